Source: an optimization exercise on an open RTL-to-GDS flow (aim: small area). Production flows keep margins and buffers that such runs may drop.
In this exercise RTL edits were held to simulation tests only and were not proved equivalent to the original.
Runs are listed by start time; runs that overlapped did not see each other's results, and the first one shown may already differ from the original design.
Some runs may be left out. An edit can pass the tests and still lose a function that they never use.

$ cat run.sh
#!/bin/bash
# synth_recipe.tcl (not shown) runs the flow's synth.tcl, then flattens the netlist and writes it again
# the make line also repeats each setting of config.mk as NAME=value (left out here)
make -C /OpenROAD-flow-scripts/flow DESIGN_CONFIG=/design/flow/config.mk WORK_HOME=/design/flow/orfs CLKGATE_MAP_FILE= SYNTH_SCRIPT=/design/flow/synth_recipe.tcl finish
$ cat config.mk
export PLATFORM = sky130hd
export DESIGN_NAME = lane_rank_cic
export DESIGN_NICKNAME = lane_rank_cic
export VERILOG_FILES = /design/flow/design.v
export SDC_FILE = /design/flow/constraint.sdc
export NUM_CORES = 4
export LEC_CHECK = 0
export CAP_MARGIN = 20
export CORE_MARGIN = 2
export CORE_UTILIZATION = 40
export SLEW_MARGIN = 20
$ cat constraint.sdc
create_clock -name core_clock -period 16.0 [get_ports {clk}]
set_input_delay 3.2000 -clock core_clock [delete_from_list [all_inputs] [get_ports {clk}]]
set_output_delay 3.2000 -clock core_clock [all_outputs]
set_load 0.01 [all_outputs]
$ cat design.v
module lane_rank (
    input  wire               clk,
    input  wire               rst,
    input  wire [3:0]         taps,        
    input  wire               in_valid,
    input  wire signed [15:0] in_data,
    input  wire               in_strobe,   
    input  wire               in_ok,       
    input  wire               in_real,     
    output reg                out_valid,
    output reg signed [15:0]  out_data,    
    output reg                out_strobe,
    output reg                out_ok
);
    reg signed [15:0] win [0:8];
    reg               w_valid, w_strobe, w_ok, w_real;
    integer i, j;
    always @(posedge clk) begin
        if (in_valid) begin
            for (i = 8; i > 0; i = i - 1)
                win[i] <= win[i-1];
            win[0] <= in_data;
        end
    end
    always @(posedge clk) begin
        if (rst) begin
            w_valid <= 1'b0;
        end else begin
            w_valid <= in_valid;
        end
        w_strobe <= in_strobe;
        w_ok     <= in_ok;
        w_real   <= in_real;
    end
    reg [3:0]         ahead [0:8];
    reg signed [15:0] median;
    always @(*) begin
        median = 16'sd0;
        for (j = 0; j < 9; j = j + 1) begin
            ahead[j] = 4'd0;
            for (i = 0; i < 9; i = i + 1) begin
                if (i != j && i < taps && j < taps) begin
                    if (win[i] < win[j] || (win[i] == win[j] && i < j))
                        ahead[j] = ahead[j] + 4'd1;
                end
            end
        end
        for (j = 0; j < 9; j = j + 1) begin
            if (j < taps && ahead[j] == (taps >> 1))
                median = win[j];
        end
    end
    always @(posedge clk) begin
        if (rst) begin
            out_valid <= 1'b0;
        end else begin
            out_valid <= w_valid;
        end
        out_data   <= w_real ? median : 16'sd0;
        out_strobe <= w_strobe;
        out_ok     <= w_ok;
    end
endmodule
module lane_cic (
    input  wire               clk,
    input  wire               rst,
    input  wire [2:0]         order,       
    input  wire               m2,          
    input  wire [17:0]        gain,        
    input  wire [5:0]         shift,       
    input  wire               in_valid,
    input  wire signed [15:0] in_data,
    input  wire               in_strobe,
    input  wire               in_ok,
    output reg                out_valid,
    output reg signed [15:0]  out_data,
    output reg                out_sat
);
    integer s;
    reg  [63:0] integ [1:5];
    reg  [63:0] integ_next [1:5];
    always @(*) begin
        integ_next[1] = integ[1] + {{48{in_data[15]}}, in_data};
        for (s = 2; s <= 5; s = s + 1)
            integ_next[s] = integ[s] + integ_next[s-1];
    end
    always @(posedge clk) begin
        if (rst) begin
            for (s = 1; s <= 5; s = s + 1)
                integ[s] <= 64'd0;
        end else if (in_valid) begin
            for (s = 1; s <= 5; s = s + 1)
                integ[s] <= integ_next[s];
        end
    end
    reg         dec_valid, dec_ok;
    reg  [63:0] dec_data;
    always @(posedge clk) begin
        if (rst) begin
            dec_valid <= 1'b0;
        end else begin
            dec_valid <= in_valid && in_strobe;
        end
        dec_ok   <= in_ok;
        case (order)
            3'd1:    dec_data <= integ_next[1];
            3'd2:    dec_data <= integ_next[2];
            3'd3:    dec_data <= integ_next[3];
            3'd4:    dec_data <= integ_next[4];
            default: dec_data <= integ_next[5];
        endcase
    end
    reg         comb_valid [0:5];
    reg         comb_ok    [0:5];
    reg  [63:0] comb_data  [0:5];
    reg  [63:0] comb_d1    [1:5];
    reg  [63:0] comb_d2    [1:5];
    always @(*) begin
        comb_valid[0] = dec_valid;
        comb_ok[0]    = dec_ok;
        comb_data[0]  = dec_data;
    end
    always @(posedge clk) begin
        for (s = 1; s <= 5; s = s + 1) begin
            if (rst) begin
                comb_valid[s] <= 1'b0;
                comb_d1[s]    <= 64'd0;
                comb_d2[s]    <= 64'd0;
            end else begin
                comb_valid[s] <= comb_valid[s-1];
                if (comb_valid[s-1]) begin
                    comb_d1[s] <= comb_data[s-1];
                    comb_d2[s] <= comb_d1[s];
                end
            end
            comb_ok[s] <= comb_ok[s-1];
            if (s <= order)
                comb_data[s] <= comb_data[s-1] - (m2 ? comb_d2[s] : comb_d1[s]);
            else
                comb_data[s] <= comb_data[s-1];
        end
    end
    reg                mul_valid, mul_ok;
    reg signed [81:0]  product;
    always @(posedge clk) begin
        if (rst) begin
            mul_valid <= 1'b0;
        end else begin
            mul_valid <= comb_valid[5];
        end
        mul_ok  <= comb_ok[5];
        product <= $signed(comb_data[5]) * $signed({1'b0, gain});
    end
    wire signed [82:0] rounded = {product[81], product} + ({83'd1} << (shift + 7'd16));
    wire signed [82:0] scaled  = rounded >>> (shift + 7'd17);
    wire               too_big   = scaled > 83'sd32767;
    wire               too_small = scaled < -83'sd32768;
    always @(posedge clk) begin
        if (rst) begin
            out_valid <= 1'b0;
        end else begin
            out_valid <= mul_valid && mul_ok;
        end
        out_sat  <= too_big || too_small;
        out_data <= too_big   ? 16'sh7fff :
                    too_small ? 16'sh8000 : scaled[15:0];
    end
endmodule
module lane_rank_cic (
    input  wire               clk,
    input  wire               rst,
    input  wire [3:0]         cfg_rank_taps,    
    input  wire [2:0]         cfg_cic_order,    
    input  wire               cfg_cic_m,        
    input  wire [16:0]        cfg_cic_ratio,    
    input  wire [17:0]        cfg_cic_gain,     
    input  wire [5:0]         cfg_cic_shift,    
    input  wire               in_valid,
    input  wire signed [15:0] in_data,
    output wire               out_valid,
    output wire signed [15:0] out_data,
    output wire               out_sat
);
    reg  [19:0] index;
    reg  [16:0] phase;
    wire [17:0] span_rm = cfg_cic_m ? {cfg_cic_ratio, 1'b0} : {1'b0, cfg_cic_ratio};
    wire [20:0] span    = span_rm * cfg_cic_order;
    wire [20:0] first   = span + cfg_rank_taps - 21'd2;
    wire        real_in = {1'b0, index} >= cfg_rank_taps - 1;
    wire        ok_in   = {1'b0, index} >= first;
    wire        strobe  = phase == 17'd0;
    always @(posedge clk) begin
        if (rst) begin
            index <= 20'd0;
            phase <= 17'd0;
        end else if (in_valid) begin
            if (!ok_in)
                index <= index + 20'd1;
            if (phase == cfg_cic_ratio - 17'd1)
                phase <= 17'd0;
            else
                phase <= phase + 17'd1;
        end
    end
    wire               rank_valid, rank_strobe, rank_ok;
    wire signed [15:0] rank_data;
    lane_rank u_rank (
        .clk        (clk),
        .rst        (rst),
        .taps       (cfg_rank_taps),
        .in_valid   (in_valid),
        .in_data    (in_data),
        .in_strobe  (strobe),
        .in_ok      (ok_in),
        .in_real    (real_in),
        .out_valid  (rank_valid),
        .out_data   (rank_data),
        .out_strobe (rank_strobe),
        .out_ok     (rank_ok)
    );
    lane_cic u_cic (
        .clk        (clk),
        .rst        (rst),
        .order      (cfg_cic_order),
        .m2         (cfg_cic_m),
        .gain       (cfg_cic_gain),
        .shift      (cfg_cic_shift),
        .in_valid   (rank_valid),
        .in_data    (rank_data),
        .in_strobe  (rank_strobe),
        .in_ok      (rank_ok),
        .out_valid  (out_valid),
        .out_data   (out_data),
        .out_sat    (out_sat)
    );
endmodule
==> results of run 1 <==
## critical path, delay by kind of cell (launching register included)
kind	cells	cell delay, ns
AOI/OAI and AO/OA	28	7.37
xor gates and xnor gates	5	1.17
adders and majority gates	6	2.04
buffers and inverters	2	0.16
DFF	1	0.33
and+or+nand+nor	17	2.32
## layout make-up
cell class,count,area (sq um)
fillers,40690,233800
inverters,1569,5889
multi-input cells,15180,121700
repair buffers,326,2644
diodes,10,25.02
clock buffers,254,5468
clock inverters,106,1469
flip-flops and latches,1662,34740
well taps,5474,6849
## path summary, 6_finish.rpt
check | start | end | slack [ns] | cells after the start
max | u_cic.integ[1][0] | u_cic.dec_data[63] | 2.52 | 58
min | u_cic.comb_ok[4] | u_cic.comb_ok[5] | 0.32 | 0
max reg2reg | u_cic.integ[1][0] | u_cic.dec_data[63] | 2.52 | 58
min reg2reg | u_cic.comb_ok[4] | u_cic.comb_ok[5] | 0.32 | 0
## synth_stat cells, drive strengths merged, types with 51 or more instances
library cell	number
a211oi	183
a21boi	52
a21o	549
a21oi	1149
a31oi	138
and2	532
and3	126
buf	200
clkbuf	665
dfxtp	1518
edfxtp	144
fa	1095
ha	1653
inv	1567
mux2	119
mux2i	1403
mux4	51
nand2	1753
nand2b	156
nand3	266
nand4	235
nor2	1932
nor2b	200
nor3	256
nor4	70
o211ai	106
o21a	224
o21ai	797
o21bai	150
o221ai	59
o22ai	57
o31ai	90
or2	53
or3	78
xnor2	566
xor2	290
## metal layers
| layer | part of all wire | GRT usage |
|---|---|---|
| met1 | 0.44 | 0.3293 |
| met2 | 0.45 | 0.3997 |
| met3 | 0.068 | 0.03311 |
| met4 | 0.043 | 0.09448 |
| met5 | 0.000030 | 0 |
## cell families after synthesis
logic type / after synthesis
compound gates: 4152
buf+inv: 2434
xor+xnor: 878
simple gates: 5831
mux: 1573
fa+ha+maj: 2748
flops: 1662
## sequential cells by signal, summed over array words and instances, names as in the netlist, 5 cells and up
signal,count
phase,17
u_rank.out_data,16
u_cic.comb_d1,320
u_cic.comb_ok,5
u_cic.product,82
u_cic.comb_valid,5
u_rank.win,144
index,20
u_cic.dec_data,64
u_cic.integ,320
u_cic.comb_d2,320
u_cic.comb_data,320
u_cic.out_data,16
## through the flow
step | hold WS (ns) | setup slack (ns) | instance area, sq um
after CTS | 0.3084 | 2.772 | 178700
after detailed placement | 0.3121 | 2.825 | 171800
after global routing | 0.3162 | 1.045 | 178700
after floorplan | 0.3096 | 4.716 | 165400
after global placement | 0.3106 | 2.623 | 171800
final | 0.3159 | 2.524 | 178700
==> run_results.csv, run 1 <==
group,metric,value,unit
cts,root_buffer,"clkbuf_16",
global_route,grt_pass1_vias,136200,
final_layout,drive_gt1_frac,0.05016,
drt,firstDrtPassIters,6,
final_layout,fin_util,0.4333,
timing,maxSlewHeadroom,0.1125,
worst_setup_path,cp-end-kind,"register",
placed_design,port_buffers,85,
cts,htree_levels,4,
final_layout,area_growth,8.094,%
synthesis,synth.mux.area_fraction,0.09998,
synthesis,synth.distinct_cells,119,
synthesis,syn_area,0.1654,sq mm
timing,setup_violations,0,
cts,numCtsBuffers,199,
synthesis,synth_compound_area_frac,0.1650,
cts,cts.sinks,1662,
final_layout,finalNonFillerCells,24580,
synthesis,synth_top_cell_by_area,"dfxtp_1",
cts,hold_buffers,0,
cts,path_clk_slew,0.06,ns
floorplan,die_h,647.0,microns
global_route,grt_pass1_wl,810100,microns
floorplan,core,0.4125,sq mm
drt,ant_nets,0,
global_route,globalRouteOverflowTotal,0,
timing,fin_crit_sh,0.8422,
floorplan,start_util,0.4009,
floorplan,die_w,647.0,microns
timing,grt_setup_unrepaired,"false",
flow_run,drv_cap,0,
synthesis,synth-xor-area-share,0.04840,
cts,cts.path.max_buffers,4,
synthesis,synth_fa_ha_area_frac,0.2576,
timing,fin_skew,0.1285,ns
cts,clk-insertion-delay-late,0.97,ns
placed_design,globalplace.congestion,0.9833,
synthesis,ys_seq_area_frac,0.2099,
worst_setup_path,required,16.85,ns
cts,postCtsSetupRepairBufs,0,
synthesis,synth_ff_type,"dfxtp_1",
synthesis,async_reset_ff_frac,0,
synthesis,syn_inst,19280,
status,status,"timing/DRC/antenna clean",
timing,hold_viol,0,
timing,period_minus_slack,13.48,ns
worst_setup_path,crit_slowest_cell,"o311ai_0",
global_route,grt_max_degree,132,
global_route,track_usage,0.2456,
cts,cts_tree,"built",
timing,tightest_slew,1.331,ns
worst_setup_path,start_kind,"register",
worst_setup_path,cpPeakStageDelay,0.87,ns
cts,ctsResizeCount,0,
global_route,antenna_found_initial,14,
drt,wl_per_cell,21.41,microns
placed_design,dp_hpwl,401700,microns
worst_setup_path,worstSetupPathType,"register to register",
final_layout,finalNetCount,21760,
synthesis,synth_comb_area_leader,"adder cells",
drt,drt_iter0_drc,11500,
drt,wirelength,526300,microns
placed_design,dp.cells,24210,
synthesis,synth_seq_cells,1662,
final_layout,most-common-layout-cells,"nor2_1, nand2_1, ha_1",
timing,fin_setup_tns,0,ns
synthesis,synthSimpleGateAreaFrac,0.1635,
worst_setup_path,cp_data_arrival_time,14.32,ns
final_layout,final_common_cell,"nor2_1",
timing,slew_viol_final,0,
drt,drc,0,
hold_path,holdCritPathClass,"register to register",
synthesis,avgSynthCellArea,8.578,sq um
synthesis,yosysTopAreaCellShare,0.1838,
floorplan,ioPinCount,86,
synthesis,ys_warn_count,12,
worst_setup_path,path_max_fanout,5,
synthesis,synthTopCellsByArea,"dfxtp_1, fa_1, ha_1",
drt,vias,139700,
floorplan,row_count,236,
floorplan,die_area,0.4186,sq mm
drt,viasPerCell,5.682,
synthesis,synth_edf_count,144,
worst_setup_path,cpMostUsedCell,"o21ai_0",
timing,fmax,74.21,MHz
Power of run 1 is not shown: default switching activity piles up to over one toggle a cycle in this logic, so the estimate is an artifact.
==> run 2: changes to the inputs <==
==> design.v (replaced) <==
module lane_rank_cic (
    input  wire               clk,
    input  wire               rst,
    input  wire [3:0]         cfg_rank_taps,    
    input  wire [2:0]         cfg_cic_order,    
    input  wire               cfg_cic_m,        
    input  wire [16:0]        cfg_cic_ratio,    
    input  wire [17:0]        cfg_cic_gain,     
    input  wire [5:0]         cfg_cic_shift,    
    input  wire               in_valid,
    input  wire signed [15:0] in_data,
    output reg                out_valid,
    output reg  signed [15:0] out_data,
    output reg                out_sat
);
    integer i, j, s;
    wire take = in_valid & ~rst;
    wire l4   = |cfg_cic_ratio[16:2];           
    reg  [16:0] cnt;
    wire        strobe = (cnt == 17'd1);
    always @(posedge clk) begin
        if (rst)
            cnt <= 17'd1;
        else if (in_valid)
            cnt <= strobe ? cfg_cic_ratio : cnt - 17'd1;
    end
    reg  signed [15:0] win [0:8];        
    reg         [35:0] pb;               
    wire        [7:0]  le_new;           
    function integer pidx(input integer a, input integer b);
        pidx = b * (b - 1) / 2 + a;
    endfunction
    genvar g;
    generate
        for (g = 0; g < 8; g = g + 1) begin : g_cmp
            assign le_new[g] = in_data <= win[g];
        end
    endgenerate
    always @(posedge clk) begin
        if (in_valid) begin
            for (i = 8; i > 0; i = i - 1)
                win[i] <= win[i-1];
            win[0] <= in_data;
            for (j = 1; j < 8; j = j + 1)
                for (i = 0; i < j; i = i + 1)
                    pb[pidx(i + 1, j + 1)] <= pb[pidx(i, j)];
            for (j = 0; j < 8; j = j + 1)
                pb[pidx(0, j + 1)] <= le_new[j];
        end
    end
    wire [8:0] inc = {{2{cfg_rank_taps[3]}},
                      {2{cfg_rank_taps[3] | cfg_rank_taps[2] & cfg_rank_taps[1]}},
                      {2{cfg_rank_taps[3] | cfg_rank_taps[2]}}, 3'b111};
    wire [2:0] half = cfg_rank_taps[3:1];
    reg  [3:0]  ahead;
    reg  [8:0]  sel;
    reg  signed [15:0] median;
    always @(*) begin
        median = 16'sd0;
        for (j = 0; j < 9; j = j + 1) begin
            ahead = 4'd0;
            for (i = 0; i < 9; i = i + 1) begin
                if (i < j)
                    ahead = ahead + {3'd0, inc[i] & pb[pidx(i, j)]};
                else if (i > j)
                    ahead = ahead + {3'd0, inc[i] & ~pb[pidx(j, i)]};
            end
            sel[j] = inc[j] && ahead == {1'b0, half};
            median = median | (win[j] & {16{sel[j]}});
        end
    end
    reg  [3:0]  vd;                  
    reg  [3:1]  sd;                  
    reg  [15:0] ig [1:5][0:3];
    reg  [1:5]  cy [0:2];            
    reg  [15:0] isum [1:5][0:3];
    reg  [16:0] t17;
    reg  [15:0] addend;
    wire [5:1]  act;
    assign act[1] = cfg_cic_order >= 3'd5;
    assign act[2] = cfg_cic_order >= 3'd4;
    assign act[3] = cfg_cic_order >= 3'd3;
    assign act[4] = cfg_cic_order >= 3'd2;
    assign act[5] = 1'b1;
    reg  [1:5]  cout [0:3];
    always @(*) begin
        for (j = 0; j < 4; j = j + 1) begin
            for (s = 1; s <= 5; s = s + 1) begin
                if (s == 1)
                    addend = (j == 0) ? median : {16{sd[j]}};
                else
                    addend = isum[s-1][j];
                t17 = {1'b0, ig[s][j]} + {1'b0, addend & {16{vd[j]}}}
                      + ((j == 0) ? 17'd0 : {16'd0, cy[j-1][s]});
                isum[s][j] = t17[15:0];
                cout[j][s] = t17[16];
            end
        end
    end
    always @(posedge clk) begin
        if (rst)
            vd <= 4'd0;
        else
            vd <= {vd[2:0], take};
        sd <= {sd[2:1], median[15]};
        for (j = 0; j < 4; j = j + 1)
            for (s = 1; s <= 5; s = s + 1)
                ig[s][j] <= isum[s][j] & {16{act[s]}};
        for (j = 0; j < 3; j = j + 1)
            cy[j] <= cout[j];
    end
    reg         ev;                  
    reg  [3:0]  pr;                  
    always @(posedge clk) begin
        if (rst) begin
            ev <= 1'b0;
            pr <= 4'd0;
        end else begin
            ev <= take & strobe;
            pr <= {pr[2:0], ev};
        end
    end
    wire proc  = pr[0] | pr[1] | (l4 & (pr[2] | pr[3]));
    wire plast = l4 ? pr[3] : pr[1];
    wire [15:0] dig = ({16{pr[0]}} & ig[5][0]) | ({16{pr[1]}} & ig[5][1]) |
                      ({16{l4 & pr[2]}} & ig[5][2]) | ({16{l4 & pr[3]}} & ig[5][3]);
    reg  [15:0] dl [1:5][0:7];
    reg  [1:5]  bw;
    reg  [15:0] u [0:5];
    reg  [1:5]  bo;
    reg  [16:0] d17;
    wire [5:1] cact = {act[1], act[2], act[3], act[4], act[5]};    
    wire p3 = cfg_cic_m ^ l4;        
    wire p1 = ~cfg_cic_m & ~l4;      
    always @(*) begin
        u[0] = dig;
        for (s = 1; s <= 5; s = s + 1) begin
            d17 = {1'b0, u[s-1]} - {1'b0, dl[s][0] & {16{cact[s]}}}
                  - {16'd0, bw[s] & ~pr[0]};
            u[s]  = d17[15:0];
            bo[s] = d17[16];
        end
    end
    always @(posedge clk) begin
        bw <= bo;
        if (proc) begin
            for (s = 1; s <= 5; s = s + 1) begin
                dl[s][7] <= u[s-1];
                dl[s][6] <= dl[s][7];
                dl[s][5] <= dl[s][6];
                dl[s][4] <= dl[s][5];
                dl[s][3] <= p3 ? u[s-1] : dl[s][4];
                dl[s][2] <= dl[s][3];
                dl[s][1] <= p1 ? u[s-1] : dl[s][2];
                dl[s][0] <= dl[s][1];
            end
        end
    end
    reg         yv, yfirst, ylast;
    reg  [15:0] yd;
    always @(posedge clk) begin
        if (rst)
            yv <= 1'b0;
        else
            yv <= proc;
        yfirst <= pr[0];
        ylast  <= plast;
        yd     <= u[5];
    end
    reg  signed [19:0] hi;           
    reg         [47:0] dr;           
    wire signed [16:0] ys = {ylast & yd[15], yd};
    wire signed [34:0] pp = ys * $signed({1'b0, cfg_cic_gain});
    wire signed [35:0] an = {pp[34], pp} + (yfirst ? 36'd0 : {{16{hi[19]}}, hi});
    reg         xv;
    always @(posedge clk) begin
        if (rst)
            xv <= 1'b0;
        else
            xv <= yv & ylast;
        hi <= an[35:16];
        dr <= {an[15:0], dr[47:16]};
    end
    wire [65:0] wx = l4 ? {hi[17:0], dr} : {{32{hi[17]}}, hi[17:0], dr[47:32]};
    wire signed [65:0] q = $signed(wx) >>> cfg_cic_shift;
    wire        fits = (q[65:17] == {49{q[17]}});
    wire signed [18:0] z  = {q[17], q[17:0]} + 19'sd1;
    wire signed [17:0] ov = z[18:1];
    wire        neg   = wx[65];
    wire        over   = fits ? (ov > 18'sd32767)  : ~neg;
    wire        under = fits ? (ov < -18'sd32768) : neg;
    reg  [3:0]  qo;
    wire [4:0]  nm  = cfg_cic_m ? {1'b0, cfg_cic_order, 1'b0} : {2'b0, cfg_cic_order};
    wire [2:0]  km2 = cfg_rank_taps[2:0] - 3'd2;      
    wire        rs  = ~|cfg_cic_ratio[16:3];          
    wire [2:0]  r3  = cfg_cic_ratio[2:0];
    wire [2:0]  cc  = 3'd1 + {2'd0, rs & ({1'b0, km2} > {1'b0, r3})}
                           + {2'd0, rs & ({1'b0, km2} > {r3, 1'b0})}
                           + {2'd0, rs & ({2'b0, km2} > ({1'b0, r3, 1'b0} + {2'b0, r3}))};
    wire [4:0]  thr = nm + {2'd0, cc};
    wire        ok  = {1'b0, qo} >= thr;
    always @(posedge clk) begin
        if (rst) begin
            qo        <= 4'd0;
            out_valid <= 1'b0;
        end else begin
            if (xv && qo != 4'd15)
                qo <= qo + 4'd1;
            out_valid <= xv & ok;
        end
        out_sat  <= over | under;
        out_data <= over ? 16'sh7fff : under ? 16'sh8000 : ov[15:0];
    end
endmodule
==> run 2 against run 1 <==
Sequential cell count shrank 363. Global-route usage shrank 4.7 points. Die area shrank 49%. Sequential share of layout area increased by 18 points. Register-to-register slack improved by 2.8 ns. Non-clock buffer count decreased by 156.
==> run_results.csv, run 2 <==
group,metric,value,unit
hold_path,worstHoldStart,"sd[1]",
drt,ant_nets,0,
timing,fmax,71.43,MHz
synthesis,synth.distinct_cells,96,
cts,root_buffer,"clkbuf_16",
final_layout,n_fill_cell,19350,
flow_run,drv_cap,0,
floorplan,die_h,461.5,microns
timing,whs,0.3617,ns
floorplan,ioPinCount,86,
worst_setup_path,path_max_fanout,16,
synthesis,synth_edf_count,820,
drt,drt_iter0_drc,4620,
timing,fin_skew,0.04479,ns
worst_setup_path,regToRegSetupSlack,5.28,ns
worst_setup_path,cpPeakStageDelay,0.70,ns
final_layout,finalNetCount,9296,
timing,grt_setup_unrepaired,"false",
timing,fin_crit_sh,0.8749,
worst_setup_path,required,16.67,ns
cts,hold_buffers,0,
synthesis,ys_seq_area_frac,0.4087,
drt,wirelength,211400,microns
worst_setup_path,cp-end-kind,"register",
worst_setup_path,path_delay_family,"adder cells",
worst_setup_path,path_depth,49,
final_layout,biggestRegsByFlops,"dl x640, ig x320, win x144",
cts,clk-insertion-delay-late,0.81,ns
final_layout,n_antenna_cell,0,
timing,hold_viol,0,
hold_path,holdCritPathClass,"register to register",
final_layout,largest_register_ffs,640,
final_layout,most-common-layout-cells,"inv_1, edfxtp_1, ha_1",
synthesis,yosysTopAreaCellShare,0.2942,
timing,slew_viol_final,0,
worst_setup_path,endpoint,"cy[0][5]",
timing,setup_violations,0,
drt,vias,59800,
worst_setup_path,start_kind,"primary input",
floorplan,die_w,461.5,microns
worst_setup_path,critPathBufInv,5,
final_layout,area_growth,10.56,%
floorplan,row_count,167,
synthesis,syn_area,0.08371,sq mm
worst_setup_path,worstSetupPathType,"primary input to register",
synthesis,async_reset_ff_frac,0,
synthesis,syn_inst,8105,
placed_design,globalplace.congestion,0.9506,
synthesis,synthTopCellsByArea,"edfxtp_1, ha_1, dfxtp_1",
final_layout,final_common_cell,"inv_1",
global_route,track_usage,0.1983,
cts,numCtsBuffers,147,
placed_design,port_buffers,85,
global_route,grt_pass1_vias,59910,
final_layout,regMostFlops,"dl",
placed_design,dp_hpwl,153000,microns
synthesis,synth_ff_type,"edfxtp_1",
drt,firstDrtPassIters,8,
drt,wl_per_cell,19.15,microns
cts,cts_tree,"built",
floorplan,start_util,0.4034,
worst_setup_path,crit_start,"cfg_rank_taps[2]",
global_route,grt_pass1_wl,334700,microns
floorplan,die_area,0.2130,sq mm
global_route,antenna_found_initial,4,
placed_design,dp.cells,10770,
global_route,grt_max_degree,90,
synthesis,synth_top_cell_by_area,"edfxtp_1",
status,status,"timing/DRC/antenna clean",
timing,period_minus_slack,14.00,ns
worst_setup_path,reg2reg_to,"cy[0][5]",
worst_setup_path,crit_slowest_cell,"nor2_1",
worst_setup_path,cp_data_arrival_time,14.67,ns
timing,fin_setup_tns,0,ns
cts,postCtsSetupRepairBufs,0,
cts,ctsResizeCount,0,
synthesis,synth_seq_cells,1299,
synthesis,avgSynthCellArea,10.33,sq um
global_route,globalRouteOverflowTotal,0,
cts,path_clk_slew,0.06,ns
drt,drc,0,
final_layout,drive_gt1_frac,0.07493,
synthesis,synthMostInstantiatedCell,"inv_1",
final_layout,fin_util,0.4461,
worst_setup_path,r2r_cells,46,
synthesis,synthTopCellsByCount,"inv_1, edfxtp_1, ha_1",
worst_setup_path,r2r-start,"pb[6]",
cts,cts.sinks,1299,
synthesis,ys_warn_count,8,
timing,maxSlewHeadroom,0.2742,
floorplan,core,0.2075,sq mm
cts,cts.path.max_buffers,3,
drt,viasPerCell,5.418,
final_layout,finalNonFillerCells,11040,
timing,tightest_slew,1.086,ns
cts,htree_levels,4,
## run 2: changes by cell type in the layout (fill, tap and decap cells not counted), moves of 609 or more
cell	delta
nor2_1	-1521
mux2i_1	-1340
nand2_1	-1160
dfxtp_1	-1033
ha_1	-876
fa_1	-771
a21oi_1	-742
edfxtp_1	+676
inv_1	-609
## run 2: worst min-delay path by stage
stage	end	cells after the start	slack [ns]
after global routing	sd[2]	0	0.37
after global placement	sd[2]	0	0.36
after CTS	sd[2]	0	0.36
after floorplan	dr[29]	0	0.33
after detailed placement	sd[2]	0	0.36
final	sd[2]	0	0.36
## run 2: per-stage QoR
stage	instance area (sq um)	setup slack [ns]
global placement	87520	1.393
detailed placement	87540	1.259
floorplan	83720	1.028
finish	92550	2.001
CTS	92530	2.091
global route	92550	1.082
## run 2: cells by family after synthesis
kind of cell / after synthesis / share of synthesized area
AO/OA/AOI/OAI: 1495 / 0.1168
XOR/XNOR: 337 / 0.03542
adder cells (fa/ha/maj): 1100 / 0.1935
buffers and inverters: 1253 / 0.05728
flip-flops: 1299 / 0.4087
multiplexers: 279 / 0.04480
AND/OR/NAND/NOR: 2342 / 0.1435
## run 2: layout make-up
class                      instances  area [sq um]  area share
timing repair buffer             170          1470     0.01589
inverter                         957          3592     0.03881
sequential                      1299         34210      0.3697
clock buffer                     187          3929     0.04245
clock inverter                    82          1059     0.01144
tap                             2788          3488     0.03769
multi-input combinational       5553         44800      0.4840
## run 2: metal layers
layer	vias up	track usage	share of wire
li1	28490	-	-
met1	29270	0.2731	0.46
met2	1645	0.3183	0.46
met3	392	0.02810	0.054
met4	0	0.06880	0.033
met5	-	0	0
Power of run 2 is left out for the same reason.
==> run 3: changes to the inputs <==
==> design.v (replaced) <==
module lane_rank_cic (
    input  wire               clk,
    input  wire               rst,
    input  wire [3:0]         cfg_rank_taps,    
    input  wire [2:0]         cfg_cic_order,    
    input  wire               cfg_cic_m,        
    input  wire [16:0]        cfg_cic_ratio,    
    input  wire [17:0]        cfg_cic_gain,     
    input  wire [5:0]         cfg_cic_shift,    
    input  wire               in_valid,
    input  wire signed [15:0] in_data,
    output reg                out_valid,
    output reg  signed [15:0] out_data,
    output reg                out_sat
);
    integer i, j, s;
    genvar gs, gj;
    wire take = in_valid & ~rst;
    wire l4   = |cfg_cic_ratio[16:2];           
    reg  [16:0] cnt;
    wire        strobe = (cnt == 17'd1);
    always @(posedge clk) begin
        if (rst)
            cnt <= 17'd1;
        else if (in_valid)
            cnt <= strobe ? cfg_cic_ratio : cnt - 17'd1;
    end
    reg  signed [15:0] win [0:8];        
    reg         [35:0] pb;               
    wire        [7:0]  le_new;           
    function integer pidx(input integer a, input integer b);
        pidx = b * (b - 1) / 2 + a;
    endfunction
    generate
        for (gj = 0; gj < 8; gj = gj + 1) begin : g_cmp
            assign le_new[gj] = in_data <= win[gj];
        end
    endgenerate
    always @(posedge clk) begin
        if (in_valid) begin
            for (i = 8; i > 0; i = i - 1)
                win[i] <= win[i-1];
            win[0] <= in_data;
            for (j = 1; j < 8; j = j + 1)
                for (i = 0; i < j; i = i + 1)
                    pb[pidx(i + 1, j + 1)] <= pb[pidx(i, j)];
            for (j = 0; j < 8; j = j + 1)
                pb[pidx(0, j + 1)] <= le_new[j];
        end
    end
    reg  [3:1] kr;
    always @(posedge clk)
        kr <= cfg_rank_taps[3:1];
    wire [8:0] inc = {{2{kr[3]}}, {2{kr[3] | kr[2] & kr[1]}}, {2{kr[3] | kr[2]}}, 3'b111};
    wire [2:0] half = kr;
    reg  [3:0]  ahead;
    reg  [8:0]  sel;
    reg  signed [15:0] median;
    always @(*) begin
        median = 16'sd0;
        for (j = 0; j < 9; j = j + 1) begin
            ahead = 4'd0;
            for (i = 0; i < 9; i = i + 1) begin
                if (i < j)
                    ahead = ahead + {3'd0, inc[i] & pb[pidx(i, j)]};
                else if (i > j)
                    ahead = ahead + {3'd0, inc[i] & ~pb[pidx(j, i)]};
            end
            sel[j] = inc[j] && ahead == {1'b0, half};
            median = median | (win[j] & {16{sel[j]}});
        end
    end
    reg  [3:0]  vd;                  
    reg  [3:1]  sd;                  
    reg  [15:0] ig [1:5][0:3];
    reg  [2:0]  cy [1:5];            
    wire [5:2]  inj;                 
    assign inj[2] = cfg_cic_order == 3'd4;
    assign inj[3] = cfg_cic_order == 3'd3;
    assign inj[4] = cfg_cic_order == 3'd2;
    assign inj[5] = cfg_cic_order == 3'd1;
    wire [16*20-1:0] isum;
    wire [20-1:0]    ico;
    generate
        for (gs = 1; gs <= 5; gs = gs + 1) begin : g_is
            for (gj = 0; gj < 4; gj = gj + 1) begin : g_ij
                wire [15:0] med = (gj == 0) ? median : {16{sd[gj]}};
                wire [15:0] add;
                if (gs == 1) begin : b1
                    assign add = med & {16{vd[gj]}};
                end else begin : bn
                    assign add = (inj[gs] ? med : isum[16*((gs-2)*4+gj) +: 16]) & {16{vd[gj]}};
                end
                lane_add16 u_add (
                    .a  (ig[gs][gj]),
                    .b  (add),
                    .ci ((gj == 0) ? 1'b0 : cy[gs][gj-1]),
                    .s  (isum[16*((gs-1)*4+gj) +: 16]),
                    .co (ico[(gs-1)*4+gj])
                );
            end
        end
    endgenerate
    always @(posedge clk) begin
        if (rst)
            vd <= 4'd0;
        else
            vd <= {vd[2:0], take};
        sd <= {sd[2:1], median[15]};
        for (s = 1; s <= 5; s = s + 1) begin
            for (j = 0; j < 4; j = j + 1)
                ig[s][j] <= isum[16*((s-1)*4+j) +: 16];
            cy[s] <= ico[(s-1)*4 +: 3];
        end
    end
    reg         ev;                  
    reg  [3:0]  pr;                  
    always @(posedge clk) begin
        if (rst) begin
            ev <= 1'b0;
            pr <= 4'd0;
        end else begin
            ev <= take & strobe;
            pr <= {pr[2:0], ev};
        end
    end
    wire proc  = pr[0] | pr[1] | (l4 & (pr[2] | pr[3]));
    wire plast = l4 ? pr[3] : pr[1];
    wire [15:0] dig = ({16{pr[0]}} & ig[5][0]) | ({16{pr[1]}} & ig[5][1]) |
                      ({16{l4 & pr[2]}} & ig[5][2]) | ({16{l4 & pr[3]}} & ig[5][3]);
    reg  [15:0] dl [1:5][0:7];
    reg  [5:1]  cw;                  
    wire [5:1]  cco;
    wire [16*6-1:0] u;               
    wire [5:1]  cact;                
    assign cact[1] = 1'b1;
    assign cact[2] = cfg_cic_order >= 3'd2;
    assign cact[3] = cfg_cic_order >= 3'd3;
    assign cact[4] = cfg_cic_order >= 3'd4;
    assign cact[5] = cfg_cic_order >= 3'd5;
    wire p3 = cfg_cic_m ^ l4;        
    wire p1 = ~cfg_cic_m & ~l4;      
    assign u[15:0] = dig;
    generate
        for (gs = 1; gs <= 5; gs = gs + 1) begin : g_cs
            lane_add16 u_sub (
                .a  (u[16*(gs-1) +: 16]),
                .b  (~(dl[gs][0] & {16{cact[gs]}})),
                .ci (pr[0] | cw[gs]),
                .s  (u[16*gs +: 16]),
                .co (cco[gs])
            );
        end
    endgenerate
    always @(posedge clk) begin
        cw <= cco;
        if (proc) begin
            for (s = 1; s <= 5; s = s + 1) begin
                dl[s][7] <= u[16*(s-1) +: 16];
                dl[s][6] <= dl[s][7];
                dl[s][5] <= dl[s][6];
                dl[s][4] <= dl[s][5];
                dl[s][3] <= p3 ? u[16*(s-1) +: 16] : dl[s][4];
                dl[s][2] <= dl[s][3];
                dl[s][1] <= p1 ? u[16*(s-1) +: 16] : dl[s][2];
                dl[s][0] <= dl[s][1];
            end
        end
    end
    reg         yv, yfirst, ylast;
    reg  [15:0] yd;
    always @(posedge clk) begin
        if (rst)
            yv <= 1'b0;
        else
            yv <= proc;
        yfirst <= pr[0];
        ylast  <= plast;
        yd     <= u[16*5 +: 16];
    end
    reg  [19:0] hi;                  
    reg  [47:0] dr;                  
    wire [35:0] an;
    lane_mul u_mul (
        .yd  (yd),
        .sgn (ylast & yd[15]),
        .g   (cfg_cic_gain),
        .hin (hi & {20{~yfirst}}),
        .an  (an)
    );
    reg         xv;
    always @(posedge clk) begin
        if (rst)
            xv <= 1'b0;
        else
            xv <= yv & ylast;
        hi <= an[35:16];
        dr <= {an[15:0], dr[47:16]};
    end
    wire [65:0] w  = l4 ? {hi[17:0], dr} : {{32{hi[17]}}, hi[17:0], dr[47:32]};
    wire        neg = w[65];
    wire [65:0] wc = $signed(w) >>> {cfg_cic_shift[5:4], 4'd0};
    wire [17:0] q  = wc[32:0] >> cfg_cic_shift[3:0];
    reg  [48:0] msk;
    always @(*)
        for (i = 0; i < 49; i = i + 1)
            msk[i] = i >= cfg_cic_shift;
    wire        fits = ~|((w[65:17] ^ {49{neg}}) & msk);
    wire [18:0] z  = {q[17], q} + 19'd1;
    wire [17:0] ov = z[18:1];
    wire        over  = fits ? (~ov[17] & (ov[16] | ov[15])) : ~neg;
    wire        under = fits ? (ov[17] & ~(ov[16] & ov[15])) : neg;
    reg  [3:0]  qo;
    wire [4:0]  nm  = cfg_cic_m ? {1'b0, cfg_cic_order, 1'b0} : {2'b0, cfg_cic_order};
    wire [2:0]  km2 = cfg_rank_taps[2:0] - 3'd2;      
    wire        rs  = ~|cfg_cic_ratio[16:3];          
    wire [2:0]  r3  = cfg_cic_ratio[2:0];
    wire [2:0]  cc  = 3'd1 + {2'd0, rs & ({1'b0, km2} > {1'b0, r3})}
                           + {2'd0, rs & ({1'b0, km2} > {r3, 1'b0})}
                           + {2'd0, rs & ({2'b0, km2} > ({1'b0, r3, 1'b0} + {2'b0, r3}))};
    wire [4:0]  thr = nm + {2'd0, cc};
    wire        ok  = {1'b0, qo} >= thr;
    always @(posedge clk) begin
        if (rst) begin
            qo        <= 4'd0;
            out_valid <= 1'b0;
        end else begin
            if (xv && qo != 4'd15)
                qo <= qo + 4'd1;
            out_valid <= xv & ok;
        end
        out_sat  <= over | under;
        out_data <= over ? 16'sh7fff : under ? 16'sh8000 : ov[15:0];
    end
endmodule
module lane_add16 (
    input  wire [15:0] a,
    input  wire [15:0] b,
    input  wire        ci,
    output wire [15:0] s,
    output wire        co
);
    wire [16:0] c;
    assign c[0] = ci;
    assign co   = c[16];
    genvar k;
    generate
        for (k = 0; k < 16; k = k + 1) begin : g_b
            lane_fa f (.a(a[k]), .b(b[k]), .c(c[k]), .s(s[k]), .co(c[k+1]));
        end
    endgenerate
endmodule
module lane_fa (
    input  wire a,
    input  wire b,
    input  wire c,
    output wire s,
    output wire co
);
    assign s  = a ^ b ^ c;
    assign co = (a & b) | (a & c) | (b & c);
endmodule
module lane_ha (
    input  wire a,
    input  wire b,
    output wire s,
    output wire co
);
    assign s  = a ^ b;
    assign co = a & b;
endmodule
module lane_mul (
    input  wire [15:0] yd,
    input  wire        sgn,
    input  wire [17:0] g,
    input  wire [19:0] hin,
    output wire [35:0] an
);
    wire m1, m2;
    lane_ha hm1 (.a((yd[0] & g[12])), .b((yd[1] & g[11])), .s(m1), .co(m2));
    wire m3, m4;
    lane_fa fm3 (.a((yd[0] & g[13])), .b((yd[1] & g[12])), .c((yd[2] & g[11])), .s(m3), .co(m4));
    wire m5, m6;
    lane_ha hm5 (.a((yd[3] & g[10])), .b((yd[4] & g[9])), .s(m5), .co(m6));
    wire m7, m8;
    lane_fa fm7 (.a((yd[0] & g[14])), .b((yd[1] & g[13])), .c((yd[2] & g[12])), .s(m7), .co(m8));
    wire m9, m10;
    lane_fa fm9 (.a((yd[3] & g[11])), .b((yd[4] & g[10])), .c((yd[5] & g[9])), .s(m9), .co(m10));
    wire m11, m12;
    lane_ha hm11 (.a((yd[6] & g[8])), .b((yd[7] & g[7])), .s(m11), .co(m12));
    wire m13, m14;
    lane_fa fm13 (.a((yd[0] & g[15])), .b((yd[1] & g[14])), .c((yd[2] & g[13])), .s(m13), .co(m14));
    wire m15, m16;
    lane_fa fm15 (.a((yd[3] & g[12])), .b((yd[4] & g[11])), .c((yd[5] & g[10])), .s(m15), .co(m16));
    wire m17, m18;
    lane_fa fm17 (.a((yd[6] & g[9])), .b((yd[7] & g[8])), .c((yd[8] & g[7])), .s(m17), .co(m18));
    wire m19, m20;
    lane_ha hm19 (.a((yd[9] & g[6])), .b((yd[10] & g[5])), .s(m19), .co(m20));
    wire m21, m22;
    lane_fa fm21 (.a((yd[0] & g[16])), .b((yd[1] & g[15])), .c((yd[2] & g[14])), .s(m21), .co(m22));
    wire m23, m24;
    lane_fa fm23 (.a((yd[3] & g[13])), .b((yd[4] & g[12])), .c((yd[5] & g[11])), .s(m23), .co(m24));
    wire m25, m26;
    lane_fa fm25 (.a((yd[6] & g[10])), .b((yd[7] & g[9])), .c((yd[8] & g[8])), .s(m25), .co(m26));
    wire m27, m28;
    lane_fa fm27 (.a((yd[9] & g[7])), .b((yd[10] & g[6])), .c((yd[11] & g[5])), .s(m27), .co(m28));
    wire m29, m30;
    lane_fa fm29 (.a((yd[12] & g[4])), .b((yd[13] & g[3])), .c((yd[14] & g[2])), .s(m29), .co(m30));
    wire m31, m32;
    lane_fa fm31 (.a((yd[0] & g[17])), .b((yd[1] & g[16])), .c((yd[2] & g[15])), .s(m31), .co(m32));
    wire m33, m34;
    lane_fa fm33 (.a((yd[3] & g[14])), .b((yd[4] & g[13])), .c((yd[5] & g[12])), .s(m33), .co(m34));
    wire m35, m36;
    lane_fa fm35 (.a((yd[6] & g[11])), .b((yd[7] & g[10])), .c((yd[8] & g[9])), .s(m35), .co(m36));
    wire m37, m38;
    lane_fa fm37 (.a((yd[9] & g[8])), .b((yd[10] & g[7])), .c((yd[11] & g[6])), .s(m37), .co(m38));
    wire m39, m40;
    lane_fa fm39 (.a((yd[12] & g[5])), .b((yd[13] & g[4])), .c((yd[14] & g[3])), .s(m39), .co(m40));
    wire m41, m42;
    lane_fa fm41 (.a((yd[1] & g[17])), .b((yd[2] & g[16])), .c((yd[3] & g[15])), .s(m41), .co(m42));
    wire m43, m44;
    lane_fa fm43 (.a((yd[4] & g[14])), .b((yd[5] & g[13])), .c((yd[6] & g[12])), .s(m43), .co(m44));
    wire m45, m46;
    lane_fa fm45 (.a((yd[7] & g[11])), .b((yd[8] & g[10])), .c((yd[9] & g[9])), .s(m45), .co(m46));
    wire m47, m48;
    lane_fa fm47 (.a((yd[10] & g[8])), .b((yd[11] & g[7])), .c((yd[12] & g[6])), .s(m47), .co(m48));
    wire m49, m50;
    lane_ha hm49 (.a((yd[13] & g[5])), .b((yd[14] & g[4])), .s(m49), .co(m50));
    wire m51, m52;
    lane_fa fm51 (.a((yd[2] & g[17])), .b((yd[3] & g[16])), .c((yd[4] & g[15])), .s(m51), .co(m52));
    wire m53, m54;
    lane_fa fm53 (.a((yd[5] & g[14])), .b((yd[6] & g[13])), .c((yd[7] & g[12])), .s(m53), .co(m54));
    wire m55, m56;
    lane_fa fm55 (.a((yd[8] & g[11])), .b((yd[9] & g[10])), .c((yd[10] & g[9])), .s(m55), .co(m56));
    wire m57, m58;
    lane_fa fm57 (.a((yd[11] & g[8])), .b((yd[12] & g[7])), .c((yd[13] & g[6])), .s(m57), .co(m58));
    wire m59, m60;
    lane_ha hm59 (.a((yd[14] & g[5])), .b((yd[15] & g[4])), .s(m59), .co(m60));
    wire m61, m62;
    lane_fa fm61 (.a((yd[3] & g[17])), .b((yd[4] & g[16])), .c((yd[5] & g[15])), .s(m61), .co(m62));
    wire m63, m64;
    lane_fa fm63 (.a((yd[6] & g[14])), .b((yd[7] & g[13])), .c((yd[8] & g[12])), .s(m63), .co(m64));
    wire m65, m66;
    lane_fa fm65 (.a((yd[9] & g[11])), .b((yd[10] & g[10])), .c((yd[11] & g[9])), .s(m65), .co(m66));
    wire m67, m68;
    lane_ha hm67 (.a((yd[12] & g[8])), .b((yd[13] & g[7])), .s(m67), .co(m68));
    wire m69, m70;
    lane_fa fm69 (.a((yd[4] & g[17])), .b((yd[5] & g[16])), .c((yd[6] & g[15])), .s(m69), .co(m70));
    wire m71, m72;
    lane_fa fm71 (.a((yd[7] & g[14])), .b((yd[8] & g[13])), .c((yd[9] & g[12])), .s(m71), .co(m72));
    wire m73, m74;
    lane_ha hm73 (.a((yd[10] & g[11])), .b((yd[11] & g[10])), .s(m73), .co(m74));
    wire m75, m76;
    lane_fa fm75 (.a((yd[5] & g[17])), .b((yd[6] & g[16])), .c((yd[7] & g[15])), .s(m75), .co(m76));
    wire m77, m78;
    lane_ha hm77 (.a((yd[8] & g[14])), .b((yd[9] & g[13])), .s(m77), .co(m78));
    wire m79, m80;
    lane_ha hm79 (.a((yd[6] & g[17])), .b((yd[7] & g[16])), .s(m79), .co(m80));
    wire m81, m82;
    lane_ha hm81 (.a((yd[0] & g[8])), .b((yd[1] & g[7])), .s(m81), .co(m82));
    wire m83, m84;
    lane_fa fm83 (.a((yd[0] & g[9])), .b((yd[1] & g[8])), .c((yd[2] & g[7])), .s(m83), .co(m84));
    wire m85, m86;
    lane_ha hm85 (.a((yd[3] & g[6])), .b((yd[4] & g[5])), .s(m85), .co(m86));
    wire m87, m88;
    lane_fa fm87 (.a((yd[0] & g[10])), .b((yd[1] & g[9])), .c((yd[2] & g[8])), .s(m87), .co(m88));
    wire m89, m90;
    lane_fa fm89 (.a((yd[3] & g[7])), .b((yd[4] & g[6])), .c((yd[5] & g[5])), .s(m89), .co(m90));
    wire m91, m92;
    lane_ha hm91 (.a((yd[6] & g[4])), .b((yd[7] & g[3])), .s(m91), .co(m92));
    wire m93, m94;
    lane_fa fm93 (.a((yd[0] & g[11])), .b((yd[1] & g[10])), .c((yd[2] & g[9])), .s(m93), .co(m94));
    wire m95, m96;
    lane_fa fm95 (.a((yd[3] & g[8])), .b((yd[4] & g[7])), .c((yd[5] & g[6])), .s(m95), .co(m96));
    wire m97, m98;
    lane_fa fm97 (.a((yd[6] & g[5])), .b((yd[7] & g[4])), .c((yd[8] & g[3])), .s(m97), .co(m98));
    wire m99, m100;
    lane_ha hm99 (.a((yd[9] & g[2])), .b((yd[10] & g[1])), .s(m99), .co(m100));
    wire m101, m102;
    lane_fa fm101 (.a((yd[2] & g[10])), .b((yd[3] & g[9])), .c((yd[4] & g[8])), .s(m101), .co(m102));
    wire m103, m104;
    lane_fa fm103 (.a((yd[5] & g[7])), .b((yd[6] & g[6])), .c((yd[7] & g[5])), .s(m103), .co(m104));
    wire m105, m106;
    lane_fa fm105 (.a((yd[8] & g[4])), .b((yd[9] & g[3])), .c((yd[10] & g[2])), .s(m105), .co(m106));
    wire m107, m108;
    lane_fa fm107 (.a((yd[11] & g[1])), .b((yd[12] & g[0])), .c(hin[12]), .s(m107), .co(m108));
    wire m109, m110;
    lane_fa fm109 (.a((yd[5] & g[8])), .b((yd[6] & g[7])), .c((yd[7] & g[6])), .s(m109), .co(m110));
    wire m111, m112;
    lane_fa fm111 (.a((yd[8] & g[5])), .b((yd[9] & g[4])), .c((yd[10] & g[3])), .s(m111), .co(m112));
    wire m113, m114;
    lane_fa fm113 (.a((yd[11] & g[2])), .b((yd[12] & g[1])), .c((yd[13] & g[0])), .s(m113), .co(m114));
    wire m115, m116;
    lane_fa fm115 (.a(hin[13]), .b(m3), .c(m5), .s(m115), .co(m116));
    wire m117, m118;
    lane_fa fm117 (.a((yd[8] & g[6])), .b((yd[9] & g[5])), .c((yd[10] & g[4])), .s(m117), .co(m118));
    wire m119, m120;
    lane_fa fm119 (.a((yd[11] & g[3])), .b((yd[12] & g[2])), .c((yd[13] & g[1])), .s(m119), .co(m120));
    wire m121, m122;
    lane_fa fm121 (.a((yd[14] & g[0])), .b(hin[14]), .c(m7), .s(m121), .co(m122));
    wire m123, m124;
    lane_fa fm123 (.a(m9), .b(m11), .c(m4), .s(m123), .co(m124));
    wire m125, m126;
    lane_fa fm125 (.a((yd[11] & g[4])), .b((yd[12] & g[3])), .c((yd[13] & g[2])), .s(m125), .co(m126));
    wire m127, m128;
    lane_fa fm127 (.a((yd[14] & g[1])), .b((yd[15] & g[0])), .c(hin[15]), .s(m127), .co(m128));
    wire m129, m130;
    lane_fa fm129 (.a(m13), .b(m15), .c(m17), .s(m129), .co(m130));
    wire m131, m132;
    lane_fa fm131 (.a(m19), .b(m8), .c(m10), .s(m131), .co(m132));
    wire m133, m134;
    lane_fa fm133 (.a((yd[15] & g[1])), .b((sgn & ~g[0])), .c(sgn), .s(m133), .co(m134));
    wire m135, m136;
    lane_fa fm135 (.a(hin[16]), .b(m21), .c(m23), .s(m135), .co(m136));
    wire m137, m138;
    lane_fa fm137 (.a(m25), .b(m27), .c(m29), .s(m137), .co(m138));
    wire m139, m140;
    lane_fa fm139 (.a(m14), .b(m16), .c(m18), .s(m139), .co(m140));
    wire m141, m142;
    lane_fa fm141 (.a((yd[15] & g[2])), .b((sgn & ~g[1])), .c(hin[17]), .s(m141), .co(m142));
    wire m143, m144;
    lane_fa fm143 (.a(m31), .b(m33), .c(m35), .s(m143), .co(m144));
    wire m145, m146;
    lane_fa fm145 (.a(m37), .b(m39), .c(m22), .s(m145), .co(m146));
    wire m147, m148;
    lane_fa fm147 (.a(m24), .b(m26), .c(m28), .s(m147), .co(m148));
    wire m149, m150;
    lane_fa fm149 (.a((yd[15] & g[3])), .b((sgn & ~g[2])), .c(hin[18]), .s(m149), .co(m150));
    wire m151, m152;
    lane_fa fm151 (.a(m41), .b(m43), .c(m45), .s(m151), .co(m152));
    wire m153, m154;
    lane_fa fm153 (.a(m47), .b(m49), .c(m32), .s(m153), .co(m154));
    wire m155, m156;
    lane_fa fm155 (.a(m34), .b(m36), .c(m38), .s(m155), .co(m156));
    wire m157, m158;
    lane_fa fm157 (.a((sgn & ~g[3])), .b(~hin[19]), .c(1'b1), .s(m157), .co(m158));
    wire m159, m160;
    lane_fa fm159 (.a(m51), .b(m53), .c(m55), .s(m159), .co(m160));
    wire m161, m162;
    lane_fa fm161 (.a(m57), .b(m59), .c(m42), .s(m161), .co(m162));
    wire m163, m164;
    lane_fa fm163 (.a(m44), .b(m46), .c(m48), .s(m163), .co(m164));
    wire m165, m166;
    lane_fa fm165 (.a((yd[14] & g[6])), .b((yd[15] & g[5])), .c((sgn & ~g[4])), .s(m165), .co(m166));
    wire m167, m168;
    lane_fa fm167 (.a(1'b1), .b(m61), .c(m63), .s(m167), .co(m168));
    wire m169, m170;
    lane_fa fm169 (.a(m65), .b(m67), .c(m52), .s(m169), .co(m170));
    wire m171, m172;
    lane_fa fm171 (.a(m54), .b(m56), .c(m58), .s(m171), .co(m172));
    wire m173, m174;
    lane_fa fm173 (.a((yd[12] & g[9])), .b((yd[13] & g[8])), .c((yd[14] & g[7])), .s(m173), .co(m174));
    wire m175, m176;
    lane_fa fm175 (.a((yd[15] & g[6])), .b((sgn & ~g[5])), .c(1'b1), .s(m175), .co(m176));
    wire m177, m178;
    lane_fa fm177 (.a(m69), .b(m71), .c(m73), .s(m177), .co(m178));
    wire m179, m180;
    lane_fa fm179 (.a(m62), .b(m64), .c(m66), .s(m179), .co(m180));
    wire m181, m182;
    lane_fa fm181 (.a((yd[10] & g[12])), .b((yd[11] & g[11])), .c((yd[12] & g[10])), .s(m181), .co(m182));
    wire m183, m184;
    lane_fa fm183 (.a((yd[13] & g[9])), .b((yd[14] & g[8])), .c((yd[15] & g[7])), .s(m183), .co(m184));
    wire m185, m186;
    lane_fa fm185 (.a((sgn & ~g[6])), .b(1'b1), .c(m75), .s(m185), .co(m186));
    wire m187, m188;
    lane_fa fm187 (.a(m77), .b(m70), .c(m72), .s(m187), .co(m188));
    wire m189, m190;
    lane_fa fm189 (.a((yd[8] & g[15])), .b((yd[9] & g[14])), .c((yd[10] & g[13])), .s(m189), .co(m190));
    wire m191, m192;
    lane_fa fm191 (.a((yd[11] & g[12])), .b((yd[12] & g[11])), .c((yd[13] & g[10])), .s(m191), .co(m192));
    wire m193, m194;
    lane_fa fm193 (.a((yd[14] & g[9])), .b((yd[15] & g[8])), .c((sgn & ~g[7])), .s(m193), .co(m194));
    wire m195, m196;
    lane_fa fm195 (.a(1'b1), .b(m79), .c(m76), .s(m195), .co(m196));
    wire m197, m198;
    lane_fa fm197 (.a((yd[7] & g[17])), .b((yd[8] & g[16])), .c((yd[9] & g[15])), .s(m197), .co(m198));
    wire m199, m200;
    lane_fa fm199 (.a((yd[10] & g[14])), .b((yd[11] & g[13])), .c((yd[12] & g[12])), .s(m199), .co(m200));
    wire m201, m202;
    lane_fa fm201 (.a((yd[13] & g[11])), .b((yd[14] & g[10])), .c((yd[15] & g[9])), .s(m201), .co(m202));
    wire m203, m204;
    lane_ha hm203 (.a((sgn & ~g[8])), .b(1'b1), .s(m203), .co(m204));
    wire m205, m206;
    lane_fa fm205 (.a((yd[8] & g[17])), .b((yd[9] & g[16])), .c((yd[10] & g[15])), .s(m205), .co(m206));
    wire m207, m208;
    lane_fa fm207 (.a((yd[11] & g[14])), .b((yd[12] & g[13])), .c((yd[13] & g[12])), .s(m207), .co(m208));
    wire m209, m210;
    lane_ha hm209 (.a((yd[14] & g[11])), .b((yd[15] & g[10])), .s(m209), .co(m210));
    wire m211, m212;
    lane_fa fm211 (.a((yd[9] & g[17])), .b((yd[10] & g[16])), .c((yd[11] & g[15])), .s(m211), .co(m212));
    wire m213, m214;
    lane_ha hm213 (.a((yd[12] & g[14])), .b((yd[13] & g[13])), .s(m213), .co(m214));
    wire m215, m216;
    lane_ha hm215 (.a((yd[10] & g[17])), .b((yd[11] & g[16])), .s(m215), .co(m216));
    wire m217, m218;
    lane_ha hm217 (.a((yd[0] & g[5])), .b((yd[1] & g[4])), .s(m217), .co(m218));
    wire m219, m220;
    lane_fa fm219 (.a((yd[0] & g[6])), .b((yd[1] & g[5])), .c((yd[2] & g[4])), .s(m219), .co(m220));
    wire m221, m222;
    lane_ha hm221 (.a((yd[3] & g[3])), .b((yd[4] & g[2])), .s(m221), .co(m222));
    wire m223, m224;
    lane_fa fm223 (.a((yd[0] & g[7])), .b((yd[1] & g[6])), .c((yd[2] & g[5])), .s(m223), .co(m224));
    wire m225, m226;
    lane_fa fm225 (.a((yd[3] & g[4])), .b((yd[4] & g[3])), .c((yd[5] & g[2])), .s(m225), .co(m226));
    wire m227, m228;
    lane_ha hm227 (.a((yd[6] & g[1])), .b((yd[7] & g[0])), .s(m227), .co(m228));
    wire m229, m230;
    lane_fa fm229 (.a((yd[2] & g[6])), .b((yd[3] & g[5])), .c((yd[4] & g[4])), .s(m229), .co(m230));
    wire m231, m232;
    lane_fa fm231 (.a((yd[5] & g[3])), .b((yd[6] & g[2])), .c((yd[7] & g[1])), .s(m231), .co(m232));
    wire m233, m234;
    lane_fa fm233 (.a((yd[8] & g[0])), .b(hin[8]), .c(m81), .s(m233), .co(m234));
    wire m235, m236;
    lane_fa fm235 (.a((yd[5] & g[4])), .b((yd[6] & g[3])), .c((yd[7] & g[2])), .s(m235), .co(m236));
    wire m237, m238;
    lane_fa fm237 (.a((yd[8] & g[1])), .b((yd[9] & g[0])), .c(hin[9]), .s(m237), .co(m238));
    wire m239, m240;
    lane_fa fm239 (.a(m83), .b(m85), .c(m82), .s(m239), .co(m240));
    wire m241, m242;
    lane_fa fm241 (.a((yd[8] & g[2])), .b((yd[9] & g[1])), .c((yd[10] & g[0])), .s(m241), .co(m242));
    wire m243, m244;
    lane_fa fm243 (.a(hin[10]), .b(m87), .c(m89), .s(m243), .co(m244));
    wire m245, m246;
    lane_fa fm245 (.a(m91), .b(m84), .c(m86), .s(m245), .co(m246));
    wire m247, m248;
    lane_fa fm247 (.a((yd[11] & g[0])), .b(hin[11]), .c(m93), .s(m247), .co(m248));
    wire m249, m250;
    lane_fa fm249 (.a(m95), .b(m97), .c(m99), .s(m249), .co(m250));
    wire m251, m252;
    lane_fa fm251 (.a(m88), .b(m90), .c(m92), .s(m251), .co(m252));
    wire m253, m254;
    lane_fa fm253 (.a(m1), .b(m101), .c(m103), .s(m253), .co(m254));
    wire m255, m256;
    lane_fa fm255 (.a(m105), .b(m107), .c(m94), .s(m255), .co(m256));
    wire m257, m258;
    lane_fa fm257 (.a(m96), .b(m98), .c(m100), .s(m257), .co(m258));
    wire m259, m260;
    lane_fa fm259 (.a(m2), .b(m109), .c(m111), .s(m259), .co(m260));
    wire m261, m262;
    lane_fa fm261 (.a(m113), .b(m115), .c(m102), .s(m261), .co(m262));
    wire m263, m264;
    lane_fa fm263 (.a(m104), .b(m106), .c(m108), .s(m263), .co(m264));
    wire m265, m266;
    lane_fa fm265 (.a(m6), .b(m117), .c(m119), .s(m265), .co(m266));
    wire m267, m268;
    lane_fa fm267 (.a(m121), .b(m123), .c(m110), .s(m267), .co(m268));
    wire m269, m270;
    lane_fa fm269 (.a(m112), .b(m114), .c(m116), .s(m269), .co(m270));
    wire m271, m272;
    lane_fa fm271 (.a(m12), .b(m125), .c(m127), .s(m271), .co(m272));
    wire m273, m274;
    lane_fa fm273 (.a(m129), .b(m131), .c(m118), .s(m273), .co(m274));
    wire m275, m276;
    lane_fa fm275 (.a(m120), .b(m122), .c(m124), .s(m275), .co(m276));
    wire m277, m278;
    lane_fa fm277 (.a(m20), .b(m133), .c(m135), .s(m277), .co(m278));
    wire m279, m280;
    lane_fa fm279 (.a(m137), .b(m139), .c(m126), .s(m279), .co(m280));
    wire m281, m282;
    lane_fa fm281 (.a(m128), .b(m130), .c(m132), .s(m281), .co(m282));
    wire m283, m284;
    lane_fa fm283 (.a(m30), .b(m141), .c(m143), .s(m283), .co(m284));
    wire m285, m286;
    lane_fa fm285 (.a(m145), .b(m147), .c(m134), .s(m285), .co(m286));
    wire m287, m288;
    lane_fa fm287 (.a(m136), .b(m138), .c(m140), .s(m287), .co(m288));
    wire m289, m290;
    lane_fa fm289 (.a(m40), .b(m149), .c(m151), .s(m289), .co(m290));
    wire m291, m292;
    lane_fa fm291 (.a(m153), .b(m155), .c(m142), .s(m291), .co(m292));
    wire m293, m294;
    lane_fa fm293 (.a(m144), .b(m146), .c(m148), .s(m293), .co(m294));
    wire m295, m296;
    lane_fa fm295 (.a(m50), .b(m157), .c(m159), .s(m295), .co(m296));
    wire m297, m298;
    lane_fa fm297 (.a(m161), .b(m163), .c(m150), .s(m297), .co(m298));
    wire m299, m300;
    lane_fa fm299 (.a(m152), .b(m154), .c(m156), .s(m299), .co(m300));
    wire m301, m302;
    lane_fa fm301 (.a(m60), .b(m165), .c(m167), .s(m301), .co(m302));
    wire m303, m304;
    lane_fa fm303 (.a(m169), .b(m171), .c(m158), .s(m303), .co(m304));
    wire m305, m306;
    lane_fa fm305 (.a(m160), .b(m162), .c(m164), .s(m305), .co(m306));
    wire m307, m308;
    lane_fa fm307 (.a(m68), .b(m173), .c(m175), .s(m307), .co(m308));
    wire m309, m310;
    lane_fa fm309 (.a(m177), .b(m179), .c(m166), .s(m309), .co(m310));
    wire m311, m312;
    lane_fa fm311 (.a(m168), .b(m170), .c(m172), .s(m311), .co(m312));
    wire m313, m314;
    lane_fa fm313 (.a(m74), .b(m181), .c(m183), .s(m313), .co(m314));
    wire m315, m316;
    lane_fa fm315 (.a(m185), .b(m187), .c(m174), .s(m315), .co(m316));
    wire m317, m318;
    lane_fa fm317 (.a(m176), .b(m178), .c(m180), .s(m317), .co(m318));
    wire m319, m320;
    lane_fa fm319 (.a(m78), .b(m189), .c(m191), .s(m319), .co(m320));
    wire m321, m322;
    lane_fa fm321 (.a(m193), .b(m195), .c(m182), .s(m321), .co(m322));
    wire m323, m324;
    lane_fa fm323 (.a(m184), .b(m186), .c(m188), .s(m323), .co(m324));
    wire m325, m326;
    lane_fa fm325 (.a(m80), .b(m197), .c(m199), .s(m325), .co(m326));
    wire m327, m328;
    lane_fa fm327 (.a(m201), .b(m203), .c(m190), .s(m327), .co(m328));
    wire m329, m330;
    lane_fa fm329 (.a(m192), .b(m194), .c(m196), .s(m329), .co(m330));
    wire m331, m332;
    lane_fa fm331 (.a((sgn & ~g[9])), .b(1'b1), .c(m205), .s(m331), .co(m332));
    wire m333, m334;
    lane_fa fm333 (.a(m207), .b(m209), .c(m198), .s(m333), .co(m334));
    wire m335, m336;
    lane_fa fm335 (.a(m200), .b(m202), .c(m204), .s(m335), .co(m336));
    wire m337, m338;
    lane_fa fm337 (.a((yd[14] & g[12])), .b((yd[15] & g[11])), .c((sgn & ~g[10])), .s(m337), .co(m338));
    wire m339, m340;
    lane_fa fm339 (.a(1'b1), .b(m211), .c(m213), .s(m339), .co(m340));
    wire m341, m342;
    lane_fa fm341 (.a(m206), .b(m208), .c(m210), .s(m341), .co(m342));
    wire m343, m344;
    lane_fa fm343 (.a((yd[12] & g[15])), .b((yd[13] & g[14])), .c((yd[14] & g[13])), .s(m343), .co(m344));
    wire m345, m346;
    lane_fa fm345 (.a((yd[15] & g[12])), .b((sgn & ~g[11])), .c(1'b1), .s(m345), .co(m346));
    wire m347, m348;
    lane_fa fm347 (.a(m215), .b(m212), .c(m214), .s(m347), .co(m348));
    wire m349, m350;
    lane_fa fm349 (.a((yd[11] & g[17])), .b((yd[12] & g[16])), .c((yd[13] & g[15])), .s(m349), .co(m350));
    wire m351, m352;
    lane_fa fm351 (.a((yd[14] & g[14])), .b((yd[15] & g[13])), .c((sgn & ~g[12])), .s(m351), .co(m352));
    wire m353, m354;
    lane_ha hm353 (.a(1'b1), .b(m216), .s(m353), .co(m354));
    wire m355, m356;
    lane_fa fm355 (.a((yd[12] & g[17])), .b((yd[13] & g[16])), .c((yd[14] & g[15])), .s(m355), .co(m356));
    wire m357, m358;
    lane_ha hm357 (.a((yd[15] & g[14])), .b((sgn & ~g[13])), .s(m357), .co(m358));
    wire m359, m360;
    lane_ha hm359 (.a((yd[13] & g[17])), .b((yd[14] & g[16])), .s(m359), .co(m360));
    wire m361, m362;
    lane_ha hm361 (.a((yd[0] & g[3])), .b((yd[1] & g[2])), .s(m361), .co(m362));
    wire m363, m364;
    lane_fa fm363 (.a((yd[0] & g[4])), .b((yd[1] & g[3])), .c((yd[2] & g[2])), .s(m363), .co(m364));
    wire m365, m366;
    lane_ha hm365 (.a((yd[3] & g[1])), .b((yd[4] & g[0])), .s(m365), .co(m366));
    wire m367, m368;
    lane_fa fm367 (.a((yd[2] & g[3])), .b((yd[3] & g[2])), .c((yd[4] & g[1])), .s(m367), .co(m368));
    wire m369, m370;
    lane_fa fm369 (.a((yd[5] & g[0])), .b(hin[5]), .c(m217), .s(m369), .co(m370));
    wire m371, m372;
    lane_fa fm371 (.a((yd[5] & g[1])), .b((yd[6] & g[0])), .c(hin[6]), .s(m371), .co(m372));
    wire m373, m374;
    lane_fa fm373 (.a(m219), .b(m221), .c(m218), .s(m373), .co(m374));
    wire m375, m376;
    lane_fa fm375 (.a(hin[7]), .b(m223), .c(m225), .s(m375), .co(m376));
    wire m377, m378;
    lane_fa fm377 (.a(m227), .b(m220), .c(m222), .s(m377), .co(m378));
    wire m379, m380;
    lane_fa fm379 (.a(m229), .b(m231), .c(m233), .s(m379), .co(m380));
    wire m381, m382;
    lane_fa fm381 (.a(m224), .b(m226), .c(m228), .s(m381), .co(m382));
    wire m383, m384;
    lane_fa fm383 (.a(m235), .b(m237), .c(m239), .s(m383), .co(m384));
    wire m385, m386;
    lane_fa fm385 (.a(m230), .b(m232), .c(m234), .s(m385), .co(m386));
    wire m387, m388;
    lane_fa fm387 (.a(m241), .b(m243), .c(m245), .s(m387), .co(m388));
    wire m389, m390;
    lane_fa fm389 (.a(m236), .b(m238), .c(m240), .s(m389), .co(m390));
    wire m391, m392;
    lane_fa fm391 (.a(m247), .b(m249), .c(m251), .s(m391), .co(m392));
    wire m393, m394;
    lane_fa fm393 (.a(m242), .b(m244), .c(m246), .s(m393), .co(m394));
    wire m395, m396;
    lane_fa fm395 (.a(m253), .b(m255), .c(m257), .s(m395), .co(m396));
    wire m397, m398;
    lane_fa fm397 (.a(m248), .b(m250), .c(m252), .s(m397), .co(m398));
    wire m399, m400;
    lane_fa fm399 (.a(m259), .b(m261), .c(m263), .s(m399), .co(m400));
    wire m401, m402;
    lane_fa fm401 (.a(m254), .b(m256), .c(m258), .s(m401), .co(m402));
    wire m403, m404;
    lane_fa fm403 (.a(m265), .b(m267), .c(m269), .s(m403), .co(m404));
    wire m405, m406;
    lane_fa fm405 (.a(m260), .b(m262), .c(m264), .s(m405), .co(m406));
    wire m407, m408;
    lane_fa fm407 (.a(m271), .b(m273), .c(m275), .s(m407), .co(m408));
    wire m409, m410;
    lane_fa fm409 (.a(m266), .b(m268), .c(m270), .s(m409), .co(m410));
    wire m411, m412;
    lane_fa fm411 (.a(m277), .b(m279), .c(m281), .s(m411), .co(m412));
    wire m413, m414;
    lane_fa fm413 (.a(m272), .b(m274), .c(m276), .s(m413), .co(m414));
    wire m415, m416;
    lane_fa fm415 (.a(m283), .b(m285), .c(m287), .s(m415), .co(m416));
    wire m417, m418;
    lane_fa fm417 (.a(m278), .b(m280), .c(m282), .s(m417), .co(m418));
    wire m419, m420;
    lane_fa fm419 (.a(m289), .b(m291), .c(m293), .s(m419), .co(m420));
    wire m421, m422;
    lane_fa fm421 (.a(m284), .b(m286), .c(m288), .s(m421), .co(m422));
    wire m423, m424;
    lane_fa fm423 (.a(m295), .b(m297), .c(m299), .s(m423), .co(m424));
    wire m425, m426;
    lane_fa fm425 (.a(m290), .b(m292), .c(m294), .s(m425), .co(m426));
    wire m427, m428;
    lane_fa fm427 (.a(m301), .b(m303), .c(m305), .s(m427), .co(m428));
    wire m429, m430;
    lane_fa fm429 (.a(m296), .b(m298), .c(m300), .s(m429), .co(m430));
    wire m431, m432;
    lane_fa fm431 (.a(m307), .b(m309), .c(m311), .s(m431), .co(m432));
    wire m433, m434;
    lane_fa fm433 (.a(m302), .b(m304), .c(m306), .s(m433), .co(m434));
    wire m435, m436;
    lane_fa fm435 (.a(m313), .b(m315), .c(m317), .s(m435), .co(m436));
    wire m437, m438;
    lane_fa fm437 (.a(m308), .b(m310), .c(m312), .s(m437), .co(m438));
    wire m439, m440;
    lane_fa fm439 (.a(m319), .b(m321), .c(m323), .s(m439), .co(m440));
    wire m441, m442;
    lane_fa fm441 (.a(m314), .b(m316), .c(m318), .s(m441), .co(m442));
    wire m443, m444;
    lane_fa fm443 (.a(m325), .b(m327), .c(m329), .s(m443), .co(m444));
    wire m445, m446;
    lane_fa fm445 (.a(m320), .b(m322), .c(m324), .s(m445), .co(m446));
    wire m447, m448;
    lane_fa fm447 (.a(m331), .b(m333), .c(m335), .s(m447), .co(m448));
    wire m449, m450;
    lane_fa fm449 (.a(m326), .b(m328), .c(m330), .s(m449), .co(m450));
    wire m451, m452;
    lane_fa fm451 (.a(m337), .b(m339), .c(m341), .s(m451), .co(m452));
    wire m453, m454;
    lane_fa fm453 (.a(m332), .b(m334), .c(m336), .s(m453), .co(m454));
    wire m455, m456;
    lane_fa fm455 (.a(m343), .b(m345), .c(m347), .s(m455), .co(m456));
    wire m457, m458;
    lane_fa fm457 (.a(m338), .b(m340), .c(m342), .s(m457), .co(m458));
    wire m459, m460;
    lane_fa fm459 (.a(m349), .b(m351), .c(m353), .s(m459), .co(m460));
    wire m461, m462;
    lane_fa fm461 (.a(m344), .b(m346), .c(m348), .s(m461), .co(m462));
    wire m463, m464;
    lane_fa fm463 (.a(1'b1), .b(m355), .c(m357), .s(m463), .co(m464));
    wire m465, m466;
    lane_fa fm465 (.a(m350), .b(m352), .c(m354), .s(m465), .co(m466));
    wire m467, m468;
    lane_fa fm467 (.a((yd[15] & g[15])), .b((sgn & ~g[14])), .c(1'b1), .s(m467), .co(m468));
    wire m469, m470;
    lane_fa fm469 (.a(m359), .b(m356), .c(m358), .s(m469), .co(m470));
    wire m471, m472;
    lane_fa fm471 (.a((yd[14] & g[17])), .b((yd[15] & g[16])), .c((sgn & ~g[15])), .s(m471), .co(m472));
    wire m473, m474;
    lane_ha hm473 (.a(1'b1), .b(m360), .s(m473), .co(m474));
    wire m475, m476;
    lane_ha hm475 (.a((yd[15] & g[17])), .b((sgn & ~g[16])), .s(m475), .co(m476));
    wire m477, m478;
    lane_ha hm477 (.a((yd[0] & g[2])), .b((yd[1] & g[1])), .s(m477), .co(m478));
    wire m479, m480;
    lane_fa fm479 (.a((yd[2] & g[1])), .b((yd[3] & g[0])), .c(hin[3]), .s(m479), .co(m480));
    wire m481, m482;
    lane_fa fm481 (.a(hin[4]), .b(m363), .c(m365), .s(m481), .co(m482));
    wire m483, m484;
    lane_fa fm483 (.a(m367), .b(m369), .c(m364), .s(m483), .co(m484));
    wire m485, m486;
    lane_fa fm485 (.a(m371), .b(m373), .c(m368), .s(m485), .co(m486));
    wire m487, m488;
    lane_fa fm487 (.a(m375), .b(m377), .c(m372), .s(m487), .co(m488));
    wire m489, m490;
    lane_fa fm489 (.a(m379), .b(m381), .c(m376), .s(m489), .co(m490));
    wire m491, m492;
    lane_fa fm491 (.a(m383), .b(m385), .c(m380), .s(m491), .co(m492));
    wire m493, m494;
    lane_fa fm493 (.a(m387), .b(m389), .c(m384), .s(m493), .co(m494));
    wire m495, m496;
    lane_fa fm495 (.a(m391), .b(m393), .c(m388), .s(m495), .co(m496));
    wire m497, m498;
    lane_fa fm497 (.a(m395), .b(m397), .c(m392), .s(m497), .co(m498));
    wire m499, m500;
    lane_fa fm499 (.a(m399), .b(m401), .c(m396), .s(m499), .co(m500));
    wire m501, m502;
    lane_fa fm501 (.a(m403), .b(m405), .c(m400), .s(m501), .co(m502));
    wire m503, m504;
    lane_fa fm503 (.a(m407), .b(m409), .c(m404), .s(m503), .co(m504));
    wire m505, m506;
    lane_fa fm505 (.a(m411), .b(m413), .c(m408), .s(m505), .co(m506));
    wire m507, m508;
    lane_fa fm507 (.a(m415), .b(m417), .c(m412), .s(m507), .co(m508));
    wire m509, m510;
    lane_fa fm509 (.a(m419), .b(m421), .c(m416), .s(m509), .co(m510));
    wire m511, m512;
    lane_fa fm511 (.a(m423), .b(m425), .c(m420), .s(m511), .co(m512));
    wire m513, m514;
    lane_fa fm513 (.a(m427), .b(m429), .c(m424), .s(m513), .co(m514));
    wire m515, m516;
    lane_fa fm515 (.a(m431), .b(m433), .c(m428), .s(m515), .co(m516));
    wire m517, m518;
    lane_fa fm517 (.a(m435), .b(m437), .c(m432), .s(m517), .co(m518));
    wire m519, m520;
    lane_fa fm519 (.a(m439), .b(m441), .c(m436), .s(m519), .co(m520));
    wire m521, m522;
    lane_fa fm521 (.a(m443), .b(m445), .c(m440), .s(m521), .co(m522));
    wire m523, m524;
    lane_fa fm523 (.a(m447), .b(m449), .c(m444), .s(m523), .co(m524));
    wire m525, m526;
    lane_fa fm525 (.a(m451), .b(m453), .c(m448), .s(m525), .co(m526));
    wire m527, m528;
    lane_fa fm527 (.a(m455), .b(m457), .c(m452), .s(m527), .co(m528));
    wire m529, m530;
    lane_fa fm529 (.a(m459), .b(m461), .c(m456), .s(m529), .co(m530));
    wire m531, m532;
    lane_fa fm531 (.a(m463), .b(m465), .c(m460), .s(m531), .co(m532));
    wire m533, m534;
    lane_fa fm533 (.a(m467), .b(m469), .c(m464), .s(m533), .co(m534));
    wire m535, m536;
    lane_fa fm535 (.a(m471), .b(m473), .c(m468), .s(m535), .co(m536));
    wire m537, m538;
    lane_fa fm537 (.a(1'b1), .b(m475), .c(m472), .s(m537), .co(m538));
    wire m539, m540;
    lane_ha hm539 (.a((sgn & ~g[17])), .b(1'b1), .s(m539), .co(m540));
    wire m541, m542;
    lane_ha hm541 (.a((yd[0] & g[1])), .b((yd[1] & g[0])), .s(m541), .co(m542));
    wire m543, m544;
    lane_fa fm543 (.a((yd[2] & g[0])), .b(hin[2]), .c(m477), .s(m543), .co(m544));
    wire m545, m546;
    lane_fa fm545 (.a(m361), .b(m479), .c(m478), .s(m545), .co(m546));
    wire m547, m548;
    lane_fa fm547 (.a(m362), .b(m481), .c(m480), .s(m547), .co(m548));
    wire m549, m550;
    lane_fa fm549 (.a(m366), .b(m483), .c(m482), .s(m549), .co(m550));
    wire m551, m552;
    lane_fa fm551 (.a(m370), .b(m485), .c(m484), .s(m551), .co(m552));
    wire m553, m554;
    lane_fa fm553 (.a(m374), .b(m487), .c(m486), .s(m553), .co(m554));
    wire m555, m556;
    lane_fa fm555 (.a(m378), .b(m489), .c(m488), .s(m555), .co(m556));
    wire m557, m558;
    lane_fa fm557 (.a(m382), .b(m491), .c(m490), .s(m557), .co(m558));
    wire m559, m560;
    lane_fa fm559 (.a(m386), .b(m493), .c(m492), .s(m559), .co(m560));
    wire m561, m562;
    lane_fa fm561 (.a(m390), .b(m495), .c(m494), .s(m561), .co(m562));
    wire m563, m564;
    lane_fa fm563 (.a(m394), .b(m497), .c(m496), .s(m563), .co(m564));
    wire m565, m566;
    lane_fa fm565 (.a(m398), .b(m499), .c(m498), .s(m565), .co(m566));
    wire m567, m568;
    lane_fa fm567 (.a(m402), .b(m501), .c(m500), .s(m567), .co(m568));
    wire m569, m570;
    lane_fa fm569 (.a(m406), .b(m503), .c(m502), .s(m569), .co(m570));
    wire m571, m572;
    lane_fa fm571 (.a(m410), .b(m505), .c(m504), .s(m571), .co(m572));
    wire m573, m574;
    lane_fa fm573 (.a(m414), .b(m507), .c(m506), .s(m573), .co(m574));
    wire m575, m576;
    lane_fa fm575 (.a(m418), .b(m509), .c(m508), .s(m575), .co(m576));
    wire m577, m578;
    lane_fa fm577 (.a(m422), .b(m511), .c(m510), .s(m577), .co(m578));
    wire m579, m580;
    lane_fa fm579 (.a(m426), .b(m513), .c(m512), .s(m579), .co(m580));
    wire m581, m582;
    lane_fa fm581 (.a(m430), .b(m515), .c(m514), .s(m581), .co(m582));
    wire m583, m584;
    lane_fa fm583 (.a(m434), .b(m517), .c(m516), .s(m583), .co(m584));
    wire m585, m586;
    lane_fa fm585 (.a(m438), .b(m519), .c(m518), .s(m585), .co(m586));
    wire m587, m588;
    lane_fa fm587 (.a(m442), .b(m521), .c(m520), .s(m587), .co(m588));
    wire m589, m590;
    lane_fa fm589 (.a(m446), .b(m523), .c(m522), .s(m589), .co(m590));
    wire m591, m592;
    lane_fa fm591 (.a(m450), .b(m525), .c(m524), .s(m591), .co(m592));
    wire m593, m594;
    lane_fa fm593 (.a(m454), .b(m527), .c(m526), .s(m593), .co(m594));
    wire m595, m596;
    lane_fa fm595 (.a(m458), .b(m529), .c(m528), .s(m595), .co(m596));
    wire m597, m598;
    lane_fa fm597 (.a(m462), .b(m531), .c(m530), .s(m597), .co(m598));
    wire m599, m600;
    lane_fa fm599 (.a(m466), .b(m533), .c(m532), .s(m599), .co(m600));
    wire m601, m602;
    lane_fa fm601 (.a(m470), .b(m535), .c(m534), .s(m601), .co(m602));
    wire m603, m604;
    lane_fa fm603 (.a(m474), .b(m537), .c(m536), .s(m603), .co(m604));
    wire m605, m606;
    lane_fa fm605 (.a(m476), .b(m539), .c(m538), .s(m605), .co(m606));
    wire m607, m608;
    lane_fa fm607 (.a(sgn), .b(1'b1), .c(m540), .s(m607), .co(m608));
    wire m609, m610;
    lane_ha hm609 (.a(sgn), .b(1'b1), .s(m609), .co(m610));
    wire [35:0] ra = {m609, m607, m605, m603, m601, m599, m597, m595, m593, m591, m589, m587, m585, m583, m581, m579, m577, m575, m573, m571, m569, m567, m565, m563, m561, m559, m557, m555, m553, m551, m549, m547, m545, m543, hin[1], (yd[0] & g[0])};
    wire [35:0] rb = {m608, m606, m604, m602, m600, m598, m596, m594, m592, m590, m588, m586, m584, m582, m580, m578, m576, m574, m572, m570, m568, m566, m564, m562, m560, m558, m556, m554, m552, m550, m548, m546, m544, m542, m541, hin[0]};
    wire [16:0] lo;
    wire [20:0] h0, h1;
    wire [19:0] s0, s1;
    assign lo[0] = 1'b0;
    assign h0[0] = 1'b0;
    assign h1[0] = 1'b1;
    genvar k;
    generate
        for (k = 0; k < 16; k = k + 1) begin : g_lo
            lane_fa f (.a(ra[k]), .b(rb[k]), .c(lo[k]), .s(an[k]), .co(lo[k+1]));
        end
        for (k = 0; k < 20; k = k + 1) begin : g_hi
            lane_fa f0 (.a(ra[k+16]), .b(rb[k+16]), .c(h0[k]), .s(s0[k]), .co(h0[k+1]));
            lane_fa f1 (.a(ra[k+16]), .b(rb[k+16]), .c(h1[k]), .s(s1[k]), .co(h1[k+1]));
        end
    endgenerate
    assign an[35:16] = lo[16] ? s1 : s0;
endmodule
--- a/config.mk
+++ b/config.mk
@@ -10,2 +10,4 @@
 export CORE_UTILIZATION = 40
 export SLEW_MARGIN = 20
+export SYNTH_HIERARCHICAL = 1
+export SYNTH_MINIMUM_KEEP_SIZE = 0
==> run 3 against run 2 <==
Still clean on timing, DRC and antenna. Clock skew down 0.015 ns. Count of clock-buffer cells in the layout decreased by 1. First-iteration DRC count fell by 20%. Global-route usage down 1.6 points. Sequential cell count rose by 3. Die area down 15%. Area after synthesis fell by 15%. Design area fell by 15%. Via count down 31%.
==> run_results.csv, run 3 <==
group,metric,value,unit
status,status,"timing/DRC/antenna clean",
global_route,globalRouteOverflowTotal,0,
final_layout,final_common_cell,"edfxtp_1",
final_layout,largest_register_ffs,640,
drt,wirelength,161000,microns
final_layout,fin_area,0.07909,sq mm
drt,drc,0,
floorplan,die_h,424.7,microns
synthesis,synthTopCellsByCount,"edfxtp_1, fa_1, dfxtp_1",
drt,firstDrtPassIters,7,
floorplan,row_count,154,
timing,setup_violations,0,
timing,slew_viol_final,0,
cts,htree_levels,4,
hold_path,holdCritPathClass,"register to register",
cts,root_buffer,"clkbuf_16",
placed_design,port_buffers,85,
worst_setup_path,start_kind,"register",
placed_design,placed_area,0.07437,sq mm
final_layout,finalNetCount,6403,
synthesis,synth_ff_type,"edfxtp_1",
timing,maxSlewHeadroom,0.2258,
timing,fin_crit_sh,0.9283,
floorplan,ioPinCount,86,
final_layout,regMostFlops,"dl",
placed_design,dp_slack,0.3446,ns
final_layout,most-common-layout-cells,"edfxtp_1, fa_1, dfxtp_1",
cts,hold_buffers,0,
synthesis,synthMostInstantiatedCell,"edfxtp_1",
worst_setup_path,cpPeakStageDelay,0.52,ns
cts,postCtsSetupRepairBufs,0,
drt,wl_per_cell,20.60,microns
synthesis,synth_edf_count,820,
floorplan,core,0.1759,sq mm
synthesis,ys_seq_area_frac,0.4841,
synthesis,avgSynthCellArea,13.44,sq um
global_route,use_met2,0.2965,
cts,cts.sinks,1302,
floorplan,die_area,0.1804,sq mm
synthesis,synth.distinct_cells,98,
placed_design,dp_hpwl,112400,microns
timing,fin_setup_tns,0,ns
cts,cts.path.max_buffers,3,
timing,fin_skew,0.02960,ns
placed_design,globalplace.congestion,0.9026,
global_route,grt_max_degree,214,
cts,numCtsBuffers,141,
cts,clk-insertion-delay-late,0.76,ns
global_route,gr-max-usage-layer,"met2",
worst_setup_path,cp-end-kind,"register",
cts,cts_tree,"built",
global_route,use_met1,0.2552,
timing,whs,0.3722,ns
worst_setup_path,worstSetupPathType,"register to register",
floorplan,die_w,424.7,microns
synthesis,synth_seq_cells,1302,
drt,vias,41300,
global_route,grt_use_met3,0.02600,
worst_setup_path,crit_slowest_cell,"fa_1",
synthesis,async_reset_ff_frac,0,
synthesis,ys_warn_count,15,
flow_run,drv_cap,0,
synthesis,syn_inst,5268,
global_route,antenna_found_initial,2,
timing,grt_setup_unrepaired,"false",
synthesis,yosysTopAreaCellShare,0.3478,
synthesis,syn_area,0.07079,sq mm
floorplan,start_util,0.4024,
global_route,grt_pass1_wl,258300,microns
cts,path_clk_slew,0.06,ns
synthesis,synthTopCellsByArea,"edfxtp_1, fa_1, dfxtp_1",
final_layout,area_growth,11.72,%
timing,tightest_slew,1.152,ns
worst_setup_path,cp_data_arrival_time,15.47,ns
global_route,track_usage,0.1826,
timing,fmax,67.32,MHz
final_layout,drive_gt1_frac,0.1045,
drt,ant_nets,0,
timing,hold_viol,0,
worst_setup_path,cpMostUsedCell,"fa_1",
worst_setup_path,required,16.62,ns
drt,viasPerCell,5.285,
synthesis,synth_top_cell_by_area,"edfxtp_1",
final_layout,biggestRegsByFlops,"dl x640, ig x320, win x144",
global_route,grt_pass1_vias,44050,
timing,period_minus_slack,14.85,ns
cts,ctsResizeCount,0,
worst_setup_path,path_max_fanout,32,
drt,drt_iter0_drc,3688,
timing,setup_ws,1.146,ns
-- run 3: cell families after synthesis --
logic type / Yosys count / share of synthesized area
AND/OR/NAND/NOR: 1303 / 0.09263
flip-flops: 1302 / 0.4841
adder cells (fa/ha/maj): 975 / 0.2538
AO/OA/AOI/OAI: 883 / 0.09137
buffers and inverters: 495 / 0.02858
multiplexers: 262 / 0.04371
XOR/XNOR: 45 / 0.005673
other: 3 / 0.0001591
-- run 3: through the flow --
stage,util,std cells
finish,0.4496,7815
global route,0.4496,7814
CTS,0.4494,7811
detailed placement,0.4228,7555
global placement,0.4227,7554
floorplan,-,5290
-- run 3: final cells by class --
cell class | count | area [sq um]
clock buffers | 186 | 3809
diodes | 2 | 5.005
repair buffers | 198 | 1730
multi-input cells | 3493 | 34630
inverters | 224 | 842.1
well taps | 2340 | 2928
flip-flops and latches | 1302 | 34280
fillers | 15750 | 96830
clock inverters | 70 | 873.3
-- run 3: routing by layer --
metal / part of all wire / vias to the layer above
met5: 0 / -
met4: 0.026 / 0
met3: 0.051 / 244
met2: 0.48 / 1068
met1: 0.44 / 21290
li1: - / 18700
-- run 3: critical path, delay by kind of cell (launching register included) --
kind,cells,cell delay (ns)
compound gates,7,1.84
xor+xnor,1,0.18
fa+ha+maj,25,10.68
buf+inv,4,1.03
flops,1,0.31
simple gates,6,0.67
-- run 3: modules after synthesis, one instance, submodules excluded, a selection --
module         flops+latches  area, sq um
lane_ha                    0        12.51
lane_fa                    0        20.02
lane_rank_cic           1302        53360
lane_mul                   0         2436
-- run 3: worst paths after layout --
path / from / to / slack [ns] / cells past startpoint
max: kr[3] / ig[16][15] / 1.15 / 43
min reg2reg: dr[16] / dr[0] / 0.37 / 0
max reg2reg: kr[3] / ig[16][15] / 1.15 / 43
min: dr[16] / dr[0] / 0.37 / 0
Power of run 3 is left out for the same reason.
==> run 4: changes to the inputs <==
--- a/config.mk
+++ b/config.mk
@@ -8,5 +8,6 @@
 export CAP_MARGIN = 20
 export CORE_MARGIN = 2
-export CORE_UTILIZATION = 40
+export CORE_UTILIZATION = 55
+export CTS_BUF_LIST = sky130_fd_sc_hd__clkbuf_4 sky130_fd_sc_hd__clkbuf_8
 export SLEW_MARGIN = 20
 export SYNTH_HIERARCHICAL = 1
==> run 4 against run 3 <==
Register-to-register slack improved by 0.10 ns. Clock skew grew 0.031 ns. Cell count is 6.9% lower. Setup slack improved by 0.085 ns. Maximum frequency rose by 0.58%. Worst hold slack worse by 0.00077 ns. Synthesized cell count stayed put. Critical path depth is 14 lower. Area after synthesis did not move. Critical endpoint is now hi[19]. Largest cell class unchanged.
==> run_results.csv, run 4 <==
group,metric,value,unit
timing,grt_setup_unrepaired,"false",
worst_setup_path,r2r-start,"kr[2]",
global_route,grt_max_degree,207,
global_route,grt_pass1_vias,43660,
final_layout,biggestRegsByFlops,"dl x640, ig x320, win x144",
synthesis,synth_ff_type,"edfxtp_1",
worst_setup_path,r2r_cells,42,
synthesis,synth.distinct_cells,98,
floorplan,die_h,362.8,microns
drt,ant_nets,0,
drt,firstDrtPassIters,9,
floorplan,start_util,0.5544,
synthesis,synthTopCellsByCount,"edfxtp_1, fa_1, dfxtp_1",
cts,htree_levels,4,
synthesis,syn_inst,5268,
worst_setup_path,worstSetupPathType,"primary input to register",
worst_setup_path,cpMostUsedCell,"fa_1",
drt,vias,41470,
final_layout,finalNetCount,6467,
cts,clk-insertion-delay-late,0.91,ns
timing,slew_viol_final,0,
global_route,grt_pass1_wl,257500,microns
floorplan,die_area,0.1316,sq mm
synthesis,synthMostInstantiatedCell,"edfxtp_1",
timing,fin_skew,0.06013,ns
timing,fin_setup_tns,0,ns
synthesis,ys_seq_area_frac,0.4841,
synthesis,ys_warn_count,15,
synthesis,async_reset_ff_frac,0,
cts,numCtsBuffers,213,
placed_design,port_buffers,85,
synthesis,synth_edf_count,820,
final_layout,area_growth,10.17,%
drt,viasPerCell,5.701,
synthesis,synthTopCellsByArea,"edfxtp_1, fa_1, dfxtp_1",
worst_setup_path,crit_start,"cfg_cic_gain[9]",
worst_setup_path,cp-end-kind,"register",
worst_setup_path,path_max_fanout,9,
cts,path_clk_slew,0.06,ns
cts,root_buffer,"clkbuf_8",
placed_design,dp_hpwl,111700,microns
timing,fmax,67.71,MHz
timing,period_minus_slack,14.77,ns
cts,cts.path.max_buffers,3,
cts,cts_tree,"built",
timing,maxSlewHeadroom,0.2808,
drt,drc,0,
floorplan,die_w,362.8,microns
synthesis,avgSynthCellArea,13.44,sq um
final_layout,finalNonFillerCells,7274,
worst_setup_path,regToRegSetupSlack,1.25,ns
hold_path,holdCritPathClass,"register to register",
final_layout,drive_gt1_frac,0.1293,
drt,wirelength,161000,microns
final_layout,regMostFlops,"dl",
placed_design,dp.cells,6871,
synthesis,synth_seq_cells,1302,
drt,drt_iter0_drc,3720,
placed_design,globalplace.congestion,0.9130,
final_layout,most-common-layout-cells,"edfxtp_1, fa_1, dfxtp_1",
synthesis,yosysTopAreaCellShare,0.3478,
timing,tightest_slew,1.079,ns
worst_setup_path,crit_slowest_cell,"clkdlybuf4s50_1",
cts,cts.sinks,1302,
status,status,"timing/DRC/antenna clean",
worst_setup_path,required,16.74,ns
final_layout,final_common_cell,"edfxtp_1",
timing,setup_violations,0,
global_route,globalRouteOverflowTotal,0,
synthesis,syn_area,0.07079,sq mm
final_layout,largest_register_ffs,640,
floorplan,ioPinCount,86,
synthesis,synth_comb_area_leader,"adder cells",
worst_setup_path,cp_data_arrival_time,15.51,ns
global_route,track_usage,0.2541,
synthesis,synth_top_cell_by_area,"edfxtp_1",
synthesis,synth_fa_ha_area_frac,0.2538,
floorplan,row_count,131,
floorplan,core,0.1277,sq mm
cts,postCtsSetupRepairBufs,0,
synthesis,synth-xor-area-share,0.005673,
worst_setup_path,cpPeakStageDelay,0.74,ns
worst_setup_path,start_kind,"primary input",
synthesis,synthSimpleGateAreaFrac,0.09263,
worst_setup_path,endpoint,"hi[19]",
cts,hold_buffers,0,
worst_setup_path,reg2reg_to,"ig[16][15]",
synthesis,synth.mux.area_fraction,0.04371,
timing,hold_viol,0,
timing,fin_crit_sh,0.9230,
flow_run,drv_cap,0,
synthesis,synth_compound_area_frac,0.09137,
global_route,antenna_found_initial,8,
drt,wl_per_cell,22.13,microns
cts,ctsResizeCount,0,
[run 4: cell count changes in the layout (fill, tap and decap cells not counted), moves of 5 or more]
cell       delta
clkinv_2      -5
clkbuf_4     +92
buf_4         -7
clkbuf_8    +230
clkinv_1     +17
clkbuf_16   -142
clkbuf_1     -35
bufinv_16    -12
[run 4: how the worst min path moves through the flow]
stage / from / cells after the start / slack (ns) / to
floorplan: dr[16] / 0 / 0.34 / dr[0]
global placement: dr[16] / 0 / 0.36 / dr[0]
detailed placement: dr[16] / 0 / 0.36 / dr[0]
CTS: dr[16] / 0 / 0.37 / dr[0]
global route: dr[16] / 0 / 0.38 / dr[0]
finish: dr[16] / 0 / 0.37 / dr[0]
[run 4: final cells by class]
class / count / area [sq um]
clock inverter: 68 / 538.0
timing repair buffer: 190 / 1645
sequential: 1302 / 34270
antenna: 4 / 10.01
tap: 1662 / 2079
inverter: 224 / 842.1
fill: 10090 / 49690
multi-input combinational: 3493 / 34630
clock buffer: 331 / 3980
[run 4: per-layer routing]
metal,global-route usage,share of wire,up-vias
met5,0,0.00017,-
met2,0.3896,0.46,1211
met4,0.06183,0.019,4
met3,0.04429,0.062,236
met1,0.3792,0.46,21160
li1,-,-,18860
[run 4: per-module statistics from Yosys, one instance, submodules excluded, excerpt]
module,area (sq um),copies in the design,flops+latches
lane_fa,20.02,729,0
lane_rank_cic,53360,1,1302
lane_mul,2436,1,0
lane_ha,12.51,32,0
[run 4: cells by family after synthesis]
kind of cell | count (synthesis)
AOI/OAI and AO/OA | 883
xor gates and xnor gates | 45
adders and majority gates | 975
buffers and inverters | 495
DFF | 1302
muxes | 262
other | 3
and+or+nand+nor | 1303
[run 4: per-stage QoR]
step,util,instance area [sq um],setup WS [ns],hold WS (ns)
3_5_place_dp,0.5754,73470,0.3039,0.3579
5_1_grt,0.6108,77990,0.5745,0.3792
2_1_floorplan,-,70890,0.9705,0.3425
4_1_cts,0.6108,77980,1.184,0.3687
6_report,0.6109,78000,1.231,0.3714
3_3_place_gp,0.5753,73460,0.3834,0.3570
[run 4: worst max-delay path: cells and delay by family]
family        cells  cell delay, ns
fa+ha+maj        26           11.05
mux               1            0.27
simple gates      1            0.23
buf+inv           1            0.74
Power of run 4 is left out for the same reason.
==> run 5: changes to the inputs <==
--- a/design.v
+++ b/design.v
@@ -32,7 +32,8 @@
         pidx = b * (b - 1) / 2 + a;
     endfunction
+    wire [15:0] nin = ~in_data;
     generate
         for (gj = 0; gj < 8; gj = gj + 1) begin : g_cmp
-            assign le_new[gj] = in_data <= win[gj];
+            lane_le u_le (.na(nin), .b(win[gj]), .le(le_new[gj]));
         end
     endgenerate
@@ -54,18 +55,25 @@
     wire [8:0] inc = {{2{kr[3]}}, {2{kr[3] | kr[2] & kr[1]}}, {2{kr[3] | kr[2]}}, 3'b111};
     wire [2:0] half = kr;
-    reg  [3:0]  ahead;
+    reg  [8*9-1:0] abits;
+    wire [4*9-1:0] ahead;
     reg  [8:0]  sel;
     reg  signed [15:0] median;
     always @(*) begin
-        median = 16'sd0;
-        for (j = 0; j < 9; j = j + 1) begin
-            ahead = 4'd0;
-            for (i = 0; i < 9; i = i + 1) begin
+        for (j = 0; j < 9; j = j + 1)
+            for (i = 0; i < 9; i = i + 1)
                 if (i < j)
-                    ahead = ahead + {3'd0, inc[i] & pb[pidx(i, j)]};
+                    abits[8*j+i] = inc[i] & pb[pidx(i, j)];
                 else if (i > j)
-                    ahead = ahead + {3'd0, inc[i] & ~pb[pidx(j, i)]};
-            end
-            sel[j] = inc[j] && ahead == {1'b0, half};
+                    abits[8*j+i-1] = inc[i] & ~pb[pidx(j, i)];
+    end
+    generate
+        for (gj = 0; gj < 9; gj = gj + 1) begin : g_pc
+            lane_pop8 u_pc (.b(abits[8*gj +: 8]), .n(ahead[4*gj +: 4]));
+        end
+    endgenerate
+    always @(*) begin
+        median = 16'sd0;
+        for (j = 0; j < 9; j = j + 1) begin
+            sel[j] = inc[j] && ahead[4*j +: 4] == {1'b0, half};
             median = median | (win[j] & {16{sel[j]}});
         end
@@ -198,12 +206,23 @@
         dr <= {an[15:0], dr[47:16]};
     end
-    wire [65:0] w  = l4 ? {hi[17:0], dr} : {{32{hi[17]}}, hi[17:0], dr[47:32]};
-    wire        neg = w[65];
-    wire [65:0] wc = $signed(w) >>> {cfg_cic_shift[5:4], 4'd0};
-    wire [17:0] q  = wc[32:0] >> cfg_cic_shift[3:0];
+    wire [65:0] w   = {hi[17:0], dr};
+    wire        neg = hi[17];
+    wire [6:0]  sh  = {1'b0, cfg_cic_shift} + {1'b0, ~l4, 5'd0};
+    reg  [32:0] v;                   
+    always @(*) begin
+        case (sh[6:4])
+            3'd0:    v = w[32:0];
+            3'd1:    v = w[48:16];
+            3'd2:    v = w[64:32];
+            3'd3:    v = {{15{neg}}, w[65:48]};
+            3'd4:    v = {{31{neg}}, w[65:64]};
+            default: v = {33{neg}};
+        endcase
+    end
+    wire [17:0] q   = v >> sh[3:0];
     reg  [48:0] msk;
     always @(*)
         for (i = 0; i < 49; i = i + 1)
-            msk[i] = i >= cfg_cic_shift;
+            msk[i] = i >= sh;
     wire        fits = ~|((w[65:17] ^ {49{neg}}) & msk);
     wire [18:0] z  = {q[17], q} + 19'd1;
@@ -234,4 +253,44 @@
     end
 endmodule
+module lane_le (
+    input  wire [15:0] na,
+    input  wire [15:0] b,
+    output wire        le
+);
+    wire [16:0] c;
+    assign c[0] = 1'b1;
+    genvar k;
+    generate
+        for (k = 0; k < 16; k = k + 1) begin : g_b
+            if (k == 15) begin : s
+                lane_maj m (.a(~b[k]), .b(~na[k]), .c(c[k]), .y(c[k+1]));
+            end else begin : u
+                lane_maj m (.a(b[k]), .b(na[k]), .c(c[k]), .y(c[k+1]));
+            end
+        end
+    endgenerate
+    assign le = c[16];
+endmodule
+module lane_maj (
+    input  wire a,
+    input  wire b,
+    input  wire c,
+    output wire y
+);
+    assign y = (a & b) | (a & c) | (b & c);
+endmodule
+module lane_pop8 (
+    input  wire [7:0] b,
+    output wire [3:0] n
+);
+    wire s1, c1, s2, c2, s3, c3, c4, s5, c5, c6;
+    lane_fa f1 (.a(b[0]), .b(b[1]), .c(b[2]), .s(s1), .co(c1));
+    lane_fa f2 (.a(b[3]), .b(b[4]), .c(b[5]), .s(s2), .co(c2));
+    lane_fa f3 (.a(s1), .b(s2), .c(b[6]), .s(s3), .co(c3));
+    lane_ha h4 (.a(s3), .b(b[7]), .s(n[0]), .co(c4));
+    lane_fa f5 (.a(c1), .b(c2), .c(c3), .s(s5), .co(c5));
+    lane_ha h6 (.a(s5), .b(c4), .s(n[1]), .co(c6));
+    lane_ha h7 (.a(c5), .b(c6), .s(n[2]), .co(n[3]));
+endmodule
 module lane_add16 (
     input  wire [15:0] a,
--- a/config.mk
+++ b/config.mk
@@ -8,6 +8,5 @@
 export CAP_MARGIN = 20
 export CORE_MARGIN = 2
-export CORE_UTILIZATION = 55
-export CTS_BUF_LIST = sky130_fd_sc_hd__clkbuf_4 sky130_fd_sc_hd__clkbuf_8
+export CORE_UTILIZATION = 40
 export SLEW_MARGIN = 20
 export SYNTH_HIERARCHICAL = 1
==> run 5 against run 4 <==
Clock skew shrank 0.030 ns. Global-route usage decreased by 8.0 points. Non-clock buffer count fell by 3. Setup slack worse by 0.053 ns. Count of clock-buffer cells in the layout down 135. Die area grew 31%. Highest routed layer unchanged. Core utilization shrank 16 points. Maximum frequency shrank 0.36%. Still clean on timing, DRC and antenna. Register-to-register slack improved by 0.13 ns. Critical path depth unchanged. Synthesized cell count shrank 8.4%. Sequential cell count did not move.
==> run_results.csv, run 5 <==
group,metric,value,unit
synthesis,yosysTopAreaCellShare,0.3634,
synthesis,syn_area,0.06776,sq mm
synthesis,synth.distinct_cells,97,
cts,cts_tree,"built",
synthesis,avgSynthCellArea,14.04,sq um
timing,maxSlewHeadroom,0.2489,
timing,fmax,67.47,MHz
drt,wirelength,147300,microns
placed_design,port_buffers,85,
synthesis,synth_seq_cells,1302,
timing,grt_setup_unrepaired,"false",
timing,period_minus_slack,14.82,ns
worst_setup_path,start_kind,"primary input",
floorplan,start_util,0.4012,
drt,wl_met2,70340,microns
final_layout,area_growth,12.28,%
placed_design,dp_hpwl,102700,microns
timing,fin_skew,0.02971,ns
cts,path_clk_slew,0.06,ns
final_layout,regMostFlops,"dl",
final_layout,largest_register_ffs,640,
final_layout,drive_gt1_frac,0.1310,
global_route,globalRouteOverflowTotal,0,
status,status,"timing/DRC/antenna clean",
global_route,grt_max_degree,204,
drt,wl_per_cell,20.25,microns
cts,numCtsBuffers,144,
global_route,antenna_found_initial,6,
final_layout,fin_util,0.4505,
drt,wl_met1,65770,microns
floorplan,die_area,0.1727,sq mm
cts,ctsResizeCount,0,
timing,hold_viol,0,
placed_design,globalplace.congestion,0.9075,
floorplan,core,0.1689,sq mm
final_layout,biggestRegsByFlops,"dl x640, ig x320, win x144",
worst_setup_path,critPathBufInv,1,
floorplan,die_w,415.6,microns
worst_setup_path,cpMostUsedCell,"fa_1",
final_layout,finalNetCount,5856,
timing,slew_viol_final,0,
worst_setup_path,path_max_fanout,11,
flow_run,drv_cap,0,
final_layout,finalNonFillerCells,7274,
drt,highest_layer,"met5",
timing,fin_crit_sh,0.9263,
synthesis,synth_ff_type,"edfxtp_1",
final_layout,final_common_cell,"edfxtp_1",
timing,fin_setup_tns,0,ns
cts,hold_buffers,0,
synthesis,synthMostInstantiatedCell,"edfxtp_1",
timing,setup_violations,0,
worst_setup_path,cpPeakStageDelay,0.68,ns
timing,tightest_slew,1.127,ns
final_layout,n_fill_cell,15190,
drt,drc,0,
synthesis,synthTopCellsByArea,"edfxtp_1, fa_1, dfxtp_1",
worst_setup_path,crit_slowest_cell,"clkdlybuf4s50_1",
floorplan,die_h,415.6,microns
cts,postCtsSetupRepairBufs,0,
cts,htree_levels,4,
drt,viasPerCell,5.238,
worst_setup_path,required,16.65,ns
drt,firstDrtPassIters,10,
synthesis,async_reset_ff_frac,0,
global_route,grt_pass1_wl,236400,microns
synthesis,syn_inst,4825,
worst_setup_path,cp-end-kind,"register",
placed_design,dp.cells,7009,
cts,clk-insertion-delay-late,0.78,ns
global_route,track_usage,0.1736,
synthesis,synthTopCellsByCount,"edfxtp_1, fa_1, dfxtp_1",
drt,wl_met3,7568,microns
worst_setup_path,path_delay_family,"adder cells",
global_route,grt_pass1_vias,40810,
final_layout,most-common-layout-cells,"edfxtp_1, fa_1, dfxtp_1",
drt,ant_nets,0,
synthesis,ys_warn_count,15,
floorplan,row_count,151,
worst_setup_path,worstSetupPathType,"primary input to register",
cts,cts.sinks,1302,
synthesis,synth_edf_count,820,
drt,vias,38100,
synthesis,synth_top_cell_by_area,"edfxtp_1",
cts,cts.path.max_buffers,3,
worst_setup_path,cp_data_arrival_time,15.47,ns
hold_path,holdCritPathClass,"register to register",
synthesis,ys_seq_area_frac,0.5058,
floorplan,ioPinCount,86,
cts,root_buffer,"clkbuf_16",
drt,drt_iter0_drc,3223,
## run 5: stage by stage
stage	instance area [sq um]	setup WS, ns	hold WS [ns]
floorplan	67850	1.366	0.3291
global placement	71320	0.5141	0.3612
global route	76090	0.6767	0.3819
finish	76090	1.179	0.3772
CTS	76060	1.198	0.3717
detailed placement	71320	0.3717	0.3638
## run 5: path summary, 6_finish.rpt
| check | start | to | slack (ns) | depth (start not counted) |
|---|---|---|---|---|
| max reg2reg | kr[2] | ig[16][15] | 1.38 | 41 |
| max | cfg_cic_gain[13] | hi[19] | 1.18 | 29 |
| min | dr[16] | dr[0] | 0.38 | 0 |
| min reg2reg | dr[16] | dr[0] | 0.38 | 0 |
## run 5: kinds of logic (layout without fill, tap and decap cells)
group           after synthesis  in the layout  share of synthesized area
fa+ha+maj                   978            978                     0.2633
xor+xnor                     49             49                   0.006333
other cells                  11             34                  0.0006093
flops                      1302           1302                     0.5058
compound gates              770            770                    0.08532
simple gates               1177           1177                    0.08706
buf+inv                     364            572                    0.02190
mux                         174            174                    0.02969
## run 5: cell type report
type,instances,area (sq um),share of cell area
clock buffer,196,3993,0.05247
timing repair buffer,187,1658,0.02179
tap,2218,2775,0.03647
multi-input combinational,3181,32170,0.4229
antenna,1,2.502,0.00003289
clock inverter,67,749.5,0.009850
sequential,1302,34280,0.4505
inverter,122,457.9,0.006019
## run 5: modules after synthesis (local to each module, per instance), excerpt
module | cells | flip-flops and latches | area, sq um
lane_rank_cic | 3483 | 1302 | 47740
lane_maj | 1 | 0 | 11.26
lane_fa | 1 | 0 | 20.02
lane_mul | 366 | 0 | 2436
lane_ha | 1 | 0 | 12.51
lane_le | 3 | 0 | 11.26
## run 5: routing by layer
layer,vias to the layer above,global-route usage
met1,19630,0.2429
met3,232,0.02941
li1,17210,-
met2,1025,0.2791
met4,2,0.04937
met5,-,0
Power of run 5 is left out for the same reason.
==> run 6: changes to the inputs <==
==> design.v (replaced) <==
module lane_rank_cic (
    input  wire               clk,
    input  wire               rst,
    input  wire [3:0]         cfg_rank_taps,    
    input  wire [2:0]         cfg_cic_order,    
    input  wire               cfg_cic_m,        
    input  wire [16:0]        cfg_cic_ratio,    
    input  wire [17:0]        cfg_cic_gain,     
    input  wire [5:0]         cfg_cic_shift,    
    input  wire               in_valid,
    input  wire signed [15:0] in_data,
    output reg                out_valid,
    output reg  signed [15:0] out_data,
    output reg                out_sat
);
    integer i, j, s;
    genvar gs, gj;
    wire take = in_valid & ~rst;
    wire l4   = |cfg_cic_ratio[16:2];           
    reg  [16:0] cnt;
    wire        strobe = (cnt == 17'd1);
    always @(posedge clk) begin
        if (rst)
            cnt <= 17'd1;
        else if (in_valid)
            cnt <= strobe ? cfg_cic_ratio : cnt - 17'd1;
    end
    reg  signed [15:0] win [0:8];        
    reg         [35:0] pb;               
    wire        [7:0]  le_new;           
    function integer pidx(input integer a, input integer b);
        pidx = b * (b - 1) / 2 + a;
    endfunction
    wire [15:0] nin = ~in_data;
    generate
        for (gj = 0; gj < 8; gj = gj + 1) begin : g_cmp
            lane_le u_le (.na(nin), .b(win[gj]), .le(le_new[gj]));
        end
    endgenerate
    always @(posedge clk) begin
        if (in_valid) begin
            for (i = 8; i > 0; i = i - 1)
                win[i] <= win[i-1];
            win[0] <= in_data;
            for (j = 1; j < 8; j = j + 1)
                for (i = 0; i < j; i = i + 1)
                    pb[pidx(i + 1, j + 1)] <= pb[pidx(i, j)];
            for (j = 0; j < 8; j = j + 1)
                pb[pidx(0, j + 1)] <= le_new[j];
        end
    end
    reg  [3:1] kr;
    always @(posedge clk)
        kr <= cfg_rank_taps[3:1];
    wire [8:0] inc = {{2{kr[3]}}, {2{kr[3] | kr[2] & kr[1]}}, {2{kr[3] | kr[2]}}, 3'b111};
    wire [2:0] half = kr;
    reg  [8*9-1:0] abits;
    wire [4*9-1:0] ahead;
    reg  [8:0]  sel;
    reg  signed [15:0] median;
    always @(*) begin
        for (j = 0; j < 9; j = j + 1)
            for (i = 0; i < 9; i = i + 1)
                if (i < j)
                    abits[8*j+i] = inc[i] & pb[pidx(i, j)];
                else if (i > j)
                    abits[8*j+i-1] = inc[i] & ~pb[pidx(j, i)];
    end
    generate
        for (gj = 0; gj < 9; gj = gj + 1) begin : g_pc
            lane_pop8 u_pc (.b(abits[8*gj +: 8]), .n(ahead[4*gj +: 4]));
        end
    endgenerate
    always @(*) begin
        median = 16'sd0;
        for (j = 0; j < 9; j = j + 1) begin
            sel[j] = inc[j] && ahead[4*j +: 4] == {1'b0, half};
            median = median | (win[j] & {16{sel[j]}});
        end
    end
    reg  [3:0]  vd;                  
    reg  [3:1]  sd;                  
    reg  [15:0] ig [1:5][0:3];
    reg  [2:0]  cy [1:5];            
    wire [5:2]  inj;                 
    assign inj[2] = cfg_cic_order == 3'd4;
    assign inj[3] = cfg_cic_order == 3'd3;
    assign inj[4] = cfg_cic_order == 3'd2;
    assign inj[5] = cfg_cic_order == 3'd1;
    wire [16*20-1:0] isum;
    wire [20-1:0]    ico;
    generate
        for (gs = 1; gs <= 5; gs = gs + 1) begin : g_is
            for (gj = 0; gj < 4; gj = gj + 1) begin : g_ij
                wire [15:0] med = (gj == 0) ? median : {16{sd[gj]}};
                wire [15:0] add;
                if (gs == 1) begin : b1
                    assign add = med & {16{vd[gj]}};
                end else begin : bn
                    assign add = (inj[gs] ? med : isum[16*((gs-2)*4+gj) +: 16]) & {16{vd[gj]}};
                end
                lane_add16 u_add (
                    .a  (ig[gs][gj]),
                    .b  (add),
                    .ci ((gj == 0) ? 1'b0 : cy[gs][gj-1]),
                    .s  (isum[16*((gs-1)*4+gj) +: 16]),
                    .co (ico[(gs-1)*4+gj])
                );
            end
        end
    endgenerate
    always @(posedge clk) begin
        if (rst)
            vd <= 4'd0;
        else
            vd <= {vd[2:0], take};
        sd <= {sd[2:1], median[15]};
        for (s = 1; s <= 5; s = s + 1) begin
            for (j = 0; j < 4; j = j + 1)
                ig[s][j] <= isum[16*((s-1)*4+j) +: 16];
            cy[s] <= ico[(s-1)*4 +: 3];
        end
    end
    reg         ev;                  
    reg  [3:0]  pr;                  
    always @(posedge clk) begin
        if (rst) begin
            ev <= 1'b0;
            pr <= 4'd0;
        end else begin
            ev <= take & strobe;
            pr <= {pr[2:0], ev};
        end
    end
    wire proc  = pr[0] | pr[1] | (l4 & (pr[2] | pr[3]));
    wire plast = l4 ? pr[3] : pr[1];
    wire [15:0] dig = ({16{pr[0]}} & ig[5][0]) | ({16{pr[1]}} & ig[5][1]) |
                      ({16{l4 & pr[2]}} & ig[5][2]) | ({16{l4 & pr[3]}} & ig[5][3]);
    reg  [15:0] dl [1:5][0:7];
    reg  [5:1]  cw;                  
    wire [5:1]  cco;
    wire [16*6-1:0] u;               
    wire [5:1]  cact;                
    assign cact[1] = 1'b1;
    assign cact[2] = cfg_cic_order >= 3'd2;
    assign cact[3] = cfg_cic_order >= 3'd3;
    assign cact[4] = cfg_cic_order >= 3'd4;
    assign cact[5] = cfg_cic_order >= 3'd5;
    wire p3 = cfg_cic_m ^ l4;        
    wire p1 = ~cfg_cic_m & ~l4;      
    assign u[15:0] = dig;
    generate
        for (gs = 1; gs <= 5; gs = gs + 1) begin : g_cs
            lane_add16 u_sub (
                .a  (u[16*(gs-1) +: 16]),
                .b  (~(dl[gs][0] & {16{cact[gs]}})),
                .ci (pr[0] | cw[gs]),
                .s  (u[16*gs +: 16]),
                .co (cco[gs])
            );
        end
    endgenerate
    always @(posedge clk) begin
        cw <= cco;
        if (proc) begin
            for (s = 1; s <= 5; s = s + 1) begin
                dl[s][7] <= u[16*(s-1) +: 16];
                dl[s][6] <= dl[s][7];
                dl[s][5] <= dl[s][6];
                dl[s][4] <= dl[s][5];
                dl[s][3] <= p3 ? u[16*(s-1) +: 16] : dl[s][4];
                dl[s][2] <= dl[s][3];
                dl[s][1] <= p1 ? u[16*(s-1) +: 16] : dl[s][2];
                dl[s][0] <= dl[s][1];
            end
        end
    end
    reg         yv, yfirst, ylast;
    reg  [15:0] yd;
    always @(posedge clk) begin
        if (rst)
            yv <= 1'b0;
        else
            yv <= proc;
        yfirst <= pr[0];
        ylast  <= plast;
        yd     <= u[16*5 +: 16];
    end
    reg  [19:0] g3;
    wire [19:0] g3n;
    wire [18:0] g3c;
    assign g3c[0] = 1'b0;
    generate
        for (gj = 0; gj < 18; gj = gj + 1) begin : g_g3
            lane_fa f (.a(cfg_cic_gain[gj]), .b((gj == 0) ? 1'b0 : cfg_cic_gain[gj-1]),
                       .c(g3c[gj]), .s(g3n[gj]), .co(g3c[gj+1]));
        end
    endgenerate
    lane_ha u_g3h (.a(cfg_cic_gain[17]), .b(g3c[18]), .s(g3n[18]), .co(g3n[19]));
    always @(posedge clk)
        g3 <= g3n;
    reg  [19:0] nhi;                 
    reg  [47:0] ndr;                 
    wire [35:0] nan;
    lane_mul u_mul (
        .yd   (yd),
        .sgn  (ylast & yd[15]),
        .g    (cfg_cic_gain),
        .g3   (g3),
        .nhin (nhi | {20{yfirst}}),
        .nan  (nan)
    );
    reg         xv;
    always @(posedge clk) begin
        if (rst)
            xv <= 1'b0;
        else
            xv <= yv & ylast;
        nhi <= nan[35:16];
        ndr <= {nan[15:0], ndr[47:16]};
    end
    wire [19:0] hi = ~nhi;
    wire [47:0] dr = ~ndr;
    wire [65:0] w   = {hi[17:0], dr};
    wire        neg = hi[17];
    wire [6:0]  sh  = {1'b0, cfg_cic_shift} + {1'b0, ~l4, 5'd0};
    reg  [32:0] v;                   
    always @(*) begin
        case (sh[6:4])
            3'd0:    v = w[32:0];
            3'd1:    v = w[48:16];
            3'd2:    v = w[64:32];
            3'd3:    v = {{15{neg}}, w[65:48]};
            3'd4:    v = {{31{neg}}, w[65:64]};
            default: v = {33{neg}};
        endcase
    end
    wire [17:0] q   = v >> sh[3:0];
    reg  [48:0] msk;
    always @(*)
        for (i = 0; i < 49; i = i + 1)
            msk[i] = i >= sh;
    wire        fits = ~|((w[65:17] ^ {49{neg}}) & msk);
    wire [18:0] z  = {q[17], q} + 19'd1;
    wire [17:0] ov = z[18:1];
    wire        over  = fits ? (~ov[17] & (ov[16] | ov[15])) : ~neg;
    wire        under = fits ? (ov[17] & ~(ov[16] & ov[15])) : neg;
    reg  [3:0]  qo;
    wire [4:0]  nm  = cfg_cic_m ? {1'b0, cfg_cic_order, 1'b0} : {2'b0, cfg_cic_order};
    wire [2:0]  km2 = cfg_rank_taps[2:0] - 3'd2;      
    wire        rs  = ~|cfg_cic_ratio[16:3];          
    wire [2:0]  r3  = cfg_cic_ratio[2:0];
    wire [2:0]  cc  = 3'd1 + {2'd0, rs & ({1'b0, km2} > {1'b0, r3})}
                           + {2'd0, rs & ({1'b0, km2} > {r3, 1'b0})}
                           + {2'd0, rs & ({2'b0, km2} > ({1'b0, r3, 1'b0} + {2'b0, r3}))};
    wire [4:0]  thr = nm + {2'd0, cc};
    wire        ok  = {1'b0, qo} >= thr;
    always @(posedge clk) begin
        if (rst) begin
            qo        <= 4'd0;
            out_valid <= 1'b0;
        end else begin
            if (xv && qo != 4'd15)
                qo <= qo + 4'd1;
            out_valid <= xv & ok;
        end
        out_sat  <= over | under;
        out_data <= over ? 16'sh7fff : under ? 16'sh8000 : ov[15:0];
    end
endmodule
module lane_le (
    input  wire [15:0] na,
    input  wire [15:0] b,
    output wire        le
);
    wire [16:0] c;
    assign c[0] = 1'b1;
    genvar k;
    generate
        for (k = 0; k < 16; k = k + 1) begin : g_b
            if (k == 15) begin : s
                lane_maj m (.a(~b[k]), .b(~na[k]), .c(c[k]), .y(c[k+1]));
            end else begin : u
                lane_maj m (.a(b[k]), .b(na[k]), .c(c[k]), .y(c[k+1]));
            end
        end
    endgenerate
    assign le = c[16];
endmodule
module lane_maj (
    input  wire a,
    input  wire b,
    input  wire c,
    output wire y
);
    assign y = (a & b) | (a & c) | (b & c);
endmodule
module lane_pop8 (
    input  wire [7:0] b,
    output wire [3:0] n
);
    wire s1, c1, s2, c2, s3, c3, c4, s5, c5, c6;
    lane_fa f1 (.a(b[0]), .b(b[1]), .c(b[2]), .s(s1), .co(c1));
    lane_fa f2 (.a(b[3]), .b(b[4]), .c(b[5]), .s(s2), .co(c2));
    lane_fa f3 (.a(s1), .b(s2), .c(b[6]), .s(s3), .co(c3));
    lane_ha h4 (.a(s3), .b(b[7]), .s(n[0]), .co(c4));
    lane_fa f5 (.a(c1), .b(c2), .c(c3), .s(s5), .co(c5));
    lane_ha h6 (.a(s5), .b(c4), .s(n[1]), .co(c6));
    lane_ha h7 (.a(c5), .b(c6), .s(n[2]), .co(n[3]));
endmodule
module lane_add16 (
    input  wire [15:0] a,
    input  wire [15:0] b,
    input  wire        ci,
    output wire [15:0] s,
    output wire        co
);
    wire [16:0] c;
    assign c[0] = ci;
    assign co   = c[16];
    genvar k;
    generate
        for (k = 0; k < 16; k = k + 1) begin : g_b
            lane_fa f (.a(a[k]), .b(b[k]), .c(c[k]), .s(s[k]), .co(c[k+1]));
        end
    endgenerate
endmodule
module lane_fa (
    input  wire a,
    input  wire b,
    input  wire c,
    output wire s,
    output wire co
);
    assign s  = a ^ b ^ c;
    assign co = (a & b) | (a & c) | (b & c);
endmodule
module lane_ha (
    input  wire a,
    input  wire b,
    output wire s,
    output wire co
);
    assign s  = a ^ b;
    assign co = a & b;
endmodule
module lane_mul (
    input  wire [15:0] yd,
    input  wire        sgn,
    input  wire [17:0] g,
    input  wire [19:0] g3,
    input  wire [19:0] nhin,
    output wire [35:0] nan
);
    wire [19:0] g1 = {2'b00, g};
    wire [19:0] g2 = {1'b0, g, 1'b0};
    genvar j;
    wire [19:0] npr0;
    wire s1_0 = ~yd[1] & yd[0];
    wire s2_0 = yd[1] & ~yd[0];
    wire s3_0 = yd[1] & yd[0];
    generate
        for (j = 0; j < 20; j = j + 1) begin : g_p0
            lane_aoi222 u (.s1(s1_0), .a(g1[j]), .s2(s2_0), .b(g2[j]), .s3(s3_0), .c(g3[j]), .y(npr0[j]));
        end
    endgenerate
    wire [19:0] npr1;
    wire s1_1 = ~yd[3] & yd[2];
    wire s2_1 = yd[3] & ~yd[2];
    wire s3_1 = yd[3] & yd[2];
    generate
        for (j = 0; j < 20; j = j + 1) begin : g_p1
            lane_aoi222 u (.s1(s1_1), .a(g1[j]), .s2(s2_1), .b(g2[j]), .s3(s3_1), .c(g3[j]), .y(npr1[j]));
        end
    endgenerate
    wire [19:0] npr2;
    wire s1_2 = ~yd[5] & yd[4];
    wire s2_2 = yd[5] & ~yd[4];
    wire s3_2 = yd[5] & yd[4];
    generate
        for (j = 0; j < 20; j = j + 1) begin : g_p2
            lane_aoi222 u (.s1(s1_2), .a(g1[j]), .s2(s2_2), .b(g2[j]), .s3(s3_2), .c(g3[j]), .y(npr2[j]));
        end
    endgenerate
    wire [19:0] npr3;
    wire s1_3 = ~yd[7] & yd[6];
    wire s2_3 = yd[7] & ~yd[6];
    wire s3_3 = yd[7] & yd[6];
    generate
        for (j = 0; j < 20; j = j + 1) begin : g_p3
            lane_aoi222 u (.s1(s1_3), .a(g1[j]), .s2(s2_3), .b(g2[j]), .s3(s3_3), .c(g3[j]), .y(npr3[j]));
        end
    endgenerate
    wire [19:0] npr4;
    wire s1_4 = ~yd[9] & yd[8];
    wire s2_4 = yd[9] & ~yd[8];
    wire s3_4 = yd[9] & yd[8];
    generate
        for (j = 0; j < 20; j = j + 1) begin : g_p4
            lane_aoi222 u (.s1(s1_4), .a(g1[j]), .s2(s2_4), .b(g2[j]), .s3(s3_4), .c(g3[j]), .y(npr4[j]));
        end
    endgenerate
    wire [19:0] npr5;
    wire s1_5 = ~yd[11] & yd[10];
    wire s2_5 = yd[11] & ~yd[10];
    wire s3_5 = yd[11] & yd[10];
    generate
        for (j = 0; j < 20; j = j + 1) begin : g_p5
            lane_aoi222 u (.s1(s1_5), .a(g1[j]), .s2(s2_5), .b(g2[j]), .s3(s3_5), .c(g3[j]), .y(npr5[j]));
        end
    endgenerate
    wire [19:0] npr6;
    wire s1_6 = ~yd[13] & yd[12];
    wire s2_6 = yd[13] & ~yd[12];
    wire s3_6 = yd[13] & yd[12];
    generate
        for (j = 0; j < 20; j = j + 1) begin : g_p6
            lane_aoi222 u (.s1(s1_6), .a(g1[j]), .s2(s2_6), .b(g2[j]), .s3(s3_6), .c(g3[j]), .y(npr6[j]));
        end
    endgenerate
    wire [19:0] npr7;
    wire s1_7 = ~yd[15] & yd[14];
    wire s2_7 = yd[15] & ~yd[14];
    wire s3_7 = yd[15] & yd[14];
    generate
        for (j = 0; j < 20; j = j + 1) begin : g_p7
            lane_aoi222 u (.s1(s1_7), .a(g1[j]), .s2(s2_7), .b(g2[j]), .s3(s3_7), .c(g3[j]), .y(npr7[j]));
        end
    endgenerate
    wire m1, m2;
    lane_fa fm1 (.a(npr0[16]), .b(npr1[14]), .c(npr2[12]), .s(m1), .co(m2));
    wire m3, m4;
    lane_fa fm3 (.a(npr0[17]), .b(npr1[15]), .c(npr2[13]), .s(m3), .co(m4));
    wire m5, m6;
    lane_fa fm5 (.a(npr0[18]), .b(npr1[16]), .c(npr2[14]), .s(m5), .co(m6));
    wire m7, m8;
    lane_fa fm7 (.a(npr0[19]), .b(npr1[17]), .c(npr2[15]), .s(m7), .co(m8));
    wire m9, m10;
    lane_fa fm9 (.a(npr3[13]), .b(npr4[11]), .c(1'b1), .s(m9), .co(m10));
    wire m11, m12;
    lane_fa fm11 (.a(npr1[18]), .b(npr2[16]), .c(npr3[14]), .s(m11), .co(m12));
    wire m13, m14;
    lane_fa fm13 (.a(npr1[19]), .b(npr2[17]), .c(1'b1), .s(m13), .co(m14));
    wire m15, m16;
    lane_fa fm15 (.a(npr0[10]), .b(npr1[8]), .c(1'b1), .s(m15), .co(m16));
    wire m17, m18;
    lane_fa fm17 (.a(npr0[11]), .b(npr1[9]), .c(npr2[7]), .s(m17), .co(m18));
    wire m19, m20;
    lane_fa fm19 (.a(npr0[12]), .b(npr1[10]), .c(npr2[8]), .s(m19), .co(m20));
    wire m21, m22;
    lane_fa fm21 (.a(npr3[6]), .b(npr4[4]), .c(1'b1), .s(m21), .co(m22));
    wire m23, m24;
    lane_fa fm23 (.a(npr0[13]), .b(npr1[11]), .c(npr2[9]), .s(m23), .co(m24));
    wire m25, m26;
    lane_fa fm25 (.a(npr3[7]), .b(npr4[5]), .c(npr5[3]), .s(m25), .co(m26));
    wire m27, m28;
    lane_fa fm27 (.a(npr0[14]), .b(npr1[12]), .c(npr2[10]), .s(m27), .co(m28));
    wire m29, m30;
    lane_fa fm29 (.a(npr3[8]), .b(npr4[6]), .c(npr5[4]), .s(m29), .co(m30));
    wire m31, m32;
    lane_fa fm31 (.a(npr6[2]), .b(npr7[0]), .c(1'b1), .s(m31), .co(m32));
    wire m33, m34;
    lane_fa fm33 (.a(npr0[15]), .b(npr1[13]), .c(npr2[11]), .s(m33), .co(m34));
    wire m35, m36;
    lane_fa fm35 (.a(npr3[9]), .b(npr4[7]), .c(npr5[5]), .s(m35), .co(m36));
    wire m37, m38;
    lane_fa fm37 (.a(npr6[3]), .b(npr7[1]), .c(nhin[15]), .s(m37), .co(m38));
    wire m39, m40;
    lane_fa fm39 (.a(npr3[10]), .b(npr4[8]), .c(npr5[6]), .s(m39), .co(m40));
    wire m41, m42;
    lane_fa fm41 (.a(npr6[4]), .b(npr7[2]), .c(~(sgn & ~g[0])), .s(m41), .co(m42));
    wire m43, m44;
    lane_fa fm43 (.a(~sgn), .b(nhin[16]), .c(m1), .s(m43), .co(m44));
    wire m45, m46;
    lane_fa fm45 (.a(npr3[11]), .b(npr4[9]), .c(npr5[7]), .s(m45), .co(m46));
    wire m47, m48;
    lane_fa fm47 (.a(npr6[5]), .b(npr7[3]), .c(~(sgn & ~g[1])), .s(m47), .co(m48));
    wire m49, m50;
    lane_fa fm49 (.a(nhin[17]), .b(m3), .c(m2), .s(m49), .co(m50));
    wire m51, m52;
    lane_fa fm51 (.a(npr3[12]), .b(npr4[10]), .c(npr5[8]), .s(m51), .co(m52));
    wire m53, m54;
    lane_fa fm53 (.a(npr6[6]), .b(npr7[4]), .c(~(sgn & ~g[2])), .s(m53), .co(m54));
    wire m55, m56;
    lane_fa fm55 (.a(nhin[18]), .b(m5), .c(m4), .s(m55), .co(m56));
    wire m57, m58;
    lane_fa fm57 (.a(npr5[9]), .b(npr6[7]), .c(npr7[5]), .s(m57), .co(m58));
    wire m59, m60;
    lane_fa fm59 (.a(~(sgn & ~g[3])), .b(~nhin[19]), .c(1'b0), .s(m59), .co(m60));
    wire m61, m62;
    lane_fa fm61 (.a(m7), .b(m9), .c(m6), .s(m61), .co(m62));
    wire m63, m64;
    lane_fa fm63 (.a(npr4[12]), .b(npr5[10]), .c(npr6[8]), .s(m63), .co(m64));
    wire m65, m66;
    lane_fa fm65 (.a(npr7[6]), .b(~(sgn & ~g[4])), .c(1'b0), .s(m65), .co(m66));
    wire m67, m68;
    lane_fa fm67 (.a(m11), .b(m8), .c(m10), .s(m67), .co(m68));
    wire m69, m70;
    lane_fa fm69 (.a(npr3[15]), .b(npr4[13]), .c(npr5[11]), .s(m69), .co(m70));
    wire m71, m72;
    lane_fa fm71 (.a(npr6[9]), .b(npr7[7]), .c(~(sgn & ~g[5])), .s(m71), .co(m72));
    wire m73, m74;
    lane_fa fm73 (.a(1'b0), .b(m13), .c(m12), .s(m73), .co(m74));
    wire m75, m76;
    lane_fa fm75 (.a(npr2[18]), .b(npr3[16]), .c(npr4[14]), .s(m75), .co(m76));
    wire m77, m78;
    lane_fa fm77 (.a(npr5[12]), .b(npr6[10]), .c(npr7[8]), .s(m77), .co(m78));
    wire m79, m80;
    lane_fa fm79 (.a(~(sgn & ~g[6])), .b(1'b0), .c(m14), .s(m79), .co(m80));
    wire m81, m82;
    lane_fa fm81 (.a(npr2[19]), .b(npr3[17]), .c(npr4[15]), .s(m81), .co(m82));
    wire m83, m84;
    lane_fa fm83 (.a(npr5[13]), .b(npr6[11]), .c(npr7[9]), .s(m83), .co(m84));
    wire m85, m86;
    lane_fa fm85 (.a(~(sgn & ~g[7])), .b(1'b0), .c(1'b1), .s(m85), .co(m86));
    wire m87, m88;
    lane_fa fm87 (.a(npr3[18]), .b(npr4[16]), .c(npr5[14]), .s(m87), .co(m88));
    wire m89, m90;
    lane_fa fm89 (.a(npr6[12]), .b(npr7[10]), .c(~(sgn & ~g[8])), .s(m89), .co(m90));
    wire m91, m92;
    lane_fa fm91 (.a(npr3[19]), .b(npr4[17]), .c(npr5[15]), .s(m91), .co(m92));
    wire m93, m94;
    lane_fa fm93 (.a(npr6[13]), .b(npr7[11]), .c(1'b1), .s(m93), .co(m94));
    wire m95, m96;
    lane_fa fm95 (.a(npr4[18]), .b(npr5[16]), .c(npr6[14]), .s(m95), .co(m96));
    wire m97, m98;
    lane_fa fm97 (.a(npr4[19]), .b(npr5[17]), .c(1'b1), .s(m97), .co(m98));
    wire m99, m100;
    lane_fa fm99 (.a(npr0[6]), .b(npr1[4]), .c(1'b1), .s(m99), .co(m100));
    wire m101, m102;
    lane_fa fm101 (.a(npr0[7]), .b(npr1[5]), .c(npr2[3]), .s(m101), .co(m102));
    wire m103, m104;
    lane_fa fm103 (.a(npr0[8]), .b(npr1[6]), .c(npr2[4]), .s(m103), .co(m104));
    wire m105, m106;
    lane_fa fm105 (.a(npr3[2]), .b(npr4[0]), .c(1'b1), .s(m105), .co(m106));
    wire m107, m108;
    lane_fa fm107 (.a(npr0[9]), .b(npr1[7]), .c(npr2[5]), .s(m107), .co(m108));
    wire m109, m110;
    lane_fa fm109 (.a(npr3[3]), .b(npr4[1]), .c(nhin[9]), .s(m109), .co(m110));
    wire m111, m112;
    lane_fa fm111 (.a(npr2[6]), .b(npr3[4]), .c(npr4[2]), .s(m111), .co(m112));
    wire m113, m114;
    lane_fa fm113 (.a(npr5[0]), .b(nhin[10]), .c(m15), .s(m113), .co(m114));
    wire m115, m116;
    lane_fa fm115 (.a(npr3[5]), .b(npr4[3]), .c(npr5[1]), .s(m115), .co(m116));
    wire m117, m118;
    lane_fa fm117 (.a(nhin[11]), .b(m17), .c(m16), .s(m117), .co(m118));
    wire m119, m120;
    lane_fa fm119 (.a(npr5[2]), .b(npr6[0]), .c(nhin[12]), .s(m119), .co(m120));
    wire m121, m122;
    lane_fa fm121 (.a(m19), .b(m21), .c(m18), .s(m121), .co(m122));
    wire m123, m124;
    lane_fa fm123 (.a(npr6[1]), .b(nhin[13]), .c(m23), .s(m123), .co(m124));
    wire m125, m126;
    lane_fa fm125 (.a(m25), .b(m20), .c(m22), .s(m125), .co(m126));
    wire m127, m128;
    lane_fa fm127 (.a(nhin[14]), .b(m27), .c(m29), .s(m127), .co(m128));
    wire m129, m130;
    lane_fa fm129 (.a(m31), .b(m24), .c(m26), .s(m129), .co(m130));
    wire m131, m132;
    lane_fa fm131 (.a(m33), .b(m35), .c(m37), .s(m131), .co(m132));
    wire m133, m134;
    lane_fa fm133 (.a(m28), .b(m30), .c(m32), .s(m133), .co(m134));
    wire m135, m136;
    lane_fa fm135 (.a(m39), .b(m41), .c(m43), .s(m135), .co(m136));
    wire m137, m138;
    lane_fa fm137 (.a(m34), .b(m36), .c(m38), .s(m137), .co(m138));
    wire m139, m140;
    lane_fa fm139 (.a(m45), .b(m47), .c(m49), .s(m139), .co(m140));
    wire m141, m142;
    lane_fa fm141 (.a(m40), .b(m42), .c(m44), .s(m141), .co(m142));
    wire m143, m144;
    lane_fa fm143 (.a(m51), .b(m53), .c(m55), .s(m143), .co(m144));
    wire m145, m146;
    lane_fa fm145 (.a(m46), .b(m48), .c(m50), .s(m145), .co(m146));
    wire m147, m148;
    lane_fa fm147 (.a(m57), .b(m59), .c(m61), .s(m147), .co(m148));
    wire m149, m150;
    lane_fa fm149 (.a(m52), .b(m54), .c(m56), .s(m149), .co(m150));
    wire m151, m152;
    lane_fa fm151 (.a(m63), .b(m65), .c(m67), .s(m151), .co(m152));
    wire m153, m154;
    lane_fa fm153 (.a(m58), .b(m60), .c(m62), .s(m153), .co(m154));
    wire m155, m156;
    lane_fa fm155 (.a(m69), .b(m71), .c(m73), .s(m155), .co(m156));
    wire m157, m158;
    lane_fa fm157 (.a(m64), .b(m66), .c(m68), .s(m157), .co(m158));
    wire m159, m160;
    lane_fa fm159 (.a(m75), .b(m77), .c(m79), .s(m159), .co(m160));
    wire m161, m162;
    lane_fa fm161 (.a(m70), .b(m72), .c(m74), .s(m161), .co(m162));
    wire m163, m164;
    lane_fa fm163 (.a(m81), .b(m83), .c(m85), .s(m163), .co(m164));
    wire m165, m166;
    lane_fa fm165 (.a(m76), .b(m78), .c(m80), .s(m165), .co(m166));
    wire m167, m168;
    lane_fa fm167 (.a(1'b0), .b(m87), .c(m89), .s(m167), .co(m168));
    wire m169, m170;
    lane_fa fm169 (.a(m82), .b(m84), .c(m86), .s(m169), .co(m170));
    wire m171, m172;
    lane_fa fm171 (.a(~(sgn & ~g[9])), .b(1'b0), .c(m91), .s(m171), .co(m172));
    wire m173, m174;
    lane_fa fm173 (.a(m93), .b(m88), .c(m90), .s(m173), .co(m174));
    wire m175, m176;
    lane_fa fm175 (.a(npr7[12]), .b(~(sgn & ~g[10])), .c(1'b0), .s(m175), .co(m176));
    wire m177, m178;
    lane_fa fm177 (.a(m95), .b(m92), .c(m94), .s(m177), .co(m178));
    wire m179, m180;
    lane_fa fm179 (.a(npr6[15]), .b(npr7[13]), .c(~(sgn & ~g[11])), .s(m179), .co(m180));
    wire m181, m182;
    lane_fa fm181 (.a(1'b0), .b(m97), .c(m96), .s(m181), .co(m182));
    wire m183, m184;
    lane_fa fm183 (.a(npr5[18]), .b(npr6[16]), .c(npr7[14]), .s(m183), .co(m184));
    wire m185, m186;
    lane_fa fm185 (.a(~(sgn & ~g[12])), .b(1'b0), .c(m98), .s(m185), .co(m186));
    wire m187, m188;
    lane_fa fm187 (.a(npr5[19]), .b(npr6[17]), .c(npr7[15]), .s(m187), .co(m188));
    wire m189, m190;
    lane_fa fm189 (.a(~(sgn & ~g[13])), .b(1'b0), .c(1'b1), .s(m189), .co(m190));
    wire m191, m192;
    lane_fa fm191 (.a(npr6[18]), .b(npr7[16]), .c(~(sgn & ~g[14])), .s(m191), .co(m192));
    wire m193, m194;
    lane_fa fm193 (.a(npr6[19]), .b(npr7[17]), .c(1'b1), .s(m193), .co(m194));
    wire m195, m196;
    lane_fa fm195 (.a(npr0[4]), .b(npr1[2]), .c(1'b1), .s(m195), .co(m196));
    wire m197, m198;
    lane_fa fm197 (.a(npr0[5]), .b(npr1[3]), .c(npr2[1]), .s(m197), .co(m198));
    wire m199, m200;
    lane_fa fm199 (.a(npr2[2]), .b(npr3[0]), .c(nhin[6]), .s(m199), .co(m200));
    wire m201, m202;
    lane_fa fm201 (.a(npr3[1]), .b(nhin[7]), .c(m101), .s(m201), .co(m202));
    wire m203, m204;
    lane_fa fm203 (.a(nhin[8]), .b(m103), .c(m105), .s(m203), .co(m204));
    wire m205, m206;
    lane_fa fm205 (.a(m107), .b(m109), .c(m104), .s(m205), .co(m206));
    wire m207, m208;
    lane_fa fm207 (.a(m111), .b(m113), .c(m108), .s(m207), .co(m208));
    wire m209, m210;
    lane_fa fm209 (.a(m115), .b(m117), .c(m112), .s(m209), .co(m210));
    wire m211, m212;
    lane_fa fm211 (.a(m119), .b(m121), .c(m116), .s(m211), .co(m212));
    wire m213, m214;
    lane_fa fm213 (.a(m123), .b(m125), .c(m120), .s(m213), .co(m214));
    wire m215, m216;
    lane_fa fm215 (.a(m127), .b(m129), .c(m124), .s(m215), .co(m216));
    wire m217, m218;
    lane_fa fm217 (.a(m131), .b(m133), .c(m128), .s(m217), .co(m218));
    wire m219, m220;
    lane_fa fm219 (.a(m135), .b(m137), .c(m132), .s(m219), .co(m220));
    wire m221, m222;
    lane_fa fm221 (.a(m139), .b(m141), .c(m136), .s(m221), .co(m222));
    wire m223, m224;
    lane_fa fm223 (.a(m143), .b(m145), .c(m140), .s(m223), .co(m224));
    wire m225, m226;
    lane_fa fm225 (.a(m147), .b(m149), .c(m144), .s(m225), .co(m226));
    wire m227, m228;
    lane_fa fm227 (.a(m151), .b(m153), .c(m148), .s(m227), .co(m228));
    wire m229, m230;
    lane_fa fm229 (.a(m155), .b(m157), .c(m152), .s(m229), .co(m230));
    wire m231, m232;
    lane_fa fm231 (.a(m159), .b(m161), .c(m156), .s(m231), .co(m232));
    wire m233, m234;
    lane_fa fm233 (.a(m163), .b(m165), .c(m160), .s(m233), .co(m234));
    wire m235, m236;
    lane_fa fm235 (.a(m167), .b(m169), .c(m164), .s(m235), .co(m236));
    wire m237, m238;
    lane_fa fm237 (.a(m171), .b(m173), .c(m168), .s(m237), .co(m238));
    wire m239, m240;
    lane_fa fm239 (.a(m175), .b(m177), .c(m172), .s(m239), .co(m240));
    wire m241, m242;
    lane_fa fm241 (.a(m179), .b(m181), .c(m176), .s(m241), .co(m242));
    wire m243, m244;
    lane_fa fm243 (.a(m183), .b(m185), .c(m180), .s(m243), .co(m244));
    wire m245, m246;
    lane_fa fm245 (.a(m187), .b(m189), .c(m184), .s(m245), .co(m246));
    wire m247, m248;
    lane_fa fm247 (.a(1'b0), .b(m191), .c(m188), .s(m247), .co(m248));
    wire m249, m250;
    lane_fa fm249 (.a(~(sgn & ~g[15])), .b(1'b0), .c(m193), .s(m249), .co(m250));
    wire m251, m252;
    lane_fa fm251 (.a(npr7[18]), .b(~(sgn & ~g[16])), .c(1'b0), .s(m251), .co(m252));
    wire m253, m254;
    lane_fa fm253 (.a(npr7[19]), .b(~(sgn & ~g[17])), .c(1'b1), .s(m253), .co(m254));
    wire m255, m256;
    lane_fa fm255 (.a(npr0[2]), .b(npr1[0]), .c(1'b1), .s(m255), .co(m256));
    wire m257, m258;
    lane_fa fm257 (.a(npr0[3]), .b(npr1[1]), .c(nhin[3]), .s(m257), .co(m258));
    wire m259, m260;
    lane_fa fm259 (.a(npr2[0]), .b(nhin[4]), .c(m195), .s(m259), .co(m260));
    wire m261, m262;
    lane_fa fm261 (.a(nhin[5]), .b(m197), .c(m196), .s(m261), .co(m262));
    wire m263, m264;
    lane_fa fm263 (.a(m99), .b(m199), .c(m198), .s(m263), .co(m264));
    wire m265, m266;
    lane_fa fm265 (.a(m100), .b(m201), .c(m200), .s(m265), .co(m266));
    wire m267, m268;
    lane_fa fm267 (.a(m102), .b(m203), .c(m202), .s(m267), .co(m268));
    wire m269, m270;
    lane_fa fm269 (.a(m106), .b(m205), .c(m204), .s(m269), .co(m270));
    wire m271, m272;
    lane_fa fm271 (.a(m110), .b(m207), .c(m206), .s(m271), .co(m272));
    wire m273, m274;
    lane_fa fm273 (.a(m114), .b(m209), .c(m208), .s(m273), .co(m274));
    wire m275, m276;
    lane_fa fm275 (.a(m118), .b(m211), .c(m210), .s(m275), .co(m276));
    wire m277, m278;
    lane_fa fm277 (.a(m122), .b(m213), .c(m212), .s(m277), .co(m278));
    wire m279, m280;
    lane_fa fm279 (.a(m126), .b(m215), .c(m214), .s(m279), .co(m280));
    wire m281, m282;
    lane_fa fm281 (.a(m130), .b(m217), .c(m216), .s(m281), .co(m282));
    wire m283, m284;
    lane_fa fm283 (.a(m134), .b(m219), .c(m218), .s(m283), .co(m284));
    wire m285, m286;
    lane_fa fm285 (.a(m138), .b(m221), .c(m220), .s(m285), .co(m286));
    wire m287, m288;
    lane_fa fm287 (.a(m142), .b(m223), .c(m222), .s(m287), .co(m288));
    wire m289, m290;
    lane_fa fm289 (.a(m146), .b(m225), .c(m224), .s(m289), .co(m290));
    wire m291, m292;
    lane_fa fm291 (.a(m150), .b(m227), .c(m226), .s(m291), .co(m292));
    wire m293, m294;
    lane_fa fm293 (.a(m154), .b(m229), .c(m228), .s(m293), .co(m294));
    wire m295, m296;
    lane_fa fm295 (.a(m158), .b(m231), .c(m230), .s(m295), .co(m296));
    wire m297, m298;
    lane_fa fm297 (.a(m162), .b(m233), .c(m232), .s(m297), .co(m298));
    wire m299, m300;
    lane_fa fm299 (.a(m166), .b(m235), .c(m234), .s(m299), .co(m300));
    wire m301, m302;
    lane_fa fm301 (.a(m170), .b(m237), .c(m236), .s(m301), .co(m302));
    wire m303, m304;
    lane_fa fm303 (.a(m174), .b(m239), .c(m238), .s(m303), .co(m304));
    wire m305, m306;
    lane_fa fm305 (.a(m178), .b(m241), .c(m240), .s(m305), .co(m306));
    wire m307, m308;
    lane_fa fm307 (.a(m182), .b(m243), .c(m242), .s(m307), .co(m308));
    wire m309, m310;
    lane_fa fm309 (.a(m186), .b(m245), .c(m244), .s(m309), .co(m310));
    wire m311, m312;
    lane_fa fm311 (.a(m190), .b(m247), .c(m246), .s(m311), .co(m312));
    wire m313, m314;
    lane_fa fm313 (.a(m192), .b(m249), .c(m248), .s(m313), .co(m314));
    wire m315, m316;
    lane_fa fm315 (.a(m194), .b(m251), .c(m250), .s(m315), .co(m316));
    wire m317, m318;
    lane_fa fm317 (.a(1'b0), .b(m253), .c(m252), .s(m317), .co(m318));
    wire m319, m320;
    lane_fa fm319 (.a(~sgn), .b(1'b0), .c(m254), .s(m319), .co(m320));
    wire m321, m322;
    lane_fa fm321 (.a(~sgn), .b(1'b0), .c(1'b1), .s(m321), .co(m322));
    wire [35:0] ra = {m321, m319, m317, m315, m313, m311, m309, m307, m305, m303, m301, m299, m297, m295, m293, m291, m289, m287, m285, m283, m281, m279, m277, m275, m273, m271, m269, m267, m265, m263, m261, m259, m257, nhin[2], npr0[1], npr0[0]};
    wire [35:0] rb = {m320, m318, m316, m314, m312, m310, m308, m306, m304, m302, m300, m298, m296, m294, m292, m290, m288, m286, m284, m282, m280, m278, m276, m274, m272, m270, m268, m266, m264, m262, m260, m258, m256, m255, nhin[1], nhin[0]};
    wire [16:0] lo;
    wire [20:0] h0, h1;
    wire [19:0] s0, s1;
    assign lo[0] = 1'b1;
    assign h0[0] = 1'b1;
    assign h1[0] = 1'b0;
    genvar k;
    generate
        for (k = 0; k < 16; k = k + 1) begin : g_lo
            lane_fa f (.a(ra[k]), .b(rb[k]), .c(lo[k]), .s(nan[k]), .co(lo[k+1]));
        end
        for (k = 0; k < 20; k = k + 1) begin : g_hi
            lane_fa f0 (.a(ra[k+16]), .b(rb[k+16]), .c(h0[k]), .s(s0[k]), .co(h0[k+1]));
            lane_fa f1 (.a(ra[k+16]), .b(rb[k+16]), .c(h1[k]), .s(s1[k]), .co(h1[k+1]));
        end
    endgenerate
    assign nan[35:16] = lo[16] ? s0 : s1;
endmodule
module lane_aoi222 (
    input  wire s1,
    input  wire a,
    input  wire s2,
    input  wire b,
    input  wire s3,
    input  wire c,
    output wire y
);
    assign y = ~((s1 & a) | (s2 & b) | (s3 & c));
endmodule
--- a/config.mk
+++ b/config.mk
@@ -9,4 +9,6 @@
 export CORE_MARGIN = 2
 export CORE_UTILIZATION = 40
+export CTS_CLUSTER_DIAMETER = 100
+export CTS_CLUSTER_SIZE = 20
 export SLEW_MARGIN = 20
 export SYNTH_HIERARCHICAL = 1
==> run 6 against run 5 <==
Still clean. Critical path depth grew 10. Setup slack gained 0.22 ns. Non-clock buffer count up 6. Critical path type is now register to register. Largest cell class unchanged. Highest routed layer unchanged.
==> run_results.csv, run 6 <==
group,metric,value,unit
synthesis,syn_area,0.06559,sq mm
floorplan,die_area,0.1672,sq mm
synthesis,async_reset_ff_frac,0,
global_route,antenna_found_initial,9,
floorplan,start_util,0.4030,
worst_setup_path,worstSetupPathType,"register to register",
cts,htree_levels,3,
timing,fin_crit_sh,0.9128,
global_route,grt_pass1_vias,39700,
worst_setup_path,r2r_cells,39,
status,status,"timing/DRC/antenna clean",
synthesis,synthTopCellsByCount,"edfxtp_1, fa_1, dfxtp_1",
synthesis,syn_inst,4561,
worst_setup_path,cp-end-kind,"register",
final_layout,regMostFlops,"dl",
cts,cts.sinks,1322,
synthesis,avgSynthCellArea,14.38,sq um
drt,wirelength,150400,microns
cts,postCtsSetupRepairBufs,0,
drt,wl_per_cell,21.67,microns
worst_setup_path,required,16.56,ns
timing,fin_setup_tns,0,ns
synthesis,synth_seq_cells,1322,
global_route,grt_max_degree,191,
worst_setup_path,cpPeakStageDelay,0.67,ns
floorplan,core,0.1628,sq mm
hold_path,worstHoldStart,"ndr[31]",
flow_run,drv_cap,0,
cts,cts.path.max_buffers,3,
timing,grt_setup_unrepaired,"false",
floorplan,die_w,408.9,microns
timing,hold_viol,0,
drt,ant_nets,0,
drt,drt_iter0_drc,4743,
synthesis,synth_edf_count,820,
worst_setup_path,path_max_fanout,16,
global_route,globalRouteOverflowTotal,0,
placed_design,dp_slack,0.8095,ns
worst_setup_path,r2r-start,"kr[3]",
cts,ctsResizeCount,0,
synthesis,ys_warn_count,15,
timing,fmax,68.47,MHz
timing,maxSlewHeadroom,0.1488,
placed_design,globalplace.congestion,0.9390,
drt,viasPerCell,5.502,
final_layout,most-common-layout-cells,"edfxtp_1, fa_1, dfxtp_1",
final_layout,largest_register_ffs,640,
final_layout,drive_gt1_frac,0.1215,
synthesis,synthTopCellsByArea,"edfxtp_1, fa_1, dfxtp_1",
hold_path,hold_end,"ndr[15]",
drt,firstDrtPassIters,17,
drt,vias,38190,
floorplan,die_h,408.9,microns
global_route,track_usage,0.1812,
final_layout,area_growth,9.803,%
hold_path,hold_depth,0,
worst_setup_path,cpMostUsedCell,"fa_1",
timing,slew_viol_final,0,
final_layout,multi_input_area,0.03006,sq mm
worst_setup_path,reg2reg_to,"ig[16][15]",
timing,setup_ws,1.395,ns
placed_design,dp_hpwl,103900,microns
hold_path,holdCritPathClass,"register to register",
final_layout,biggestRegsByFlops,"dl x640, ig x320, win x144",
timing,period_minus_slack,14.60,ns
cts,path_clk_slew,0.08,ns
cts,cts_tree,"built",
synthesis,synth_ff_type,"edfxtp_1",
synthesis,synth.distinct_cells,95,
timing,setup_violations,0,
final_layout,finalNetCount,5498,
cts,root_buffer,"clkbuf_16",
final_layout,final_common_cell,"edfxtp_1",
worst_setup_path,regToRegSetupSlack,1.40,ns
placed_design,dp.cells,6797,
final_layout,finalNonFillerCells,6941,
final_layout,seq_area,0.03468,sq mm
drt,drc,0,
cts,clk-insertion-delay-late,0.71,ns
worst_setup_path,start_kind,"register",
synthesis,yosysTopAreaCellShare,0.3754,
timing,fin_skew,0.03703,ns
timing,tightest_slew,1.259,ns
synthesis,synth_top_cell_by_area,"edfxtp_1",
worst_setup_path,crit_slowest_cell,"nor2_1",
synthesis,synthMostInstantiatedCell,"edfxtp_1",
floorplan,row_count,148,
worst_setup_path,path_depth,39,
worst_setup_path,critPathBufInv,1,
worst_setup_path,path_delay_family,"adder cells",
floorplan,ioPinCount,86,
final_layout,n_fill_cell,14560,
worst_setup_path,cp_data_arrival_time,15.16,ns
placed_design,port_buffers,85,
synthesis,ys_seq_area_frac,0.5286,
cts,numCtsBuffers,81,
global_route,grt_pass1_wl,239000,microns
cts,hold_buffers,0,
-- run 6: area by class of cell --
| type | count | area share |
|---|---|---|
| Antenna cell | 1 | 0.00003475 |
| Clock buffer | 127 | 0.03113 |
| Clock inverter | 16 | 0.003058 |
| Inverter | 110 | 0.005733 |
| Multi-Input combinational cell | 2997 | 0.4174 |
| Sequential cell | 1322 | 0.4815 |
| Tap cell | 2175 | 0.03779 |
| Timing Repair Buffer | 193 | 0.02333 |
-- run 6: worst register-to-register path, delay by kind of cell (launching register included) --
family	cells	cell delay, ns
simple gates	4	1.07
fa+ha+maj	25	10.35
buf+inv	1	0.25
mux	1	0.28
flops	1	0.55
compound gates	8	1.98
-- run 6: cells by family after synthesis --
group           count (synthesis)  synth area share
mux                           168           0.02997
fa+ha+maj                     853            0.2374
buf+inv                       314           0.01898
other cells                    11         0.0006295
xor+xnor                       61          0.008146
flops                        1322            0.5286
compound gates                937            0.1128
simple gates                  895           0.06337
-- run 6: layer usage --
layer,routed length [microns],global-route usage,vias to the layer above
met5,63,0,-
met4,3317,0.04619,12
met3,10000,0.03206,234
met2,69810,0.2842,1253
met1,67240,0.2605,19690
li1,-,-,17010
-- run 6: per-module statistics from Yosys (local to each module, per instance), excerpt --
module,flops+latches,cells,times used
lane_mul,0,69,1
lane_ha,0,1,28
lane_rank_cic,1322,3481,1
lane_aoi222,0,1,160
lane_fa,0,1,671
lane_le,0,3,8
lane_maj,0,1,128
-- run 6: how the worst max path moves through the flow --
stage	start	to	slack, ns
finish	kr[3]	ig[16][15]	1.40
CTS	kr[3]	ig[16][15]	1.25
global placement	cfg_cic_ratio[8]	yd[15]	0.59
floorplan	cfg_cic_gain[14]	nhi[19]	1.88
detailed placement	cfg_cic_gain[12]	nhi[19]	0.81
global route	kr[3]	ig[16][15]	0.66
-- run 6: through the flow --
| stage | utilization | hold WS, ns | area (sq um) |
|---|---|---|---|
| finish | 0.4425 | 0.3858 | 72020 |
| global route | 0.4424 | 0.3921 | 72020 |
| CTS | 0.4424 | 0.3848 | 72010 |
| detailed placement | 0.4273 | 0.3670 | 69550 |
| global placement | 0.4272 | 0.3653 | 69540 |
| floorplan | - | 0.3509 | 65860 |
Power of run 6 is left out for the same reason.
==> run 7: changes to the inputs <==
--- a/config.mk
+++ b/config.mk
@@ -10,5 +10,5 @@
 export CORE_UTILIZATION = 40
 export CTS_CLUSTER_DIAMETER = 100
-export CTS_CLUSTER_SIZE = 20
+export CTS_CLUSTER_SIZE = 28
 export SLEW_MARGIN = 20
 export SYNTH_HIERARCHICAL = 1
==> run 7 against run 6 <==
Count of clock-buffer cells in the layout is 36 lower. Critical path depth stayed put. Clock skew is 0.031 ns higher. Worst hold slack worse by 0.020 ns. Setup slack better by 0.033 ns. First-iteration DRC count is 1.3% lower. Area after synthesis stayed put. Design area is 0.73% lower. Non-clock buffer count stayed put. Critical path type unchanged.
==> run_results.csv, run 7 <==
group,metric,value,unit
status,status,"timing/DRC/antenna clean",
cts,hold_buffers,0,
floorplan,core,0.1628,sq mm
worst_setup_path,worstSetupPathType,"register to register",
global_route,antenna_found_initial,9,
drt,wirelength,150000,microns
floorplan,die_h,408.9,microns
cts,clk-insertion-delay-late,0.75,ns
floorplan,row_count,148,
floorplan,ioPinCount,86,
timing,tightest_slew,1.169,ns
final_layout,finalNetCount,5477,
final_layout,most-common-layout-cells,"edfxtp_1, fa_1, dfxtp_1",
synthesis,synth_top_cell_by_area,"edfxtp_1",
synthesis,syn_area,0.06559,sq mm
final_layout,drive_gt1_frac,0.1182,
hold_path,hold_end,"dl[18][7]",
flow_run,drv_cap,0,
timing,fin_setup_tns,0,ns
worst_setup_path,cpMostUsedCell,"fa_1",
drt,firstDrtPassIters,21,
final_layout,n_fill_cell,14600,
worst_setup_path,cpPeakStageDelay,0.67,ns
timing,fin_crit_sh,0.9107,
worst_setup_path,reg2reg_to,"ig[16][15]",
drt,viasPerCell,5.520,
synthesis,yosysTopAreaCellShare,0.3754,
drt,drt_iter0_drc,4682,
global_route,grt_pass1_vias,39520,
timing,grt_setup_unrepaired,"false",
synthesis,synth_ff_type,"edfxtp_1",
final_layout,final_common_cell,"edfxtp_1",
floorplan,die_w,408.9,microns
synthesis,synthTopCellsByArea,"edfxtp_1, fa_1, dfxtp_1",
worst_setup_path,critPathBufInv,1,
global_route,track_usage,0.1797,
worst_setup_path,required,16.60,ns
placed_design,dp_hpwl,103900,microns
placed_design,port_buffers,85,
synthesis,ys_warn_count,15,
synthesis,synth_edf_count,820,
synthesis,synthTopCellsByCount,"edfxtp_1, fa_1, dfxtp_1",
worst_setup_path,crit_slowest_cell,"nor2_1",
cts,numCtsBuffers,60,
timing,hold_viol,0,
floorplan,start_util,0.4030,
drt,ant_nets,0,
synthesis,synth.distinct_cells,95,
worst_setup_path,start_kind,"register",
cts,cts_tree,"built",
timing,setup_violations,0,
synthesis,avgSynthCellArea,14.38,sq um
cts,postCtsSetupRepairBufs,0,
synthesis,async_reset_ff_frac,0,
hold_path,hold_depth,0,
global_route,globalRouteOverflowTotal,0,
hold_path,worstHoldStart,"dl[19][7]",
cts,cts.sinks,1322,
drt,drc,0,
synthesis,synth_seq_cells,1322,
final_layout,multi_input_area,0.03006,sq mm
synthesis,ys_seq_area_frac,0.5286,
worst_setup_path,regToRegSetupSlack,1.43,ns
floorplan,die_area,0.1672,sq mm
final_layout,biggestRegsByFlops,"dl x640, ig x320, win x144",
worst_setup_path,path_max_fanout,16,
worst_setup_path,cp_data_arrival_time,15.18,ns
cts,root_buffer,"clkbuf_16",
final_layout,regMostFlops,"dl",
cts,htree_levels,2,
cts,ctsResizeCount,0,
timing,maxSlewHeadroom,0.2097,
placed_design,globalplace.congestion,0.9390,
worst_setup_path,r2r-start,"kr[3]",
cts,cts.path.max_buffers,3,
drt,wl_per_cell,21.72,microns
worst_setup_path,path_delay_family,"adder cells",
timing,slew_viol_final,0,
timing,fmax,68.63,MHz
synthesis,synthMostInstantiatedCell,"edfxtp_1",
final_layout,largest_register_ffs,640,
timing,period_minus_slack,14.57,ns
final_layout,seq_area,0.03468,sq mm
worst_setup_path,r2r_cells,39,
timing,fin_skew,0.06803,ns
global_route,grt_max_degree,191,
cts,path_clk_slew,0.11,ns
hold_path,holdCritPathClass,"register to register",
final_layout,area_growth,9.000,%
worst_setup_path,cp-end-kind,"register",
global_route,grt_pass1_wl,238200,microns
drt,vias,38120,
synthesis,syn_inst,4561,
[run 7: cell types whose count changed in the layout (fill, tap and decap cells not counted), sizes merged]
cell,delta
clkinvlp,-1
inv,+2
clkbuf,-36
[run 7: metrics by stage]
step                  util  instances  instance area, sq um  hold slack [ns]  worst slack (ns)
CTS                 0.4392       6905                 71490           0.3693             1.294
global route        0.4392       6905                 71490           0.3916            0.7013
global placement    0.4272       6797                 69540           0.3653            0.5929
finish              0.4392       6906                 71490           0.3662             1.428
detailed placement  0.4273       6797                 69550           0.3670            0.8095
floorplan                -       4633                 65860           0.3509             1.882
[run 7: worst max path at each step]
| stage | from | end | slack (ns) | depth (start not counted) |
|---|---|---|---|---|
| CTS | kr[3] | ig[16][15] | 1.29 | 39 |
| finish | kr[3] | ig[16][15] | 1.43 | 39 |
| global route | kr[3] | ig[16][15] | 0.70 | 39 |
| global placement | cfg_cic_ratio[8] | yd[15] | 0.59 | 29 |
| floorplan | cfg_cic_gain[14] | nhi[19] | 1.88 | 27 |
| detailed placement | cfg_cic_gain[12] | nhi[19] | 0.81 | 29 |
[run 7: layout make-up]
class / instances / area share
clock inverter: 17 / 0.003850
antenna: 1 / 0.00003500
sequential: 1322 / 0.4850
timing repair buffer: 193 / 0.02350
inverter: 110 / 0.005775
clock buffer: 91 / 0.02322
multi-input combinational: 2997 / 0.4205
tap: 2175 / 0.03807
[run 7: cells by family (layout without fill, tap and decap cells)]
| family | count (synthesis) | in the layout | synth area share |
|---|---|---|---|
| adders and majority gates | 853 | 853 | 0.2374 |
| xor gates and xnor gates | 61 | 61 | 0.008146 |
| and+or+nand+nor | 895 | 895 | 0.06337 |
| muxes | 168 | 168 | 0.02997 |
| DFF | 1322 | 1322 | 0.5286 |
| AOI/OAI and AO/OA | 937 | 937 | 0.1128 |
| buffers and inverters | 314 | 411 | 0.01898 |
| other | 11 | 84 | 0.0006295 |
[run 7: per-module statistics from Yosys (local to each module, per instance), excerpt]
module / copies in the design / area (sq um) / flip-flops and latches
lane_ha: 28 / 12.51 / 0
lane_le: 8 / 11.26 / 0
lane_mul: 1 / 611.8 / 0
lane_fa: 671 / 20.02 / 0
lane_rank_cic: 1 / 48060 / 1322
lane_maj: 128 / 11.26 / 0
lane_aoi222: 160 / 10.01 / 0
[run 7: per-layer routing]
layer | wire [microns] | share of wire | global-route usage
met5 | 64 | 0.00043 | 0
met4 | 3073 | 0.020 | 0.04059
met3 | 9109 | 0.061 | 0.02886
met2 | 69890 | 0.47 | 0.2828
met1 | 67870 | 0.45 | 0.2617
Power of run 7 is left out for the same reason.
==> run 8: changes to the inputs <==
--- a/design.v
+++ b/design.v
@@ -10,7 +10,7 @@
     input  wire               in_valid,
     input  wire signed [15:0] in_data,
-    output reg                out_valid,
-    output reg  signed [15:0] out_data,
-    output reg                out_sat
+    output wire               out_valid,
+    output wire signed [15:0] out_data,
+    output wire               out_sat
 );
     integer i, j, s;
@@ -88,4 +88,5 @@
     assign inj[4] = cfg_cic_order == 3'd2;
     assign inj[5] = cfg_cic_order == 3'd1;
+    localparam [5:1] INV = 5'b01010;   
     wire [16*20-1:0] isum;
     wire [20-1:0]    ico;
@@ -94,14 +95,15 @@
             for (gj = 0; gj < 4; gj = gj + 1) begin : g_ij
                 wire [15:0] med = (gj == 0) ? median : {16{sd[gj]}};
-                wire [15:0] add;
+                wire [15:0] add;             
                 if (gs == 1) begin : b1
                     assign add = med & {16{vd[gj]}};
                 end else begin : bn
-                    assign add = (inj[gs] ? med : isum[16*((gs-2)*4+gj) +: 16]) & {16{vd[gj]}};
+                    wire [15:0] prev = isum[16*((gs-2)*4+gj) +: 16] ^ {16{INV[gs-1]}};
+                    assign add = (inj[gs] ? med : prev) & {16{vd[gj]}};
                 end
                 lane_add16 u_add (
                     .a  (ig[gs][gj]),
-                    .b  (add),
-                    .ci ((gj == 0) ? 1'b0 : cy[gs][gj-1]),
+                    .b  (add ^ {16{INV[gs]}}),
+                    .ci ((gj == 0) ? INV[gs] : cy[gs][gj-1]),
                     .s  (isum[16*((gs-1)*4+gj) +: 16]),
                     .co (ico[(gs-1)*4+gj])
@@ -147,12 +149,23 @@
     assign cact[4] = cfg_cic_order >= 3'd4;
     assign cact[5] = cfg_cic_order >= 3'd5;
-    wire p3 = cfg_cic_m ^ l4;        
-    wire p1 = ~cfg_cic_m & ~l4;      
+    wire t0 = cfg_cic_m & l4;        
+    wire t4 = cfg_cic_m ^ l4;        
+    wire t6 = ~cfg_cic_m & ~l4;      
     assign u[15:0] = dig;
     generate
         for (gs = 1; gs <= 5; gs = gs + 1) begin : g_cs
+            wire [15:0] nsub;            
+            genvar gb;
+            for (gb = 0; gb < 16; gb = gb + 1) begin : g_t
+                lane_aoi222 u_t (
+                    .s1 (t0 & cact[gs]), .a (dl[gs][0][gb]),
+                    .s2 (t4 & cact[gs]), .b (dl[gs][4][gb]),
+                    .s3 (t6 & cact[gs]), .c (dl[gs][6][gb]),
+                    .y  (nsub[gb])
+                );
+            end
             lane_add16 u_sub (
                 .a  (u[16*(gs-1) +: 16]),
-                .b  (~(dl[gs][0] & {16{cact[gs]}})),
+                .b  (nsub),
                 .ci (pr[0] | cw[gs]),
                 .s  (u[16*gs +: 16]),
@@ -166,11 +179,6 @@
             for (s = 1; s <= 5; s = s + 1) begin
                 dl[s][7] <= u[16*(s-1) +: 16];
-                dl[s][6] <= dl[s][7];
-                dl[s][5] <= dl[s][6];
-                dl[s][4] <= dl[s][5];
-                dl[s][3] <= p3 ? u[16*(s-1) +: 16] : dl[s][4];
-                dl[s][2] <= dl[s][3];
-                dl[s][1] <= p1 ? u[16*(s-1) +: 16] : dl[s][2];
-                dl[s][0] <= dl[s][1];
+                for (i = 0; i < 7; i = i + 1)
+                    dl[s][i] <= dl[s][i+1];
             end
         end
@@ -225,21 +233,24 @@
     wire        neg = hi[17];
     wire [6:0]  sh  = {1'b0, cfg_cic_shift} + {1'b0, ~l4, 5'd0};
-    reg  [32:0] v;                   
-    always @(*) begin
-        case (sh[6:4])
-            3'd0:    v = w[32:0];
-            3'd1:    v = w[48:16];
-            3'd2:    v = w[64:32];
-            3'd3:    v = {{15{neg}}, w[65:48]};
-            3'd4:    v = {{31{neg}}, w[65:64]};
-            default: v = {33{neg}};
-        endcase
-    end
-    wire [17:0] q   = v >> sh[3:0];
-    reg  [48:0] msk;
+    wire [5:0]  cs = 6'd1 << sh[6:4];
+    wire [98:0] wx = {{33{neg}}, w};
+    reg  [32:0] v;
+    always @(*)
+        for (i = 0; i < 33; i = i + 1)
+            v[i] = (cs[0] & wx[i]) | (cs[1] & wx[i+16]) | (cs[2] & wx[i+32]) |
+                   (cs[3] & wx[i+48]) | (cs[4] & wx[i+64]) | (cs[5] & neg);
+    wire [24:0] f8 = sh[3] ? v[32:8] : v[24:0];
+    wire [20:0] f4 = sh[2] ? f8[24:4] : f8[20:0];
+    wire [18:0] f2 = sh[1] ? f4[20:2] : f4[18:0];
+    wire [17:0] q  = sh[0] ? f2[18:1] : f2[17:0];
+    wire [3:0]  b4  = sh[3:0];
+    wire        e49 = &(w[64:49] ~^ {16{neg}});
+    wire        e33 = e49 & (&(w[48:33] ~^ {16{neg}}));
+    wire        upper = (sh[6:4] == 3'd0) ? e33 : (sh[6:4] == 3'd1) ? e49 : 1'b1;
+    reg  [15:0] mmsk;
     always @(*)
-        for (i = 0; i < 49; i = i + 1)
-            msk[i] = i >= sh;
-    wire        fits = ~|((w[65:17] ^ {49{neg}}) & msk);
+        for (i = 0; i < 16; i = i + 1)
+            mmsk[i] = i >= b4;
+    wire        fits = upper & ~|((v[32:17] ^ {16{neg}}) & mmsk);
     wire [18:0] z  = {q[17], q} + 19'd1;
     wire [17:0] ov = z[18:1];
@@ -257,15 +268,12 @@
     wire        ok  = {1'b0, qo} >= thr;
     always @(posedge clk) begin
-        if (rst) begin
-            qo        <= 4'd0;
-            out_valid <= 1'b0;
-        end else begin
-            if (xv && qo != 4'd15)
-                qo <= qo + 4'd1;
-            out_valid <= xv & ok;
-        end
-        out_sat  <= over | under;
-        out_data <= over ? 16'sh7fff : under ? 16'sh8000 : ov[15:0];
-    end
+        if (rst)
+            qo <= 4'd0;
+        else if (xv && qo != 4'd15)
+            qo <= qo + 4'd1;
+    end
+    assign out_valid = xv & ok;
+    assign out_sat   = over | under;
+    assign out_data  = over ? 16'sh7fff : under ? 16'sh8000 : ov[15:0];
 endmodule
 module lane_le (
--- a/config.mk
+++ b/config.mk
@@ -10,5 +10,5 @@
 export CORE_UTILIZATION = 40
 export CTS_CLUSTER_DIAMETER = 100
-export CTS_CLUSTER_SIZE = 28
+export CTS_CLUSTER_SIZE = 24
 export SLEW_MARGIN = 20
 export SYNTH_HIERARCHICAL = 1
==> run 8 against run 7 <==
Still clean on timing, DRC and antenna. Die area fell by 4.1%. Sequential cell count down 18. Via count decreased by 6.8%. Non-clock buffer count grew 6.
==> run_results.csv, run 8 <==
group,metric,value,unit
status,status,"timing/DRC/antenna clean",
timing,fin_crit_sh,0.9141,
synthesis,avgSynthCellArea,15.32,sq um
global_route,antenna_found_initial,7,
drt,drc,0,
synthesis,async_reset_ff_frac,0,
placed_design,globalplace.congestion,0.8983,
synthesis,ys_seq_area_frac,0.5459,
worst_setup_path,cp-end-kind,"output pin",
timing,setup_ws,1.375,ns
timing,tightest_slew,1.117,ns
synthesis,syn_area,0.06286,sq mm
floorplan,core,0.1562,sq mm
drt,vias,35520,
worst_setup_path,path_max_fanout,25,
floorplan,start_util,0.4024,
cts,cts.sinks,1304,
cts,hold_buffers,0,
floorplan,die_h,400.4,microns
cts,cts_tree,"built",
floorplan,ioPinCount,86,
worst_setup_path,regToRegSetupSlack,1.68,ns
final_layout,finalNetCount,5074,
synthesis,synthTopCellsByCount,"edfxtp_1, fa_1, dfxtp_1",
drt,wl_per_cell,21.98,microns
final_layout,biggestRegsByFlops,"dl x640, ig x320, win x144",
flow_run,drv_cap,0,
timing,period_minus_slack,14.63,ns
cts,root_buffer,"clkbuf_16",
drt,firstDrtPassIters,13,
final_layout,final_common_cell,"edfxtp_1",
cts,htree_levels,3,
synthesis,yosysTopAreaCellShare,0.3917,
global_route,grt_pass1_vias,36400,
drt,ant_nets,0,
final_layout,area_growth,9.596,%
final_layout,drive_gt1_frac,0.1047,
global_route,grt_max_degree,214,
timing,hold_viol,0,
global_route,track_usage,0.1759,
final_layout,most-common-layout-cells,"edfxtp_1, fa_1, dfxtp_1",
synthesis,ys_warn_count,15,
global_route,globalRouteOverflowTotal,0,
timing,slew_viol_final,0,
hold_path,holdCritPathClass,"register to register",
synthesis,synthMostInstantiatedCell,"edfxtp_1",
worst_setup_path,worstSetupPathType,"primary input to output pin",
synthesis,synthTopCellsByArea,"edfxtp_1, fa_1, dfxtp_1",
cts,ctsResizeCount,0,
synthesis,synth_seq_cells,1304,
placed_design,placed_area,0.06679,sq mm
drt,viasPerCell,5.562,
timing,setup_violations,0,
placed_design,dp_slack,0.8309,ns
final_layout,n_fill_cell,13850,
cts,path_clk_slew,0.09,ns
worst_setup_path,start_kind,"primary input",
floorplan,row_count,145,
synthesis,synth_ff_type,"edfxtp_1",
synthesis,synth_top_cell_by_area,"edfxtp_1",
timing,fin_skew,0.03899,ns
cts,postCtsSetupRepairBufs,0,
synthesis,syn_inst,4104,
cts,numCtsBuffers,67,
timing,maxSlewHeadroom,0.2554,
synthesis,synth_edf_count,820,
final_layout,largest_register_ffs,640,
final_layout,regMostFlops,"dl",
timing,fmax,68.38,MHz
worst_setup_path,cp_data_arrival_time,11.43,ns
final_layout,n_antenna_cell,0,
drt,wirelength,140400,microns
timing,grt_setup_unrepaired,"false",
floorplan,die_w,400.4,microns
synthesis,synth.distinct_cells,97,
placed_design,port_buffers,85,
floorplan,die_area,0.1603,sq mm
placed_design,dp_hpwl,99500,microns
global_route,grt_pass1_wl,222100,microns
cts,clk-insertion-delay-late,0.69,ns
worst_setup_path,required,12.80,ns
drt,drt_iter0_drc,4851,
timing,fin_setup_tns,0,ns
final_layout,fin_area,0.06889,sq mm
cts,cts.path.max_buffers,3,
[run 8: path summary, 6_finish.rpt]
kind / startpoint / end / cells past startpoint
max: cfg_cic_ratio[12] / out_data[3] / 22
min: ndr[19] / ndr[3] / 0
max reg2reg: kr[1] / cy[5][0] / 43
min reg2reg: ndr[19] / ndr[3] / 0
[run 8: metrics by stage]
stage,instances,hold slack [ns],utilization
2_1_floorplan,4175,0.3441,-
3_3_place_gp,6269,0.3547,0.4276
3_5_place_dp,6269,0.3586,0.4276
4_1_cts,6385,0.3529,0.4408
5_1_grt,6386,0.3597,0.4410
6_report,6386,0.3620,0.4410
[run 8: worst max-delay path, stage by stage]
cell             delay (ns)
clkdlybuf4s50_1        0.45
nor4_1                 0.94
nand4_1                0.38
nor2_1                 0.28
ha_1                   0.31
buf_4                  0.24
nor2_2                 0.70
a22oi_1                0.41
a22oi_1                0.45
o2111ai_1              0.14
and2_1                 0.24
mux2i_1                0.17
ha_1                   0.22
nand2_1                0.06
o32ai_1                0.50
o2111ai_1              0.43
nor4_1                 0.50
xnor2_1                0.21
mux2i_4                0.13
a21oi_2                0.70
o21ai_0                0.20
clkdlybuf4s50_1        0.53
[run 8: layer usage]
layer,up-vias,wire length [microns],global-route usage
li1,15860,-,-
met1,18240,65450,0.2687
met2,1250,61770,0.2608
met3,166,10540,0.03350
met4,8,2548,0.03708
met5,-,41,0
[run 8: final cells by class]
| class | instances | area (sq um) | area share |
|---|---|---|---|
| flip-flops and latches | 1304 | 34310 | 0.4981 |
| multi-input cells | 2630 | 27900 | 0.4049 |
| well taps | 2058 | 2575 | 0.03738 |
| clock buffers | 103 | 1876 | 0.02722 |
| repair buffers | 199 | 1750 | 0.02541 |
| inverters | 79 | 296.5 | 0.004304 |
| clock inverters | 13 | 185.2 | 0.002688 |
[run 8: kinds of logic (layout without fill, tap and decap cells)]
family	after synthesis	after routing	synth area share
multiplexers	83	83	0.01545
AND/OR/NAND/NOR	728	728	0.06326
adder cells (fa/ha/maj)	853	853	0.2477
AO/OA/AOI/OAI	845	845	0.1055
buffers and inverters	241	394	0.01620
XOR/XNOR	38	38	0.005295
other	12	83	0.0007165
flip-flops	1304	1304	0.5459
[run 8: modules after synthesis (local to each module, per instance), a selection]
module | flip-flops and latches | cells inside | cell area, sq um | times used
lane_ha | 0 | 1 | 12.51 | 28
lane_rank_cic | 1304 | 2944 | 44530 | 1
lane_le | 0 | 3 | 11.26 | 8
lane_fa | 0 | 1 | 20.02 | 671
lane_mul | 0 | 69 | 611.8 | 1
lane_aoi222 | 0 | 1 | 10.01 | 240
lane_maj | 0 | 1 | 11.26 | 128
Power of run 8 is left out for the same reason.
==> run 9: changes to the inputs <==
--- a/design.v
+++ b/design.v
@@ -208,7 +208,7 @@
     always @(posedge clk)
         g3 <= g3n;
-    reg  [19:0] nhi;                 
+    reg  [18:0] nhi;                 
     reg  [47:0] ndr;                 
-    wire [35:0] nan;
+    wire [34:0] nan;
     lane_mul u_mul (
         .yd   (yd),
@@ -216,5 +216,5 @@
         .g    (cfg_cic_gain),
         .g3   (g3),
-        .nhin (nhi | {20{yfirst}}),
+        .nhin (nhi | {19{yfirst}}),
         .nan  (nan)
     );
@@ -225,8 +225,8 @@
         else
             xv <= yv & ylast;
-        nhi <= nan[35:16];
+        nhi <= nan[34:16];
         ndr <= {nan[15:0], ndr[47:16]};
     end
-    wire [19:0] hi = ~nhi;
+    wire [18:0] hi = ~nhi;
     wire [47:0] dr = ~ndr;
     wire [65:0] w   = {hi[17:0], dr};
@@ -284,7 +284,8 @@
     wire [16:0] c;
     assign c[0] = 1'b1;
+    assign c[1] = b[0] | na[0];
     genvar k;
     generate
-        for (k = 0; k < 16; k = k + 1) begin : g_b
+        for (k = 1; k < 16; k = k + 1) begin : g_b
             if (k == 15) begin : s
                 lane_maj m (.a(~b[k]), .b(~na[k]), .c(c[k]), .y(c[k+1]));
@@ -358,6 +359,6 @@
     input  wire [17:0] g,
     input  wire [19:0] g3,
-    input  wire [19:0] nhin,
-    output wire [35:0] nan
+    input  wire [18:0] nhin,
+    output wire [34:0] nan
 );
     wire [19:0] g1 = {2'b00, g};
@@ -443,338 +444,313 @@
     lane_fa fm5 (.a(npr0[18]), .b(npr1[16]), .c(npr2[14]), .s(m5), .co(m6));
     wire m7, m8;
-    lane_fa fm7 (.a(npr0[19]), .b(npr1[17]), .c(npr2[15]), .s(m7), .co(m8));
+    lane_fa1 hm7 (.a(npr0[19]), .b(npr1[17]), .s(m7), .co(m8));
     wire m9, m10;
-    lane_fa fm9 (.a(npr3[13]), .b(npr4[11]), .c(1'b1), .s(m9), .co(m10));
+    lane_fa1 hm9 (.a(npr0[10]), .b(npr1[8]), .s(m9), .co(m10));
     wire m11, m12;
-    lane_fa fm11 (.a(npr1[18]), .b(npr2[16]), .c(npr3[14]), .s(m11), .co(m12));
+    lane_fa fm11 (.a(npr0[11]), .b(npr1[9]), .c(npr2[7]), .s(m11), .co(m12));
     wire m13, m14;
-    lane_fa fm13 (.a(npr1[19]), .b(npr2[17]), .c(1'b1), .s(m13), .co(m14));
+    lane_fa fm13 (.a(npr0[12]), .b(npr1[10]), .c(npr2[8]), .s(m13), .co(m14));
     wire m15, m16;
-    lane_fa fm15 (.a(npr0[10]), .b(npr1[8]), .c(1'b1), .s(m15), .co(m16));
+    lane_fa1 hm15 (.a(npr3[6]), .b(npr4[4]), .s(m15), .co(m16));
     wire m17, m18;
-    lane_fa fm17 (.a(npr0[11]), .b(npr1[9]), .c(npr2[7]), .s(m17), .co(m18));
+    lane_fa fm17 (.a(npr0[13]), .b(npr1[11]), .c(npr2[9]), .s(m17), .co(m18));
     wire m19, m20;
-    lane_fa fm19 (.a(npr0[12]), .b(npr1[10]), .c(npr2[8]), .s(m19), .co(m20));
+    lane_fa fm19 (.a(npr3[7]), .b(npr4[5]), .c(npr5[3]), .s(m19), .co(m20));
     wire m21, m22;
-    lane_fa fm21 (.a(npr3[6]), .b(npr4[4]), .c(1'b1), .s(m21), .co(m22));
+    lane_fa fm21 (.a(npr0[14]), .b(npr1[12]), .c(npr2[10]), .s(m21), .co(m22));
     wire m23, m24;
-    lane_fa fm23 (.a(npr0[13]), .b(npr1[11]), .c(npr2[9]), .s(m23), .co(m24));
+    lane_fa fm23 (.a(npr3[8]), .b(npr4[6]), .c(npr5[4]), .s(m23), .co(m24));
     wire m25, m26;
-    lane_fa fm25 (.a(npr3[7]), .b(npr4[5]), .c(npr5[3]), .s(m25), .co(m26));
+    lane_fa1 hm25 (.a(npr6[2]), .b(npr7[0]), .s(m25), .co(m26));
     wire m27, m28;
-    lane_fa fm27 (.a(npr0[14]), .b(npr1[12]), .c(npr2[10]), .s(m27), .co(m28));
+    lane_fa fm27 (.a(npr0[15]), .b(npr1[13]), .c(npr2[11]), .s(m27), .co(m28));
     wire m29, m30;
-    lane_fa fm29 (.a(npr3[8]), .b(npr4[6]), .c(npr5[4]), .s(m29), .co(m30));
+    lane_fa fm29 (.a(npr3[9]), .b(npr4[7]), .c(npr5[5]), .s(m29), .co(m30));
     wire m31, m32;
-    lane_fa fm31 (.a(npr6[2]), .b(npr7[0]), .c(1'b1), .s(m31), .co(m32));
+    lane_fa fm31 (.a(npr6[3]), .b(npr7[1]), .c(nhin[15]), .s(m31), .co(m32));
     wire m33, m34;
-    lane_fa fm33 (.a(npr0[15]), .b(npr1[13]), .c(npr2[11]), .s(m33), .co(m34));
+    lane_fa fm33 (.a(npr3[10]), .b(npr4[8]), .c(npr5[6]), .s(m33), .co(m34));
     wire m35, m36;
-    lane_fa fm35 (.a(npr3[9]), .b(npr4[7]), .c(npr5[5]), .s(m35), .co(m36));
+    lane_fa fm35 (.a(npr6[4]), .b(npr7[2]), .c(~(sgn & ~g[0])), .s(m35), .co(m36));
     wire m37, m38;
-    lane_fa fm37 (.a(npr6[3]), .b(npr7[1]), .c(nhin[15]), .s(m37), .co(m38));
+    lane_fa fm37 (.a(~sgn), .b(nhin[16]), .c(m1), .s(m37), .co(m38));
     wire m39, m40;
-    lane_fa fm39 (.a(npr3[10]), .b(npr4[8]), .c(npr5[6]), .s(m39), .co(m40));
+    lane_fa fm39 (.a(npr3[11]), .b(npr4[9]), .c(npr5[7]), .s(m39), .co(m40));
     wire m41, m42;
-    lane_fa fm41 (.a(npr6[4]), .b(npr7[2]), .c(~(sgn & ~g[0])), .s(m41), .co(m42));
+    lane_fa fm41 (.a(npr6[5]), .b(npr7[3]), .c(~(sgn & ~g[1])), .s(m41), .co(m42));
     wire m43, m44;
-    lane_fa fm43 (.a(~sgn), .b(nhin[16]), .c(m1), .s(m43), .co(m44));
+    lane_fa fm43 (.a(nhin[17]), .b(m3), .c(m2), .s(m43), .co(m44));
     wire m45, m46;
-    lane_fa fm45 (.a(npr3[11]), .b(npr4[9]), .c(npr5[7]), .s(m45), .co(m46));
+    lane_fa fm45 (.a(npr3[12]), .b(npr4[10]), .c(npr5[8]), .s(m45), .co(m46));
     wire m47, m48;
-    lane_fa fm47 (.a(npr6[5]), .b(npr7[3]), .c(~(sgn & ~g[1])), .s(m47), .co(m48));
+    lane_fa fm47 (.a(npr6[6]), .b(npr7[4]), .c(~(sgn & ~g[2])), .s(m47), .co(m48));
     wire m49, m50;
-    lane_fa fm49 (.a(nhin[17]), .b(m3), .c(m2), .s(m49), .co(m50));
+    lane_fa fm49 (.a(nhin[18]), .b(m5), .c(m4), .s(m49), .co(m50));
     wire m51, m52;
-    lane_fa fm51 (.a(npr3[12]), .b(npr4[10]), .c(npr5[8]), .s(m51), .co(m52));
+    lane_fa fm51 (.a(npr2[15]), .b(npr3[13]), .c(npr4[11]), .s(m51), .co(m52));
     wire m53, m54;
-    lane_fa fm53 (.a(npr6[6]), .b(npr7[4]), .c(~(sgn & ~g[2])), .s(m53), .co(m54));
+    lane_fa fm53 (.a(npr5[9]), .b(npr6[7]), .c(npr7[5]), .s(m53), .co(m54));
     wire m55, m56;
-    lane_fa fm55 (.a(nhin[18]), .b(m5), .c(m4), .s(m55), .co(m56));
+    lane_fa fm55 (.a(~(sgn & ~g[3])), .b(m7), .c(m6), .s(m55), .co(m56));
     wire m57, m58;
-    lane_fa fm57 (.a(npr5[9]), .b(npr6[7]), .c(npr7[5]), .s(m57), .co(m58));
+    lane_fa fm57 (.a(npr1[18]), .b(npr2[16]), .c(npr3[14]), .s(m57), .co(m58));
     wire m59, m60;
-    lane_fa fm59 (.a(~(sgn & ~g[3])), .b(~nhin[19]), .c(1'b0), .s(m59), .co(m60));
+    lane_fa fm59 (.a(npr4[12]), .b(npr5[10]), .c(npr6[8]), .s(m59), .co(m60));
     wire m61, m62;
-    lane_fa fm61 (.a(m7), .b(m9), .c(m6), .s(m61), .co(m62));
+    lane_fa fm61 (.a(npr7[6]), .b(~(sgn & ~g[4])), .c(m8), .s(m61), .co(m62));
     wire m63, m64;
-    lane_fa fm63 (.a(npr4[12]), .b(npr5[10]), .c(npr6[8]), .s(m63), .co(m64));
+    lane_fa fm63 (.a(npr1[19]), .b(npr2[17]), .c(npr3[15]), .s(m63), .co(m64));
     wire m65, m66;
-    lane_fa fm65 (.a(npr7[6]), .b(~(sgn & ~g[4])), .c(1'b0), .s(m65), .co(m66));
+    lane_fa fm65 (.a(npr4[13]), .b(npr5[11]), .c(npr6[9]), .s(m65), .co(m66));
     wire m67, m68;
-    lane_fa fm67 (.a(m11), .b(m8), .c(m10), .s(m67), .co(m68));
+    lane_fa1 hm67 (.a(npr7[7]), .b(~(sgn & ~g[5])), .s(m67), .co(m68));
     wire m69, m70;
-    lane_fa fm69 (.a(npr3[15]), .b(npr4[13]), .c(npr5[11]), .s(m69), .co(m70));
+    lane_fa fm69 (.a(npr2[18]), .b(npr3[16]), .c(npr4[14]), .s(m69), .co(m70));
     wire m71, m72;
-    lane_fa fm71 (.a(npr6[9]), .b(npr7[7]), .c(~(sgn & ~g[5])), .s(m71), .co(m72));
+    lane_fa fm71 (.a(npr5[12]), .b(npr6[10]), .c(npr7[8]), .s(m71), .co(m72));
     wire m73, m74;
-    lane_fa fm73 (.a(1'b0), .b(m13), .c(m12), .s(m73), .co(m74));
+    lane_fa fm73 (.a(npr2[19]), .b(npr3[17]), .c(npr4[15]), .s(m73), .co(m74));
     wire m75, m76;
-    lane_fa fm75 (.a(npr2[18]), .b(npr3[16]), .c(npr4[14]), .s(m75), .co(m76));
+    lane_fa1 hm75 (.a(npr5[13]), .b(npr6[11]), .s(m75), .co(m76));
     wire m77, m78;
-    lane_fa fm77 (.a(npr5[12]), .b(npr6[10]), .c(npr7[8]), .s(m77), .co(m78));
+    lane_fa fm77 (.a(npr3[18]), .b(npr4[16]), .c(npr5[14]), .s(m77), .co(m78));
     wire m79, m80;
-    lane_fa fm79 (.a(~(sgn & ~g[6])), .b(1'b0), .c(m14), .s(m79), .co(m80));
+    lane_fa1 hm79 (.a(npr3[19]), .b(npr4[17]), .s(m79), .co(m80));
     wire m81, m82;
-    lane_fa fm81 (.a(npr2[19]), .b(npr3[17]), .c(npr4[15]), .s(m81), .co(m82));
+    lane_fa1 hm81 (.a(npr0[6]), .b(npr1[4]), .s(m81), .co(m82));
     wire m83, m84;
-    lane_fa fm83 (.a(npr5[13]), .b(npr6[11]), .c(npr7[9]), .s(m83), .co(m84));
+    lane_fa fm83 (.a(npr0[7]), .b(npr1[5]), .c(npr2[3]), .s(m83), .co(m84));
     wire m85, m86;
-    lane_fa fm85 (.a(~(sgn & ~g[7])), .b(1'b0), .c(1'b1), .s(m85), .co(m86));
+    lane_fa fm85 (.a(npr0[8]), .b(npr1[6]), .c(npr2[4]), .s(m85), .co(m86));
     wire m87, m88;
-    lane_fa fm87 (.a(npr3[18]), .b(npr4[16]), .c(npr5[14]), .s(m87), .co(m88));
+    lane_fa1 hm87 (.a(npr3[2]), .b(npr4[0]), .s(m87), .co(m88));
     wire m89, m90;
-    lane_fa fm89 (.a(npr6[12]), .b(npr7[10]), .c(~(sgn & ~g[8])), .s(m89), .co(m90));
+    lane_fa fm89 (.a(npr0[9]), .b(npr1[7]), .c(npr2[5]), .s(m89), .co(m90));
     wire m91, m92;
-    lane_fa fm91 (.a(npr3[19]), .b(npr4[17]), .c(npr5[15]), .s(m91), .co(m92));
+    lane_fa fm91 (.a(npr3[3]), .b(npr4[1]), .c(nhin[9]), .s(m91), .co(m92));
     wire m93, m94;
-    lane_fa fm93 (.a(npr6[13]), .b(npr7[11]), .c(1'b1), .s(m93), .co(m94));
+    lane_fa fm93 (.a(npr2[6]), .b(npr3[4]), .c(npr4[2]), .s(m93), .co(m94));
     wire m95, m96;
-    lane_fa fm95 (.a(npr4[18]), .b(npr5[16]), .c(npr6[14]), .s(m95), .co(m96));
+    lane_fa fm95 (.a(npr5[0]), .b(nhin[10]), .c(m9), .s(m95), .co(m96));
     wire m97, m98;
-    lane_fa fm97 (.a(npr4[19]), .b(npr5[17]), .c(1'b1), .s(m97), .co(m98));
+    lane_fa fm97 (.a(npr3[5]), .b(npr4[3]), .c(npr5[1]), .s(m97), .co(m98));
     wire m99, m100;
-    lane_fa fm99 (.a(npr0[6]), .b(npr1[4]), .c(1'b1), .s(m99), .co(m100));
+    lane_fa fm99 (.a(nhin[11]), .b(m11), .c(m10), .s(m99), .co(m100));
     wire m101, m102;
-    lane_fa fm101 (.a(npr0[7]), .b(npr1[5]), .c(npr2[3]), .s(m101), .co(m102));
+    lane_fa fm101 (.a(npr5[2]), .b(npr6[0]), .c(nhin[12]), .s(m101), .co(m102));
     wire m103, m104;
-    lane_fa fm103 (.a(npr0[8]), .b(npr1[6]), .c(npr2[4]), .s(m103), .co(m104));
+    lane_fa fm103 (.a(m13), .b(m15), .c(m12), .s(m103), .co(m104));
     wire m105, m106;
-    lane_fa fm105 (.a(npr3[2]), .b(npr4[0]), .c(1'b1), .s(m105), .co(m106));
+    lane_fa fm105 (.a(npr6[1]), .b(nhin[13]), .c(m17), .s(m105), .co(m106));
     wire m107, m108;
-    lane_fa fm107 (.a(npr0[9]), .b(npr1[7]), .c(npr2[5]), .s(m107), .co(m108));
+    lane_fa fm107 (.a(m19), .b(m14), .c(m16), .s(m107), .co(m108));
     wire m109, m110;
-    lane_fa fm109 (.a(npr3[3]), .b(npr4[1]), .c(nhin[9]), .s(m109), .co(m110));
+    lane_fa fm109 (.a(nhin[14]), .b(m21), .c(m23), .s(m109), .co(m110));
     wire m111, m112;
-    lane_fa fm111 (.a(npr2[6]), .b(npr3[4]), .c(npr4[2]), .s(m111), .co(m112));
+    lane_fa fm111 (.a(m25), .b(m18), .c(m20), .s(m111), .co(m112));
     wire m113, m114;
-    lane_fa fm113 (.a(npr5[0]), .b(nhin[10]), .c(m15), .s(m113), .co(m114));
+    lane_fa fm113 (.a(m27), .b(m29), .c(m31), .s(m113), .co(m114));
     wire m115, m116;
-    lane_fa fm115 (.a(npr3[5]), .b(npr4[3]), .c(npr5[1]), .s(m115), .co(m116));
+    lane_fa fm115 (.a(m22), .b(m24), .c(m26), .s(m115), .co(m116));
     wire m117, m118;
-    lane_fa fm117 (.a(nhin[11]), .b(m17), .c(m16), .s(m117), .co(m118));
+    lane_fa fm117 (.a(m33), .b(m35), .c(m37), .s(m117), .co(m118));
     wire m119, m120;
-    lane_fa fm119 (.a(npr5[2]), .b(npr6[0]), .c(nhin[12]), .s(m119), .co(m120));
+    lane_fa fm119 (.a(m28), .b(m30), .c(m32), .s(m119), .co(m120));
     wire m121, m122;
-    lane_fa fm121 (.a(m19), .b(m21), .c(m18), .s(m121), .co(m122));
+    lane_fa fm121 (.a(m39), .b(m41), .c(m43), .s(m121), .co(m122));
     wire m123, m124;
-    lane_fa fm123 (.a(npr6[1]), .b(nhin[13]), .c(m23), .s(m123), .co(m124));
+    lane_fa fm123 (.a(m34), .b(m36), .c(m38), .s(m123), .co(m124));
     wire m125, m126;
-    lane_fa fm125 (.a(m25), .b(m20), .c(m22), .s(m125), .co(m126));
+    lane_fa fm125 (.a(m45), .b(m47), .c(m49), .s(m125), .co(m126));
     wire m127, m128;
-    lane_fa fm127 (.a(nhin[14]), .b(m27), .c(m29), .s(m127), .co(m128));
+    lane_fa fm127 (.a(m40), .b(m42), .c(m44), .s(m127), .co(m128));
     wire m129, m130;
-    lane_fa fm129 (.a(m31), .b(m24), .c(m26), .s(m129), .co(m130));
+    lane_fa fm129 (.a(m51), .b(m53), .c(m55), .s(m129), .co(m130));
     wire m131, m132;
-    lane_fa fm131 (.a(m33), .b(m35), .c(m37), .s(m131), .co(m132));
+    lane_fa fm131 (.a(m46), .b(m48), .c(m50), .s(m131), .co(m132));
     wire m133, m134;
-    lane_fa fm133 (.a(m28), .b(m30), .c(m32), .s(m133), .co(m134));
+    lane_fa fm133 (.a(m57), .b(m59), .c(m61), .s(m133), .co(m134));
     wire m135, m136;
-    lane_fa fm135 (.a(m39), .b(m41), .c(m43), .s(m135), .co(m136));
+    lane_fa fm135 (.a(m52), .b(m54), .c(m56), .s(m135), .co(m136));
     wire m137, m138;
-    lane_fa fm137 (.a(m34), .b(m36), .c(m38), .s(m137), .co(m138));
+    lane_fa fm137 (.a(m63), .b(m65), .c(m67), .s(m137), .co(m138));
     wire m139, m140;
-    lane_fa fm139 (.a(m45), .b(m47), .c(m49), .s(m139), .co(m140));
+    lane_fa fm139 (.a(m58), .b(m60), .c(m62), .s(m139), .co(m140));
     wire m141, m142;
-    lane_fa fm141 (.a(m40), .b(m42), .c(m44), .s(m141), .co(m142));
+    lane_fa fm141 (.a(~(sgn & ~g[6])), .b(m69), .c(m71), .s(m141), .co(m142));
     wire m143, m144;
-    lane_fa fm143 (.a(m51), .b(m53), .c(m55), .s(m143), .co(m144));
+    lane_fa fm143 (.a(m64), .b(m66), .c(m68), .s(m143), .co(m144));
     wire m145, m146;
-    lane_fa fm145 (.a(m46), .b(m48), .c(m50), .s(m145), .co(m146));
+    lane_fa fm145 (.a(npr7[9]), .b(~(sgn & ~g[7])), .c(m73), .s(m145), .co(m146));
     wire m147, m148;
-    lane_fa fm147 (.a(m57), .b(m59), .c(m61), .s(m147), .co(m148));
+    lane_fa fm147 (.a(m75), .b(m70), .c(m72), .s(m147), .co(m148));
     wire m149, m150;
-    lane_fa fm149 (.a(m52), .b(m54), .c(m56), .s(m149), .co(m150));
+    lane_fa fm149 (.a(npr6[12]), .b(npr7[10]), .c(~(sgn & ~g[8])), .s(m149), .co(m150));
     wire m151, m152;
-    lane_fa fm151 (.a(m63), .b(m65), .c(m67), .s(m151), .co(m152));
+    lane_fa fm151 (.a(m77), .b(m74), .c(m76), .s(m151), .co(m152));
     wire m153, m154;
-    lane_fa fm153 (.a(m58), .b(m60), .c(m62), .s(m153), .co(m154));
+    lane_fa fm153 (.a(npr5[15]), .b(npr6[13]), .c(npr7[11]), .s(m153), .co(m154));
     wire m155, m156;
-    lane_fa fm155 (.a(m69), .b(m71), .c(m73), .s(m155), .co(m156));
+    lane_fa fm155 (.a(~(sgn & ~g[9])), .b(m79), .c(m78), .s(m155), .co(m156));
     wire m157, m158;
-    lane_fa fm157 (.a(m64), .b(m66), .c(m68), .s(m157), .co(m158));
+    lane_fa fm157 (.a(npr4[18]), .b(npr5[16]), .c(npr6[14]), .s(m157), .co(m158));
     wire m159, m160;
-    lane_fa fm159 (.a(m75), .b(m77), .c(m79), .s(m159), .co(m160));
+    lane_fa fm159 (.a(npr7[12]), .b(~(sgn & ~g[10])), .c(m80), .s(m159), .co(m160));
     wire m161, m162;
-    lane_fa fm161 (.a(m70), .b(m72), .c(m74), .s(m161), .co(m162));
+    lane_fa fm161 (.a(npr4[19]), .b(npr5[17]), .c(npr6[15]), .s(m161), .co(m162));
     wire m163, m164;
-    lane_fa fm163 (.a(m81), .b(m83), .c(m85), .s(m163), .co(m164));
+    lane_fa1 hm163 (.a(npr7[13]), .b(~(sgn & ~g[11])), .s(m163), .co(m164));
     wire m165, m166;
-    lane_fa fm165 (.a(m76), .b(m78), .c(m80), .s(m165), .co(m166));
+    lane_fa fm165 (.a(npr5[18]), .b(npr6[16]), .c(npr7[14]), .s(m165), .co(m166));
     wire m167, m168;
-    lane_fa fm167 (.a(1'b0), .b(m87), .c(m89), .s(m167), .co(m168));
+    lane_fa1 hm167 (.a(npr5[19]), .b(npr6[17]), .s(m167), .co(m168));
     wire m169, m170;
-    lane_fa fm169 (.a(m82), .b(m84), .c(m86), .s(m169), .co(m170));
+    lane_fa1 hm169 (.a(npr0[4]), .b(npr1[2]), .s(m169), .co(m170));
     wire m171, m172;
-    lane_fa fm171 (.a(~(sgn & ~g[9])), .b(1'b0), .c(m91), .s(m171), .co(m172));
+    lane_fa fm171 (.a(npr0[5]), .b(npr1[3]), .c(npr2[1]), .s(m171), .co(m172));
     wire m173, m174;
-    lane_fa fm173 (.a(m93), .b(m88), .c(m90), .s(m173), .co(m174));
+    lane_fa fm173 (.a(npr2[2]), .b(npr3[0]), .c(nhin[6]), .s(m173), .co(m174));
     wire m175, m176;
-    lane_fa fm175 (.a(npr7[12]), .b(~(sgn & ~g[10])), .c(1'b0), .s(m175), .co(m176));
+    lane_fa fm175 (.a(npr3[1]), .b(nhin[7]), .c(m83), .s(m175), .co(m176));
     wire m177, m178;
-    lane_fa fm177 (.a(m95), .b(m92), .c(m94), .s(m177), .co(m178));
+    lane_fa fm177 (.a(nhin[8]), .b(m85), .c(m87), .s(m177), .co(m178));
     wire m179, m180;
-    lane_fa fm179 (.a(npr6[15]), .b(npr7[13]), .c(~(sgn & ~g[11])), .s(m179), .co(m180));
+    lane_fa fm179 (.a(m89), .b(m91), .c(m86), .s(m179), .co(m180));
     wire m181, m182;
-    lane_fa fm181 (.a(1'b0), .b(m97), .c(m96), .s(m181), .co(m182));
+    lane_fa fm181 (.a(m93), .b(m95), .c(m90), .s(m181), .co(m182));
     wire m183, m184;
-    lane_fa fm183 (.a(npr5[18]), .b(npr6[16]), .c(npr7[14]), .s(m183), .co(m184));
+    lane_fa fm183 (.a(m97), .b(m99), .c(m94), .s(m183), .co(m184));
     wire m185, m186;
-    lane_fa fm185 (.a(~(sgn & ~g[12])), .b(1'b0), .c(m98), .s(m185), .co(m186));
+    lane_fa fm185 (.a(m101), .b(m103), .c(m98), .s(m185), .co(m186));
     wire m187, m188;
-    lane_fa fm187 (.a(npr5[19]), .b(npr6[17]), .c(npr7[15]), .s(m187), .co(m188));
+    lane_fa fm187 (.a(m105), .b(m107), .c(m102), .s(m187), .co(m188));
     wire m189, m190;
-    lane_fa fm189 (.a(~(sgn & ~g[13])), .b(1'b0), .c(1'b1), .s(m189), .co(m190));
+    lane_fa fm189 (.a(m109), .b(m111), .c(m106), .s(m189), .co(m190));
     wire m191, m192;
-    lane_fa fm191 (.a(npr6[18]), .b(npr7[16]), .c(~(sgn & ~g[14])), .s(m191), .co(m192));
+    lane_fa fm191 (.a(m113), .b(m115), .c(m110), .s(m191), .co(m192));
     wire m193, m194;
-    lane_fa fm193 (.a(npr6[19]), .b(npr7[17]), .c(1'b1), .s(m193), .co(m194));
+    lane_fa fm193 (.a(m117), .b(m119), .c(m114), .s(m193), .co(m194));
     wire m195, m196;
-    lane_fa fm195 (.a(npr0[4]), .b(npr1[2]), .c(1'b1), .s(m195), .co(m196));
+    lane_fa fm195 (.a(m121), .b(m123), .c(m118), .s(m195), .co(m196));
     wire m197, m198;
-    lane_fa fm197 (.a(npr0[5]), .b(npr1[3]), .c(npr2[1]), .s(m197), .co(m198));
+    lane_fa fm197 (.a(m125), .b(m127), .c(m122), .s(m197), .co(m198));
     wire m199, m200;
-    lane_fa fm199 (.a(npr2[2]), .b(npr3[0]), .c(nhin[6]), .s(m199), .co(m200));
+    lane_fa fm199 (.a(m129), .b(m131), .c(m126), .s(m199), .co(m200));
     wire m201, m202;
-    lane_fa fm201 (.a(npr3[1]), .b(nhin[7]), .c(m101), .s(m201), .co(m202));
+    lane_fa fm201 (.a(m133), .b(m135), .c(m130), .s(m201), .co(m202));
     wire m203, m204;
-    lane_fa fm203 (.a(nhin[8]), .b(m103), .c(m105), .s(m203), .co(m204));
+    lane_fa fm203 (.a(m137), .b(m139), .c(m134), .s(m203), .co(m204));
     wire m205, m206;
-    lane_fa fm205 (.a(m107), .b(m109), .c(m104), .s(m205), .co(m206));
+    lane_fa fm205 (.a(m141), .b(m143), .c(m138), .s(m205), .co(m206));
     wire m207, m208;
-    lane_fa fm207 (.a(m111), .b(m113), .c(m108), .s(m207), .co(m208));
+    lane_fa fm207 (.a(m145), .b(m147), .c(m142), .s(m207), .co(m208));
     wire m209, m210;
-    lane_fa fm209 (.a(m115), .b(m117), .c(m112), .s(m209), .co(m210));
+    lane_fa fm209 (.a(m149), .b(m151), .c(m146), .s(m209), .co(m210));
     wire m211, m212;
-    lane_fa fm211 (.a(m119), .b(m121), .c(m116), .s(m211), .co(m212));
+    lane_fa fm211 (.a(m153), .b(m155), .c(m150), .s(m211), .co(m212));
     wire m213, m214;
-    lane_fa fm213 (.a(m123), .b(m125), .c(m120), .s(m213), .co(m214));
+    lane_fa fm213 (.a(m157), .b(m159), .c(m154), .s(m213), .co(m214));
     wire m215, m216;
-    lane_fa fm215 (.a(m127), .b(m129), .c(m124), .s(m215), .co(m216));
+    lane_fa fm215 (.a(m161), .b(m163), .c(m158), .s(m215), .co(m216));
     wire m217, m218;
-    lane_fa fm217 (.a(m131), .b(m133), .c(m128), .s(m217), .co(m218));
+    lane_fa fm217 (.a(~(sgn & ~g[12])), .b(m165), .c(m162), .s(m217), .co(m218));
     wire m219, m220;
-    lane_fa fm219 (.a(m135), .b(m137), .c(m132), .s(m219), .co(m220));
+    lane_fa fm219 (.a(npr7[15]), .b(~(sgn & ~g[13])), .c(m167), .s(m219), .co(m220));
     wire m221, m222;
-    lane_fa fm221 (.a(m139), .b(m141), .c(m136), .s(m221), .co(m222));
+    lane_fa fm221 (.a(npr6[18]), .b(npr7[16]), .c(~(sgn & ~g[14])), .s(m221), .co(m222));
     wire m223, m224;
-    lane_fa fm223 (.a(m143), .b(m145), .c(m140), .s(m223), .co(m224));
+    lane_fa1 hm223 (.a(npr6[19]), .b(npr7[17]), .s(m223), .co(m224));
     wire m225, m226;
-    lane_fa fm225 (.a(m147), .b(m149), .c(m144), .s(m225), .co(m226));
+    lane_fa1 hm225 (.a(npr0[2]), .b(npr1[0]), .s(m225), .co(m226));
     wire m227, m228;
-    lane_fa fm227 (.a(m151), .b(m153), .c(m148), .s(m227), .co(m228));
+    lane_fa fm227 (.a(npr0[3]), .b(npr1[1]), .c(nhin[3]), .s(m227), .co(m228));
     wire m229, m230;
-    lane_fa fm229 (.a(m155), .b(m157), .c(m152), .s(m229), .co(m230));
+    lane_fa fm229 (.a(npr2[0]), .b(nhin[4]), .c(m169), .s(m229), .co(m230));
     wire m231, m232;
-    lane_fa fm231 (.a(m159), .b(m161), .c(m156), .s(m231), .co(m232));
+    lane_fa fm231 (.a(nhin[5]), .b(m171), .c(m170), .s(m231), .co(m232));
     wire m233, m234;
-    lane_fa fm233 (.a(m163), .b(m165), .c(m160), .s(m233), .co(m234));
+    lane_fa fm233 (.a(m81), .b(m173), .c(m172), .s(m233), .co(m234));
     wire m235, m236;
-    lane_fa fm235 (.a(m167), .b(m169), .c(m164), .s(m235), .co(m236));
+    lane_fa fm235 (.a(m82), .b(m175), .c(m174), .s(m235), .co(m236));
     wire m237, m238;
-    lane_fa fm237 (.a(m171), .b(m173), .c(m168), .s(m237), .co(m238));
+    lane_fa fm237 (.a(m84), .b(m177), .c(m176), .s(m237), .co(m238));
     wire m239, m240;
-    lane_fa fm239 (.a(m175), .b(m177), .c(m172), .s(m239), .co(m240));
+    lane_fa fm239 (.a(m88), .b(m179), .c(m178), .s(m239), .co(m240));
     wire m241, m242;
-    lane_fa fm241 (.a(m179), .b(m181), .c(m176), .s(m241), .co(m242));
+    lane_fa fm241 (.a(m92), .b(m181), .c(m180), .s(m241), .co(m242));
     wire m243, m244;
-    lane_fa fm243 (.a(m183), .b(m185), .c(m180), .s(m243), .co(m244));
+    lane_fa fm243 (.a(m96), .b(m183), .c(m182), .s(m243), .co(m244));
     wire m245, m246;
-    lane_fa fm245 (.a(m187), .b(m189), .c(m184), .s(m245), .co(m246));
+    lane_fa fm245 (.a(m100), .b(m185), .c(m184), .s(m245), .co(m246));
     wire m247, m248;
-    lane_fa fm247 (.a(1'b0), .b(m191), .c(m188), .s(m247), .co(m248));
+    lane_fa fm247 (.a(m104), .b(m187), .c(m186), .s(m247), .co(m248));
     wire m249, m250;
-    lane_fa fm249 (.a(~(sgn & ~g[15])), .b(1'b0), .c(m193), .s(m249), .co(m250));
+    lane_fa fm249 (.a(m108), .b(m189), .c(m188), .s(m249), .co(m250));
     wire m251, m252;
-    lane_fa fm251 (.a(npr7[18]), .b(~(sgn & ~g[16])), .c(1'b0), .s(m251), .co(m252));
+    lane_fa fm251 (.a(m112), .b(m191), .c(m190), .s(m251), .co(m252));
     wire m253, m254;
-    lane_fa fm253 (.a(npr7[19]), .b(~(sgn & ~g[17])), .c(1'b1), .s(m253), .co(m254));
+    lane_fa fm253 (.a(m116), .b(m193), .c(m192), .s(m253), .co(m254));
     wire m255, m256;
-    lane_fa fm255 (.a(npr0[2]), .b(npr1[0]), .c(1'b1), .s(m255), .co(m256));
+    lane_fa fm255 (.a(m120), .b(m195), .c(m194), .s(m255), .co(m256));
     wire m257, m258;
-    lane_fa fm257 (.a(npr0[3]), .b(npr1[1]), .c(nhin[3]), .s(m257), .co(m258));
+    lane_fa fm257 (.a(m124), .b(m197), .c(m196), .s(m257), .co(m258));
     wire m259, m260;
-    lane_fa fm259 (.a(npr2[0]), .b(nhin[4]), .c(m195), .s(m259), .co(m260));
+    lane_fa fm259 (.a(m128), .b(m199), .c(m198), .s(m259), .co(m260));
     wire m261, m262;
-    lane_fa fm261 (.a(nhin[5]), .b(m197), .c(m196), .s(m261), .co(m262));
+    lane_fa fm261 (.a(m132), .b(m201), .c(m200), .s(m261), .co(m262));
     wire m263, m264;
-    lane_fa fm263 (.a(m99), .b(m199), .c(m198), .s(m263), .co(m264));
+    lane_fa fm263 (.a(m136), .b(m203), .c(m202), .s(m263), .co(m264));
     wire m265, m266;
-    lane_fa fm265 (.a(m100), .b(m201), .c(m200), .s(m265), .co(m266));
+    lane_fa fm265 (.a(m140), .b(m205), .c(m204), .s(m265), .co(m266));
     wire m267, m268;
-    lane_fa fm267 (.a(m102), .b(m203), .c(m202), .s(m267), .co(m268));
+    lane_fa fm267 (.a(m144), .b(m207), .c(m206), .s(m267), .co(m268));
     wire m269, m270;
-    lane_fa fm269 (.a(m106), .b(m205), .c(m204), .s(m269), .co(m270));
+    lane_fa fm269 (.a(m148), .b(m209), .c(m208), .s(m269), .co(m270));
     wire m271, m272;
-    lane_fa fm271 (.a(m110), .b(m207), .c(m206), .s(m271), .co(m272));
+    lane_fa fm271 (.a(m152), .b(m211), .c(m210), .s(m271), .co(m272));
     wire m273, m274;
-    lane_fa fm273 (.a(m114), .b(m209), .c(m208), .s(m273), .co(m274));
+    lane_fa fm273 (.a(m156), .b(m213), .c(m212), .s(m273), .co(m274));
     wire m275, m276;
-    lane_fa fm275 (.a(m118), .b(m211), .c(m210), .s(m275), .co(m276));
+    lane_fa fm275 (.a(m160), .b(m215), .c(m214), .s(m275), .co(m276));
     wire m277, m278;
-    lane_fa fm277 (.a(m122), .b(m213), .c(m212), .s(m277), .co(m278));
+    lane_fa fm277 (.a(m164), .b(m217), .c(m216), .s(m277), .co(m278));
     wire m279, m280;
-    lane_fa fm279 (.a(m126), .b(m215), .c(m214), .s(m279), .co(m280));
+    lane_fa fm279 (.a(m166), .b(m219), .c(m218), .s(m279), .co(m280));
     wire m281, m282;
-    lane_fa fm281 (.a(m130), .b(m217), .c(m216), .s(m281), .co(m282));
+    lane_fa fm281 (.a(m168), .b(m221), .c(m220), .s(m281), .co(m282));
     wire m283, m284;
-    lane_fa fm283 (.a(m134), .b(m219), .c(m218), .s(m283), .co(m284));
+    lane_fa fm283 (.a(~(sgn & ~g[15])), .b(m223), .c(m222), .s(m283), .co(m284));
     wire m285, m286;
-    lane_fa fm285 (.a(m138), .b(m221), .c(m220), .s(m285), .co(m286));
+    lane_fa fm285 (.a(npr7[18]), .b(~(sgn & ~g[16])), .c(m224), .s(m285), .co(m286));
     wire m287, m288;
-    lane_fa fm287 (.a(m142), .b(m223), .c(m222), .s(m287), .co(m288));
-    wire m289, m290;
-    lane_fa fm289 (.a(m146), .b(m225), .c(m224), .s(m289), .co(m290));
-    wire m291, m292;
-    lane_fa fm291 (.a(m150), .b(m227), .c(m226), .s(m291), .co(m292));
-    wire m293, m294;
-    lane_fa fm293 (.a(m154), .b(m229), .c(m228), .s(m293), .co(m294));
-    wire m295, m296;
-    lane_fa fm295 (.a(m158), .b(m231), .c(m230), .s(m295), .co(m296));
-    wire m297, m298;
-    lane_fa fm297 (.a(m162), .b(m233), .c(m232), .s(m297), .co(m298));
-    wire m299, m300;
-    lane_fa fm299 (.a(m166), .b(m235), .c(m234), .s(m299), .co(m300));
-    wire m301, m302;
-    lane_fa fm301 (.a(m170), .b(m237), .c(m236), .s(m301), .co(m302));
-    wire m303, m304;
-    lane_fa fm303 (.a(m174), .b(m239), .c(m238), .s(m303), .co(m304));
-    wire m305, m306;
-    lane_fa fm305 (.a(m178), .b(m241), .c(m240), .s(m305), .co(m306));
-    wire m307, m308;
-    lane_fa fm307 (.a(m182), .b(m243), .c(m242), .s(m307), .co(m308));
-    wire m309, m310;
-    lane_fa fm309 (.a(m186), .b(m245), .c(m244), .s(m309), .co(m310));
-    wire m311, m312;
-    lane_fa fm311 (.a(m190), .b(m247), .c(m246), .s(m311), .co(m312));
-    wire m313, m314;
-    lane_fa fm313 (.a(m192), .b(m249), .c(m248), .s(m313), .co(m314));
-    wire m315, m316;
-    lane_fa fm315 (.a(m194), .b(m251), .c(m250), .s(m315), .co(m316));
-    wire m317, m318;
-    lane_fa fm317 (.a(1'b0), .b(m253), .c(m252), .s(m317), .co(m318));
-    wire m319, m320;
-    lane_fa fm319 (.a(~sgn), .b(1'b0), .c(m254), .s(m319), .co(m320));
-    wire m321, m322;
-    lane_fa fm321 (.a(~sgn), .b(1'b0), .c(1'b1), .s(m321), .co(m322));
-    wire [35:0] ra = {m321, m319, m317, m315, m313, m311, m309, m307, m305, m303, m301, m299, m297, m295, m293, m291, m289, m287, m285, m283, m281, m279, m277, m275, m273, m271, m269, m267, m265, m263, m261, m259, m257, nhin[2], npr0[1], npr0[0]};
-    wire [35:0] rb = {m320, m318, m316, m314, m312, m310, m308, m306, m304, m302, m300, m298, m296, m294, m292, m290, m288, m286, m284, m282, m280, m278, m276, m274, m272, m270, m268, m266, m264, m262, m260, m258, m256, m255, nhin[1], nhin[0]};
+    lane_fa1 hm287 (.a(npr7[19]), .b(~(sgn & ~g[17])), .s(m287), .co(m288));
+    wire [34:0] ra = {~sgn, m287, m285, m283, m281, m279, m277, m275, m273, m271, m269, m267, m265, m263, m261, m259, m257, m255, m253, m251, m249, m247, m245, m243, m241, m239, m237, m235, m233, m231, m229, m227, nhin[2], npr0[1], npr0[0]};
+    wire [34:0] rb = {m288, m286, m284, m282, m280, m278, m276, m274, m272, m270, m268, m266, m264, m262, m260, m258, m256, m254, m252, m250, m248, m246, m244, m242, m240, m238, m236, m234, m232, m230, m228, m226, m225, nhin[1], nhin[0]};
     wire [16:0] lo;
-    wire [20:0] h0, h1;
-    wire [19:0] s0, s1;
-    assign lo[0] = 1'b1;
-    assign h0[0] = 1'b1;
-    assign h1[0] = 1'b0;
+    wire [19:0] h0, h1;
+    wire [18:0] s0, s1;
+    lane_fa1 l0 (.a(ra[0]), .b(rb[0]), .s(nan[0]), .co(lo[1]));
+    lane_fa1 c0 (.a(ra[16]), .b(rb[16]), .s(s0[0]), .co(h0[1]));
+    lane_ha  c1 (.a(ra[16]), .b(rb[16]), .s(s1[0]), .co(h1[1]));
     genvar k;
     generate
-        for (k = 0; k < 16; k = k + 1) begin : g_lo
+        for (k = 1; k < 16; k = k + 1) begin : g_lo
             lane_fa f (.a(ra[k]), .b(rb[k]), .c(lo[k]), .s(nan[k]), .co(lo[k+1]));
         end
-        for (k = 0; k < 20; k = k + 1) begin : g_hi
+        for (k = 1; k < 19; k = k + 1) begin : g_hi
             lane_fa f0 (.a(ra[k+16]), .b(rb[k+16]), .c(h0[k]), .s(s0[k]), .co(h0[k+1]));
             lane_fa f1 (.a(ra[k+16]), .b(rb[k+16]), .c(h1[k]), .s(s1[k]), .co(h1[k+1]));
         end
     endgenerate
-    assign nan[35:16] = lo[16] ? s0 : s1;
+    assign nan[34:16] = lo[16] ? s0 : s1;
+endmodule
+module lane_fa1 (
+    input  wire a,
+    input  wire b,
+    output wire s,
+    output wire co
+);
+    assign s  = ~(a ^ b);
+    assign co = a | b;
 endmodule
 module lane_aoi222 (
--- a/config.mk
+++ b/config.mk
@@ -10,5 +10,5 @@
 export CORE_UTILIZATION = 40
 export CTS_CLUSTER_DIAMETER = 100
-export CTS_CLUSTER_SIZE = 24
+export CTS_CLUSTER_SIZE = 26
 export SLEW_MARGIN = 20
 export SYNTH_HIERARCHICAL = 1
==> run 9 against run 8 <==
Routed wire length decreased by 1.8%. First-iteration DRC count increased by 3.4%. Still clean. Core utilization decreased by 0.12 points. Critical path type is now register to register. Setup slack improved by 0.20 ns.
==> run_results.csv, run 9 <==
group,metric,value,unit
drt,vias,35470,
worst_setup_path,required,16.62,ns
synthesis,avgSynthCellArea,14.99,sq um
cts,cts.path.max_buffers,3,
cts,cts.sinks,1303,
synthesis,ys_warn_count,15,
hold_path,worstHoldStart,"ndr[22]",
final_layout,n_fill_cell,13780,
drt,viasPerCell,5.562,
synthesis,yosysTopAreaCellShare,0.3955,
worst_setup_path,worstSetupPathType,"register to register",
drt,drt_iter0_drc,5015,
cts,clk-insertion-delay-late,0.74,ns
placed_design,globalplace.congestion,0.9189,
final_layout,drive_gt1_frac,0.1025,
worst_setup_path,cp_data_arrival_time,15.05,ns
cts,htree_levels,2,
synthesis,synth_top_cell_by_area,"edfxtp_1",
global_route,track_usage,0.1753,
timing,setup_violations,0,
floorplan,die_area,0.1588,sq mm
final_layout,finalNonFillerCells,6377,
cts,ctsResizeCount,0,
final_layout,final_common_cell,"edfxtp_1",
final_layout,finalNetCount,5062,
synthesis,synth_ff_type,"edfxtp_1",
drt,firstDrtPassIters,13,
global_route,globalRouteOverflowTotal,0,
worst_setup_path,cpMostUsedCell,"fa_1",
synthesis,synthTopCellsByCount,"edfxtp_1, fa_1, dfxtp_1",
timing,period_minus_slack,14.43,ns
worst_setup_path,crit_slowest_cell,"dfxtp_1",
cts,hold_buffers,0,
flow_run,drv_cap,0,
cts,postCtsSetupRepairBufs,0,
timing,whs,0.3525,ns
global_route,grt_pass1_wl,219000,microns
final_layout,regMostFlops,"dl",
timing,slew_viol_final,0,
timing,maxSlewHeadroom,0.2789,
synthesis,synthMostInstantiatedCell,"edfxtp_1",
timing,fmax,69.32,MHz
floorplan,die_h,398.5,microns
timing,hold_viol,0,
final_layout,most-common-layout-cells,"edfxtp_1, fa_1, dfxtp_1",
worst_setup_path,path_max_fanout,16,
hold_path,holdCritPathClass,"register to register",
global_route,grt_max_degree,209,
status,status,"timing/DRC/antenna clean",
floorplan,core,0.1544,sq mm
final_layout,largest_register_ffs,640,
synthesis,synth_edf_count,820,
cts,root_buffer,"clkbuf_16",
cts,cts_tree,"built",
cts,path_clk_slew,0.11,ns
final_layout,biggestRegsByFlops,"dl x640, ig x320, win x144",
synthesis,syn_area,0.06227,sq mm
synthesis,synthTopCellsByArea,"edfxtp_1, fa_1, dfxtp_1",
synthesis,synth_seq_cells,1303,
placed_design,dp.cells,6270,
synthesis,async_reset_ff_frac,0,
global_route,antenna_found_initial,3,
placed_design,port_buffers,85,
worst_setup_path,r2r_cells,42,
final_layout,area_growth,9.060,%
timing,tightest_slew,1.082,ns
floorplan,ioPinCount,86,
floorplan,die_w,398.5,microns
cts,numCtsBuffers,59,
timing,grt_setup_unrepaired,"false",
drt,wirelength,137800,microns
synthesis,syn_inst,4154,
worst_setup_path,reg2reg_to,"ig[16][15]",
hold_path,hold_depth,0,
timing,fin_skew,0.05941,ns
floorplan,start_util,0.4033,
worst_setup_path,r2r-start,"kr[1]",
floorplan,row_count,144,
worst_setup_path,cpPeakStageDelay,0.80,ns
worst_setup_path,crit_start,"kr[1]",
drt,wl_per_cell,21.61,microns
worst_setup_path,cp-end-kind,"register",
timing,fin_setup_tns,0,ns
placed_design,dp_hpwl,97150,microns
drt,ant_nets,0,
synthesis,synth.distinct_cells,97,
global_route,grt_pass1_vias,36260,
drt,drc,0,
worst_setup_path,regToRegSetupSlack,1.57,ns
timing,fin_crit_sh,0.9016,
synthesis,ys_seq_area_frac,0.5507,
hold_path,hold_end,"ndr[6]",
worst_setup_path,start_kind,"register",
==> run 9: worst max-delay path, delay by kind of cell, from the launching register on <==
kind,cells,cell delay (ns)
buf+inv,2,0.50
fa+ha+maj,25,10.55
flops,1,0.80
simple gates,7,0.86
mux,1,0.28
compound gates,7,1.30
==> run 9: layout make-up <==
cell class                 instances  area (sq um)  share of cell area
sequential                      1303         34290              0.5050
clock buffer                      93          1625             0.02393
tap                             2044          2557             0.03766
inverter                         142         533.0            0.007849
clock inverter                    12         187.7            0.002764
multi-input combinational       2589         26990              0.3975
timing repair buffer             193          1718             0.02530
antenna                            1         2.502          0.00003685
==> run 9: worst max-delay path by stage <==
stage                       to  depth (start not counted)
finish              ig[16][15]                         42
global route        ig[16][15]                         42
CTS                 ig[16][15]                         42
detailed placement      yd[15]                         28
global placement        yd[15]                         28
floorplan           ig[16][15]                         43
==> run 9: cells by family after synthesis <==
kind of cell    count (synthesis)  synth area share
flops                        1303            0.5507
other cells                     3         0.0001808
mux                            75           0.01589
compound gates                844            0.1037
xor+xnor                       36          0.005064
fa+ha+maj                     827            0.2405
buf+inv                       298           0.01929
simple gates                  768           0.06456
==> run 9: layer usage <==
layer,up-vias,routed length [microns],GRT usage
li1,15920,-,-
met1,18040,62400,0.2642
met2,1321,62460,0.2678
met3,189,9843,0.02531
met4,2,3064,0.04124
met5,-,12,0
==> run 9: stage by stage <==
stage            util  cell area [sq um]  setup WS, ns
6_report       0.4398              67910         1.575
5_1_grt        0.4398              67910        0.8821
4_1_cts        0.4396              67880         1.414
3_5_place_dp   0.4278              66060        0.9841
3_3_place_gp   0.4278              66060         1.176
2_1_floorplan       -              62400         2.311
==> run 9: modules after synthesis, one instance, submodules excluded, excerpt <==
module,cell area (sq um),flops+latches,copies in the design,cells
lane_aoi222,10.01,0,240,1
lane_ha,12.51,0,29,1
lane_rank_cic,44320,1303,1,2956
lane_fa1,27.53,0,17,5
lane_le,13.76,0,8,3
lane_fa,20.02,0,634,1
lane_maj,11.26,0,120,1
lane_mul,563.0,0,1,66
Power of run 9 is left out for the same reason.
==> run 10: changes to the inputs <==
--- a/design.v
+++ b/design.v
@@ -80,4 +80,6 @@
     end
     reg  [3:0]  vd;                  
+    reg  [3:0]  dd;                  
+    reg         ls;                  
     reg  [3:1]  sd;                  
     reg  [15:0] ig [1:5][0:3];
@@ -102,11 +104,21 @@
                     assign add = (inj[gs] ? med : prev) & {16{vd[gj]}};
                 end
-                lane_add16 u_add (
-                    .a  (ig[gs][gj]),
-                    .b  (add ^ {16{INV[gs]}}),
-                    .ci ((gj == 0) ? INV[gs] : cy[gs][gj-1]),
-                    .s  (isum[16*((gs-1)*4+gj) +: 16]),
-                    .co (ico[(gs-1)*4+gj])
-                );
+                wire [15:0] fb = (gs == 5) ? ig[gs][gj] & ~{16{dd[gj] & vd[gj]}} : ig[gs][gj];
+                if (gj == 0) begin : c0
+                    lane_add16k #(.CI(INV[gs])) u_add (
+                        .a  (fb),
+                        .b  (add ^ {16{INV[gs]}}),
+                        .s  (isum[16*((gs-1)*4+gj) +: 16]),
+                        .co (ico[(gs-1)*4+gj])
+                    );
+                end else begin : cn
+                    lane_add16 u_add (
+                        .a  (fb),
+                        .b  (add ^ {16{INV[gs]}}),
+                        .ci (cy[gs][gj-1]),
+                        .s  (isum[16*((gs-1)*4+gj) +: 16]),
+                        .co (ico[(gs-1)*4+gj])
+                    );
+                end
             end
         end
@@ -118,4 +130,7 @@
             vd <= {vd[2:0], take};
         sd <= {sd[2:1], median[15]};
+        dd <= {dd[2:0], ls};
+        if (take)
+            ls <= strobe;
         for (s = 1; s <= 5; s = s + 1) begin
             for (j = 0; j < 4; j = j + 1)
@@ -139,10 +154,10 @@
     wire [15:0] dig = ({16{pr[0]}} & ig[5][0]) | ({16{pr[1]}} & ig[5][1]) |
                       ({16{l4 & pr[2]}} & ig[5][2]) | ({16{l4 & pr[3]}} & ig[5][3]);
-    reg  [15:0] dl [1:5][0:7];
+    reg  [15:0] dl1 [0:3];
+    reg  [15:0] dl [2:5][0:7];
     reg  [5:1]  cw;                  
     wire [5:1]  cco;
     wire [16*6-1:0] u;               
-    wire [5:1]  cact;                
-    assign cact[1] = 1'b1;
+    wire [5:2]  cact;                
     assign cact[2] = cfg_cic_order >= 3'd2;
     assign cact[3] = cfg_cic_order >= 3'd3;
@@ -153,6 +168,14 @@
     wire t6 = ~cfg_cic_m & ~l4;      
     assign u[15:0] = dig;
+    wire [15:0] add1 = ({16{cfg_cic_m & l4}} & dl1[0]) | ({16{cfg_cic_m & ~l4}} & dl1[2]);
+    lane_add16 u_add1 (
+        .a  (dig),
+        .b  (add1),
+        .ci (~pr[0] & cw[1]),
+        .s  (u[31:16]),
+        .co (cco[1])
+    );
     generate
-        for (gs = 1; gs <= 5; gs = gs + 1) begin : g_cs
+        for (gs = 2; gs <= 5; gs = gs + 1) begin : g_cs
             wire [15:0] nsub;            
             genvar gb;
@@ -177,5 +200,8 @@
         cw <= cco;
         if (proc) begin
-            for (s = 1; s <= 5; s = s + 1) begin
+            dl1[3] <= dig;
+            for (i = 0; i < 3; i = i + 1)
+                dl1[i] <= dl1[i+1];
+            for (s = 2; s <= 5; s = s + 1) begin
                 dl[s][7] <= u[16*(s-1) +: 16];
                 for (i = 0; i < 7; i = i + 1)
@@ -199,8 +225,15 @@
     wire [18:0] g3c;
     assign g3c[0] = 1'b0;
+    assign g3n[0] = cfg_cic_gain[0];
+    assign g3c[1] = 1'b0;
     generate
-        for (gj = 0; gj < 18; gj = gj + 1) begin : g_g3
-            lane_fa f (.a(cfg_cic_gain[gj]), .b((gj == 0) ? 1'b0 : cfg_cic_gain[gj-1]),
-                       .c(g3c[gj]), .s(g3n[gj]), .co(g3c[gj+1]));
+        for (gj = 1; gj < 18; gj = gj + 1) begin : g_g3
+            if (gj == 1) begin : h
+                lane_ha f (.a(cfg_cic_gain[1]), .b(cfg_cic_gain[0]),
+                           .s(g3n[1]), .co(g3c[2]));
+            end else begin : f
+                lane_fa f (.a(cfg_cic_gain[gj]), .b(cfg_cic_gain[gj-1]),
+                           .c(g3c[gj]), .s(g3n[gj]), .co(g3c[gj+1]));
+            end
         end
     endgenerate
@@ -335,4 +368,23 @@
     endgenerate
 endmodule
+module lane_add16k #(
+    parameter CI = 1'b0
+) (
+    input  wire [15:0] a,
+    input  wire [15:0] b,
+    output wire [15:0] s,
+    output wire        co
+);
+    wire [16:0] c;
+    assign co = c[16];
+    assign s[0] = a[0] ^ b[0] ^ CI;
+    assign c[1] = CI ? (a[0] | b[0]) : (a[0] & b[0]);
+    genvar k;
+    generate
+        for (k = 1; k < 16; k = k + 1) begin : g_b
+            lane_fa f (.a(a[k]), .b(b[k]), .c(c[k]), .s(s[k]), .co(c[k+1]));
+        end
+    endgenerate
+endmodule
 module lane_fa (
     input  wire a,
@@ -369,72 +421,96 @@
     wire s2_0 = yd[1] & ~yd[0];
     wire s3_0 = yd[1] & yd[0];
+    lane_aoi22 u_p0_0 (.s1(s1_0), .a(g1[0]), .s2(s3_0), .b(g3[0]), .y(npr0[0]));
     generate
-        for (j = 0; j < 20; j = j + 1) begin : g_p0
+        for (j = 1; j < 18; j = j + 1) begin : g_p0
             lane_aoi222 u (.s1(s1_0), .a(g1[j]), .s2(s2_0), .b(g2[j]), .s3(s3_0), .c(g3[j]), .y(npr0[j]));
         end
     endgenerate
+    lane_aoi22 u_p0_18 (.s1(s2_0), .a(g2[18]), .s2(s3_0), .b(g3[18]), .y(npr0[18]));
+    assign npr0[19] = ~(s3_0 & g3[19]);
     wire [19:0] npr1;
     wire s1_1 = ~yd[3] & yd[2];
     wire s2_1 = yd[3] & ~yd[2];
     wire s3_1 = yd[3] & yd[2];
+    lane_aoi22 u_p1_0 (.s1(s1_1), .a(g1[0]), .s2(s3_1), .b(g3[0]), .y(npr1[0]));
     generate
-        for (j = 0; j < 20; j = j + 1) begin : g_p1
+        for (j = 1; j < 18; j = j + 1) begin : g_p1
             lane_aoi222 u (.s1(s1_1), .a(g1[j]), .s2(s2_1), .b(g2[j]), .s3(s3_1), .c(g3[j]), .y(npr1[j]));
         end
     endgenerate
+    lane_aoi22 u_p1_18 (.s1(s2_1), .a(g2[18]), .s2(s3_1), .b(g3[18]), .y(npr1[18]));
+    assign npr1[19] = ~(s3_1 & g3[19]);
     wire [19:0] npr2;
     wire s1_2 = ~yd[5] & yd[4];
     wire s2_2 = yd[5] & ~yd[4];
     wire s3_2 = yd[5] & yd[4];
+    lane_aoi22 u_p2_0 (.s1(s1_2), .a(g1[0]), .s2(s3_2), .b(g3[0]), .y(npr2[0]));
     generate
-        for (j = 0; j < 20; j = j + 1) begin : g_p2
+        for (j = 1; j < 18; j = j + 1) begin : g_p2
             lane_aoi222 u (.s1(s1_2), .a(g1[j]), .s2(s2_2), .b(g2[j]), .s3(s3_2), .c(g3[j]), .y(npr2[j]));
         end
     endgenerate
+    lane_aoi22 u_p2_18 (.s1(s2_2), .a(g2[18]), .s2(s3_2), .b(g3[18]), .y(npr2[18]));
+    assign npr2[19] = ~(s3_2 & g3[19]);
     wire [19:0] npr3;
     wire s1_3 = ~yd[7] & yd[6];
     wire s2_3 = yd[7] & ~yd[6];
     wire s3_3 = yd[7] & yd[6];
+    lane_aoi22 u_p3_0 (.s1(s1_3), .a(g1[0]), .s2(s3_3), .b(g3[0]), .y(npr3[0]));
     generate
-        for (j = 0; j < 20; j = j + 1) begin : g_p3
+        for (j = 1; j < 18; j = j + 1) begin : g_p3
             lane_aoi222 u (.s1(s1_3), .a(g1[j]), .s2(s2_3), .b(g2[j]), .s3(s3_3), .c(g3[j]), .y(npr3[j]));
         end
     endgenerate
+    lane_aoi22 u_p3_18 (.s1(s2_3), .a(g2[18]), .s2(s3_3), .b(g3[18]), .y(npr3[18]));
+    assign npr3[19] = ~(s3_3 & g3[19]);
     wire [19:0] npr4;
     wire s1_4 = ~yd[9] & yd[8];
     wire s2_4 = yd[9] & ~yd[8];
     wire s3_4 = yd[9] & yd[8];
+    lane_aoi22 u_p4_0 (.s1(s1_4), .a(g1[0]), .s2(s3_4), .b(g3[0]), .y(npr4[0]));
     generate
-        for (j = 0; j < 20; j = j + 1) begin : g_p4
+        for (j = 1; j < 18; j = j + 1) begin : g_p4
             lane_aoi222 u (.s1(s1_4), .a(g1[j]), .s2(s2_4), .b(g2[j]), .s3(s3_4), .c(g3[j]), .y(npr4[j]));
         end
     endgenerate
+    lane_aoi22 u_p4_18 (.s1(s2_4), .a(g2[18]), .s2(s3_4), .b(g3[18]), .y(npr4[18]));
+    assign npr4[19] = ~(s3_4 & g3[19]);
     wire [19:0] npr5;
     wire s1_5 = ~yd[11] & yd[10];
     wire s2_5 = yd[11] & ~yd[10];
     wire s3_5 = yd[11] & yd[10];
+    lane_aoi22 u_p5_0 (.s1(s1_5), .a(g1[0]), .s2(s3_5), .b(g3[0]), .y(npr5[0]));
     generate
-        for (j = 0; j < 20; j = j + 1) begin : g_p5
+        for (j = 1; j < 18; j = j + 1) begin : g_p5
             lane_aoi222 u (.s1(s1_5), .a(g1[j]), .s2(s2_5), .b(g2[j]), .s3(s3_5), .c(g3[j]), .y(npr5[j]));
         end
     endgenerate
+    lane_aoi22 u_p5_18 (.s1(s2_5), .a(g2[18]), .s2(s3_5), .b(g3[18]), .y(npr5[18]));
+    assign npr5[19] = ~(s3_5 & g3[19]);
     wire [19:0] npr6;
     wire s1_6 = ~yd[13] & yd[12];
     wire s2_6 = yd[13] & ~yd[12];
     wire s3_6 = yd[13] & yd[12];
+    lane_aoi22 u_p6_0 (.s1(s1_6), .a(g1[0]), .s2(s3_6), .b(g3[0]), .y(npr6[0]));
     generate
-        for (j = 0; j < 20; j = j + 1) begin : g_p6
+        for (j = 1; j < 18; j = j + 1) begin : g_p6
             lane_aoi222 u (.s1(s1_6), .a(g1[j]), .s2(s2_6), .b(g2[j]), .s3(s3_6), .c(g3[j]), .y(npr6[j]));
         end
     endgenerate
+    lane_aoi22 u_p6_18 (.s1(s2_6), .a(g2[18]), .s2(s3_6), .b(g3[18]), .y(npr6[18]));
+    assign npr6[19] = ~(s3_6 & g3[19]);
     wire [19:0] npr7;
     wire s1_7 = ~yd[15] & yd[14];
     wire s2_7 = yd[15] & ~yd[14];
     wire s3_7 = yd[15] & yd[14];
+    lane_aoi22 u_p7_0 (.s1(s1_7), .a(g1[0]), .s2(s3_7), .b(g3[0]), .y(npr7[0]));
     generate
-        for (j = 0; j < 20; j = j + 1) begin : g_p7
+        for (j = 1; j < 18; j = j + 1) begin : g_p7
             lane_aoi222 u (.s1(s1_7), .a(g1[j]), .s2(s2_7), .b(g2[j]), .s3(s3_7), .c(g3[j]), .y(npr7[j]));
         end
     endgenerate
+    lane_aoi22 u_p7_18 (.s1(s2_7), .a(g2[18]), .s2(s3_7), .b(g3[18]), .y(npr7[18]));
+    assign npr7[19] = ~(s3_7 & g3[19]);
     wire m1, m2;
     lane_fa fm1 (.a(npr0[16]), .b(npr1[14]), .c(npr2[12]), .s(m1), .co(m2));
@@ -754,4 +830,13 @@
     assign co = a | b;
 endmodule
+module lane_aoi22 (
+    input  wire s1,
+    input  wire a,
+    input  wire s2,
+    input  wire b,
+    output wire y
+);
+    assign y = ~((s1 & a) | (s2 & b));
+endmodule
 module lane_aoi222 (
     input  wire s1,
--- a/config.mk
+++ b/config.mk
@@ -10,5 +10,5 @@
 export CORE_UTILIZATION = 40
 export CTS_CLUSTER_DIAMETER = 100
-export CTS_CLUSTER_SIZE = 26
+export CTS_CLUSTER_SIZE = 27
 export SLEW_MARGIN = 20
 export SYNTH_HIERARCHICAL = 1
==> run 10 against run 9 <==
Still clean. Sequential share of layout area is 1.5 points lower. Register-to-register slack better by 0.16 ns. Design area is 2.4% lower. Critical path depth is 12 lower. Critical path type is now primary input to register. Highest routed layer unchanged.
==> run_results.csv, run 10 <==
group,metric,value,unit
global_route,use_met1,0.2583,
floorplan,row_count,143,
timing,grt_setup_unrepaired,"false",
cts,htree_levels,2,
cts,clk-insertion-delay-late,0.71,ns
global_route,antenna_found_initial,5,
cts,cts.sinks,1244,
global_route,grt_pass1_vias,36310,
synthesis,synthTopCellsByCount,"edfxtp_1, fa_1, dfxtp_1",
global_route,globalRouteOverflowTotal,0,
placed_design,dp_hpwl,99340,microns
timing,fin_setup_tns,0,ns
final_layout,area_growth,8.598,%
synthesis,ys_seq_area_frac,0.5325,
global_route,grt_pass1_wl,221400,microns
synthesis,yosysTopAreaCellShare,0.3726,
synthesis,synthMostInstantiatedCell,"edfxtp_1",
cts,ctsResizeCount,0,
drt,wirelength,140600,microns
worst_setup_path,worstSetupPathType,"primary input to register",
timing,slew_viol_final,0,
final_layout,largest_register_ffs,512,
drt,vias,35110,
timing,maxSlewHeadroom,0.2636,
floorplan,ioPinCount,86,
cts,numCtsBuffers,55,
floorplan,start_util,0.4020,
final_layout,regMostFlops,"dl",
drt,ant_nets,0,
timing,tightest_slew,1.105,ns
final_layout,n_antenna_cell,0,
worst_setup_path,path_max_fanout,20,
cts,path_clk_slew,0.10,ns
synthesis,synth_seq_cells,1244,
timing,setup_violations,0,
global_route,grt_use_met3,0.03018,
placed_design,globalplace.congestion,0.8975,
synthesis,synth.distinct_cells,99,
drt,wl_per_cell,22.11,microns
drt,drt_iter0_drc,4298,
worst_setup_path,crit_slowest_cell,"nor2_1",
timing,period_minus_slack,14.55,ns
cts,cts.path.max_buffers,3,
timing,hold_viol,0,
final_layout,n_fill_cell,13860,
synthesis,synth_edf_count,757,
synthesis,syn_area,0.06100,sq mm
final_layout,most-common-layout-cells,"edfxtp_1, fa_1, dfxtp_1",
global_route,use_met2,0.2867,
global_route,track_usage,0.1810,
synthesis,syn_inst,4205,
synthesis,async_reset_ff_frac,0,
drt,viasPerCell,5.522,
worst_setup_path,required,16.55,ns
synthesis,avgSynthCellArea,14.51,sq um
synthesis,synth_top_cell_by_area,"edfxtp_1",
floorplan,die_w,394.5,microns
cts,root_buffer,"clkbuf_16",
worst_setup_path,cpMostUsedCell,"fa_1",
worst_setup_path,start_kind,"primary input",
worst_setup_path,cpPeakStageDelay,0.71,ns
cts,cts_tree,"built",
global_route,gr-max-usage-layer,"met2",
final_layout,drive_gt1_frac,0.1026,
global_route,grt_max_degree,195,
timing,fin_crit_sh,0.9091,
synthesis,synthTopCellsByArea,"edfxtp_1, fa_1, dfxtp_1",
synthesis,ys_warn_count,17,
cts,hold_buffers,0,
timing,fin_skew,0.04787,ns
synthesis,synth_ff_type,"edfxtp_1",
final_layout,biggestRegsByFlops,"dl x512, ig x320, win x144",
drt,drc,0,
cts,postCtsSetupRepairBufs,0,
status,status,"timing/DRC/antenna clean",
hold_path,holdCritPathClass,"register to register",
final_layout,finalNetCount,5063,
drt,firstDrtPassIters,14,
placed_design,port_buffers,85,
worst_setup_path,cp_data_arrival_time,15.10,ns
timing,fmax,68.75,MHz
worst_setup_path,cp-end-kind,"register",
floorplan,die_area,0.1556,sq mm
floorplan,die_h,394.5,microns
flow_run,drv_cap,0,
floorplan,core,0.1517,sq mm
final_layout,final_common_cell,"edfxtp_1",
run 10: Yosys stat by module (local to each module, per instance), a selection:
module | area, sq um | flip-flops and latches | cells inside | times used
lane_rank_cic | 43250 | 1244 | 3016 | 1
lane_mul | 603.1 | 0 | 74 | 1
lane_fa1 | 27.53 | 0 | 5 | 17
lane_fa | 20.02 | 0 | 1 | 627
lane_le | 13.76 | 0 | 3 | 8
lane_aoi22 | 12.51 | 0 | 1 | 16
lane_ha | 12.51 | 0 | 1 | 30
lane_maj | 11.26 | 0 | 1 | 120
lane_aoi222 | 10.01 | 0 | 1 | 200
run 10: layer usage:
| metal | wire, microns | part of all wire | up-vias |
|---|---|---|---|
| met5 | 12 | 0.000085 | - |
| met4 | 3704 | 0.026 | 2 |
| met3 | 9615 | 0.068 | 214 |
| met2 | 65120 | 0.46 | 1229 |
| met1 | 62130 | 0.44 | 17900 |
| li1 | - | - | 15770 |
run 10: logic make-up (layout without fill, tap and decap cells):
group / after synthesis / count (layout) / share of synthesized area
DFF: 1244 / 1244 / 0.5325
and+or+nand+nor: 872 / 872 / 0.07653
adders and majority gates: 826 / 826 / 0.2445
AOI/OAI and AO/OA: 815 / 815 / 0.1028
buffers and inverters: 327 / 451 / 0.02250
muxes: 81 / 81 / 0.01542
xor gates and xnor gates: 40 / 40 / 0.005743
run 10: layout make-up:
cell class | count | area, sq um | share of cell area
Sequential cell | 1244 | 32480 | 0.4903
Multi-Input combinational cell | 2634 | 27250 | 0.4114
Tap cell | 2030 | 2540 | 0.03834
Timing Repair Buffer | 198 | 1722 | 0.02599
Clock buffer | 84 | 1506 | 0.02274
Inverter | 156 | 585.6 | 0.008839
Clock inverter | 13 | 157.7 | 0.002380
run 10: final timing paths:
kind	slack (ns)	to	cells after the start	from
setup / recovery	1.45	yd[15]	30	cfg_cic_ratio[13]
setup reg to reg	1.73	ig[16][15]	41	kr[2]
hold / removal	0.36	ndr[4]	0	ndr[20]
hold reg to reg	0.36	ndr[4]	0	ndr[20]
run 10: worst max-delay path, delay by kind of cell:
kind	cells	cell delay (ns)
AOI/OAI and AO/OA	1	0.25
and+or+nand+nor	3	1.28
adders and majority gates	21	9.08
buffers and inverters	5	1.27
run 10: through the flow:
stage | hold WS [ns] | instances | setup WS [ns] | cell area (sq um) | utilization
2_1_floorplan | 0.3233 | 4205 | 2.481 | 61000 | -
3_3_place_gp | 0.3324 | 6261 | 0.7721 | 64550 | 0.4255
3_5_place_dp | 0.3269 | 6261 | 0.7330 | 64550 | 0.4255
4_1_cts | 0.3561 | 6358 | 1.466 | 66220 | 0.4364
5_1_grt | 0.3676 | 6359 | 1.099 | 66250 | 0.4366
6_report | 0.3582 | 6359 | 1.455 | 66250 | 0.4366
Power of run 10 is left out for the same reason.
==> run 11: changes to the inputs <==
--- a/config.mk
+++ b/config.mk
@@ -8,5 +8,5 @@
 export CAP_MARGIN = 20
 export CORE_MARGIN = 2
-export CORE_UTILIZATION = 40
+export CORE_UTILIZATION = 60
 export CTS_CLUSTER_DIAMETER = 100
 export CTS_CLUSTER_SIZE = 27
==> run 11 against run 10 <==
Via count rose by 0.31%. Area after synthesis did not move. Sequential share of layout area rose by 0.71 points. Maximum frequency rose by 3.0%. Critical path depth rose by 10. Sequential cell count did not move. Global-route usage rose by 8.7 points. First-iteration DRC count rose by 0.72%. Design area fell by 1.4%. Non-clock buffer count fell by 3. Critical path type is now register to register.
==> run_results.csv, run 11 <==
group,metric,value,unit
status,status,"timing/DRC/antenna clean",
placed_design,dp_slack,1.348,ns
worst_setup_path,crit_slowest_cell,"dfxtp_1",
synthesis,ys_warn_count,17,
synthesis,yosysTopAreaCellShare,0.3726,
synthesis,syn_inst,4205,
final_layout,largest_register_ffs,512,
final_layout,final_common_cell,"edfxtp_1",
worst_setup_path,cpMostUsedCell,"fa_1",
synthesis,synth_seq_cells,1244,
final_layout,most-common-layout-cells,"edfxtp_1, fa_1, dfxtp_1",
timing,period_minus_slack,14.13,ns
synthesis,synthTopCellsByArea,"edfxtp_1, fa_1, dfxtp_1",
synthesis,async_reset_ff_frac,0,
cts,numCtsBuffers,53,
worst_setup_path,required,16.57,ns
cts,ctsResizeCount,0,
final_layout,area_growth,7.056,%
synthesis,syn_area,0.06100,sq mm
global_route,globalRouteOverflowTotal,0,
floorplan,ioPinCount,86,
final_layout,finalNetCount,5058,
final_layout,biggestRegsByFlops,"dl x512, ig x320, win x144",
hold_path,holdCritPathClass,"register to register",
global_route,grt_max_degree,187,
drt,drt_iter0_drc,4329,
synthesis,ys_seq_area_frac,0.5325,
drt,firstDrtPassIters,17,
placed_design,port_buffers,85,
cts,cts.sinks,1244,
timing,fin_skew,0.04093,ns
final_layout,drive_gt1_frac,0.09857,
worst_setup_path,regToRegSetupSlack,1.87,ns
cts,path_clk_slew,0.11,ns
drt,ant_nets,0,
timing,tightest_slew,1.073,ns
worst_setup_path,path_max_fanout,16,
synthesis,synth_edf_count,757,
cts,cts.path.max_buffers,3,
global_route,grt_pass1_wl,214900,microns
timing,slew_viol_final,0,
timing,setup_violations,0,
cts,root_buffer,"clkbuf_16",
worst_setup_path,cpPeakStageDelay,0.79,ns
worst_setup_path,start_kind,"register",
timing,whs,0.3590,ns
flow_run,drv_cap,0,
cts,hold_buffers,0,
floorplan,die_area,0.1042,sq mm
drt,viasPerCell,6.198,
timing,grt_setup_unrepaired,"false",
placed_design,globalplace.congestion,0.9364,
global_route,track_usage,0.2677,
floorplan,start_util,0.6074,
timing,fin_setup_tns,0,ns
floorplan,row_count,116,
synthesis,synthMostInstantiatedCell,"edfxtp_1",
timing,setup_ws,1.872,ns
synthesis,synth.distinct_cells,99,
timing,fin_crit_sh,0.8830,
synthesis,synth_top_cell_by_area,"edfxtp_1",
cts,clk-insertion-delay-late,0.72,ns
placed_design,dp_hpwl,95920,microns
synthesis,avgSynthCellArea,14.51,sq um
worst_setup_path,worstSetupPathType,"register to register",
floorplan,die_w,322.9,microns
worst_setup_path,cp-end-kind,"register",
timing,hold_viol,0,
drt,vias,35220,
final_layout,regMostFlops,"dl",
floorplan,die_h,322.9,microns
synthesis,synth_ff_type,"edfxtp_1",
global_route,grt_pass1_vias,36200,
timing,fmax,70.78,MHz
cts,cts_tree,"built",
timing,maxSlewHeadroom,0.2813,
drt,drc,0,
synthesis,synthTopCellsByCount,"edfxtp_1, fa_1, dfxtp_1",
floorplan,core,0.1004,sq mm
worst_setup_path,cp_data_arrival_time,14.70,ns
cts,postCtsSetupRepairBufs,0,
cts,htree_levels,2,
drt,wl_per_cell,23.94,microns
global_route,antenna_found_initial,7,
drt,wirelength,136100,microns
-- run 11: cell counts after synthesis --
Identical to the previous run, type by type.
-- run 11: cell families (layout without fill, tap and decap cells) --
| kind of cell | Yosys count | in the layout | share of synthesized area |
|---|---|---|---|
| xor+xnor | 40 | 40 | 0.005743 |
| other cells | 0 | 4 | 0 |
| buf+inv | 327 | 444 | 0.02250 |
| simple gates | 872 | 872 | 0.07653 |
| compound gates | 815 | 815 | 0.1028 |
| mux | 81 | 81 | 0.01542 |
| fa+ha+maj | 826 | 826 | 0.2445 |
| flops | 1244 | 1244 | 0.5325 |
-- run 11: worst max-delay path: cells and delay by family, from the launching register on --
kind,cells,cell delay [ns]
flip-flops,1,0.79
multiplexers,1,0.28
AO/OA/AOI/OAI,5,0.92
adder cells (fa/ha/maj),25,10.23
AND/OR/NAND/NOR,8,1.52
buffers and inverters,1,0.26
-- run 11: modules after synthesis (local to each module, per instance), a selection --
module | cells | flip-flops and latches
lane_aoi22 | 1 | 0
lane_le | 3 | 0
lane_maj | 1 | 0
lane_ha | 1 | 0
lane_aoi222 | 1 | 0
lane_fa | 1 | 0
lane_rank_cic | 3016 | 1244
lane_mul | 74 | 0
lane_fa1 | 5 | 0
-- run 11: metal layers --
metal,wire length [microns],up-vias,global-route usage
li1,-,15770,-
met3,9951,192,0.04226
met5,23,-,0
met4,2612,4,0.05881
met1,61350,17930,0.4099
met2,62130,1328,0.4089
-- run 11: final cells by class --
| type | instances | area [sq um] |
|---|---|---|
| multi-input cells | 2634 | 27230 |
| repair buffers | 195 | 1692 |
| flip-flops and latches | 1244 | 32480 |
| well taps | 1357 | 1698 |
| clock inverters | 8 | 165.2 |
| clock buffers | 85 | 1446 |
| fillers | 7472 | 35130 |
| inverters | 156 | 585.6 |
| diodes | 4 | 10.01 |
-- run 11: per-stage QoR --
stage          instance area (sq um)  std cells  utilization
2_1_floorplan                  61000       4205            -
3_3_place_gp                   63680       5586       0.6340
3_5_place_dp                   63680       5586       0.6340
4_1_cts                        65290       5679       0.6501
5_1_grt                        65310       5683       0.6502
6_report                       65310       5683       0.6502
-- run 11: final timing paths --
kind / start / to / cells after the start
hold / removal: ls / dd[0] / 0
hold reg to reg: ls / dd[0] / 0
setup reg to reg: kr[2] / ig[16][15] / 40
setup / recovery: kr[2] / ig[16][15] / 40
Power of run 11 is left out for the same reason.
==> run 12: changes to the inputs <==
--- a/config.mk
+++ b/config.mk
@@ -10,5 +10,5 @@
 export CORE_UTILIZATION = 60
 export CTS_CLUSTER_DIAMETER = 100
-export CTS_CLUSTER_SIZE = 27
+export CTS_CLUSTER_SIZE = 28
 export SLEW_MARGIN = 20
 export SYNTH_HIERARCHICAL = 1
==> run 12 against run 11 <==
Die area did not move. Non-clock buffer count rose by 1. Via count hardly changed. First-iteration DRC count rose by 2.2%. Core utilization fell by 0.056 points. Maximum frequency up 0.16%. Clock skew shrank 0.0068 ns. Largest cell class unchanged.
==> run_results.csv, run 12 <==
group,metric,value,unit
synthesis,synth_edf_count,757,
timing,setup_violations,0,
final_layout,final_common_cell,"edfxtp_1",
floorplan,die_area,0.1042,sq mm
worst_setup_path,cpMostUsedCell,"fa_1",
cts,numCtsBuffers,51,
final_layout,finalNetCount,5057,
global_route,globalRouteOverflowTotal,0,
placed_design,globalplace.congestion,0.9364,
cts,path_clk_slew,0.11,ns
synthesis,async_reset_ff_frac,0,
synthesis,syn_area,0.06100,sq mm
worst_setup_path,required,16.56,ns
final_layout,area_growth,6.963,%
synthesis,synth_top_cell_by_area,"edfxtp_1",
drt,wl_per_cell,23.96,microns
synthesis,synthTopCellsByArea,"edfxtp_1, fa_1, dfxtp_1",
timing,fin_crit_sh,0.8816,
worst_setup_path,path_max_fanout,16,
cts,postCtsSetupRepairBufs,0,
synthesis,synth_seq_cells,1244,
worst_setup_path,r2r-start,"kr[2]",
global_route,grt_max_degree,187,
drt,ant_nets,0,
synthesis,yosysTopAreaCellShare,0.3726,
final_layout,biggestRegsByFlops,"dl x512, ig x320, win x144",
placed_design,dp_hpwl,95920,microns
synthesis,syn_inst,4205,
timing,slew_viol_final,0,
floorplan,ioPinCount,86,
placed_design,port_buffers,85,
worst_setup_path,cp-end-kind,"register",
cts,clk-insertion-delay-late,0.71,ns
timing,fmax,70.89,MHz
cts,hold_buffers,0,
worst_setup_path,worstSetupPathType,"register to register",
global_route,track_usage,0.2673,
timing,fin_skew,0.03417,ns
synthesis,synth_ff_type,"edfxtp_1",
floorplan,die_w,322.9,microns
drt,drc,0,
synthesis,synthTopCellsByCount,"edfxtp_1, fa_1, dfxtp_1",
timing,fin_setup_tns,0,ns
timing,hold_viol,0,
drt,drt_iter0_drc,4423,
synthesis,avgSynthCellArea,14.51,sq um
drt,wl_met2,61950,microns
cts,cts.path.max_buffers,3,
worst_setup_path,regToRegSetupSlack,1.89,ns
global_route,antenna_found_initial,6,
floorplan,start_util,0.6074,
worst_setup_path,r2r_cells,40,
final_layout,most-common-layout-cells,"edfxtp_1, fa_1, dfxtp_1",
timing,grt_setup_unrepaired,"false",
synthesis,ys_warn_count,17,
floorplan,row_count,116,
global_route,grt_pass1_vias,36160,
cts,cts.sinks,1244,
worst_setup_path,crit_slowest_cell,"dfxtp_1",
final_layout,drive_gt1_frac,0.09840,
worst_setup_path,reg2reg_to,"cy[5][0]",
cts,htree_levels,2,
floorplan,core,0.1004,sq mm
timing,tightest_slew,1.082,ns
synthesis,synthMostInstantiatedCell,"edfxtp_1",
drt,firstDrtPassIters,22,
synthesis,synth.distinct_cells,99,
final_layout,regMostFlops,"dl",
drt,highest_layer,"met5",
timing,maxSlewHeadroom,0.2756,
placed_design,dp.cells,5586,
global_route,grt_pass1_wl,214700,microns
floorplan,die_h,322.9,microns
drt,wl_met3,9946,microns
hold_path,hold_end,"dd[0]",
cts,root_buffer,"clkbuf_16",
drt,vias,35250,
flow_run,drv_cap,0,
worst_setup_path,cpPeakStageDelay,0.79,ns
hold_path,hold_depth,0,
cts,cts_tree,"built",
drt,wirelength,136100,microns
hold_path,worstHoldStart,"ls",
drt,wl_met1,61450,microns
synthesis,ys_seq_area_frac,0.5325,
final_layout,largest_register_ffs,512,
hold_path,holdCritPathClass,"register to register",
final_layout,finalNonFillerCells,5680,
status,status,"timing/DRC/antenna clean",
worst_setup_path,start_kind,"register",
worst_setup_path,cp_data_arrival_time,14.67,ns
cts,ctsResizeCount,0,
drt,viasPerCell,6.206,
timing,period_minus_slack,14.11,ns
[run 12: cell counts after synthesis]
No cell type changed its count.
[run 12: cells by family after synthesis]
logic type / count (synthesis) / synth area share
flip-flops: 1244 / 0.5325
XOR/XNOR: 40 / 0.005743
AND/OR/NAND/NOR: 872 / 0.07653
buffers and inverters: 327 / 0.02250
multiplexers: 81 / 0.01542
AO/OA/AOI/OAI: 815 / 0.1028
adder cells (fa/ha/maj): 826 / 0.2445
[run 12: per-module statistics from Yosys, one instance, submodules excluded, excerpt]
module | flops+latches | area, sq um | times used
lane_rank_cic | 1244 | 43250 | 1
lane_aoi22 | 0 | 12.51 | 16
lane_le | 0 | 13.76 | 8
lane_ha | 0 | 12.51 | 30
lane_mul | 0 | 603.1 | 1
lane_fa1 | 0 | 27.53 | 17
lane_fa | 0 | 20.02 | 627
lane_aoi222 | 0 | 10.01 | 200
lane_maj | 0 | 11.26 | 120
[run 12: cell type report]
| class | count | area, sq um |
|---|---|---|
| Inverter | 156 | 585.6 |
| Multi-Input combinational cell | 2634 | 27230 |
| Antenna cell | 4 | 10.01 |
| Tap cell | 1357 | 1698 |
| Timing Repair Buffer | 196 | 1715 |
| Clock inverter | 8 | 132.6 |
| Sequential cell | 1244 | 32480 |
| Fill cell | 7510 | 35190 |
| Clock buffer | 81 | 1399 |
[run 12: metrics by stage]
step	worst slack (ns)	util	hold WS (ns)	cell area, sq um
after floorplan	2.481	-	0.3233	61000
after global placement	1.438	0.6340	0.3297	63680
after detailed placement	1.348	0.6340	0.3356	63680
after CTS	1.820	0.6493	0.3390	65210
after global routing	1.173	0.6497	0.3530	65250
final	1.895	0.6497	0.3423	65250
[run 12: critical path: cells and delay by family, from the launching register on]
| kind | cells | cell delay (ns) |
|---|---|---|
| AND/OR/NAND/NOR | 8 | 1.54 |
| multiplexers | 1 | 0.28 |
| flip-flops | 1 | 0.79 |
| adder cells (fa/ha/maj) | 25 | 10.23 |
| AO/OA/AOI/OAI | 5 | 0.87 |
| buffers and inverters | 1 | 0.26 |
[run 12: worst max-delay path by stage]
stage | endpoint | slack, ns | from
3_5_place_dp | yd[15] | 1.35 | cfg_cic_ratio[8]
5_1_grt | ig[16][15] | 1.17 | kr[2]
2_1_floorplan | ig[16][15] | 2.48 | kr[3]
6_report | cy[5][0] | 1.89 | kr[2]
4_1_cts | cy[5][0] | 1.82 | kr[2]
3_3_place_gp | nhi[18] | 1.44 | cfg_cic_gain[16]
[run 12: layer usage]
metal,up-vias,global-route usage
li1,15750,-
met1,17980,0.4091
met2,1325,0.4086
met3,188,0.04333
met4,4,0.05705
met5,-,0
Power of run 12 is left out for the same reason.
==> run 13: changes to the inputs <==
--- a/config.mk
+++ b/config.mk
@@ -10,5 +10,5 @@
 export CORE_UTILIZATION = 60
 export CTS_CLUSTER_DIAMETER = 100
-export CTS_CLUSTER_SIZE = 28
+export CTS_CLUSTER_SIZE = 32
 export SLEW_MARGIN = 20
 export SYNTH_HIERARCHICAL = 1
==> run 13 against run 12 <==
Sequential cell count is the same. Clock skew is 0.0037 ns lower. Count of clock-buffer cells in the layout is 10 lower. Critical endpoint unchanged.
==> run_results.csv, run 13 <==
group,metric,value,unit
synthesis,synth_comb_area_leader,"adder cells",
drt,wl_per_cell,23.92,microns
synthesis,synthMostInstantiatedCell,"edfxtp_1",
drt,firstDrtPassIters,14,
cts,root_buffer,"clkbuf_16",
cts,cts.path.max_buffers,3,
floorplan,ioPinCount,86,
synthesis,synthTopCellsByArea,"edfxtp_1, fa_1, dfxtp_1",
synthesis,synth_fa_ha_area_frac,0.2445,
synthesis,yosysTopAreaCellShare,0.3726,
worst_setup_path,cpMostUsedCell,"fa_1",
worst_setup_path,r2r-start,"kr[2]",
synthesis,synthSimpleGateAreaFrac,0.07653,
cts,clk-insertion-delay-late,0.69,ns
cts,ctsResizeCount,0,
final_layout,biggestRegsByFlops,"dl x512, ig x320, win x144",
global_route,grt_pass1_vias,36150,
timing,fin_skew,0.03050,ns
floorplan,start_util,0.6074,
worst_setup_path,worstSetupPathType,"register to register",
cts,htree_levels,2,
synthesis,synth.mux.area_fraction,0.01542,
cts,postCtsSetupRepairBufs,0,
final_layout,largest_register_ffs,512,
hold_path,hold_depth,0,
placed_design,dp_hpwl,95920,microns
global_route,use_met1,0.4096,
synthesis,synth.distinct_cells,99,
worst_setup_path,crit_slowest_cell,"dfxtp_1",
drt,ant_nets,0,
placed_design,globalplace.congestion,0.9364,
timing,hold_viol,0,
timing,fmax,71.11,MHz
floorplan,die_w,322.9,microns
floorplan,row_count,116,
global_route,grt_use_met3,0.04245,
drt,drc,0,
timing,slew_viol_final,0,
timing,tightest_slew,1.114,ns
cts,cts_tree,"built",
hold_path,hold_end,"dd[0]",
drt,drt_iter0_drc,4446,
floorplan,die_h,322.9,microns
cts,cts.sinks,1244,
synthesis,synth-xor-area-share,0.005743,
final_layout,area_growth,6.849,%
worst_setup_path,cpPeakStageDelay,0.79,ns
cts,numCtsBuffers,47,
status,status,"timing/DRC/antenna clean",
placed_design,port_buffers,85,
synthesis,syn_area,0.06100,sq mm
global_route,grt_pass1_wl,214800,microns
drt,wirelength,135700,microns
cts,path_clk_slew,0.12,ns
worst_setup_path,path_delay_family,"adder cells",
final_layout,final_common_cell,"edfxtp_1",
final_layout,drive_gt1_frac,0.09833,
synthesis,ys_seq_area_frac,0.5325,
global_route,gr-max-usage-layer,"met1",
final_layout,finalNetCount,5052,
floorplan,core,0.1004,sq mm
worst_setup_path,reg2reg_to,"cy[5][0]",
synthesis,synthTopCellsByCount,"edfxtp_1, fa_1, dfxtp_1",
timing,maxSlewHeadroom,0.2575,
worst_setup_path,cp_data_arrival_time,14.62,ns
global_route,track_usage,0.2673,
final_layout,regMostFlops,"dl",
synthesis,synth_edf_count,757,
hold_path,holdCritPathClass,"register to register",
global_route,grt_max_degree,187,
global_route,use_met2,0.4078,
synthesis,avgSynthCellArea,14.51,sq um
global_route,antenna_found_initial,7,
timing,grt_setup_unrepaired,"false",
synthesis,synth_seq_cells,1244,
cts,hold_buffers,0,
hold_path,worstHoldStart,"ls",
drt,vias,35330,
final_layout,most-common-layout-cells,"edfxtp_1, fa_1, dfxtp_1",
worst_setup_path,cp-end-kind,"register",
floorplan,die_area,0.1042,sq mm
timing,fin_setup_tns,0,ns
synthesis,async_reset_ff_frac,0,
flow_run,drv_cap,0,
timing,setup_violations,0,
synthesis,ys_warn_count,17,
synthesis,synth_top_cell_by_area,"edfxtp_1",
drt,viasPerCell,6.228,
worst_setup_path,r2r_cells,40,
worst_setup_path,critPathBufInv,1,
timing,fin_crit_sh,0.8789,
synthesis,synth_ff_type,"edfxtp_1",
synthesis,synth_compound_area_frac,0.1028,
timing,period_minus_slack,14.06,ns
worst_setup_path,required,16.56,ns
global_route,globalRouteOverflowTotal,0,
worst_setup_path,start_kind,"register",
worst_setup_path,regToRegSetupSlack,1.94,ns
worst_setup_path,path_max_fanout,16,
synthesis,syn_inst,4205,
[run 13: worst max-delay path by stage]
stage / startpoint / to / slack (ns) / cells past startpoint
3_5_place_dp: cfg_cic_ratio[8] / yd[15] / 1.35 / 31
3_3_place_gp: cfg_cic_gain[16] / nhi[18] / 1.44 / 30
4_1_cts: kr[2] / ig[16][15] / 1.84 / 40
5_1_grt: kr[2] / ig[16][15] / 1.19 / 40
6_report: kr[2] / cy[5][0] / 1.94 / 40
2_1_floorplan: kr[3] / ig[16][15] / 2.48 / 42
[run 13: layer usage]
layer / vias to the layer above / part of all wire / routed length (microns)
li1: 15740 / - / -
met5: - / 0.00017 / 23
met4: 4 / 0.019 / 2567
met2: 1317 / 0.46 / 62190
met3: 167 / 0.074 / 10000
met1: 18110 / 0.45 / 60940
[run 13: cells by family after synthesis]
family / Yosys count
DFF: 1244
adders and majority gates: 826
AOI/OAI and AO/OA: 815
buffers and inverters: 327
xor gates and xnor gates: 40
and+or+nand+nor: 872
muxes: 81
[run 13: layout make-up]
class | instances | area [sq um]
Clock buffer | 71 | 1266
Antenna cell | 4 | 10.01
Fill cell | 7498 | 35260
Sequential cell | 1244 | 32480
Tap cell | 1357 | 1698
Inverter | 156 | 585.6
Timing Repair Buffer | 195 | 1692
Clock inverter | 12 | 219.0
Multi-Input combinational cell | 2634 | 27230
[run 13: per-stage QoR]
step           worst slack [ns]  utilization  instances  cell area [sq um]  hold WS, ns
3_5_place_dp              1.348       0.6340       5586              63680       0.3356
6_report                  1.937       0.6490       5673              65180       0.3623
3_3_place_gp              1.438       0.6340       5586              63680       0.3297
4_1_cts                   1.841       0.6488       5669              65160       0.3584
5_1_grt                   1.194       0.6490       5673              65180       0.3685
2_1_floorplan             2.481            -       4205              61000       0.3233
[run 13: per-module statistics from Yosys, one instance, submodules excluded, a selection]
module         copies in the design  cells  flip-flops and latches  area [sq um]
lane_fa                         627      1                       0         20.02
lane_maj                        120      1                       0         11.26
lane_mul                          1     74                       0         603.1
lane_ha                          30      1                       0         12.51
lane_rank_cic                     1   3016                    1244         43250
lane_aoi222                     200      1                       0         10.01
lane_le                           8      3                       0         13.76
lane_aoi22                       16      1                       0         12.51
lane_fa1                         17      5                       0         27.53
Power of run 13 is left out for the same reason.

static timing again, ports no longer ideal:
How much do the figures lean on ideal ports? The routed layouts below were timed once more, with nothing changed but the port constraints. Step 1 assumes that a clkbuf_16 drives the clock port and a buf_2 every other input. Step 2, shift: input delay + t, output delay - t, t = (earliest + latest rising clock arrival at the registers) / 2. This alone moves slack from input paths to output paths. Three values: ideal, step 1, step 2; two values: the first two.
run | t (ns) | slack for setup (ns) | hold slack, ns
run 1 | 1.022 | 2.524 / 2.524 / 2.524 | 0.316 / 0.316 / 0.316
run 2 | 0.867 | 2.001 / 2.058 / 1.191 | 0.362 / 0.362 / 0.362
run 3 | 0.820 | 1.146 / 1.146 / 0.411 | 0.372 / 0.372 / 0.372
run 4 | 0.951 | 1.231 / 1.247 / 0.320 | 0.371 / 0.371 / 0.371
run 5 | 0.845 | 1.179 / 1.212 / 0.368 | 0.377 / 0.377 / 0.377
run 6 | 0.769 | 1.395 / 1.395 / 0.868 | 0.386 / 0.386 / 0.386
run 7 | 0.792 | 1.428 / 1.428 / 0.886 | 0.366 / 0.366 / 0.366
run 8 | 0.747 | 1.375 / 1.349 / 0.756 | 0.362 / 0.362 / 0.362
run 9 | 0.793 | 1.575 / 1.575 / 0.932 | 0.353 / 0.353 / 0.353
run 10 | 0.758 | 1.455 / 1.500 / 0.741 | 0.358 / 0.358 / 0.358
run 11 | 0.764 | 1.872 / 1.872 / 1.300 | 0.359 / 0.359 / 0.359
run 12 | 0.764 | 1.895 / 1.895 / 1.277 | 0.342 / 0.342 / 0.342
run 13 | 0.751 | 1.937 / 1.937 / 1.292 | 0.362 / 0.362 / 0.362
After both steps every run listed still meets setup and hold. For run 4, which loses most, drivers alone change the setup slack by +0.016 ns; drivers and shift together by -0.911 ns.
